This is an optimization exercise on Yosys and OpenROAD, whose aim is small area, a short achievable clock period and few clock cycles per item, not a production implementation.
Where RTL was checked, it was by simulation tests only, not by an equivalence proof against the original.
Runs are listed by start time; runs that overlapped did not see each other's results, and the first one shown may already differ from the original design.
Not every run is shown, and edits may drop behaviour that the tests do not exercise.
Only the layout flow was run in runs 2 and 4 to 8; the RTL was not checked for function there.

`flow/run.sh`:
```
#!/bin/bash
# synth_recipe.tcl (not shown) runs the flow's synth.tcl, then flattens the netlist and writes it again
# the make line also repeats each setting of config.mk as NAME=value (left out here)
make -C /OpenROAD-flow-scripts/flow DESIGN_CONFIG=/design/flow/config.mk WORK_HOME=/design/flow/orfs CLKGATE_MAP_FILE= SYNTH_SCRIPT=/design/flow/synth_recipe.tcl finish
```
`flow/config.mk`:
```
export PLATFORM = sky130hd
export DESIGN_NAME = flow_hash
export DESIGN_NICKNAME = flow_hash
export VERILOG_FILES = /design/flow/design.v
export SDC_FILE = /design/flow/constraint.sdc
export NUM_CORES = 4
export LEC_CHECK = 0
export CAP_MARGIN = 20
export CORE_MARGIN = 2
export CORE_UTILIZATION = 40
export SLEW_MARGIN = 20
```
`flow/constraint.sdc`:
```
create_clock -name core_clock -period 11.0 [get_ports {clk}]
set_input_delay 2.2000 -clock core_clock [delete_from_list [all_inputs] [get_ports {clk}]]
set_output_delay 2.2000 -clock core_clock [all_outputs]
set_load 0.01 [all_outputs]
```
`flow/design.v`:
```
module flow_hash (
    input  wire         clk,
    input  wire         rst,
    input  wire [63:0]  hash_key0,
    input  wire [63:0]  hash_key1,
    input  wire [4:0]   bucket_bits,
    input  wire         in_valid,
    output wire         in_ready,
    input  wire         in_ipv6,
    input  wire         in_sym,
    input  wire [7:0]   in_proto,
    input  wire [15:0]  in_zone,
    input  wire [15:0]  in_sport,
    input  wire [15:0]  in_dport,
    input  wire [127:0] in_saddr,
    input  wire [127:0] in_daddr,
    output wire         out_valid,
    input  wire         out_ready,
    output wire [63:0]  out_hash,
    output wire [3:0]   out_shard,
    output wire [21:0]  out_bucket,
    output wire [15:0]  out_group,
    output wire         out_key_swap
);
    localparam [1:0] S_IDLE  = 2'd0;
    localparam [1:0] S_COMP  = 2'd1;
    localparam [1:0] S_FINAL = 2'd2;
    localparam [1:0] S_DONE  = 2'd3;
    reg  [1:0]   state;
    reg  [63:0]  v0, v1, v2, v3;
    reg  [63:0]  msg [0:4];       
    reg  [2:0]   nblk;            
    reg  [2:0]   blk;             
    reg  [1:0]   rnd;             
    reg          key_swap;
    wire [127:0] sa = in_ipv6 ? in_saddr : {96'd0, in_saddr[31:0]};
    wire [127:0] da = in_ipv6 ? in_daddr : {96'd0, in_daddr[31:0]};
    wire src_gt = (sa > da) || ((sa == da) && (in_sport > in_dport));
    wire swap   = in_sym && src_gt;
    wire [127:0] ka = swap ? da : sa;
    wire [127:0] kb = swap ? sa : da;
    wire [15:0]  kp_s = swap ? in_dport : in_sport;
    wire [15:0]  kp_d = swap ? in_sport : in_dport;
    wire [63:0] key_w0 = {in_ipv6 ? 8'h06 : 8'h04, in_proto, in_zone, kp_s, kp_d};
    wire [63:0] m0_new, m1_new, m2_new, m3_new, m4_new;
    byte_rev64 u_m0 (.d(key_w0), .q(m0_new));
    byte_rev64 u_m1 (.d(in_ipv6 ? ka[127:64] : {ka[31:0], kb[31:0]}), .q(m1_new));
    byte_rev64 u_m2 (.d(ka[63:0]),   .q(m2_new));
    byte_rev64 u_m3 (.d(kb[127:64]), .q(m3_new));
    byte_rev64 u_m4 (.d(kb[63:0]),   .q(m4_new));
    wire [7:0]  key_len = (nblk == 3'd5) ? 8'd40 : 8'd16;
    wire [63:0] m_cur   = (blk == nblk) ? {key_len, 56'd0} : msg[blk];
    reg  [63:0] r_v2, r_v3;
    always @(*) begin
        r_v2 = v2;
        r_v3 = v3;
        if (state == S_COMP && rnd == 2'd0)
            r_v3 = v3 ^ m_cur;
        if (state == S_FINAL && rnd == 2'd0)
            r_v2 = v2 ^ 64'hff;
    end
    wire [63:0] n0, n1, n2, n3;
    sip_round u_round (
        .v0_i(v0), .v1_i(v1), .v2_i(r_v2), .v3_i(r_v3),
        .v0_o(n0), .v1_o(n1), .v2_o(n2), .v3_o(n3)
    );
    assign in_ready = (state == S_IDLE);
    wire   accept   = in_valid && in_ready;
    always @(posedge clk) begin
        if (rst) begin
            state <= S_IDLE;
        end else begin
            case (state)
            S_IDLE: begin
                if (accept) begin
                    v0 <= hash_key0 ^ 64'h736f6d6570736575;
                    v1 <= hash_key1 ^ 64'h646f72616e646f6d;
                    v2 <= hash_key0 ^ 64'h6c7967656e657261;
                    v3 <= hash_key1 ^ 64'h7465646279746573;
                    msg[0] <= m0_new;
                    msg[1] <= m1_new;
                    msg[2] <= m2_new;
                    msg[3] <= m3_new;
                    msg[4] <= m4_new;
                    nblk <= in_ipv6 ? 3'd5 : 3'd2;
                    key_swap <= swap;
                    blk <= 3'd0;
                    rnd <= 2'd0;
                    state <= S_COMP;
                end
            end
            S_COMP: begin
                v1 <= n1;
                v2 <= n2;
                v3 <= n3;
                if (rnd == 2'd0) begin
                    v0  <= n0;
                    rnd <= 2'd1;
                end else begin
                    v0  <= n0 ^ m_cur;
                    rnd <= 2'd0;
                    if (blk == nblk)
                        state <= S_FINAL;
                    else
                        blk <= blk + 3'd1;
                end
            end
            S_FINAL: begin
                v0 <= n0;
                v1 <= n1;
                v2 <= n2;
                v3 <= n3;
                rnd <= rnd + 2'd1;
                if (rnd == 2'd3)
                    state <= S_DONE;
            end
            S_DONE: begin
                if (out_ready)
                    state <= S_IDLE;
            end
            endcase
        end
    end
    wire [21:0] bucket_mask = (bucket_bits >= 5'd22) ? 22'h3fffff
                                                     : ((22'd1 << bucket_bits) - 22'd1);
    assign out_valid    = (state == S_DONE);
    assign out_hash     = v0 ^ v1 ^ v2 ^ v3;
    assign out_shard    = out_hash[63:60];
    assign out_bucket   = out_hash[21:0] & bucket_mask;
    assign out_group    = out_bucket[15:0];
    assign out_key_swap = key_swap;
endmodule
module sip_round (
    input  wire [63:0] v0_i,
    input  wire [63:0] v1_i,
    input  wire [63:0] v2_i,
    input  wire [63:0] v3_i,
    output wire [63:0] v0_o,
    output wire [63:0] v1_o,
    output wire [63:0] v2_o,
    output wire [63:0] v3_o
);
    wire [63:0] a0 = v0_i + v1_i;
    wire [63:0] a1 = {v1_i[50:0], v1_i[63:51]} ^ a0;       
    wire [63:0] a0r = {a0[31:0], a0[63:32]};                
    wire [63:0] a2 = v2_i + v3_i;
    wire [63:0] a3 = {v3_i[47:0], v3_i[63:48]} ^ a2;        
    wire [63:0] b0 = a0r + a3;
    wire [63:0] b3 = {a3[42:0], a3[63:43]} ^ b0;            
    wire [63:0] b2 = a2 + a1;
    wire [63:0] b1 = {a1[46:0], a1[63:47]} ^ b2;            
    assign v0_o = b0;
    assign v1_o = b1;
    assign v2_o = {b2[31:0], b2[63:32]};                   
    assign v3_o = b3;
endmodule
module byte_rev64 (
    input  wire [63:0] d,
    output wire [63:0] q
);
    assign q = {d[7:0], d[15:8], d[23:16], d[31:24],
                d[39:32], d[47:40], d[55:48], d[63:56]};
endmodule
```
==> results of run 1 <==
-- placed cells by master, fill, tap and decap left out, drive strengths merged, types with 10 or more instances in the layout --
cell type / synthesis / routed
xor2: 260 / 260
nand3: 84 / 84
nor2b: 106 / 106
nand4: 96 / 96
a211oi: 30 / 30
o211ai: 84 / 84
nor3: 43 / 43
mux2: 138 / 138
xnor2: 485 / 485
or2: 16 / 16
nand2: 451 / 451
o31a: 15 / 15
edfxtp: 576 / 576
nor4: 16 / 16
o21ai: 209 / 209
a211o: 19 / 19
nand2b: 58 / 58
a21o: 253 / 253
ha: 410 / 410
o21a: 40 / 40
a21boi: 21 / 21
clkbuf: 262 / 86
a21oi: 432 / 432
o21bai: 56 / 56
xnor3: 10 / 10
clkinv: 0 / 24
a221oi: 47 / 47
inv: 248 / 250
nor2: 267 / 268
clkdlybuf4s50: 0 / 558
a31oi: 61 / 61
a22oi: 127 / 127
mux4: 64 / 64
o31ai: 18 / 18
and2: 21 / 21
or3: 10 / 10
buf: 53 / 212
mux2i: 139 / 139
diode: 0 / 15
and3: 25 / 25
-- per-layer routing --
layer  track usage [%]  routed length [um]  vias up
met5                 0                 242        -
met4             32.31               25540       38
met3             10.78               32190      707
met2             65.59              127700     3455
met1             56.37              115400    24482
li1                  -                   -    20788
-- metrics by stage --
step,instance area (um2),setup WS [ns]
2_1_floorplan,51640,0.02163
3_3_place_gp,59870,0.7766
3_5_place_dp,59890,0.7038
4_1_cts,62140,0.6856
5_1_grt,62190,0.1833
6_report,62230,0.5275
-- kinds of logic (layout without fill, tap and decap cells) --
family / count (synthesis) / count (layout) / synth area share [%]
compound gates: 1485 / 1485 / 19.03
simple gates: 1223 / 1224 / 11.18
other cells: 0 / 15 / 0
buf+inv: 563 / 1139 / 4.292
flops: 578 / 578 / 33.58
mux: 341 / 341 / 8.496
xor+xnor: 759 / 759 / 13.34
fa+ha+maj: 414 / 414 / 10.09
-- repair_timing --
item / CTS / global route
gates resized for setup: 0 / 1
hold buffers: 0 / 0
endpoints found under the setup margin: 0 / 1
-- Yosys cell counts, types with 16 or more instances --
library cell	n
a211o_1	18
a211oi_1	27
a21boi_0	17
a21o_1	253
a21oi_1	429
a221oi_1	46
a22oi_1	125
a31oi_1	58
and2_1	21
and3_1	25
buf_1	26
buf_4	20
clkbuf_1	262
edfxtp_1	576
ha_1	410
inv_1	246
mux2_2	138
mux2i_1	139
mux4_2	64
nand2_1	451
nand2b_1	58
nand3_1	84
nand4_1	96
nor2_1	267
nor2b_1	105
nor3_1	42
o211ai_1	84
o21a_1	39
o21ai_0	190
o21ai_1	17
o21bai_1	56
o31ai_1	17
or2_2	16
xnor2_1	483
xor2_1	257
-- sequential cells by signal, indices dropped and copies added (netlist names) --
signal,cells
blk,3
nblk,2
rnd,2
v1,64
v2,64
state,2
msg,312
key_swap,1
v0,64
v3,64
-- layout make-up --
class	count	area [um2]	share of cell area, %
Sequential cell	578	17340	27.86
Timing Repair Buffer	770	7243	11.64
Clock buffer	86	1812	2.911
Antenna cell	15	37.54	0.06032
Clock inverter	35	442.9	0.7118
Inverter	248	932.1	1.498
Tap cell	1662	2079	3.342
Multi-Input combinational cell	4223	32340	51.98
-- worst max-delay path, delay by kind of cell (launching register included) --
family / cells / cell delay [ns]
compound gates: 23 / 5.62
buf+inv: 2 / 0.45
flops: 1 / 0.62
xor+xnor: 4 / 1.72
fa+ha+maj: 3 / 1.40
simple gates: 3 / 0.49
-- final timing paths --
check,from,endpoint,cells past startpoint
max,blk[2]$_SDFFCE_PN0P_,v0[63]$_DFFE_PP_,35
min,state[1]$_SDFFE_PP0P_,state[1]$_SDFFE_PP0P_,2
max reg2reg,blk[2]$_SDFFCE_PN0P_,v0[63]$_DFFE_PP_,35
min reg2reg,state[1]$_SDFFE_PP0P_,state[1]$_SDFFE_PP0P_,2
==> run notes, run 1 <==
dpl hpwl 255,000 um; Primary FF master, synth edfxtp_1; Via Count 49,470; Max-Cap Viols 0; Layout Skew 0.03354 ns; # port buffers 559; initial antenna violation count 31; CTS Buf Count 69; Final Non-Filler Cells 7,617; Slowest-stage cell, CP xnor2_1; drt pass-1 iters 8; num ports 560; Remaining DRCs 0; Clock Latency Late Sink 0.68 ns; pin count of the biggest net entering global routing 181; initial DRC count 7,290; status finished clean; maximum clock insertion buffer count 3; reg2reg setup slack 0.53 ns; Setup crit start kind register; Layout fillers 12,048; die width 363.3 um; vias in the first global route 46,068; FMAX 95.49 MHz; asr flop ratio synth 0%; vias per inst 6.495; unrepaired setup endpoints after global routing false; largest area contributor in the netlist edfxtp_1; dpl cells 7,480; Final setup violation count 0; maximum net fanout on the critical path 24; sequential share of the synthesized area 33.58%; Initial Util 40.39%; worst slew pin tran 1.419 ns; CP endpoint kind register; per-cell routed wire length 39.53 um; GPL Wtd Cong 1.150; cells after synthesis 5,363; Hold Path Class register to register; Final min period 10.47 ns; Avg Inst Size Synth 9.628 um2; Root Buffer Master clkbuf_16; Fin. Hold Viols 0; height of the chip 363.3 um; synthesis-to-layout area growth 20.52%; fraction of layout cells with a size suffix above 1 10.19%; post-CTS setup buffers 0; worst hold slack 0.5914 ns; Worst slew margin 5.052%; first-pass GRT wire length 396,300 um; top post-synthesis cells by area edfxtp_1 33%, ha_1 9.9%, xnor2_1 8.2%; clock sinks 578; Finished Core Util 48.67%; row cnt 131; post-route ant nets 0; Clock transition at path regs 0.06 ns; Yosys Warn Count 2; #FFs+latches synth 578; Total Routing Usage GR 44.35%; H-tree levels 3; largest stage delay on the critical path 0.76 ns; synthesized area 0.05163 mm2; worst endpoint required time 11.50 ns; Total Wirelength 301,100 um; CTS tree built; fin. max-slew vios 0; Critical Path Most Common Cell a21o_1; nets@finish 6,755; EDFF count, synth 576; Fin Setup TNS 0 ns; Unique masters post-synth 97; Worst Setup Path Type register to register; top cell type's share of synthesized area 33.50%; core footprint 0.1278 mm2; Worst Path Arrival 10.97 ns; die area 0.1320 mm2; Final Cycle Share 95.20%; grt ovf 0
Power of run 1 is not shown: default switching activity piles up to over one toggle a cycle in this logic, so the estimate is an artifact.
==> run 2: changes to the inputs <==
==> flow/design.v (replaced) <==
module flow_hash (
    input  wire         clk,
    input  wire         rst,
    input  wire [63:0]  hash_key0,
    input  wire [63:0]  hash_key1,
    input  wire [4:0]   bucket_bits,
    input  wire         in_valid,
    output wire         in_ready,
    input  wire         in_ipv6,
    input  wire         in_sym,
    input  wire [7:0]   in_proto,
    input  wire [15:0]  in_zone,
    input  wire [15:0]  in_sport,
    input  wire [15:0]  in_dport,
    input  wire [127:0] in_saddr,
    input  wire [127:0] in_daddr,
    output wire         out_valid,
    input  wire         out_ready,
    output wire [63:0]  out_hash,
    output wire [3:0]   out_shard,
    output wire [21:0]  out_bucket,
    output wire [15:0]  out_group,
    output wire         out_key_swap
);
    reg          busy;            
    reg  [3:0]   cnt;             
    reg          ipv6;
    reg          key_swap;
    reg  [63:0]  v0, v1, v2, v3;
    reg  [63:0]  s0;              
    reg  [63:0]  s1, s2, s3, s4;  
    reg  [63:0]  mw;              
    reg          res_full;
    reg  [63:0]  res_hash;
    reg          res_swap;
    reg  [4:0]   bb;
    wire [127:0] sa = in_ipv6 ? in_saddr : {96'd0, in_saddr[31:0]};
    wire [127:0] da = in_ipv6 ? in_daddr : {96'd0, in_daddr[31:0]};
    wire src_gt = (sa > da) || ((sa == da) && (in_sport > in_dport));
    wire swap   = in_sym && src_gt;
    wire [15:0]  kp_s = swap ? in_dport : in_sport;
    wire [15:0]  kp_d = swap ? in_sport : in_dport;
    wire [63:0] m0_new;
    wire [63:0] sa_hi, sa_lo, da_hi, da_lo;
    byte_rev64 u_m0 (.d({in_ipv6 ? 8'h06 : 8'h04, in_proto, in_zone, kp_s, kp_d}), .q(m0_new));
    byte_rev64 u_s1 (.d(in_saddr[127:64]), .q(sa_hi));
    byte_rev64 u_s2 (.d(in_saddr[63:0]),   .q(sa_lo));
    byte_rev64 u_s3 (.d(in_daddr[127:64]), .q(da_hi));
    byte_rev64 u_s4 (.d(in_daddr[63:0]),   .q(da_lo));
    wire [3:0]  last_cnt = ipv6 ? 4'd15 : 4'd9;
    wire [3:0]  fin_cnt  = ipv6 ? 4'd12 : 4'd6;
    wire        in_comp  = cnt < fin_cnt;
    wire        last     = busy && (cnt == last_cnt);
    wire [2:0]  nw = cnt[3:1] + 3'd1;
    reg  [63:0] m_next;
    always @(*) begin
        m_next = 64'd0;
        if (ipv6) begin
            case (nw)
            3'd1: m_next = key_swap ? s3 : s1;
            3'd2: m_next = key_swap ? s4 : s2;
            3'd3: m_next = key_swap ? s1 : s3;
            3'd4: m_next = key_swap ? s2 : s4;
            3'd5: m_next = {8'd40, 56'd0};
            default: m_next = 64'd0;
            endcase
        end else begin
            case (nw)
            3'd1: m_next = key_swap ? {s2[63:32], s4[63:32]} : {s4[63:32], s2[63:32]};
            3'd2: m_next = {8'd16, 56'd0};
            default: m_next = 64'd0;
            endcase
        end
    end
    wire        xin  = in_comp && !cnt[0];    
    wire        xout = in_comp &&  cnt[0];    
    wire        fin0 = cnt == fin_cnt;        
    wire [63:0] r_v3 = v3 ^ (mw & {64{xin}});
    wire [63:0] r_v2 = {v2[63:8], v2[7:0] ^ {8{fin0}}};
    wire [63:0] n0, n1, n2, n3;
    sip_round u_round (
        .v0_i(v0), .v1_i(v1), .v2_i(r_v2), .v3_i(r_v3),
        .v0_o(n0), .v1_o(n1), .v2_o(n2), .v3_o(n3)
    );
    wire   finish = last && !res_full;
    assign in_ready = !busy || finish;
    wire   init   = !busy || last;
    always @(posedge clk) begin
        if (init) begin
            v0 <= hash_key0 ^ 64'h736f6d6570736575;
            v1 <= hash_key1 ^ 64'h646f72616e646f6d;
            v2 <= hash_key0 ^ 64'h6c7967656e657261;
            v3 <= hash_key1 ^ 64'h7465646279746573;
            cnt <= 4'd0;
        end else begin
            v0 <= n0 ^ (mw & {64{xout}});
            v1 <= n1;
            v2 <= n2;
            v3 <= n3;
            cnt <= cnt + 4'd1;
        end
        if (in_ready) begin
            s0 <= m0_new;
            s1 <= sa_hi;
            s2 <= sa_lo;
            s3 <= da_hi;
            s4 <= da_lo;
            ipv6 <= in_ipv6;
            key_swap <= swap;
        end
        if (in_ready)
            mw <= m0_new;
        else if (last)
            mw <= s0;
        else if (cnt[0])
            mw <= m_next;
        if (finish) begin
            res_hash <= n0 ^ n1 ^ n2 ^ n3;
            res_swap <= key_swap;
        end
        bb <= bucket_bits;
        if (rst) begin
            busy <= 1'b0;
            res_full <= 1'b0;
        end else begin
            if (in_ready)
                busy <= in_valid;
            if (finish)
                res_full <= 1'b1;
            else if (out_ready)
                res_full <= 1'b0;
        end
    end
    wire [21:0] bucket_mask = (bb >= 5'd22) ? 22'h3fffff
                                            : ((22'd1 << bb) - 22'd1);
    assign out_valid    = res_full;
    assign out_hash     = res_hash;
    assign out_shard    = res_hash[63:60];
    assign out_bucket   = res_hash[21:0] & bucket_mask;
    assign out_group    = out_bucket[15:0];
    assign out_key_swap = res_swap;
endmodule
module sip_round (
    input  wire [63:0] v0_i,
    input  wire [63:0] v1_i,
    input  wire [63:0] v2_i,
    input  wire [63:0] v3_i,
    output wire [63:0] v0_o,
    output wire [63:0] v1_o,
    output wire [63:0] v2_o,
    output wire [63:0] v3_o
);
    wire [63:0] a0 = v0_i + v1_i;
    wire [63:0] a1 = {v1_i[50:0], v1_i[63:51]} ^ a0;       
    wire [63:0] a0r = {a0[31:0], a0[63:32]};                
    wire [63:0] a2 = v2_i + v3_i;
    wire [63:0] a3 = {v3_i[47:0], v3_i[63:48]} ^ a2;        
    wire [63:0] b0 = a0r + a3;
    wire [63:0] b3 = {a3[42:0], a3[63:43]} ^ b0;            
    wire [63:0] b2 = a2 + a1;
    wire [63:0] b1 = {a1[46:0], a1[63:47]} ^ b2;            
    assign v0_o = b0;
    assign v1_o = b1;
    assign v2_o = {b2[31:0], b2[63:32]};                   
    assign v3_o = b3;
endmodule
module byte_rev64 (
    input  wire [63:0] d,
    output wire [63:0] q
);
    assign q = {d[7:0], d[15:8], d[23:16], d[31:24],
                d[39:32], d[47:40], d[55:48], d[63:56]};
endmodule
==> run notes, run 2 <==
post-route ant nets 0; FMAX 94.81 MHz; nets@finish 6,945; Primary FF master, synth edfxtp_1; CTS Buf Count 85; most frequent cells in the layout 601 x nand2_1, 558 x clkdlybuf4s50_1, 452 x xnor2_1, 443 x edfxtp_1, 414 x a21oi_1; unrepaired setup endpoints after global routing false; DP Area 0.06063 mm2; clock sinks 710; commonest non-fill, non-tap cell in the layout nand2_1; height of the chip 363.2 um; Initial Util 40.36%; num ports 560; Root Buffer Master clkbuf_16; Fin Setup TNS 0 ns; H-tree levels 3; row cnt 131; Worst slew margin 17.02%; Slowest-stage cell, CP edfxtp_1; sequential share of the synthesized area 36.14%; vias per inst 6.205; status finished clean; worst slew pin tran 1.239 ns; drt pass-1 iters 8; maximum net fanout on the critical path 17; Hold Path Class register to register; Critical Path Most Common Cell a21o_1; Final setup violation count 0; maximum clock insertion buffer count 3; most common cell in the netlist nand2_1; Total Wirelength 303,600 um; EDFF count, synth 443; Fin. Hold Viols 0; worst endpoint required time 11.63 ns; Yosys Warn Count 1; pin count of the biggest net entering global routing 201; top post-synthesis cells by area edfxtp_1 26%, dfxtp_1 10%, ha_1 9.5%; Unique masters post-synth 124; asr flop ratio synth 0%; cts hold-fix bufs 0; Clock transition at path regs 0.07 ns; die area 0.1319 mm2; fin. max-slew vios 0; Setup crit start kind register; cells after synthesis 5,433; Final Non-Filler Cells 7,857; Worst Setup Path Type register to register; synthesized area 0.05160 mm2; top cell type's share of synthesized area 25.78%; vias in the first global route 45,975; CTS tree built; design area 0.06379 mm2; Final min period 10.55 ns; Avg Inst Size Synth 9.497 um2; #FFs+latches synth 710; per-cell routed wire length 38.65 um; initial DRC count 7,033; CP endpoint kind register; Clock Latency Late Sink 0.75 ns; Worst Path Arrival 11.17 ns; die width 363.2 um; Final Cycle Share 95.89%; Via Count 48,751; Max-Cap Viols 0; Layout Skew 0.05131 ns; dpl hpwl 259,000 um; grt ovf 0; Total Routing Usage GR 44.86%; largest stage delay on the critical path 0.62 ns; synthesis-to-layout area growth 23.64%; post-CTS setup buffers 0; first-pass GRT wire length 397,700 um; fraction of layout cells with a size suffix above 1 10.60%; dpl cells 7,674; largest area contributor in the netlist edfxtp_1; worst hold slack 0.6255 ns; initial antenna violation count 45; core footprint 0.1278 mm2; commonest cells in the netlist 602 x nand2_1, 470 x xnor2_1, 443 x edfxtp_1; GPL Wtd Cong 1.160; Remaining DRCs 0; # port buffers 559
[run 2: cell types whose count changed in the layout (fill, tap and decap cells not counted), sizes merged, moves of 42 or more]
cell	delta
o21ai	+175
nand2	+151
xor2	+42
mux2i	-87
a22oi	-95
mux2	-72
and2	+118
dfxtp	+265
buf	+69
a21o	-70
o211ai	-58
edfxtp	-133
[run 2: metrics by stage]
step | util, % | setup WS [ns]
finish | 49.90 | 0.4520
CTS | 49.84 | 0.5296
global route | 49.87 | 0.1133
floorplan | - | 1.694
detailed placement | 47.43 | 0.5616
global placement | 47.41 | 0.8367
[run 2: worst max-delay path, delay by kind of cell (launching register included)]
kind | cells | cell delay [ns]
DFF | 1 | 0.62
AOI/OAI and AO/OA | 17 | 3.80
xor gates and xnor gates | 4 | 1.33
buffers and inverters | 5 | 1.27
adders and majority gates | 3 | 1.34
and+or+nand+nor | 8 | 2.09
[run 2: per-layer routing]
| layer | vias up | part of all wire, % | global-route usage, % |
|---|---|---|---|
| met5 | - | 0.080 | 0 |
| met4 | 36 | 10 | 36.51 |
| met3 | 843 | 10 | 12.03 |
| met2 | 3261 | 42 | 66.40 |
| met1 | 23662 | 38 | 54.78 |
| li1 | 20949 | - | - |
[run 2: logic make-up (layout without fill, tap and decap cells)]
family                     count (synthesis)  count (layout)  share of synthesized area, %
AOI/OAI and AO/OA                       1481            1481                         18.91
and+or+nand+nor                         1404            1404                         13.02
xor gates and xnor gates                 814             814                         14.95
DFF                                      710             710                         36.14
buffers and inverters                    480            1219                         3.671
adders and majority gates                400             400                         9.724
muxes                                    144             144                         3.584
other                                      0              23                             0
[run 2: final timing paths]
| path | startpoint | to | slack, ns | depth (start not counted) |
|---|---|---|---|---|
| setup / recovery | s0[1]$_DFFE_PP_ | v0[61]$_DFF_P_ | 0.45 | 37 |
| hold / removal | s0[39]$_DFFE_PP_ | mw[39]$_DFFE_PP_ | 0.63 | 2 |
| setup reg to reg | s0[1]$_DFFE_PP_ | v0[61]$_DFF_P_ | 0.45 | 37 |
| hold reg to reg | s0[39]$_DFFE_PP_ | mw[39]$_DFFE_PP_ | 0.63 | 2 |
[run 2: area by class of cell]
type | count | area, um2
Inverter | 220 | 825.8
Multi-Input combinational cell | 4243 | 31370
Fill cell | 11835 | 64050
Sequential cell | 710 | 18650
Clock inverter | 64 | 894.6
Antenna cell | 23 | 57.56
Tap cell | 1662 | 2079
Timing Repair Buffer | 839 | 7730
Clock buffer | 96 | 2188
[run 2: repair_timing]
item                                    4_1_cts  5_1_grt
endpoints found under the hold margin         0        0
resized for setup                             0        2
endpoints found under the setup margin        0        3
Power of run 2 is left out for the same reason.
==> run 3: changes to the inputs <==
--- a/flow/design.v
+++ b/flow/design.v
@@ -28,2 +28,4 @@
     reg          key_swap;
+    reg          seen;            
+    reg          swap_pre;        
     reg  [63:0]  v0, v1, v2, v3;
@@ -39,3 +41,3 @@
     wire src_gt = (sa > da) || ((sa == da) && (in_sport > in_dport));
-    wire swap   = in_sym && src_gt;
+    wire swap   = swap_pre;
     wire [15:0]  kp_s = swap ? in_dport : in_sport;
@@ -51,3 +53,4 @@
     wire [3:0]  fin_cnt  = ipv6 ? 4'd12 : 4'd6;
-    wire        in_comp  = cnt < fin_cnt;
+    wire        odd_comp = cnt[0] && (cnt < fin_cnt);   
+    wire        pre_fin  = cnt == fin_cnt - 4'd1;       
     wire        last     = busy && (cnt == last_cnt);
@@ -74,15 +77,11 @@
     end
-    wire        xin  = in_comp && !cnt[0];    
-    wire        xout = in_comp &&  cnt[0];    
-    wire        fin0 = cnt == fin_cnt;        
-    wire [63:0] r_v3 = v3 ^ (mw & {64{xin}});
-    wire [63:0] r_v2 = {v2[63:8], v2[7:0] ^ {8{fin0}}};
-    wire [63:0] n0, n1, n2, n3;
+    wire [63:0] n0, n1, n2, n3, nh;
     sip_round u_round (
-        .v0_i(v0), .v1_i(v1), .v2_i(r_v2), .v3_i(r_v3),
-        .v0_o(n0), .v1_o(n1), .v2_o(n2), .v3_o(n3)
+        .v0_i(v0), .v1_i(v1), .v2_i(v2), .v3_i(v3),
+        .v0_o(n0), .v1_o(n1), .v2_o(n2), .v3_o(n3), .h_o(nh)
     );
-    wire   finish = last && !res_full;
-    assign in_ready = !busy || finish;
-    wire   init   = !busy || last;
+    wire   finish  = last && !res_full;
+    assign in_ready = seen && (!busy || finish);
+    wire   accept  = in_valid && in_ready;
+    wire   init    = !busy || last;
     always @(posedge clk) begin
@@ -92,9 +91,9 @@
             v2 <= hash_key0 ^ 64'h6c7967656e657261;
-            v3 <= hash_key1 ^ 64'h7465646279746573;
+            v3 <= hash_key1 ^ 64'h7465646279746573 ^ (in_ready ? m0_new : s0);
             cnt <= 4'd0;
         end else begin
-            v0 <= n0 ^ (mw & {64{xout}});
+            v0 <= odd_comp ? n0 ^ mw : n0;
             v1 <= n1;
-            v2 <= n2;
-            v3 <= n3;
+            v2 <= pre_fin ? n2 ^ 64'hff : n2;
+            v3 <= odd_comp ? n3 ^ m_next : n3;
             cnt <= cnt + 4'd1;
@@ -117,5 +116,6 @@
         if (finish) begin
-            res_hash <= n0 ^ n1 ^ n2 ^ n3;
+            res_hash <= nh;
             res_swap <= key_swap;
         end
+        swap_pre <= in_sym && src_gt;
         bb <= bucket_bits;
@@ -124,5 +124,7 @@
             res_full <= 1'b0;
+            seen <= 1'b0;
         end else begin
-            if (in_ready)
-                busy <= in_valid;
+            seen <= in_valid && !accept;
+            if (!busy || finish)
+                busy <= accept;
             if (finish)
@@ -150,3 +152,4 @@
     output wire [63:0] v2_o,
-    output wire [63:0] v3_o
+    output wire [63:0] v3_o,
+    output wire [63:0] h_o
 );
@@ -165,2 +168,3 @@
     assign v3_o = b3;
+    assign h_o  = {a1[46:0], a1[63:47]} ^ {a3[42:0], a3[63:43]} ^ b2 ^ {b2[31:0], b2[63:32]};
 endmodule
--- a/flow/config.mk
+++ b/flow/config.mk
@@ -10,2 +10,3 @@
 export CORE_UTILIZATION = 40
+export SETUP_SLACK_MARGIN = 5
 export SLEW_MARGIN = 20
==> run notes, run 3 <==
Final min period 6.794 ns; Hold Path Class register to register; asr flop ratio synth 0%; fin. max-slew vios 0; largest area contributor in the netlist edfxtp_1; Layout Skew 0.04565 ns; Clock transition at path regs 0.06 ns; post-route ant nets 0; clock sinks 720; Worst Setup Path Type register to register; num ports 560; first-pass GRT wire length 421,200 um; drt pass-1 iters 6; Total Routing Usage GR 47.48%; die area 0.1317 mm2; grt ovf 0; die width 362.9 um; Layout fillers 11,157; top cell type's share of synthesized area 22.56%; worst endpoint required time 11.62 ns; Final setup violation count 0; Final Cycle Share 61.76%; Max-Cap Viols 0; Clock Latency Late Sink 0.75 ns; fraction of layout cells with a size suffix above 1 22.90%; Reg area 0.01832 mm2; initial DRC count 7,067; H-tree levels 3; Worst Path Arrival 7.41 ns; dpl hpwl 264,000 um; commonest non-fill, non-tap cell in the layout nand2_1; vias in the first global route 48,739; most frequent cells in the layout 646 x nand2_1, 558 x clkdlybuf4s50_1, 521 x a21oi_1, 387 x edfxtp_1, 372 x nor2_1; worst slew pin tran 1.428 ns; CTS Buf Count 89; Fin Setup TNS 0 ns; FMAX 147.2 MHz; Avg Inst Size Synth 8.953 um2; Yosys Warn Count 1; per-cell routed wire length 38.36 um; EDFF count, synth 387; top post-synthesis cells by area edfxtp_1 23%, dfxtp_1 13%, ha_1 9.7%; Worst slew margin 4.450%; pin count of the biggest net entering global routing 143; reg2reg setup slack 4.21 ns; #FFs+latches synth 720; Remaining DRCs 0; cells after synthesis 5,753; status finished clean; Total Wirelength 320,400 um; Root Buffer Master clkbuf_16; Via Count 52,421; synthesis-to-layout area growth 41.86%; Primary FF master, synth edfxtp_1; maximum net fanout on the critical path 7; vias per inst 6.277; row cnt 131; GPL Wtd Cong 1.219; unrepaired setup endpoints after global routing true; Unique masters post-synth 99; multi-input logic area 0.03864 mm2; synthesized area 0.05151 mm2; height of the chip 362.9 um; cts hold-fix bufs 0; maximum clock insertion buffer count 3; initial antenna violation count 56; most common cell in the netlist nand2_1; core footprint 0.1277 mm2; CP endpoint kind register; commonest cells in the netlist 678 x nand2_1, 598 x a21oi_1, 485 x xnor2_1; Initial Util 40.34%; Fin. Hold Viols 0; # port buffers 559; Setup crit start kind register; CTS tree built; nets@finish 7,432; sequential share of the synthesized area 35.50%
-- run 3: cell types whose count changed in the layout (fill, tap and decap cells not counted), sizes merged, moves of 48 or more --
cell	delta
edfxtp	-56
xor2	+48
dfxtp	+66
o21a	+62
o21ai	-97
buf	+188
nand2	+76
a21oi	+182
nor2	+182
inv	-79
-- run 3: cell type report --
type                            instances  share of cell area (%)
Tap cell                             1662                   2.846
Inverter                              142                  0.7500
Antenna cell                           35                  0.1199
Clock inverter                         50                   1.050
Multi-Input combinational cell       4598                   52.88
Timing Repair Buffer                 1027                   13.91
Sequential cell                       720                   25.07
Clock buffer                          117                   3.372
-- run 3: cell families (layout without fill, tap and decap cells) --
logic type	after synthesis	after routing	share of synthesized area (%)
AO/OA/AOI/OAI	1643	1643	20.35
XOR/XNOR	846	846	14.69
adder cells (fa/ha/maj)	403	403	9.847
buffers and inverters	435	1336	3.408
flip-flops	720	720	35.50
multiplexers	104	104	2.167
other	0	35	0
AND/OR/NAND/NOR	1602	1602	14.04
-- run 3: worst max-delay path, cell delays in order (launching register included) --
cell	delay, ns
dfxtp_1	0.37
ha_2	0.47
nand2_1	0.12
nor2_1	0.23
nand4_1	0.25
nor3_2	0.32
a21oi_4	0.09
buf_12	0.15
nor2_4	0.12
a21oi_4	0.09
xnor2_1	0.79
xor2_2	0.64
ha_1	0.47
inv_1	0.17
nor2_1	0.06
nor2_1	0.17
nand2_1	0.08
o31a_1	0.29
buf_6	0.14
o2111ai_4	0.26
a21oi_2	0.10
or2_4	0.28
a221oi_4	0.32
buf_4	0.17
xnor3_2	0.30
o21a_1	0.19
-- run 3: stage by stage --
step	instance area (um2)	hold slack (ns)	cells	utilization (%)	worst slack, ns
3_3_place_gp	59220	0.4649	7798	46.38	1.743
4_1_cts	69960	0.4768	8203	54.79	4.189
3_5_place_dp	59420	0.4663	7804	46.54	2.383
6_report	73070	0.4826	8351	57.23	4.206
2_1_floorplan	51580	0.4244	5753	-	4.995
5_1_grt	73030	0.5102	8336	57.20	4.045
-- run 3: what timing repair did --
item / in CTS / in global routing
pin swaps: 230 / 195
setup buffers: 232 / 111
setup endpoints to repair: 293 / 259
resized for setup: 872 / 370
-- run 3: path summary, 6_finish.rpt --
kind / start / endpoint / depth (start not counted)
max: v1[21]$_DFF_P_ / v1[61]$_DFF_P_ / 25
min: cnt[0]$_SDFF_PN0_ / cnt[0]$_SDFF_PN0_ / 1
max reg2reg: v1[21]$_DFF_P_ / v1[61]$_DFF_P_ / 25
min reg2reg: cnt[0]$_SDFF_PN0_ / cnt[0]$_SDFF_PN0_ / 1
-- run 3: metal layers --
| metal | up-vias | part of all wire, % | track usage [%] | wire (um) |
|---|---|---|---|---|
| li1 | 22144 | - | - | - |
| met1 | 25738 | 37 | 58.59 | 119700 |
| met2 | 3535 | 40 | 67.18 | 129500 |
| met3 | 982 | 12 | 15.82 | 38560 |
| met4 | 22 | 10 | 38.38 | 32490 |
| met5 | - | 0.037 | 0 | 119 |
Testbench counts for the RTL of run 3, summed over its fixed seeds: cycles 37,616, items 3,200.
Power of run 3 is left out for the same reason.
==> run 4: changes to the inputs <==
--- a/flow/design.v
+++ b/flow/design.v
@@ -155,10 +155,11 @@
 );
-    wire [63:0] a0 = v0_i + v1_i;
+    wire [63:0] a0, a2, b0, b2;
+    add64 u_a0 (.a(v0_i), .b(v1_i), .s(a0));
     wire [63:0] a1 = {v1_i[50:0], v1_i[63:51]} ^ a0;       
     wire [63:0] a0r = {a0[31:0], a0[63:32]};                
-    wire [63:0] a2 = v2_i + v3_i;
+    add64 u_a2 (.a(v2_i), .b(v3_i), .s(a2));
     wire [63:0] a3 = {v3_i[47:0], v3_i[63:48]} ^ a2;        
-    wire [63:0] b0 = a0r + a3;
+    add64 u_b0 (.a(a0r), .b(a3), .s(b0));
     wire [63:0] b3 = {a3[42:0], a3[63:43]} ^ b0;            
-    wire [63:0] b2 = a2 + a1;
+    add64 u_b2 (.a(a2), .b(a1), .s(b2));
     wire [63:0] b1 = {a1[46:0], a1[63:47]} ^ b2;            
@@ -170,2 +171,494 @@
 endmodule
+module add64 (
+    input  wire [63:0] a,
+    input  wire [63:0] b,
+    output wire [63:0] s
+);
+    wire [63:0] g0, p0;
+    add64_pg u_pg (.a(a), .b(b), .g(g0), .p(p0));
+    wire [31:0] g1;
+    wire [30:0] q1;
+    add64_l0 u_l0 (.gi({g0[63], g0[61], g0[59], g0[57], g0[55], g0[53], g0[51], g0[49], g0[47], g0[45], g0[43], g0[41], g0[39], g0[37], g0[35], g0[33], g0[31], g0[29], g0[27], g0[25], g0[23], g0[21], g0[19], g0[17], g0[15], g0[13], g0[11], g0[9], g0[7], g0[5], g0[3], g0[1]}), .pi({p0[63], p0[61], p0[59], p0[57], p0[55], p0[53], p0[51], p0[49], p0[47], p0[45], p0[43], p0[41], p0[39], p0[37], p0[35], p0[33], p0[31], p0[29], p0[27], p0[25], p0[23], p0[21], p0[19], p0[17], p0[15], p0[13], p0[11], p0[9], p0[7], p0[5], p0[3], p0[1]}), .gj({g0[62], g0[60], g0[58], g0[56], g0[54], g0[52], g0[50], g0[48], g0[46], g0[44], g0[42], g0[40], g0[38], g0[36], g0[34], g0[32], g0[30], g0[28], g0[26], g0[24], g0[22], g0[20], g0[18], g0[16], g0[14], g0[12], g0[10], g0[8], g0[6], g0[4], g0[2], g0[0]}), .go(g1), .pa({p0[63], p0[61], p0[59], p0[57], p0[55], p0[53], p0[51], p0[49], p0[47], p0[45], p0[43], p0[41], p0[39], p0[37], p0[35], p0[33], p0[31], p0[29], p0[27], p0[25], p0[23], p0[21], p0[19], p0[17], p0[15], p0[13], p0[11], p0[9], p0[7], p0[5], p0[3]}), .pb({p0[62], p0[60], p0[58], p0[56], p0[54], p0[52], p0[50], p0[48], p0[46], p0[44], p0[42], p0[40], p0[38], p0[36], p0[34], p0[32], p0[30], p0[28], p0[26], p0[24], p0[22], p0[20], p0[18], p0[16], p0[14], p0[12], p0[10], p0[8], p0[6], p0[4], p0[2]}), .po(q1));
+    wire [30:0] g2;
+    wire [29:0] q2;
+    add64_l1 u_l1 (.gi({g1[31], g1[30], g1[29], g1[28], g1[27], g1[26], g1[25], g1[24], g1[23], g1[22], g1[21], g1[20], g1[19], g1[18], g1[17], g1[16], g1[15], g1[14], g1[13], g1[12], g1[11], g1[10], g1[9], g1[8], g1[7], g1[6], g1[5], g1[4], g1[3], g1[2], g1[1]}), .pi({q1[30], q1[29], q1[28], q1[27], q1[26], q1[25], q1[24], q1[23], q1[22], q1[21], q1[20], q1[19], q1[18], q1[17], q1[16], q1[15], q1[14], q1[13], q1[12], q1[11], q1[10], q1[9], q1[8], q1[7], q1[6], q1[5], q1[4], q1[3], q1[2], q1[1], q1[0]}), .gj({g1[30], g1[29], g1[28], g1[27], g1[26], g1[25], g1[24], g1[23], g1[22], g1[21], g1[20], g1[19], g1[18], g1[17], g1[16], g1[15], g1[14], g1[13], g1[12], g1[11], g1[10], g1[9], g1[8], g1[7], g1[6], g1[5], g1[4], g1[3], g1[2], g1[1], g1[0]}), .go(g2), .pa({q1[30], q1[29], q1[28], q1[27], q1[26], q1[25], q1[24], q1[23], q1[22], q1[21], q1[20], q1[19], q1[18], q1[17], q1[16], q1[15], q1[14], q1[13], q1[12], q1[11], q1[10], q1[9], q1[8], q1[7], q1[6], q1[5], q1[4], q1[3], q1[2], q1[1]}), .pb({q1[29], q1[28], q1[27], q1[26], q1[25], q1[24], q1[23], q1[22], q1[21], q1[20], q1[19], q1[18], q1[17], q1[16], q1[15], q1[14], q1[13], q1[12], q1[11], q1[10], q1[9], q1[8], q1[7], q1[6], q1[5], q1[4], q1[3], q1[2], q1[1], q1[0]}), .po(q2));
+    wire [29:0] g3;
+    wire [27:0] q3;
+    add64_l2 u_l2 (.gi({g2[30], g2[29], g2[28], g2[27], g2[26], g2[25], g2[24], g2[23], g2[22], g2[21], g2[20], g2[19], g2[18], g2[17], g2[16], g2[15], g2[14], g2[13], g2[12], g2[11], g2[10], g2[9], g2[8], g2[7], g2[6], g2[5], g2[4], g2[3], g2[2], g2[1]}), .pi({q2[29], q2[28], q2[27], q2[26], q2[25], q2[24], q2[23], q2[22], q2[21], q2[20], q2[19], q2[18], q2[17], q2[16], q2[15], q2[14], q2[13], q2[12], q2[11], q2[10], q2[9], q2[8], q2[7], q2[6], q2[5], q2[4], q2[3], q2[2], q2[1], q2[0]}), .gj({g2[28], g2[27], g2[26], g2[25], g2[24], g2[23], g2[22], g2[21], g2[20], g2[19], g2[18], g2[17], g2[16], g2[15], g2[14], g2[13], g2[12], g2[11], g2[10], g2[9], g2[8], g2[7], g2[6], g2[5], g2[4], g2[3], g2[2], g2[1], g2[0], g1[0]}), .go(g3), .pa({q2[29], q2[28], q2[27], q2[26], q2[25], q2[24], q2[23], q2[22], q2[21], q2[20], q2[19], q2[18], q2[17], q2[16], q2[15], q2[14], q2[13], q2[12], q2[11], q2[10], q2[9], q2[8], q2[7], q2[6], q2[5], q2[4], q2[3], q2[2]}), .pb({q2[27], q2[26], q2[25], q2[24], q2[23], q2[22], q2[21], q2[20], q2[19], q2[18], q2[17], q2[16], q2[15], q2[14], q2[13], q2[12], q2[11], q2[10], q2[9], q2[8], q2[7], q2[6], q2[5], q2[4], q2[3], q2[2], q2[1], q2[0]}), .po(q3));
+    wire [27:0] g4;
+    wire [23:0] q4;
+    add64_l3 u_l3 (.gi({g3[29], g3[28], g3[27], g3[26], g3[25], g3[24], g3[23], g3[22], g3[21], g3[20], g3[19], g3[18], g3[17], g3[16], g3[15], g3[14], g3[13], g3[12], g3[11], g3[10], g3[9], g3[8], g3[7], g3[6], g3[5], g3[4], g3[3], g3[2]}), .pi({q3[27], q3[26], q3[25], q3[24], q3[23], q3[22], q3[21], q3[20], q3[19], q3[18], q3[17], q3[16], q3[15], q3[14], q3[13], q3[12], q3[11], q3[10], q3[9], q3[8], q3[7], q3[6], q3[5], q3[4], q3[3], q3[2], q3[1], q3[0]}), .gj({g3[25], g3[24], g3[23], g3[22], g3[21], g3[20], g3[19], g3[18], g3[17], g3[16], g3[15], g3[14], g3[13], g3[12], g3[11], g3[10], g3[9], g3[8], g3[7], g3[6], g3[5], g3[4], g3[3], g3[2], g3[1], g3[0], g2[0], g1[0]}), .go(g4), .pa({q3[27], q3[26], q3[25], q3[24], q3[23], q3[22], q3[21], q3[20], q3[19], q3[18], q3[17], q3[16], q3[15], q3[14], q3[13], q3[12], q3[11], q3[10], q3[9], q3[8], q3[7], q3[6], q3[5], q3[4]}), .pb({q3[23], q3[22], q3[21], q3[20], q3[19], q3[18], q3[17], q3[16], q3[15], q3[14], q3[13], q3[12], q3[11], q3[10], q3[9], q3[8], q3[7], q3[6], q3[5], q3[4], q3[3], q3[2], q3[1], q3[0]}), .po(q4));
+    wire [23:0] g5;
+    wire [15:0] q5;
+    add64_l4 u_l4 (.gi({g4[27], g4[26], g4[25], g4[24], g4[23], g4[22], g4[21], g4[20], g4[19], g4[18], g4[17], g4[16], g4[15], g4[14], g4[13], g4[12], g4[11], g4[10], g4[9], g4[8], g4[7], g4[6], g4[5], g4[4]}), .pi({q4[23], q4[22], q4[21], q4[20], q4[19], q4[18], q4[17], q4[16], q4[15], q4[14], q4[13], q4[12], q4[11], q4[10], q4[9], q4[8], q4[7], q4[6], q4[5], q4[4], q4[3], q4[2], q4[1], q4[0]}), .gj({g4[19], g4[18], g4[17], g4[16], g4[15], g4[14], g4[13], g4[12], g4[11], g4[10], g4[9], g4[8], g4[7], g4[6], g4[5], g4[4], g4[3], g4[2], g4[1], g4[0], g3[1], g3[0], g2[0], g1[0]}), .go(g5), .pa({q4[23], q4[22], q4[21], q4[20], q4[19], q4[18], q4[17], q4[16], q4[15], q4[14], q4[13], q4[12], q4[11], q4[10], q4[9], q4[8]}), .pb({q4[15], q4[14], q4[13], q4[12], q4[11], q4[10], q4[9], q4[8], q4[7], q4[6], q4[5], q4[4], q4[3], q4[2], q4[1], q4[0]}), .po(q5));
+    wire [15:0] g6;
+    add64_l5 u_l5 (.gi({g5[23], g5[22], g5[21], g5[20], g5[19], g5[18], g5[17], g5[16], g5[15], g5[14], g5[13], g5[12], g5[11], g5[10], g5[9], g5[8]}), .pi({q5[15], q5[14], q5[13], q5[12], q5[11], q5[10], q5[9], q5[8], q5[7], q5[6], q5[5], q5[4], q5[3], q5[2], q5[1], q5[0]}), .gj({g5[7], g5[6], g5[5], g5[4], g5[3], g5[2], g5[1], g5[0], g4[3], g4[2], g4[1], g4[0], g3[1], g3[0], g2[0], g1[0]}), .go(g6));
+    wire [30:0] g7;
+    add64_l6 u_l6 (.gi({g0[62], g0[60], g0[58], g0[56], g0[54], g0[52], g0[50], g0[48], g0[46], g0[44], g0[42], g0[40], g0[38], g0[36], g0[34], g0[32], g0[30], g0[28], g0[26], g0[24], g0[22], g0[20], g0[18], g0[16], g0[14], g0[12], g0[10], g0[8], g0[6], g0[4], g0[2]}), .pi({p0[62], p0[60], p0[58], p0[56], p0[54], p0[52], p0[50], p0[48], p0[46], p0[44], p0[42], p0[40], p0[38], p0[36], p0[34], p0[32], p0[30], p0[28], p0[26], p0[24], p0[22], p0[20], p0[18], p0[16], p0[14], p0[12], p0[10], p0[8], p0[6], p0[4], p0[2]}), .gj({g6[14], g6[13], g6[12], g6[11], g6[10], g6[9], g6[8], g6[7], g6[6], g6[5], g6[4], g6[3], g6[2], g6[1], g6[0], g5[7], g5[6], g5[5], g5[4], g5[3], g5[2], g5[1], g5[0], g4[3], g4[2], g4[1], g4[0], g3[1], g3[0], g2[0], g1[0]}), .go(g7));
+    add64_sum u_sum (.p(p0), .c({g7[30], g6[14], g7[29], g6[13], g7[28], g6[12], g7[27], g6[11], g7[26], g6[10], g7[25], g6[9], g7[24], g6[8], g7[23], g6[7], g7[22], g6[6], g7[21], g6[5], g7[20], g6[4], g7[19], g6[3], g7[18], g6[2], g7[17], g6[1], g7[16], g6[0], g7[15], g5[7], g7[14], g5[6], g7[13], g5[5], g7[12], g5[4], g7[11], g5[3], g7[10], g5[2], g7[9], g5[1], g7[8], g5[0], g7[7], g4[3], g7[6], g4[2], g7[5], g4[1], g7[4], g4[0], g7[3], g3[1], g7[2], g3[0], g7[1], g2[0], g7[0], g1[0], g0[0]}), .s(s));
+endmodule
+module add64_pg (
+    input  wire [63:0] a,
+    input  wire [63:0] b,
+    output wire [63:0] g,
+    output wire [63:0] p
+);
+    assign g = a & b;
+    assign p = a ^ b;
+endmodule
+module add64_l0 (
+    input  wire [31:0] gi,
+    input  wire [31:0] pi,
+    input  wire [31:0] gj,
+    input  wire [30:0] pa,
+    input  wire [30:0] pb,
+    output wire [30:0] po,
+    output wire [31:0] go
+);
+    assign go[0] = ~(gi[0] | (pi[0] & gj[0]));
+    assign go[1] = ~(gi[1] | (pi[1] & gj[1]));
+    assign go[2] = ~(gi[2] | (pi[2] & gj[2]));
+    assign go[3] = ~(gi[3] | (pi[3] & gj[3]));
+    assign go[4] = ~(gi[4] | (pi[4] & gj[4]));
+    assign go[5] = ~(gi[5] | (pi[5] & gj[5]));
+    assign go[6] = ~(gi[6] | (pi[6] & gj[6]));
+    assign go[7] = ~(gi[7] | (pi[7] & gj[7]));
+    assign go[8] = ~(gi[8] | (pi[8] & gj[8]));
+    assign go[9] = ~(gi[9] | (pi[9] & gj[9]));
+    assign go[10] = ~(gi[10] | (pi[10] & gj[10]));
+    assign go[11] = ~(gi[11] | (pi[11] & gj[11]));
+    assign go[12] = ~(gi[12] | (pi[12] & gj[12]));
+    assign go[13] = ~(gi[13] | (pi[13] & gj[13]));
+    assign go[14] = ~(gi[14] | (pi[14] & gj[14]));
+    assign go[15] = ~(gi[15] | (pi[15] & gj[15]));
+    assign go[16] = ~(gi[16] | (pi[16] & gj[16]));
+    assign go[17] = ~(gi[17] | (pi[17] & gj[17]));
+    assign go[18] = ~(gi[18] | (pi[18] & gj[18]));
+    assign go[19] = ~(gi[19] | (pi[19] & gj[19]));
+    assign go[20] = ~(gi[20] | (pi[20] & gj[20]));
+    assign go[21] = ~(gi[21] | (pi[21] & gj[21]));
+    assign go[22] = ~(gi[22] | (pi[22] & gj[22]));
+    assign go[23] = ~(gi[23] | (pi[23] & gj[23]));
+    assign go[24] = ~(gi[24] | (pi[24] & gj[24]));
+    assign go[25] = ~(gi[25] | (pi[25] & gj[25]));
+    assign go[26] = ~(gi[26] | (pi[26] & gj[26]));
+    assign go[27] = ~(gi[27] | (pi[27] & gj[27]));
+    assign go[28] = ~(gi[28] | (pi[28] & gj[28]));
+    assign go[29] = ~(gi[29] | (pi[29] & gj[29]));
+    assign go[30] = ~(gi[30] | (pi[30] & gj[30]));
+    assign go[31] = ~(gi[31] | (pi[31] & gj[31]));
+    assign po[0] = ~(pa[0] & pb[0]);
+    assign po[1] = ~(pa[1] & pb[1]);
+    assign po[2] = ~(pa[2] & pb[2]);
+    assign po[3] = ~(pa[3] & pb[3]);
+    assign po[4] = ~(pa[4] & pb[4]);
+    assign po[5] = ~(pa[5] & pb[5]);
+    assign po[6] = ~(pa[6] & pb[6]);
+    assign po[7] = ~(pa[7] & pb[7]);
+    assign po[8] = ~(pa[8] & pb[8]);
+    assign po[9] = ~(pa[9] & pb[9]);
+    assign po[10] = ~(pa[10] & pb[10]);
+    assign po[11] = ~(pa[11] & pb[11]);
+    assign po[12] = ~(pa[12] & pb[12]);
+    assign po[13] = ~(pa[13] & pb[13]);
+    assign po[14] = ~(pa[14] & pb[14]);
+    assign po[15] = ~(pa[15] & pb[15]);
+    assign po[16] = ~(pa[16] & pb[16]);
+    assign po[17] = ~(pa[17] & pb[17]);
+    assign po[18] = ~(pa[18] & pb[18]);
+    assign po[19] = ~(pa[19] & pb[19]);
+    assign po[20] = ~(pa[20] & pb[20]);
+    assign po[21] = ~(pa[21] & pb[21]);
+    assign po[22] = ~(pa[22] & pb[22]);
+    assign po[23] = ~(pa[23] & pb[23]);
+    assign po[24] = ~(pa[24] & pb[24]);
+    assign po[25] = ~(pa[25] & pb[25]);
+    assign po[26] = ~(pa[26] & pb[26]);
+    assign po[27] = ~(pa[27] & pb[27]);
+    assign po[28] = ~(pa[28] & pb[28]);
+    assign po[29] = ~(pa[29] & pb[29]);
+    assign po[30] = ~(pa[30] & pb[30]);
+endmodule
+module add64_l1 (
+    input  wire [30:0] gi,
+    input  wire [30:0] pi,
+    input  wire [30:0] gj,
+    input  wire [29:0] pa,
+    input  wire [29:0] pb,
+    output wire [29:0] po,
+    output wire [30:0] go
+);
+    assign go[0] = (~gi[0] | (~pi[0] & ~gj[0]));
+    assign go[1] = (~gi[1] | (~pi[1] & ~gj[1]));
+    assign go[2] = (~gi[2] | (~pi[2] & ~gj[2]));
+    assign go[3] = (~gi[3] | (~pi[3] & ~gj[3]));
+    assign go[4] = (~gi[4] | (~pi[4] & ~gj[4]));
+    assign go[5] = (~gi[5] | (~pi[5] & ~gj[5]));
+    assign go[6] = (~gi[6] | (~pi[6] & ~gj[6]));
+    assign go[7] = (~gi[7] | (~pi[7] & ~gj[7]));
+    assign go[8] = (~gi[8] | (~pi[8] & ~gj[8]));
+    assign go[9] = (~gi[9] | (~pi[9] & ~gj[9]));
+    assign go[10] = (~gi[10] | (~pi[10] & ~gj[10]));
+    assign go[11] = (~gi[11] | (~pi[11] & ~gj[11]));
+    assign go[12] = (~gi[12] | (~pi[12] & ~gj[12]));
+    assign go[13] = (~gi[13] | (~pi[13] & ~gj[13]));
+    assign go[14] = (~gi[14] | (~pi[14] & ~gj[14]));
+    assign go[15] = (~gi[15] | (~pi[15] & ~gj[15]));
+    assign go[16] = (~gi[16] | (~pi[16] & ~gj[16]));
+    assign go[17] = (~gi[17] | (~pi[17] & ~gj[17]));
+    assign go[18] = (~gi[18] | (~pi[18] & ~gj[18]));
+    assign go[19] = (~gi[19] | (~pi[19] & ~gj[19]));
+    assign go[20] = (~gi[20] | (~pi[20] & ~gj[20]));
+    assign go[21] = (~gi[21] | (~pi[21] & ~gj[21]));
+    assign go[22] = (~gi[22] | (~pi[22] & ~gj[22]));
+    assign go[23] = (~gi[23] | (~pi[23] & ~gj[23]));
+    assign go[24] = (~gi[24] | (~pi[24] & ~gj[24]));
+    assign go[25] = (~gi[25] | (~pi[25] & ~gj[25]));
+    assign go[26] = (~gi[26] | (~pi[26] & ~gj[26]));
+    assign go[27] = (~gi[27] | (~pi[27] & ~gj[27]));
+    assign go[28] = (~gi[28] | (~pi[28] & ~gj[28]));
+    assign go[29] = (~gi[29] | (~pi[29] & ~gj[29]));
+    assign go[30] = (~gi[30] | (~pi[30] & ~gj[30]));
+    assign po[0] = (~pa[0] & ~pb[0]);
+    assign po[1] = (~pa[1] & ~pb[1]);
+    assign po[2] = (~pa[2] & ~pb[2]);
+    assign po[3] = (~pa[3] & ~pb[3]);
+    assign po[4] = (~pa[4] & ~pb[4]);
+    assign po[5] = (~pa[5] & ~pb[5]);
+    assign po[6] = (~pa[6] & ~pb[6]);
+    assign po[7] = (~pa[7] & ~pb[7]);
+    assign po[8] = (~pa[8] & ~pb[8]);
+    assign po[9] = (~pa[9] & ~pb[9]);
+    assign po[10] = (~pa[10] & ~pb[10]);
+    assign po[11] = (~pa[11] & ~pb[11]);
+    assign po[12] = (~pa[12] & ~pb[12]);
+    assign po[13] = (~pa[13] & ~pb[13]);
+    assign po[14] = (~pa[14] & ~pb[14]);
+    assign po[15] = (~pa[15] & ~pb[15]);
+    assign po[16] = (~pa[16] & ~pb[16]);
+    assign po[17] = (~pa[17] & ~pb[17]);
+    assign po[18] = (~pa[18] & ~pb[18]);
+    assign po[19] = (~pa[19] & ~pb[19]);
+    assign po[20] = (~pa[20] & ~pb[20]);
+    assign po[21] = (~pa[21] & ~pb[21]);
+    assign po[22] = (~pa[22] & ~pb[22]);
+    assign po[23] = (~pa[23] & ~pb[23]);
+    assign po[24] = (~pa[24] & ~pb[24]);
+    assign po[25] = (~pa[25] & ~pb[25]);
+    assign po[26] = (~pa[26] & ~pb[26]);
+    assign po[27] = (~pa[27] & ~pb[27]);
+    assign po[28] = (~pa[28] & ~pb[28]);
+    assign po[29] = (~pa[29] & ~pb[29]);
+endmodule
+module add64_l2 (
+    input  wire [29:0] gi,
+    input  wire [29:0] pi,
+    input  wire [29:0] gj,
+    input  wire [27:0] pa,
+    input  wire [27:0] pb,
+    output wire [27:0] po,
+    output wire [29:0] go
+);
+    assign go[0] = ~(gi[0] | (pi[0] & ~gj[0]));
+    assign go[1] = ~(gi[1] | (pi[1] & gj[1]));
+    assign go[2] = ~(gi[2] | (pi[2] & gj[2]));
+    assign go[3] = ~(gi[3] | (pi[3] & gj[3]));
+    assign go[4] = ~(gi[4] | (pi[4] & gj[4]));
+    assign go[5] = ~(gi[5] | (pi[5] & gj[5]));
+    assign go[6] = ~(gi[6] | (pi[6] & gj[6]));
+    assign go[7] = ~(gi[7] | (pi[7] & gj[7]));
+    assign go[8] = ~(gi[8] | (pi[8] & gj[8]));
+    assign go[9] = ~(gi[9] | (pi[9] & gj[9]));
+    assign go[10] = ~(gi[10] | (pi[10] & gj[10]));
+    assign go[11] = ~(gi[11] | (pi[11] & gj[11]));
+    assign go[12] = ~(gi[12] | (pi[12] & gj[12]));
+    assign go[13] = ~(gi[13] | (pi[13] & gj[13]));
+    assign go[14] = ~(gi[14] | (pi[14] & gj[14]));
+    assign go[15] = ~(gi[15] | (pi[15] & gj[15]));
+    assign go[16] = ~(gi[16] | (pi[16] & gj[16]));
+    assign go[17] = ~(gi[17] | (pi[17] & gj[17]));
+    assign go[18] = ~(gi[18] | (pi[18] & gj[18]));
+    assign go[19] = ~(gi[19] | (pi[19] & gj[19]));
+    assign go[20] = ~(gi[20] | (pi[20] & gj[20]));
+    assign go[21] = ~(gi[21] | (pi[21] & gj[21]));
+    assign go[22] = ~(gi[22] | (pi[22] & gj[22]));
+    assign go[23] = ~(gi[23] | (pi[23] & gj[23]));
+    assign go[24] = ~(gi[24] | (pi[24] & gj[24]));
+    assign go[25] = ~(gi[25] | (pi[25] & gj[25]));
+    assign go[26] = ~(gi[26] | (pi[26] & gj[26]));
+    assign go[27] = ~(gi[27] | (pi[27] & gj[27]));
+    assign go[28] = ~(gi[28] | (pi[28] & gj[28]));
+    assign go[29] = ~(gi[29] | (pi[29] & gj[29]));
+    assign po[0] = ~(pa[0] & pb[0]);
+    assign po[1] = ~(pa[1] & pb[1]);
+    assign po[2] = ~(pa[2] & pb[2]);
+    assign po[3] = ~(pa[3] & pb[3]);
+    assign po[4] = ~(pa[4] & pb[4]);
+    assign po[5] = ~(pa[5] & pb[5]);
+    assign po[6] = ~(pa[6] & pb[6]);
+    assign po[7] = ~(pa[7] & pb[7]);
+    assign po[8] = ~(pa[8] & pb[8]);
+    assign po[9] = ~(pa[9] & pb[9]);
+    assign po[10] = ~(pa[10] & pb[10]);
+    assign po[11] = ~(pa[11] & pb[11]);
+    assign po[12] = ~(pa[12] & pb[12]);
+    assign po[13] = ~(pa[13] & pb[13]);
+    assign po[14] = ~(pa[14] & pb[14]);
+    assign po[15] = ~(pa[15] & pb[15]);
+    assign po[16] = ~(pa[16] & pb[16]);
+    assign po[17] = ~(pa[17] & pb[17]);
+    assign po[18] = ~(pa[18] & pb[18]);
+    assign po[19] = ~(pa[19] & pb[19]);
+    assign po[20] = ~(pa[20] & pb[20]);
+    assign po[21] = ~(pa[21] & pb[21]);
+    assign po[22] = ~(pa[22] & pb[22]);
+    assign po[23] = ~(pa[23] & pb[23]);
+    assign po[24] = ~(pa[24] & pb[24]);
+    assign po[25] = ~(pa[25] & pb[25]);
+    assign po[26] = ~(pa[26] & pb[26]);
+    assign po[27] = ~(pa[27] & pb[27]);
+endmodule
+module add64_l3 (
+    input  wire [27:0] gi,
+    input  wire [27:0] pi,
+    input  wire [27:0] gj,
+    input  wire [23:0] pa,
+    input  wire [23:0] pb,
+    output wire [23:0] po,
+    output wire [27:0] go
+);
+    assign go[0] = (~gi[0] | (~pi[0] & ~gj[0]));
+    assign go[1] = (~gi[1] | (~pi[1] & gj[1]));
+    assign go[2] = (~gi[2] | (~pi[2] & ~gj[2]));
+    assign go[3] = (~gi[3] | (~pi[3] & ~gj[3]));
+    assign go[4] = (~gi[4] | (~pi[4] & ~gj[4]));
+    assign go[5] = (~gi[5] | (~pi[5] & ~gj[5]));
+    assign go[6] = (~gi[6] | (~pi[6] & ~gj[6]));
+    assign go[7] = (~gi[7] | (~pi[7] & ~gj[7]));
+    assign go[8] = (~gi[8] | (~pi[8] & ~gj[8]));
+    assign go[9] = (~gi[9] | (~pi[9] & ~gj[9]));
+    assign go[10] = (~gi[10] | (~pi[10] & ~gj[10]));
+    assign go[11] = (~gi[11] | (~pi[11] & ~gj[11]));
+    assign go[12] = (~gi[12] | (~pi[12] & ~gj[12]));
+    assign go[13] = (~gi[13] | (~pi[13] & ~gj[13]));
+    assign go[14] = (~gi[14] | (~pi[14] & ~gj[14]));
+    assign go[15] = (~gi[15] | (~pi[15] & ~gj[15]));
+    assign go[16] = (~gi[16] | (~pi[16] & ~gj[16]));
+    assign go[17] = (~gi[17] | (~pi[17] & ~gj[17]));
+    assign go[18] = (~gi[18] | (~pi[18] & ~gj[18]));
+    assign go[19] = (~gi[19] | (~pi[19] & ~gj[19]));
+    assign go[20] = (~gi[20] | (~pi[20] & ~gj[20]));
+    assign go[21] = (~gi[21] | (~pi[21] & ~gj[21]));
+    assign go[22] = (~gi[22] | (~pi[22] & ~gj[22]));
+    assign go[23] = (~gi[23] | (~pi[23] & ~gj[23]));
+    assign go[24] = (~gi[24] | (~pi[24] & ~gj[24]));
+    assign go[25] = (~gi[25] | (~pi[25] & ~gj[25]));
+    assign go[26] = (~gi[26] | (~pi[26] & ~gj[26]));
+    assign go[27] = (~gi[27] | (~pi[27] & ~gj[27]));
+    assign po[0] = (~pa[0] & ~pb[0]);
+    assign po[1] = (~pa[1] & ~pb[1]);
+    assign po[2] = (~pa[2] & ~pb[2]);
+    assign po[3] = (~pa[3] & ~pb[3]);
+    assign po[4] = (~pa[4] & ~pb[4]);
+    assign po[5] = (~pa[5] & ~pb[5]);
+    assign po[6] = (~pa[6] & ~pb[6]);
+    assign po[7] = (~pa[7] & ~pb[7]);
+    assign po[8] = (~pa[8] & ~pb[8]);
+    assign po[9] = (~pa[9] & ~pb[9]);
+    assign po[10] = (~pa[10] & ~pb[10]);
+    assign po[11] = (~pa[11] & ~pb[11]);
+    assign po[12] = (~pa[12] & ~pb[12]);
+    assign po[13] = (~pa[13] & ~pb[13]);
+    assign po[14] = (~pa[14] & ~pb[14]);
+    assign po[15] = (~pa[15] & ~pb[15]);
+    assign po[16] = (~pa[16] & ~pb[16]);
+    assign po[17] = (~pa[17] & ~pb[17]);
+    assign po[18] = (~pa[18] & ~pb[18]);
+    assign po[19] = (~pa[19] & ~pb[19]);
+    assign po[20] = (~pa[20] & ~pb[20]);
+    assign po[21] = (~pa[21] & ~pb[21]);
+    assign po[22] = (~pa[22] & ~pb[22]);
+    assign po[23] = (~pa[23] & ~pb[23]);
+endmodule
+module add64_l4 (
+    input  wire [23:0] gi,
+    input  wire [23:0] pi,
+    input  wire [23:0] gj,
+    input  wire [15:0] pa,
+    input  wire [15:0] pb,
+    output wire [15:0] po,
+    output wire [23:0] go
+);
+    assign go[0] = ~(gi[0] | (pi[0] & ~gj[0]));
+    assign go[1] = ~(gi[1] | (pi[1] & gj[1]));
+    assign go[2] = ~(gi[2] | (pi[2] & ~gj[2]));
+    assign go[3] = ~(gi[3] | (pi[3] & ~gj[3]));
+    assign go[4] = ~(gi[4] | (pi[4] & gj[4]));
+    assign go[5] = ~(gi[5] | (pi[5] & gj[5]));
+    assign go[6] = ~(gi[6] | (pi[6] & gj[6]));
+    assign go[7] = ~(gi[7] | (pi[7] & gj[7]));
+    assign go[8] = ~(gi[8] | (pi[8] & gj[8]));
+    assign go[9] = ~(gi[9] | (pi[9] & gj[9]));
+    assign go[10] = ~(gi[10] | (pi[10] & gj[10]));
+    assign go[11] = ~(gi[11] | (pi[11] & gj[11]));
+    assign go[12] = ~(gi[12] | (pi[12] & gj[12]));
+    assign go[13] = ~(gi[13] | (pi[13] & gj[13]));
+    assign go[14] = ~(gi[14] | (pi[14] & gj[14]));
+    assign go[15] = ~(gi[15] | (pi[15] & gj[15]));
+    assign go[16] = ~(gi[16] | (pi[16] & gj[16]));
+    assign go[17] = ~(gi[17] | (pi[17] & gj[17]));
+    assign go[18] = ~(gi[18] | (pi[18] & gj[18]));
+    assign go[19] = ~(gi[19] | (pi[19] & gj[19]));
+    assign go[20] = ~(gi[20] | (pi[20] & gj[20]));
+    assign go[21] = ~(gi[21] | (pi[21] & gj[21]));
+    assign go[22] = ~(gi[22] | (pi[22] & gj[22]));
+    assign go[23] = ~(gi[23] | (pi[23] & gj[23]));
+    assign po[0] = ~(pa[0] & pb[0]);
+    assign po[1] = ~(pa[1] & pb[1]);
+    assign po[2] = ~(pa[2] & pb[2]);
+    assign po[3] = ~(pa[3] & pb[3]);
+    assign po[4] = ~(pa[4] & pb[4]);
+    assign po[5] = ~(pa[5] & pb[5]);
+    assign po[6] = ~(pa[6] & pb[6]);
+    assign po[7] = ~(pa[7] & pb[7]);
+    assign po[8] = ~(pa[8] & pb[8]);
+    assign po[9] = ~(pa[9] & pb[9]);
+    assign po[10] = ~(pa[10] & pb[10]);
+    assign po[11] = ~(pa[11] & pb[11]);
+    assign po[12] = ~(pa[12] & pb[12]);
+    assign po[13] = ~(pa[13] & pb[13]);
+    assign po[14] = ~(pa[14] & pb[14]);
+    assign po[15] = ~(pa[15] & pb[15]);
+endmodule
+module add64_l5 (
+    input  wire [15:0] gi,
+    input  wire [15:0] pi,
+    input  wire [15:0] gj,
+    output wire [15:0] go
+);
+    assign go[0] = (~gi[0] | (~pi[0] & ~gj[0]));
+    assign go[1] = (~gi[1] | (~pi[1] & gj[1]));
+    assign go[2] = (~gi[2] | (~pi[2] & ~gj[2]));
+    assign go[3] = (~gi[3] | (~pi[3] & ~gj[3]));
+    assign go[4] = (~gi[4] | (~pi[4] & gj[4]));
+    assign go[5] = (~gi[5] | (~pi[5] & gj[5]));
+    assign go[6] = (~gi[6] | (~pi[6] & gj[6]));
+    assign go[7] = (~gi[7] | (~pi[7] & gj[7]));
+    assign go[8] = (~gi[8] | (~pi[8] & ~gj[8]));
+    assign go[9] = (~gi[9] | (~pi[9] & ~gj[9]));
+    assign go[10] = (~gi[10] | (~pi[10] & ~gj[10]));
+    assign go[11] = (~gi[11] | (~pi[11] & ~gj[11]));
+    assign go[12] = (~gi[12] | (~pi[12] & ~gj[12]));
+    assign go[13] = (~gi[13] | (~pi[13] & ~gj[13]));
+    assign go[14] = (~gi[14] | (~pi[14] & ~gj[14]));
+    assign go[15] = (~gi[15] | (~pi[15] & ~gj[15]));
+endmodule
+module add64_l6 (
+    input  wire [30:0] gi,
+    input  wire [30:0] pi,
+    input  wire [30:0] gj,
+    output wire [30:0] go
+);
+    assign go[0] = ~(gi[0] | (pi[0] & ~gj[0]));
+    assign go[1] = ~(gi[1] | (pi[1] & gj[1]));
+    assign go[2] = ~(gi[2] | (pi[2] & ~gj[2]));
+    assign go[3] = ~(gi[3] | (pi[3] & ~gj[3]));
+    assign go[4] = ~(gi[4] | (pi[4] & gj[4]));
+    assign go[5] = ~(gi[5] | (pi[5] & gj[5]));
+    assign go[6] = ~(gi[6] | (pi[6] & gj[6]));
+    assign go[7] = ~(gi[7] | (pi[7] & gj[7]));
+    assign go[8] = ~(gi[8] | (pi[8] & ~gj[8]));
+    assign go[9] = ~(gi[9] | (pi[9] & ~gj[9]));
+    assign go[10] = ~(gi[10] | (pi[10] & ~gj[10]));
+    assign go[11] = ~(gi[11] | (pi[11] & ~gj[11]));
+    assign go[12] = ~(gi[12] | (pi[12] & ~gj[12]));
+    assign go[13] = ~(gi[13] | (pi[13] & ~gj[13]));
+    assign go[14] = ~(gi[14] | (pi[14] & ~gj[14]));
+    assign go[15] = ~(gi[15] | (pi[15] & ~gj[15]));
+    assign go[16] = ~(gi[16] | (pi[16] & gj[16]));
+    assign go[17] = ~(gi[17] | (pi[17] & gj[17]));
+    assign go[18] = ~(gi[18] | (pi[18] & gj[18]));
+    assign go[19] = ~(gi[19] | (pi[19] & gj[19]));
+    assign go[20] = ~(gi[20] | (pi[20] & gj[20]));
+    assign go[21] = ~(gi[21] | (pi[21] & gj[21]));
+    assign go[22] = ~(gi[22] | (pi[22] & gj[22]));
+    assign go[23] = ~(gi[23] | (pi[23] & gj[23]));
+    assign go[24] = ~(gi[24] | (pi[24] & gj[24]));
+    assign go[25] = ~(gi[25] | (pi[25] & gj[25]));
+    assign go[26] = ~(gi[26] | (pi[26] & gj[26]));
+    assign go[27] = ~(gi[27] | (pi[27] & gj[27]));
+    assign go[28] = ~(gi[28] | (pi[28] & gj[28]));
+    assign go[29] = ~(gi[29] | (pi[29] & gj[29]));
+    assign go[30] = ~(gi[30] | (pi[30] & gj[30]));
+endmodule
+module add64_sum (
+    input  wire [63:0] p,
+    input  wire [62:0] c,
+    output wire [63:0] s
+);
+    assign s[0] = p[0];
+    assign s[1] = p[1] ^ c[0];
+    assign s[2] = p[2] ^ ~c[1];
+    assign s[3] = p[3] ^ ~c[2];
+    assign s[4] = p[4] ^ c[3];
+    assign s[5] = p[5] ^ ~c[4];
+    assign s[6] = p[6] ^ ~c[5];
+    assign s[7] = p[7] ^ ~c[6];
+    assign s[8] = p[8] ^ ~c[7];
+    assign s[9] = p[9] ^ ~c[8];
+    assign s[10] = p[10] ^ c[9];
+    assign s[11] = p[11] ^ ~c[10];
+    assign s[12] = p[12] ^ c[11];
+    assign s[13] = p[13] ^ ~c[12];
+    assign s[14] = p[14] ^ c[13];
+    assign s[15] = p[15] ^ ~c[14];
+    assign s[16] = p[16] ^ c[15];
+    assign s[17] = p[17] ^ ~c[16];
+    assign s[18] = p[18] ^ ~c[17];
+    assign s[19] = p[19] ^ ~c[18];
+    assign s[20] = p[20] ^ ~c[19];
+    assign s[21] = p[21] ^ ~c[20];
+    assign s[22] = p[22] ^ ~c[21];
+    assign s[23] = p[23] ^ ~c[22];
+    assign s[24] = p[24] ^ ~c[23];
+    assign s[25] = p[25] ^ ~c[24];
+    assign s[26] = p[26] ^ ~c[25];
+    assign s[27] = p[27] ^ ~c[26];
+    assign s[28] = p[28] ^ ~c[27];
+    assign s[29] = p[29] ^ ~c[28];
+    assign s[30] = p[30] ^ ~c[29];
+    assign s[31] = p[31] ^ ~c[30];
+    assign s[32] = p[32] ^ ~c[31];
+    assign s[33] = p[33] ^ ~c[32];
+    assign s[34] = p[34] ^ c[33];
+    assign s[35] = p[35] ^ ~c[34];
+    assign s[36] = p[36] ^ c[35];
+    assign s[37] = p[37] ^ ~c[36];
+    assign s[38] = p[38] ^ c[37];
+    assign s[39] = p[39] ^ ~c[38];
+    assign s[40] = p[40] ^ c[39];
+    assign s[41] = p[41] ^ ~c[40];
+    assign s[42] = p[42] ^ c[41];
+    assign s[43] = p[43] ^ ~c[42];
+    assign s[44] = p[44] ^ c[43];
+    assign s[45] = p[45] ^ ~c[44];
+    assign s[46] = p[46] ^ c[45];
+    assign s[47] = p[47] ^ ~c[46];
+    assign s[48] = p[48] ^ c[47];
+    assign s[49] = p[49] ^ ~c[48];
+    assign s[50] = p[50] ^ c[49];
+    assign s[51] = p[51] ^ ~c[50];
+    assign s[52] = p[52] ^ c[51];
+    assign s[53] = p[53] ^ ~c[52];
+    assign s[54] = p[54] ^ c[53];
+    assign s[55] = p[55] ^ ~c[54];
+    assign s[56] = p[56] ^ c[55];
+    assign s[57] = p[57] ^ ~c[56];
+    assign s[58] = p[58] ^ c[57];
+    assign s[59] = p[59] ^ ~c[58];
+    assign s[60] = p[60] ^ c[59];
+    assign s[61] = p[61] ^ ~c[60];
+    assign s[62] = p[62] ^ c[61];
+    assign s[63] = p[63] ^ ~c[62];
+endmodule
 module byte_rev64 (
--- a/flow/config.mk
+++ b/flow/config.mk
@@ -12 +12,3 @@
 export SLEW_MARGIN = 20
+export SYNTH_HIERARCHICAL = 1
+export SYNTH_MINIMUM_KEEP_SIZE = 0
==> run notes, run 4 <==
reg-to-reg critical path startpoint v3[13]$_DFF_P_; WHS Path Cells 2; initial antenna violation count 39; core footprint 0.1315 mm2; vias per inst 5.775; Crit path max-delay family simple AND/OR/NAND/NOR gates; first-pass GRT wire length 372,300 um; Final min period 6.135 ns; Worst Setup Path Type register to register; nets@finish 6,875; design area 0.06527 mm2; Total Routing Usage GR 40.98%; Final setup violation count 0; reg2reg setup slack 4.86 ns; DP Area 0.05813 mm2; Layout Skew 0.03290 ns; worst slew pin tran 1.288 ns; maximum clock insertion buffer count 3; height of the chip 367.7 um; Yosys Warn Count 7; unrepaired setup endpoints after global routing true; CP endpoint kind register; Avg Inst Size Synth 9.267 um2; H-tree levels 3; Root Buffer Master clkbuf_16; Via Count 45,406; row cnt 133; CTS Buf Count 90; GPL Wtd Cong 1.065; CP Cell Sequence ha_1, nand2_2, nor2_2, nand2_1, nor2_1, nand2_1, o21ai_2, a21oi_2, xnor2_4, xnor2_4, inv_1, ha_1, nand2_1, nor2_1, nand2_1, nor2_1, nand2_1, o21ai_2, xor2_1, xor2_1, o21ai_0; worst endpoint required time 11.52 ns; Worst Path Arrival 6.65 ns; Slowest-stage cell, CP ha_1; # port buffers 559; Hold Crit Start res_full$_SDFFE_PP0P_; status finished clean; worst path bufs/invs 1; pin count of the biggest net entering global routing 152; cts hold-fix bufs 0; CTS tree built; grt ovf 0; fin. max-slew vios 0; fraction of layout cells with a size suffix above 1 19.24%; Clock Latency Late Sink 0.72 ns; cells after synthesis 5,711; commonest non-fill, non-tap cell in the layout nand2_1; synthesis-to-layout area growth 23.33%; Setup crit start kind register; vias in the first global route 42,802; Initial Util 40.26%; Critical Path Most Common Cell nand2_1; clock sinks 720; Remaining DRCs 0; largest stage delay on the critical path 0.47 ns; R2R depth 21; Worst R2R End v0[44]$_DFF_P_; Total Wirelength 285,600 um; most frequent cells in the layout 804 x nand2_1, 558 x clkdlybuf4s50_1, 387 x a21oi_1, 387 x ha_1, 387 x edfxtp_1; initial DRC count 5,541; die width 367.7 um; FMAX 163.0 MHz; Fin. Hold Viols 0; synthesized area 0.05292 mm2; per-cell routed wire length 36.32 um; Hold EP res_full$_SDFFE_PP0P_; num ports 560; Worst slew margin 13.71%; maximum net fanout on the critical path 3; Clock transition at path regs 0.06 ns; Max-Cap Viols 0; Hold Path Class register to register; dpl hpwl 242,600 um; Fin Setup TNS 0 ns; Final Cycle Share 55.77%; drt pass-1 iters 6; post-route ant nets 0; die area 0.1352 mm2
==> run 4: worst max path at each step <==
stage / from / end / depth (start not counted)
2_1_floorplan: cnt[1]$_SDFF_PN0_ / in_ready / 12
3_3_place_gp: v3[1]$_DFF_P_ / v0[53]$_DFF_P_ / 23
3_5_place_dp: v3[1]$_DFF_P_ / v0[53]$_DFF_P_ / 23
4_1_cts: v1[13]$_DFF_P_ / res_hash[29]$_DFFE_PP_ / 20
5_1_grt: v3[13]$_DFF_P_ / v3[55]$_DFF_P_ / 24
6_report: v3[13]$_DFF_P_ / v0[44]$_DFF_P_ / 21
==> run 4: worst reg2reg max path, delay by kind of cell, from the launching register on <==
family	cells	cell delay, ns
AND/OR/NAND/NOR	10	2.04
XOR/XNOR	4	1.46
AO/OA/AOI/OAI	4	1.08
adder cells (fa/ha/maj)	2	0.88
flip-flops	1	0.40
buffers and inverters	1	0.10
==> run 4: through the flow <==
| stage | setup WS [ns] | utilization, % | instances | hold slack (ns) |
|---|---|---|---|---|
| after floorplan | 5.009 | - | 5716 | 0.4277 |
| after global routing | 4.923 | 49.63 | 7855 | 0.5135 |
| after CTS | 5.001 | 48.42 | 7807 | 0.4908 |
| after detailed placement | 3.681 | 44.22 | 7579 | 0.4789 |
| after global placement | 3.642 | 44.20 | 7578 | 0.4832 |
| final | 4.865 | 49.65 | 7862 | 0.4892 |
==> run 4: metal layers <==
metal  GRT usage, %  up-vias  wire length, um
met3          6.525      520            22610
met5              0        -              126
met2          65.34     2499           127600
met4          24.64       20            21610
li1               -    20001                -
met1          52.30    22366           113700
==> run 4: timing repair <==
action                                  4_1_cts  5_1_grt
pin swaps                                    56       46
endpoints found under the setup margin      256      125
gates cloned                                  1        0
hold endpoints to repair                      0        0
setup buffers                                58       45
resized for setup                           340      208
==> run 4: final cells by class <==
| cell class | instances | area (um2) |
|---|---|---|
| repair inverters | 1 | 8.758 |
| repair buffers | 726 | 7108 |
| inverters | 271 | 1042 |
| diodes | 10 | 25.02 |
| flip-flops and latches | 720 | 18330 |
| well taps | 1755 | 2196 |
| fillers | 12249 | 66200 |
| clock buffers | 130 | 2525 |
| clock inverters | 39 | 425.4 |
| multi-input cells | 4210 | 33610 |
Power of run 4 is left out for the same reason.
==> run 5: changes to the inputs <==
--- a/flow/design.v
+++ b/flow/design.v
@@ -31,5 +31,5 @@
     reg  [63:0]  v0, v1, v2, v3;
-    reg  [63:0]  s0;              
     reg  [63:0]  s1, s2, s3, s4;  
     reg  [63:0]  mw;              
+    reg          pend;
     reg          res_full;
@@ -83,3 +83,5 @@
     wire   finish  = last && !res_full;
-    assign in_ready = seen && (!busy || finish);
+    wire   park    = last && res_full;
+    wire   unpark  = pend && !res_full;
+    assign in_ready = seen && !pend && (!busy || finish);
     wire   accept  = in_valid && in_ready;
@@ -91,3 +93,3 @@
             v2 <= hash_key0 ^ 64'h6c7967656e657261;
-            v3 <= hash_key1 ^ 64'h7465646279746573 ^ (in_ready ? m0_new : s0);
+            v3 <= hash_key1 ^ 64'h7465646279746573 ^ m0_new;
             cnt <= 4'd0;
@@ -101,3 +103,2 @@
         if (in_ready) begin
-            s0 <= m0_new;
             s1 <= sa_hi;
@@ -109,7 +110,7 @@
         end
-        if (in_ready)
+        if (park)
+            mw <= nh;
+        else if (in_ready)
             mw <= m0_new;
-        else if (last)
-            mw <= s0;
-        else if (cnt[0])
+        else if (busy && cnt[0])
             mw <= m_next;
@@ -118,2 +119,5 @@
             res_swap <= key_swap;
+        end else if (unpark) begin
+            res_hash <= mw;
+            res_swap <= key_swap;
         end
@@ -125,7 +129,12 @@
             seen <= 1'b0;
+            pend <= 1'b0;
         end else begin
             seen <= in_valid && !accept;
-            if (!busy || finish)
+            if (!busy || last)
                 busy <= accept;
-            if (finish)
+            if (park)
+                pend <= 1'b1;
+            else if (unpark)
+                pend <= 1'b0;
+            if (finish || unpark)
                 res_full <= 1'b1;
==> flow/flow/run.sh (new file) <==
#!/bin/bash
bash standard.sh SETUP_SLACK_MARGIN=6 finish > standard.log 2>&1
==> flow/standard.sh (new file) <==
#!/bin/bash
# synth_recipe.tcl (not shown) runs the flow's synth.tcl, then flattens the netlist and writes it again
# the make line also repeats each setting of config.mk as NAME=value (left out here)
make -C /OpenROAD-flow-scripts/flow DESIGN_CONFIG=/design/flow/config.mk WORK_HOME=/design/flow/orfs CLKGATE_MAP_FILE= SYNTH_SCRIPT=/design/flow/synth_recipe.tcl "${@:-finish}"
--- a/flow/config.mk
+++ b/flow/config.mk
@@ -9,3 +9,3 @@
 export CORE_MARGIN = 2
-export CORE_UTILIZATION = 40
+export CORE_UTILIZATION = 60
 export SETUP_SLACK_MARGIN = 5
removed: flow/run.sh
==> run notes, run 5 <==
Stop stage global routing (5_1_grt); H-tree levels 3; pin count of the biggest net entering global routing 143; die width 297.7 um; Initial Util 60.69%; cells after synthesis 5,715; cts hold-fix bufs 0; height of the chip 297.7 um; Yosys Warn Count 7; num ports 560; dpl hpwl 209,900 um; Root Buffer Master clkbuf_16; # port buffers 559; dpl cells 6,952; row cnt 107; Total Routing Usage GR 77.82%; CTS Buf Count 75; Avg Inst Size Synth 9.056 um2; worst endpoint type register input; GRT worst endpoint res_hash[43]$_DFFE_PP_/D; clock sinks 657; grt ovf 142; status stopped before the end; maximum clock insertion buffer count 3; synthesized area 0.05176 mm2; pre-CTS WS 3.612 ns; GPL Wtd Cong 1.209; tool error message [ERROR GRT-0232] Routing congestion too high. Check the congestion heatmap in the GUI.
-- run 5: layer usage --
metal / GRT overflow / GRT usage [%]
met5: 0 / 26.79
met4: 72 / 85.26
met3: 1 / 60.64
met2: 69 / 95.56
met1: 0 / 75.37
-- run 5: through the flow --
stage                     util, %  hold slack, ns  cell area [um2]
after floorplan                 -          0.4277            51820
after global placement      65.59          0.4792            55930
after detailed placement    65.61          0.5404            55950
after CTS                   82.05          0.5503            69980
-- run 5: worst min path at each step --
stage	from	end	slack (ns)	depth (start not counted)
floorplan	key_swap$_DFFE_PP_	res_swap$_DFFE_PP_	0.43	0
global placement	cnt[0]$_SDFF_PN0_	cnt[0]$_SDFF_PN0_	0.48	1
detailed placement	cnt[0]$_SDFF_PN0_	cnt[0]$_SDFF_PN0_	0.54	1
CTS	cnt[0]$_SDFF_PN0_	cnt[0]$_SDFF_PN0_	0.55	1
-- run 5: what timing repair did --
action	in CTS
endpoints found under the hold margin	0
endpoints found under the setup margin	459
cloned	5
pin swaps	430
setup buffers	346
resized for setup	1560
==> run 6: changes to the inputs <==
==> flow/flow/run.sh (replaced) <==
#!/bin/bash
bash standard.sh SETUP_SLACK_MARGIN=7 finish > standard.log 2>&1
==> run notes, run 6 <==
clock sinks 657; H-tree levels 3; row cnt 107; die width 297.7 um; first-pass GRT wire length 586,400 um; tool error message [ERROR GRT-0116] Global routing finished with congestion. Check the congestion regions in the DRC Viewer.; synthesized area 0.05176 mm2; grt ovf 2,870; # port buffers 559; height of the chip 297.7 um; dpl cells 6,955; dpl hpwl 212,200 um; status stopped before the end; cells after synthesis 5,715; vias in the first global route 70,068; Stop stage global routing (5_1_grt); cts hold-fix bufs 0; num ports 560; pin count of the biggest net entering global routing 126; GPL Wtd Cong 1.189; CTS Buf Count 78; maximum clock insertion buffer count 3; pre-CTS WS 4.210 ns; Total Routing Usage GR 89.57%; Initial Util 60.69%; Yosys Warn Count 7; Root Buffer Master clkbuf_16; Avg Inst Size Synth 9.056 um2
run 6: per-stage QoR:
stage          hold slack (ns)  instance area, um2  util [%]
2_1_floorplan           0.4277               54460         -
3_3_place_gp            0.4886               58450     68.54
3_5_place_dp            0.5140               58450     68.54
4_1_cts                 0.5446               77600     90.99
run 6: routing by layer:
layer,global-route usage [%],overflow
met1,86.39,49
met2,107.1,1985
met3,74.85,54
met4,93.54,771
met5,46.65,11
run 6: worst max path at each step:
stage / startpoint / slack (ns) / to / cells after the start
after detailed placement: v1[14]$_DFF_P_ / 4.21 / res_hash[49]$_DFFE_PP_ / 21
after global placement: v1[14]$_DFF_P_ / 4.08 / res_hash[49]$_DFFE_PP_ / 21
after floorplan: cnt[1]$_SDFF_PN0_ / 4.38 / in_ready / 10
after CTS: v1[1]$_DFF_P_ / 5.72 / res_hash[63]$_DFFE_PP_ / 25
run 6: repair_timing:
action / 4_1_cts
pin swaps: 698
endpoints found under the hold margin: 0
resized for setup: 2325
endpoints found under the setup margin: 687
setup buffers: 554
cloned: 12
==> run 7: changes to the inputs <==
--- a/flow/design.v
+++ b/flow/design.v
@@ -37,6 +37,28 @@
     reg          res_swap;
-    reg  [4:0]   bb;
-    wire [127:0] sa = in_ipv6 ? in_saddr : {96'd0, in_saddr[31:0]};
-    wire [127:0] da = in_ipv6 ? in_daddr : {96'd0, in_daddr[31:0]};
-    wire src_gt = (sa > da) || ((sa == da) && (in_sport > in_dport));
+    reg  [21:0]  bmask;
+    reg          last;            
+    reg          rdy;             
+    function [1:0] cmp128(input [127:0] a, input [127:0] b);
+        reg [127:0] g, e;
+        integer n, i;
+        begin
+            g = a & ~b;
+            e = ~(a ^ b);
+            for (n = 64; n >= 1; n = n / 2)
+                for (i = 0; i < n; i = i + 1) begin
+                    g[i] = g[2*i+1] | (e[2*i+1] & g[2*i]);
+                    e[i] = e[2*i+1] & e[2*i];
+                end
+            cmp128 = {g[0], e[0]};
+        end
+    endfunction
+    function [63:0] bswap(input [63:0] d);
+        bswap = {d[7:0], d[15:8], d[23:16], d[31:24],
+                 d[39:32], d[47:40], d[55:48], d[63:56]};
+    endfunction
+    wire [1:0] c_hi = cmp128({32'd0, in_saddr[127:32]}, {32'd0, in_daddr[127:32]});
+    wire [1:0] c_lo = cmp128({96'd0, in_saddr[31:0]}, {96'd0, in_daddr[31:0]});
+    wire [1:0] c_pt = cmp128({112'd0, in_sport}, {112'd0, in_dport});
+    wire lo_gt  = c_lo[1] || (c_lo[0] && c_pt[1]);    
+    wire src_gt = in_ipv6 ? (c_hi[1] || (c_hi[0] && lo_gt)) : lo_gt;
     wire swap   = swap_pre;
@@ -44,9 +66,7 @@
     wire [15:0]  kp_d = swap ? in_sport : in_dport;
-    wire [63:0] m0_new;
-    wire [63:0] sa_hi, sa_lo, da_hi, da_lo;
-    byte_rev64 u_m0 (.d({in_ipv6 ? 8'h06 : 8'h04, in_proto, in_zone, kp_s, kp_d}), .q(m0_new));
-    byte_rev64 u_s1 (.d(in_saddr[127:64]), .q(sa_hi));
-    byte_rev64 u_s2 (.d(in_saddr[63:0]),   .q(sa_lo));
-    byte_rev64 u_s3 (.d(in_daddr[127:64]), .q(da_hi));
-    byte_rev64 u_s4 (.d(in_daddr[63:0]),   .q(da_lo));
+    wire [63:0] m0_new = bswap({in_ipv6 ? 8'h06 : 8'h04, in_proto, in_zone, kp_s, kp_d});
+    wire [63:0] sa_hi  = bswap(in_saddr[127:64]);
+    wire [63:0] sa_lo  = bswap(in_saddr[63:0]);
+    wire [63:0] da_hi  = bswap(in_daddr[127:64]);
+    wire [63:0] da_lo  = bswap(in_daddr[63:0]);
     wire [3:0]  last_cnt = ipv6 ? 4'd15 : 4'd9;
@@ -55,3 +75,2 @@
     wire        pre_fin  = cnt == fin_cnt - 4'd1;       
-    wire        last     = busy && (cnt == last_cnt);
     wire [2:0]  nw = cnt[3:1] + 3'd1;
@@ -84,6 +103,12 @@
     wire   park    = last && res_full;
-    wire   unpark  = pend && !res_full;
-    assign in_ready = seen && !pend && (!busy || finish);
-    wire   accept  = in_valid && in_ready;
     wire   init    = !busy || last;
+    assign in_ready = rdy;
+    wire   accept  = in_valid && rdy;
+    wire   take    = out_valid && out_ready;
+    wire   seen_n     = in_valid && !accept;
+    wire   busy_n     = init ? accept : 1'b1;
+    wire   pend_n     = park || (pend && !(take && !res_full));
+    wire   res_full_n = finish || (res_full && !out_ready);
+    wire   last_n     = busy && !last && (cnt == last_cnt - 4'd1);
+    wire   rdy_n      = seen_n && !pend_n && (!busy_n || (last_n && !res_full_n));
     always @(posedge clk) begin
@@ -102,3 +127,3 @@
         end
-        if (in_ready) begin
+        if (rdy) begin
             s1 <= sa_hi;
@@ -112,3 +137,3 @@
             mw <= nh;
-        else if (in_ready)
+        else if (rdy)
             mw <= m0_new;
@@ -119,8 +144,5 @@
             res_swap <= key_swap;
-        end else if (unpark) begin
-            res_hash <= mw;
-            res_swap <= key_swap;
         end
         swap_pre <= in_sym && src_gt;
-        bb <= bucket_bits;
+        bmask <= (bucket_bits >= 5'd22) ? 22'h3fffff : ((22'd1 << bucket_bits) - 22'd1);
         if (rst) begin
@@ -130,24 +152,20 @@
             pend <= 1'b0;
+            last <= 1'b0;
+            rdy <= 1'b0;
         end else begin
-            seen <= in_valid && !accept;
-            if (!busy || last)
-                busy <= accept;
-            if (park)
-                pend <= 1'b1;
-            else if (unpark)
-                pend <= 1'b0;
-            if (finish || unpark)
-                res_full <= 1'b1;
-            else if (out_ready)
-                res_full <= 1'b0;
+            seen <= seen_n;
+            busy <= busy_n;
+            pend <= pend_n;
+            res_full <= res_full_n;
+            last <= last_n;
+            rdy <= rdy_n;
         end
     end
-    wire [21:0] bucket_mask = (bb >= 5'd22) ? 22'h3fffff
-                                            : ((22'd1 << bb) - 22'd1);
-    assign out_valid    = res_full;
-    assign out_hash     = res_hash;
-    assign out_shard    = res_hash[63:60];
-    assign out_bucket   = res_hash[21:0] & bucket_mask;
+    wire [63:0] h = res_full ? res_hash : mw;
+    assign out_valid    = res_full || pend;
+    assign out_hash     = h;
+    assign out_shard    = h[63:60];
+    assign out_bucket   = h[21:0] & bmask;
     assign out_group    = out_bucket[15:0];
-    assign out_key_swap = res_swap;
+    assign out_key_swap = res_full ? res_swap : key_swap;
 endmodule
==> flow/run.sh (new file) <==
#!/bin/bash
# synth_recipe.tcl (not shown) runs the flow's synth.tcl, then flattens the netlist and writes it again
# the make line also repeats each setting of config.mk as NAME=value (left out here)
make -C /OpenROAD-flow-scripts/flow DESIGN_CONFIG=/design/flow/config.mk WORK_HOME=/design/flow/orfs CLKGATE_MAP_FILE= SYNTH_SCRIPT=/design/flow/synth_recipe.tcl finish
--- a/flow/config.mk
+++ b/flow/config.mk
@@ -9,3 +9,3 @@
 export CORE_MARGIN = 2
-export CORE_UTILIZATION = 60
+export CORE_UTILIZATION = 55
 export SETUP_SLACK_MARGIN = 5
removed: flow/flow/run.sh
removed: flow/standard.sh
==> run notes, run 7 <==
CTS Buf Count 79; maximum clock insertion buffer count 3; Initial Util 55.42%; pin count of the biggest net entering global routing 152; GPL Wtd Cong 1.270; H-tree levels 3; clock sinks 675; cts hold-fix bufs 0; die width 305.2 um; tool error message [ERROR GRT-0229] Vertical edge usage exceeds the maximum allowed. (40, 24) usage=65535 limit=2200; height of the chip 305.2 um; num ports 560; Stop stage global routing (5_1_grt); cells after synthesis 5,425; synthesized area 0.04988 mm2; # port buffers 559; Avg Inst Size Synth 9.195 um2; status stopped before the end; Root Buffer Master clkbuf_16; Yosys Warn Count 7; DP Area 0.05647 mm2; row cnt 110; dpl hpwl 228,700 um
run 7: per-stage QoR:
stage	std cells	setup WS [ns]	utilization (%)
3_5_place_dp	6998	2.900	62.74
3_3_place_gp	6998	2.793	62.73
4_1_cts	7204	4.884	68.08
2_1_floorplan	5425	5.354	-
run 7: timing repair:
item	4_1_cts
gates cloned	0
setup buffers	60
gates resized for setup	242
endpoints found under the setup margin	270
pin swaps	49
run 7: how the worst min path moves through the flow:
stage                         end  slack [ns]  cells after the start              from
3_3_place_gp      pend$_SDFF_PP0_        0.46                      2   pend$_SDFF_PP0_
3_5_place_dp      pend$_SDFF_PP0_        0.47                      2   pend$_SDFF_PP0_
4_1_cts           pend$_SDFF_PP0_        0.53                      2   pend$_SDFF_PP0_
2_1_floorplan  key_swap$_DFFE_PP_        0.41                      0  swap_pre$_DFF_P_
==> run 8: changes to the inputs <==
--- a/flow/design.v
+++ b/flow/design.v
@@ -99,2 +99,10 @@
         .v0_i(v0), .v1_i(v1), .v2_i(v2), .v3_i(v3),
+        .x0(odd_comp ? mw : 64'd0),
+        .x2({56'd0, {8{pre_fin}}}),
+        .x3(odd_comp ? m_next : 64'd0),
+        .init(init),
+        .k0(hash_key0 ^ 64'h736f6d6570736575),
+        .k1(hash_key1 ^ 64'h646f72616e646f6d),
+        .k2(hash_key0 ^ 64'h6c7967656e657261),
+        .k3(hash_key1 ^ 64'h7465646279746573 ^ m0_new),
         .v0_o(n0), .v1_o(n1), .v2_o(n2), .v3_o(n3), .h_o(nh)
@@ -114,15 +122,7 @@
     always @(posedge clk) begin
-        if (init) begin
-            v0 <= hash_key0 ^ 64'h736f6d6570736575;
-            v1 <= hash_key1 ^ 64'h646f72616e646f6d;
-            v2 <= hash_key0 ^ 64'h6c7967656e657261;
-            v3 <= hash_key1 ^ 64'h7465646279746573 ^ m0_new;
-            cnt <= 4'd0;
-        end else begin
-            v0 <= odd_comp ? n0 ^ mw : n0;
-            v1 <= n1;
-            v2 <= pre_fin ? n2 ^ 64'hff : n2;
-            v3 <= odd_comp ? n3 ^ m_next : n3;
-            cnt <= cnt + 4'd1;
-        end
+        v0 <= n0;
+        v1 <= n1;
+        v2 <= n2;
+        v3 <= n3;
+        cnt <= init ? 4'd0 : cnt + 4'd1;
         if (rdy) begin
@@ -176,2 +176,10 @@
     input  wire [63:0] v3_i,
+    input  wire [63:0] x0,
+    input  wire [63:0] x2,
+    input  wire [63:0] x3,
+    input  wire        init,
+    input  wire [63:0] k0,
+    input  wire [63:0] k1,
+    input  wire [63:0] k2,
+    input  wire [63:0] k3,
     output wire [63:0] v0_o,
@@ -182,56 +190,117 @@
 );
-    wire [63:0] a0, a2, b0, b2;
-    add64 u_a0 (.a(v0_i), .b(v1_i), .s(a0));
-    wire [63:0] a1 = {v1_i[50:0], v1_i[63:51]} ^ a0;       
-    wire [63:0] a0r = {a0[31:0], a0[63:32]};                
-    add64 u_a2 (.a(v2_i), .b(v3_i), .s(a2));
-    wire [63:0] a3 = {v3_i[47:0], v3_i[63:48]} ^ a2;        
-    add64 u_b0 (.a(a0r), .b(a3), .s(b0));
-    wire [63:0] b3 = {a3[42:0], a3[63:43]} ^ b0;            
-    add64 u_b2 (.a(a2), .b(a1), .s(b2));
-    wire [63:0] b1 = {a1[46:0], a1[63:47]} ^ b2;            
-    assign v0_o = b0;
-    assign v1_o = b1;
-    assign v2_o = {b2[31:0], b2[63:32]};                   
-    assign v3_o = b3;
-    assign h_o  = {a1[46:0], a1[63:47]} ^ {a3[42:0], a3[63:43]} ^ b2 ^ {b2[31:0], b2[63:32]};
-endmodule
-module add64 (
-    input  wire [63:0] a,
-    input  wire [63:0] b,
-    output wire [63:0] s
+    wire [63:0] ga0, pa0, ga2, pa2, gb0, pb0, gb2, pb2, a1, a3;
+    wire [62:0] ca0, ca2, cb0, cb2;
+    sr_pg     u_pg  (.v0(v0_i), .v1(v1_i), .v2(v2_i), .v3(v3_i),
+                     .ga0(ga0), .pa0(pa0), .ga2(ga2), .pa2(pa2));
+    add64_pfx u_ca0 (.g(ga0), .p(pa0), .c(ca0));
+    add64_pfx u_ca2 (.g(ga2), .p(pa2), .c(ca2));
+    sr_mid    u_mid (.v1(v1_i), .v3(v3_i), .pa0(pa0), .ca0(ca0), .pa2(pa2), .ca2(ca2),
+                     .gb0(gb0), .pb0(pb0), .gb2(gb2), .pb2(pb2), .a1(a1), .a3(a3));
+    add64_pfx u_cb0 (.g(gb0), .p(pb0), .c(cb0));
+    add64_pfx u_cb2 (.g(gb2), .p(pb2), .c(cb2));
+    sr_post   u_post (.pb0(pb0), .cb0(cb0), .pb2(pb2), .cb2(cb2), .a1(a1), .a3(a3),
+                      .x0(x0), .x2(x2), .x3(x3), .init(init),
+                      .k0(k0), .k1(k1), .k2(k2), .k3(k3),
+                      .v0(v0_o), .v1(v1_o), .v2(v2_o), .v3(v3_o), .h(h_o));
+endmodule
+module sr_pg (
+    input  wire [63:0] v0,
+    input  wire [63:0] v1,
+    input  wire [63:0] v2,
+    input  wire [63:0] v3,
+    output wire [63:0] ga0,
+    output wire [63:0] pa0,
+    output wire [63:0] ga2,
+    output wire [63:0] pa2
+);
+    assign ga0 = v0 & v1;
+    assign pa0 = v0 ^ v1;
+    assign ga2 = v2 & v3;
+    assign pa2 = v2 ^ v3;
+endmodule
+module sr_mid (
+    input  wire [63:0] v1,
+    input  wire [63:0] v3,
+    input  wire [63:0] pa0,
+    input  wire [62:0] ca0,
+    input  wire [63:0] pa2,
+    input  wire [62:0] ca2,
+    output wire [63:0] gb0,
+    output wire [63:0] pb0,
+    output wire [63:0] gb2,
+    output wire [63:0] pb2,
+    output wire [63:0] a1,
+    output wire [63:0] a3
+);
+    localparam [62:0] INV = 63'h55555555ffff55f6;
+    wire [63:0] a0  = pa0 ^ {ca0 ^ INV, 1'b0};
+    wire [63:0] a2  = pa2 ^ {ca2 ^ INV, 1'b0};
+    wire [63:0] a0r = {a0[31:0], a0[63:32]};
+    assign a1  = {v1[50:0], v1[63:51]} ^ a0;
+    assign a3  = {v3[47:0], v3[63:48]} ^ a2;
+    assign gb0 = a0r & a3;
+    assign pb0 = a0r ^ a3;
+    assign gb2 = a2 & a1;
+    assign pb2 = a2 ^ a1;
+endmodule
+module sr_post (
+    input  wire [63:0] pb0,
+    input  wire [62:0] cb0,
+    input  wire [63:0] pb2,
+    input  wire [62:0] cb2,
+    input  wire [63:0] a1,
+    input  wire [63:0] a3,
+    input  wire [63:0] x0,
+    input  wire [63:0] x2,
+    input  wire [63:0] x3,
+    input  wire        init,
+    input  wire [63:0] k0,
+    input  wire [63:0] k1,
+    input  wire [63:0] k2,
+    input  wire [63:0] k3,
+    output wire [63:0] v0,
+    output wire [63:0] v1,
+    output wire [63:0] v2,
+    output wire [63:0] v3,
+    output wire [63:0] h
+);
+    localparam [62:0] INV = 63'h55555555ffff55f6;
+    wire [63:0] b0  = pb0 ^ {cb0 ^ INV, 1'b0};
+    wire [63:0] b2  = pb2 ^ {cb2 ^ INV, 1'b0};
+    wire [63:0] a1r = {a1[46:0], a1[63:47]};              
+    wire [63:0] a3r = {a3[42:0], a3[63:43]};              
+    wire [63:0] b2r = {b2[31:0], b2[63:32]};              
+    assign v0 = init ? k0 : b0 ^ x0;
+    assign v1 = init ? k1 : a1r ^ b2;
+    assign v2 = init ? k2 : b2r ^ x2;
+    assign v3 = init ? k3 : a3r ^ b0 ^ x3;
+    assign h  = a1r ^ a3r ^ b2 ^ b2r;
+endmodule
+module add64_pfx (
+    input  wire [63:0] g,
+    input  wire [63:0] p,
+    output wire [62:0] c
 );
-    wire [63:0] g0, p0;
-    add64_pg u_pg (.a(a), .b(b), .g(g0), .p(p0));
     wire [31:0] g1;
     wire [30:0] q1;
-    add64_l0 u_l0 (.gi({g0[63], g0[61], g0[59], g0[57], g0[55], g0[53], g0[51], g0[49], g0[47], g0[45], g0[43], g0[41], g0[39], g0[37], g0[35], g0[33], g0[31], g0[29], g0[27], g0[25], g0[23], g0[21], g0[19], g0[17], g0[15], g0[13], g0[11], g0[9], g0[7], g0[5], g0[3], g0[1]}), .pi({p0[63], p0[61], p0[59], p0[57], p0[55], p0[53], p0[51], p0[49], p0[47], p0[45], p0[43], p0[41], p0[39], p0[37], p0[35], p0[33], p0[31], p0[29], p0[27], p0[25], p0[23], p0[21], p0[19], p0[17], p0[15], p0[13], p0[11], p0[9], p0[7], p0[5], p0[3], p0[1]}), .gj({g0[62], g0[60], g0[58], g0[56], g0[54], g0[52], g0[50], g0[48], g0[46], g0[44], g0[42], g0[40], g0[38], g0[36], g0[34], g0[32], g0[30], g0[28], g0[26], g0[24], g0[22], g0[20], g0[18], g0[16], g0[14], g0[12], g0[10], g0[8], g0[6], g0[4], g0[2], g0[0]}), .go(g1), .pa({p0[63], p0[61], p0[59], p0[57], p0[55], p0[53], p0[51], p0[49], p0[47], p0[45], p0[43], p0[41], p0[39], p0[37], p0[35], p0[33], p0[31], p0[29], p0[27], p0[25], p0[23], p0[21], p0[19], p0[17], p0[15], p0[13], p0[11], p0[9], p0[7], p0[5], p0[3]}), .pb({p0[62], p0[60], p0[58], p0[56], p0[54], p0[52], p0[50], p0[48], p0[46], p0[44], p0[42], p0[40], p0[38], p0[36], p0[34], p0[32], p0[30], p0[28], p0[26], p0[24], p0[22], p0[20], p0[18], p0[16], p0[14], p0[12], p0[10], p0[8], p0[6], p0[4], p0[2]}), .po(q1));
+    add64_pfx_l0 u_l0 (.gi({g[63], g[61], g[59], g[57], g[55], g[53], g[51], g[49], g[47], g[45], g[43], g[41], g[39], g[37], g[35], g[33], g[31], g[29], g[27], g[25], g[23], g[21], g[19], g[17], g[15], g[13], g[11], g[9], g[7], g[5], g[3], g[1]}), .pi({p[63], p[61], p[59], p[57], p[55], p[53], p[51], p[49], p[47], p[45], p[43], p[41], p[39], p[37], p[35], p[33], p[31], p[29], p[27], p[25], p[23], p[21], p[19], p[17], p[15], p[13], p[11], p[9], p[7], p[5], p[3], p[1]}), .gj({g[62], g[60], g[58], g[56], g[54], g[52], g[50], g[48], g[46], g[44], g[42], g[40], g[38], g[36], g[34], g[32], g[30], g[28], g[26], g[24], g[22], g[20], g[18], g[16], g[14], g[12], g[10], g[8], g[6], g[4], g[2], g[0]}), .go(g1), .pa({p[63], p[61], p[59], p[57], p[55], p[53], p[51], p[49], p[47], p[45], p[43], p[41], p[39], p[37], p[35], p[33], p[31], p[29], p[27], p[25], p[23], p[21], p[19], p[17], p[15], p[13], p[11], p[9], p[7], p[5], p[3]}), .pb({p[62], p[60], p[58], p[56], p[54], p[52], p[50], p[48], p[46], p[44], p[42], p[40], p[38], p[36], p[34], p[32], p[30], p[28], p[26], p[24], p[22], p[20], p[18], p[16], p[14], p[12], p[10], p[8], p[6], p[4], p[2]}), .po(q1));
     wire [30:0] g2;
     wire [29:0] q2;
-    add64_l1 u_l1 (.gi({g1[31], g1[30], g1[29], g1[28], g1[27], g1[26], g1[25], g1[24], g1[23], g1[22], g1[21], g1[20], g1[19], g1[18], g1[17], g1[16], g1[15], g1[14], g1[13], g1[12], g1[11], g1[10], g1[9], g1[8], g1[7], g1[6], g1[5], g1[4], g1[3], g1[2], g1[1]}), .pi({q1[30], q1[29], q1[28], q1[27], q1[26], q1[25], q1[24], q1[23], q1[22], q1[21], q1[20], q1[19], q1[18], q1[17], q1[16], q1[15], q1[14], q1[13], q1[12], q1[11], q1[10], q1[9], q1[8], q1[7], q1[6], q1[5], q1[4], q1[3], q1[2], q1[1], q1[0]}), .gj({g1[30], g1[29], g1[28], g1[27], g1[26], g1[25], g1[24], g1[23], g1[22], g1[21], g1[20], g1[19], g1[18], g1[17], g1[16], g1[15], g1[14], g1[13], g1[12], g1[11], g1[10], g1[9], g1[8], g1[7], g1[6], g1[5], g1[4], g1[3], g1[2], g1[1], g1[0]}), .go(g2), .pa({q1[30], q1[29], q1[28], q1[27], q1[26], q1[25], q1[24], q1[23], q1[22], q1[21], q1[20], q1[19], q1[18], q1[17], q1[16], q1[15], q1[14], q1[13], q1[12], q1[11], q1[10], q1[9], q1[8], q1[7], q1[6], q1[5], q1[4], q1[3], q1[2], q1[1]}), .pb({q1[29], q1[28], q1[27], q1[26], q1[25], q1[24], q1[23], q1[22], q1[21], q1[20], q1[19], q1[18], q1[17], q1[16], q1[15], q1[14], q1[13], q1[12], q1[11], q1[10], q1[9], q1[8], q1[7], q1[6], q1[5], q1[4], q1[3], q1[2], q1[1], q1[0]}), .po(q2));
+    add64_pfx_l1 u_l1 (.gi({g1[31], g1[30], g1[29], g1[28], g1[27], g1[26], g1[25], g1[24], g1[23], g1[22], g1[21], g1[20], g1[19], g1[18], g1[17], g1[16], g1[15], g1[14], g1[13], g1[12], g1[11], g1[10], g1[9], g1[8], g1[7], g1[6], g1[5], g1[4], g1[3], g1[2], g1[1]}), .pi({q1[30], q1[29], q1[28], q1[27], q1[26], q1[25], q1[24], q1[23], q1[22], q1[21], q1[20], q1[19], q1[18], q1[17], q1[16], q1[15], q1[14], q1[13], q1[12], q1[11], q1[10], q1[9], q1[8], q1[7], q1[6], q1[5], q1[4], q1[3], q1[2], q1[1], q1[0]}), .gj({g1[30], g1[29], g1[28], g1[27], g1[26], g1[25], g1[24], g1[23], g1[22], g1[21], g1[20], g1[19], g1[18], g1[17], g1[16], g1[15], g1[14], g1[13], g1[12], g1[11], g1[10], g1[9], g1[8], g1[7], g1[6], g1[5], g1[4], g1[3], g1[2], g1[1], g1[0]}), .go(g2), .pa({q1[30], q1[29], q1[28], q1[27], q1[26], q1[25], q1[24], q1[23], q1[22], q1[21], q1[20], q1[19], q1[18], q1[17], q1[16], q1[15], q1[14], q1[13], q1[12], q1[11], q1[10], q1[9], q1[8], q1[7], q1[6], q1[5], q1[4], q1[3], q1[2], q1[1]}), .pb({q1[29], q1[28], q1[27], q1[26], q1[25], q1[24], q1[23], q1[22], q1[21], q1[20], q1[19], q1[18], q1[17], q1[16], q1[15], q1[14], q1[13], q1[12], q1[11], q1[10], q1[9], q1[8], q1[7], q1[6], q1[5], q1[4], q1[3], q1[2], q1[1], q1[0]}), .po(q2));
     wire [29:0] g3;
     wire [27:0] q3;
-    add64_l2 u_l2 (.gi({g2[30], g2[29], g2[28], g2[27], g2[26], g2[25], g2[24], g2[23], g2[22], g2[21], g2[20], g2[19], g2[18], g2[17], g2[16], g2[15], g2[14], g2[13], g2[12], g2[11], g2[10], g2[9], g2[8], g2[7], g2[6], g2[5], g2[4], g2[3], g2[2], g2[1]}), .pi({q2[29], q2[28], q2[27], q2[26], q2[25], q2[24], q2[23], q2[22], q2[21], q2[20], q2[19], q2[18], q2[17], q2[16], q2[15], q2[14], q2[13], q2[12], q2[11], q2[10], q2[9], q2[8], q2[7], q2[6], q2[5], q2[4], q2[3], q2[2], q2[1], q2[0]}), .gj({g2[28], g2[27], g2[26], g2[25], g2[24], g2[23], g2[22], g2[21], g2[20], g2[19], g2[18], g2[17], g2[16], g2[15], g2[14], g2[13], g2[12], g2[11], g2[10], g2[9], g2[8], g2[7], g2[6], g2[5], g2[4], g2[3], g2[2], g2[1], g2[0], g1[0]}), .go(g3), .pa({q2[29], q2[28], q2[27], q2[26], q2[25], q2[24], q2[23], q2[22], q2[21], q2[20], q2[19], q2[18], q2[17], q2[16], q2[15], q2[14], q2[13], q2[12], q2[11], q2[10], q2[9], q2[8], q2[7], q2[6], q2[5], q2[4], q2[3], q2[2]}), .pb({q2[27], q2[26], q2[25], q2[24], q2[23], q2[22], q2[21], q2[20], q2[19], q2[18], q2[17], q2[16], q2[15], q2[14], q2[13], q2[12], q2[11], q2[10], q2[9], q2[8], q2[7], q2[6], q2[5], q2[4], q2[3], q2[2], q2[1], q2[0]}), .po(q3));
+    add64_pfx_l2 u_l2 (.gi({g2[30], g2[29], g2[28], g2[27], g2[26], g2[25], g2[24], g2[23], g2[22], g2[21], g2[20], g2[19], g2[18], g2[17], g2[16], g2[15], g2[14], g2[13], g2[12], g2[11], g2[10], g2[9], g2[8], g2[7], g2[6], g2[5], g2[4], g2[3], g2[2], g2[1]}), .pi({q2[29], q2[28], q2[27], q2[26], q2[25], q2[24], q2[23], q2[22], q2[21], q2[20], q2[19], q2[18], q2[17], q2[16], q2[15], q2[14], q2[13], q2[12], q2[11], q2[10], q2[9], q2[8], q2[7], q2[6], q2[5], q2[4], q2[3], q2[2], q2[1], q2[0]}), .gj({g2[28], g2[27], g2[26], g2[25], g2[24], g2[23], g2[22], g2[21], g2[20], g2[19], g2[18], g2[17], g2[16], g2[15], g2[14], g2[13], g2[12], g2[11], g2[10], g2[9], g2[8], g2[7], g2[6], g2[5], g2[4], g2[3], g2[2], g2[1], g2[0], g1[0]}), .go(g3), .pa({q2[29], q2[28], q2[27], q2[26], q2[25], q2[24], q2[23], q2[22], q2[21], q2[20], q2[19], q2[18], q2[17], q2[16], q2[15], q2[14], q2[13], q2[12], q2[11], q2[10], q2[9], q2[8], q2[7], q2[6], q2[5], q2[4], q2[3], q2[2]}), .pb({q2[27], q2[26], q2[25], q2[24], q2[23], q2[22], q2[21], q2[20], q2[19], q2[18], q2[17], q2[16], q2[15], q2[14], q2[13], q2[12], q2[11], q2[10], q2[9], q2[8], q2[7], q2[6], q2[5], q2[4], q2[3], q2[2], q2[1], q2[0]}), .po(q3));
     wire [27:0] g4;
     wire [23:0] q4;
-    add64_l3 u_l3 (.gi({g3[29], g3[28], g3[27], g3[26], g3[25], g3[24], g3[23], g3[22], g3[21], g3[20], g3[19], g3[18], g3[17], g3[16], g3[15], g3[14], g3[13], g3[12], g3[11], g3[10], g3[9], g3[8], g3[7], g3[6], g3[5], g3[4], g3[3], g3[2]}), .pi({q3[27], q3[26], q3[25], q3[24], q3[23], q3[22], q3[21], q3[20], q3[19], q3[18], q3[17], q3[16], q3[15], q3[14], q3[13], q3[12], q3[11], q3[10], q3[9], q3[8], q3[7], q3[6], q3[5], q3[4], q3[3], q3[2], q3[1], q3[0]}), .gj({g3[25], g3[24], g3[23], g3[22], g3[21], g3[20], g3[19], g3[18], g3[17], g3[16], g3[15], g3[14], g3[13], g3[12], g3[11], g3[10], g3[9], g3[8], g3[7], g3[6], g3[5], g3[4], g3[3], g3[2], g3[1], g3[0], g2[0], g1[0]}), .go(g4), .pa({q3[27], q3[26], q3[25], q3[24], q3[23], q3[22], q3[21], q3[20], q3[19], q3[18], q3[17], q3[16], q3[15], q3[14], q3[13], q3[12], q3[11], q3[10], q3[9], q3[8], q3[7], q3[6], q3[5], q3[4]}), .pb({q3[23], q3[22], q3[21], q3[20], q3[19], q3[18], q3[17], q3[16], q3[15], q3[14], q3[13], q3[12], q3[11], q3[10], q3[9], q3[8], q3[7], q3[6], q3[5], q3[4], q3[3], q3[2], q3[1], q3[0]}), .po(q4));
+    add64_pfx_l3 u_l3 (.gi({g3[29], g3[28], g3[27], g3[26], g3[25], g3[24], g3[23], g3[22], g3[21], g3[20], g3[19], g3[18], g3[17], g3[16], g3[15], g3[14], g3[13], g3[12], g3[11], g3[10], g3[9], g3[8], g3[7], g3[6], g3[5], g3[4], g3[3], g3[2]}), .pi({q3[27], q3[26], q3[25], q3[24], q3[23], q3[22], q3[21], q3[20], q3[19], q3[18], q3[17], q3[16], q3[15], q3[14], q3[13], q3[12], q3[11], q3[10], q3[9], q3[8], q3[7], q3[6], q3[5], q3[4], q3[3], q3[2], q3[1], q3[0]}), .gj({g3[25], g3[24], g3[23], g3[22], g3[21], g3[20], g3[19], g3[18], g3[17], g3[16], g3[15], g3[14], g3[13], g3[12], g3[11], g3[10], g3[9], g3[8], g3[7], g3[6], g3[5], g3[4], g3[3], g3[2], g3[1], g3[0], g2[0], g1[0]}), .go(g4), .pa({q3[27], q3[26], q3[25], q3[24], q3[23], q3[22], q3[21], q3[20], q3[19], q3[18], q3[17], q3[16], q3[15], q3[14], q3[13], q3[12], q3[11], q3[10], q3[9], q3[8], q3[7], q3[6], q3[5], q3[4]}), .pb({q3[23], q3[22], q3[21], q3[20], q3[19], q3[18], q3[17], q3[16], q3[15], q3[14], q3[13], q3[12], q3[11], q3[10], q3[9], q3[8], q3[7], q3[6], q3[5], q3[4], q3[3], q3[2], q3[1], q3[0]}), .po(q4));
     wire [23:0] g5;
     wire [15:0] q5;
-    add64_l4 u_l4 (.gi({g4[27], g4[26], g4[25], g4[24], g4[23], g4[22], g4[21], g4[20], g4[19], g4[18], g4[17], g4[16], g4[15], g4[14], g4[13], g4[12], g4[11], g4[10], g4[9], g4[8], g4[7], g4[6], g4[5], g4[4]}), .pi({q4[23], q4[22], q4[21], q4[20], q4[19], q4[18], q4[17], q4[16], q4[15], q4[14], q4[13], q4[12], q4[11], q4[10], q4[9], q4[8], q4[7], q4[6], q4[5], q4[4], q4[3], q4[2], q4[1], q4[0]}), .gj({g4[19], g4[18], g4[17], g4[16], g4[15], g4[14], g4[13], g4[12], g4[11], g4[10], g4[9], g4[8], g4[7], g4[6], g4[5], g4[4], g4[3], g4[2], g4[1], g4[0], g3[1], g3[0], g2[0], g1[0]}), .go(g5), .pa({q4[23], q4[22], q4[21], q4[20], q4[19], q4[18], q4[17], q4[16], q4[15], q4[14], q4[13], q4[12], q4[11], q4[10], q4[9], q4[8]}), .pb({q4[15], q4[14], q4[13], q4[12], q4[11], q4[10], q4[9], q4[8], q4[7], q4[6], q4[5], q4[4], q4[3], q4[2], q4[1], q4[0]}), .po(q5));
+    add64_pfx_l4 u_l4 (.gi({g4[27], g4[26], g4[25], g4[24], g4[23], g4[22], g4[21], g4[20], g4[19], g4[18], g4[17], g4[16], g4[15], g4[14], g4[13], g4[12], g4[11], g4[10], g4[9], g4[8], g4[7], g4[6], g4[5], g4[4]}), .pi({q4[23], q4[22], q4[21], q4[20], q4[19], q4[18], q4[17], q4[16], q4[15], q4[14], q4[13], q4[12], q4[11], q4[10], q4[9], q4[8], q4[7], q4[6], q4[5], q4[4], q4[3], q4[2], q4[1], q4[0]}), .gj({g4[19], g4[18], g4[17], g4[16], g4[15], g4[14], g4[13], g4[12], g4[11], g4[10], g4[9], g4[8], g4[7], g4[6], g4[5], g4[4], g4[3], g4[2], g4[1], g4[0], g3[1], g3[0], g2[0], g1[0]}), .go(g5), .pa({q4[23], q4[22], q4[21], q4[20], q4[19], q4[18], q4[17], q4[16], q4[15], q4[14], q4[13], q4[12], q4[11], q4[10], q4[9], q4[8]}), .pb({q4[15], q4[14], q4[13], q4[12], q4[11], q4[10], q4[9], q4[8], q4[7], q4[6], q4[5], q4[4], q4[3], q4[2], q4[1], q4[0]}), .po(q5));
     wire [15:0] g6;
-    add64_l5 u_l5 (.gi({g5[23], g5[22], g5[21], g5[20], g5[19], g5[18], g5[17], g5[16], g5[15], g5[14], g5[13], g5[12], g5[11], g5[10], g5[9], g5[8]}), .pi({q5[15], q5[14], q5[13], q5[12], q5[11], q5[10], q5[9], q5[8], q5[7], q5[6], q5[5], q5[4], q5[3], q5[2], q5[1], q5[0]}), .gj({g5[7], g5[6], g5[5], g5[4], g5[3], g5[2], g5[1], g5[0], g4[3], g4[2], g4[1], g4[0], g3[1], g3[0], g2[0], g1[0]}), .go(g6));
+    add64_pfx_l5 u_l5 (.gi({g5[23], g5[22], g5[21], g5[20], g5[19], g5[18], g5[17], g5[16], g5[15], g5[14], g5[13], g5[12], g5[11], g5[10], g5[9], g5[8]}), .pi({q5[15], q5[14], q5[13], q5[12], q5[11], q5[10], q5[9], q5[8], q5[7], q5[6], q5[5], q5[4], q5[3], q5[2], q5[1], q5[0]}), .gj({g5[7], g5[6], g5[5], g5[4], g5[3], g5[2], g5[1], g5[0], g4[3], g4[2], g4[1], g4[0], g3[1], g3[0], g2[0], g1[0]}), .go(g6));
     wire [30:0] g7;
-    add64_l6 u_l6 (.gi({g0[62], g0[60], g0[58], g0[56], g0[54], g0[52], g0[50], g0[48], g0[46], g0[44], g0[42], g0[40], g0[38], g0[36], g0[34], g0[32], g0[30], g0[28], g0[26], g0[24], g0[22], g0[20], g0[18], g0[16], g0[14], g0[12], g0[10], g0[8], g0[6], g0[4], g0[2]}), .pi({p0[62], p0[60], p0[58], p0[56], p0[54], p0[52], p0[50], p0[48], p0[46], p0[44], p0[42], p0[40], p0[38], p0[36], p0[34], p0[32], p0[30], p0[28], p0[26], p0[24], p0[22], p0[20], p0[18], p0[16], p0[14], p0[12], p0[10], p0[8], p0[6], p0[4], p0[2]}), .gj({g6[14], g6[13], g6[12], g6[11], g6[10], g6[9], g6[8], g6[7], g6[6], g6[5], g6[4], g6[3], g6[2], g6[1], g6[0], g5[7], g5[6], g5[5], g5[4], g5[3], g5[2], g5[1], g5[0], g4[3], g4[2], g4[1], g4[0], g3[1], g3[0], g2[0], g1[0]}), .go(g7));
-    add64_sum u_sum (.p(p0), .c({g7[30], g6[14], g7[29], g6[13], g7[28], g6[12], g7[27], g6[11], g7[26], g6[10], g7[25], g6[9], g7[24], g6[8], g7[23], g6[7], g7[22], g6[6], g7[21], g6[5], g7[20], g6[4], g7[19], g6[3], g7[18], g6[2], g7[17], g6[1], g7[16], g6[0], g7[15], g5[7], g7[14], g5[6], g7[13], g5[5], g7[12], g5[4], g7[11], g5[3], g7[10], g5[2], g7[9], g5[1], g7[8], g5[0], g7[7], g4[3], g7[6], g4[2], g7[5], g4[1], g7[4], g4[0], g7[3], g3[1], g7[2], g3[0], g7[1], g2[0], g7[0], g1[0], g0[0]}), .s(s));
+    add64_pfx_l6 u_l6 (.gi({g[62], g[60], g[58], g[56], g[54], g[52], g[50], g[48], g[46], g[44], g[42], g[40], g[38], g[36], g[34], g[32], g[30], g[28], g[26], g[24], g[22], g[20], g[18], g[16], g[14], g[12], g[10], g[8], g[6], g[4], g[2]}), .pi({p[62], p[60], p[58], p[56], p[54], p[52], p[50], p[48], p[46], p[44], p[42], p[40], p[38], p[36], p[34], p[32], p[30], p[28], p[26], p[24], p[22], p[20], p[18], p[16], p[14], p[12], p[10], p[8], p[6], p[4], p[2]}), .gj({g6[14], g6[13], g6[12], g6[11], g6[10], g6[9], g6[8], g6[7], g6[6], g6[5], g6[4], g6[3], g6[2], g6[1], g6[0], g5[7], g5[6], g5[5], g5[4], g5[3], g5[2], g5[1], g5[0], g4[3], g4[2], g4[1], g4[0], g3[1], g3[0], g2[0], g1[0]}), .go(g7));
+    assign c = {g7[30], g6[14], g7[29], g6[13], g7[28], g6[12], g7[27], g6[11], g7[26], g6[10], g7[25], g6[9], g7[24], g6[8], g7[23], g6[7], g7[22], g6[6], g7[21], g6[5], g7[20], g6[4], g7[19], g6[3], g7[18], g6[2], g7[17], g6[1], g7[16], g6[0], g7[15], g5[7], g7[14], g5[6], g7[13], g5[5], g7[12], g5[4], g7[11], g5[3], g7[10], g5[2], g7[9], g5[1], g7[8], g5[0], g7[7], g4[3], g7[6], g4[2], g7[5], g4[1], g7[4], g4[0], g7[3], g3[1], g7[2], g3[0], g7[1], g2[0], g7[0], g1[0], g[0]};
 endmodule
-module add64_pg (
-    input  wire [63:0] a,
-    input  wire [63:0] b,
-    output wire [63:0] g,
-    output wire [63:0] p
-);
-    assign g = a & b;
-    assign p = a ^ b;
-endmodule
-module add64_l0 (
+module add64_pfx_l0 (
     input  wire [31:0] gi,
@@ -308,3 +377,3 @@
 endmodule
-module add64_l1 (
+module add64_pfx_l1 (
     input  wire [30:0] gi,
@@ -379,3 +448,3 @@
 endmodule
-module add64_l2 (
+module add64_pfx_l2 (
     input  wire [29:0] gi,
@@ -447,3 +516,3 @@
 endmodule
-module add64_l3 (
+module add64_pfx_l3 (
     input  wire [27:0] gi,
@@ -509,3 +578,3 @@
 endmodule
-module add64_l4 (
+module add64_pfx_l4 (
     input  wire [23:0] gi,
@@ -559,3 +628,3 @@
 endmodule
-module add64_l5 (
+module add64_pfx_l5 (
     input  wire [15:0] gi,
@@ -582,3 +651,3 @@
 endmodule
-module add64_l6 (
+module add64_pfx_l6 (
     input  wire [30:0] gi,
@@ -620,72 +689,2 @@
 endmodule
-module add64_sum (
-    input  wire [63:0] p,
-    input  wire [62:0] c,
-    output wire [63:0] s
-);
-    assign s[0] = p[0];
-    assign s[1] = p[1] ^ c[0];
-    assign s[2] = p[2] ^ ~c[1];
-    assign s[3] = p[3] ^ ~c[2];
-    assign s[4] = p[4] ^ c[3];
-    assign s[5] = p[5] ^ ~c[4];
-    assign s[6] = p[6] ^ ~c[5];
-    assign s[7] = p[7] ^ ~c[6];
-    assign s[8] = p[8] ^ ~c[7];
-    assign s[9] = p[9] ^ ~c[8];
-    assign s[10] = p[10] ^ c[9];
-    assign s[11] = p[11] ^ ~c[10];
-    assign s[12] = p[12] ^ c[11];
-    assign s[13] = p[13] ^ ~c[12];
-    assign s[14] = p[14] ^ c[13];
-    assign s[15] = p[15] ^ ~c[14];
-    assign s[16] = p[16] ^ c[15];
-    assign s[17] = p[17] ^ ~c[16];
-    assign s[18] = p[18] ^ ~c[17];
-    assign s[19] = p[19] ^ ~c[18];
-    assign s[20] = p[20] ^ ~c[19];
-    assign s[21] = p[21] ^ ~c[20];
-    assign s[22] = p[22] ^ ~c[21];
-    assign s[23] = p[23] ^ ~c[22];
-    assign s[24] = p[24] ^ ~c[23];
-    assign s[25] = p[25] ^ ~c[24];
-    assign s[26] = p[26] ^ ~c[25];
-    assign s[27] = p[27] ^ ~c[26];
-    assign s[28] = p[28] ^ ~c[27];
-    assign s[29] = p[29] ^ ~c[28];
-    assign s[30] = p[30] ^ ~c[29];
-    assign s[31] = p[31] ^ ~c[30];
-    assign s[32] = p[32] ^ ~c[31];
-    assign s[33] = p[33] ^ ~c[32];
-    assign s[34] = p[34] ^ c[33];
-    assign s[35] = p[35] ^ ~c[34];
-    assign s[36] = p[36] ^ c[35];
-    assign s[37] = p[37] ^ ~c[36];
-    assign s[38] = p[38] ^ c[37];
-    assign s[39] = p[39] ^ ~c[38];
-    assign s[40] = p[40] ^ c[39];
-    assign s[41] = p[41] ^ ~c[40];
-    assign s[42] = p[42] ^ c[41];
-    assign s[43] = p[43] ^ ~c[42];
-    assign s[44] = p[44] ^ c[43];
-    assign s[45] = p[45] ^ ~c[44];
-    assign s[46] = p[46] ^ c[45];
-    assign s[47] = p[47] ^ ~c[46];
-    assign s[48] = p[48] ^ c[47];
-    assign s[49] = p[49] ^ ~c[48];
-    assign s[50] = p[50] ^ c[49];
-    assign s[51] = p[51] ^ ~c[50];
-    assign s[52] = p[52] ^ c[51];
-    assign s[53] = p[53] ^ ~c[52];
-    assign s[54] = p[54] ^ c[53];
-    assign s[55] = p[55] ^ ~c[54];
-    assign s[56] = p[56] ^ c[55];
-    assign s[57] = p[57] ^ ~c[56];
-    assign s[58] = p[58] ^ c[57];
-    assign s[59] = p[59] ^ ~c[58];
-    assign s[60] = p[60] ^ c[59];
-    assign s[61] = p[61] ^ ~c[60];
-    assign s[62] = p[62] ^ c[61];
-    assign s[63] = p[63] ^ ~c[62];
-endmodule
 module byte_rev64 (
--- a/flow/config.mk
+++ b/flow/config.mk
@@ -9,3 +9,3 @@
 export CORE_MARGIN = 2
-export CORE_UTILIZATION = 55
+export CORE_UTILIZATION = 42
 export SETUP_SLACK_MARGIN = 5
==> run notes, run 8 <==
status finished clean; post-route ant nets 0; initial DRC count 5,962; Avg Inst Size Synth 9.176 um2; Root Buffer Master clkbuf_16; die width 347.9 um; Slowest-stage cell, CP ha_1; Remaining DRCs 0; Initial Util 42.23%; Max-Cap Viols 0; Hold Path Class register to register; Yosys Warn Count 7; multi-input logic area 0.03342 mm2; maximum net fanout on the critical path 3; first-pass GRT wire length 361,600 um; Finished Core Util 54.47%; Clock Latency Late Sink 0.73 ns; core footprint 0.1176 mm2; fraction of layout cells with a size suffix above 1 18.20%; Critical Path Most Common Cell nand2_1; per-cell routed wire length 35.75 um; Total Wirelength 275,100 um; grt ovf 0; height of the chip 347.9 um; GPL Wtd Cong 1.150; Setup crit start kind register; worst slew pin tran 1.295 ns; FMAX 163.1 MHz; die area 0.1210 mm2; synthesized area 0.04966 mm2; clock sinks 675; Final setup violation count 0; row cnt 126; Fin Setup TNS 0 ns; vias in the first global route 43,613; Layout fillers 10,631; unrepaired setup endpoints after global routing true; num ports 560; Final min period 6.131 ns; initial antenna violation count 25; Reg area 0.01741 mm2; dpl hpwl 234,000 um; Worst Setup Path Type register to register; maximum clock insertion buffer count 3; Fin. Hold Viols 0; cts hold-fix bufs 0; Final Cycle Share 55.74%; Worst slew margin 13.39%; # port buffers 559; nets@finish 6,931; Total Routing Usage GR 44.15%; Layout Skew 0.05470 ns; Via Count 45,805; commonest non-fill, non-tap cell in the layout nand2_1; pin count of the biggest net entering global routing 161; cells after synthesis 5,412; DP Area 0.05715 mm2; Clock transition at path regs 0.06 ns; vias per inst 5.953; worst hold slack 0.4975 ns; Worst Path Arrival 6.53 ns; synthesis-to-layout area growth 28.99%; H-tree levels 3; CP endpoint kind register; most frequent cells in the layout 644 x nand2_1, 559 x clkdlybuf4s50_1, 478 x xnor2_1, 392 x ha_1, 387 x edfxtp_1; worst endpoint required time 11.40 ns; CP Cell Sequence ha_1, nand2_1, nor2_1, nand2_1, nor2_1, nand2_1, o21ai_2, a21oi_1, xnor2_2, ha_1, a21oi_4, o21ai_1, a21oi_1, o21ai_1, a21oi_2, o21ai_4, a21oi_1, xnor2_2, buf_4, xor2_2, xnor2_2, nand2_1, o31ai_1; CTS tree built; design area 0.06406 mm2; fin. max-slew vios 0; drt pass-1 iters 6; CTS Buf Count 84; largest stage delay on the critical path 0.39 ns
[run 8: cell type report]
| type | count | area share [%] |
|---|---|---|
| flip-flops and latches | 675 | 27.18 |
| multi-input cells | 4264 | 52.17 |
| clock buffers | 109 | 3.522 |
| inverters | 327 | 1.916 |
| well taps | 1536 | 3.000 |
| diodes | 11 | 0.04297 |
| clock inverters | 46 | 1.010 |
| repair buffers | 726 | 11.16 |
[run 8: repair_timing]
action | CTS | global route
setup buffers | 36 | 58
setup endpoints to repair | 321 | 169
pin swaps | 21 | 33
resized for setup | 272 | 181
[run 8: critical path: cells and delay by family, from the launching register on]
family	cells	cell delay, ns
AOI/OAI and AO/OA	10	2.17
and+or+nand+nor	6	1.36
xor gates and xnor gates	4	0.96
adders and majority gates	2	0.77
DFF	1	0.36
buffers and inverters	1	0.16
[run 8: per-layer routing]
metal  up-vias  wire length, um  part of all wire, %  GRT usage [%]
li1      20013                -                    -              -
met1     22362           105900                   39          55.17
met2      2742           115500                   42          65.37
met3       670            27100                  9.9          10.50
met4        18            26450                  9.6          34.81
met5         -              115                0.042              0
[run 8: worst paths after layout]
| path | end | cells past startpoint | slack, ns | start |
|---|---|---|---|---|
| worst min register to register | pend$_SDFF_PP0_ | 2 | 0.50 | pend$_SDFF_PP0_ |
| worst min-delay path | pend$_SDFF_PP0_ | 2 | 0.50 | pend$_SDFF_PP0_ |
| worst max register to register | mw[5]$_DFFE_PP_ | 23 | 4.87 | v3[30]$_DFF_P_ |
| worst max-delay path | mw[5]$_DFFE_PP_ | 23 | 4.87 | v3[30]$_DFF_P_ |
[run 8: stage by stage]
| step | worst slack [ns] | cells |
|---|---|---|
| after floorplan | 6.112 | 5467 |
| after global placement | 2.643 | 7432 |
| after detailed placement | 3.425 | 7433 |
| after CTS | 4.937 | 7624 |
| after global routing | 4.876 | 7683 |
| final | 4.869 | 7694 |
Power of run 8 is left out for the same reason.
==> run 9: changes to the inputs <==
--- a/flow/design.v
+++ b/flow/design.v
@@ -190,13 +190,14 @@
 );
-    wire [63:0] ga0, pa0, ga2, pa2, gb0, pb0, gb2, pb2, a1, a3;
+    wire [63:0] ga0, ta0, ga2, ta2, gb0, tb0, gb2, tb2, a0r, a1, a2, a3;
     wire [62:0] ca0, ca2, cb0, cb2;
     sr_pg     u_pg  (.v0(v0_i), .v1(v1_i), .v2(v2_i), .v3(v3_i),
-                     .ga0(ga0), .pa0(pa0), .ga2(ga2), .pa2(pa2));
-    add64_pfx u_ca0 (.g(ga0), .p(pa0), .c(ca0));
-    add64_pfx u_ca2 (.g(ga2), .p(pa2), .c(ca2));
-    sr_mid    u_mid (.v1(v1_i), .v3(v3_i), .pa0(pa0), .ca0(ca0), .pa2(pa2), .ca2(ca2),
-                     .gb0(gb0), .pb0(pb0), .gb2(gb2), .pb2(pb2), .a1(a1), .a3(a3));
-    add64_pfx u_cb0 (.g(gb0), .p(pb0), .c(cb0));
-    add64_pfx u_cb2 (.g(gb2), .p(pb2), .c(cb2));
-    sr_post   u_post (.pb0(pb0), .cb0(cb0), .pb2(pb2), .cb2(cb2), .a1(a1), .a3(a3),
+                     .ga0(ga0), .ta0(ta0), .ga2(ga2), .ta2(ta2));
+    add64_pfx u_ca0 (.g(ga0), .p(ta0), .c(ca0));
+    add64_pfx u_ca2 (.g(ga2), .p(ta2), .c(ca2));
+    sr_mid    u_mid (.v0(v0_i), .v1(v1_i), .v2(v2_i), .v3(v3_i), .ca0(ca0), .ca2(ca2),
+                     .gb0(gb0), .tb0(tb0), .gb2(gb2), .tb2(tb2),
+                     .a0r(a0r), .a1(a1), .a2(a2), .a3(a3));
+    add64_pfx u_cb0 (.g(gb0), .p(tb0), .c(cb0));
+    add64_pfx u_cb2 (.g(gb2), .p(tb2), .c(cb2));
+    sr_post   u_post (.a0r(a0r), .cb0(cb0), .a2(a2), .cb2(cb2), .a1(a1), .a3(a3),
                       .x0(x0), .x2(x2), .x3(x3), .init(init),
@@ -211,23 +212,25 @@
     output wire [63:0] ga0,
-    output wire [63:0] pa0,
+    output wire [63:0] ta0,
     output wire [63:0] ga2,
-    output wire [63:0] pa2
+    output wire [63:0] ta2
 );
     assign ga0 = v0 & v1;
-    assign pa0 = v0 ^ v1;
+    assign ta0 = v0 | v1;
     assign ga2 = v2 & v3;
-    assign pa2 = v2 ^ v3;
+    assign ta2 = v2 | v3;
 endmodule
 module sr_mid (
+    input  wire [63:0] v0,
     input  wire [63:0] v1,
+    input  wire [63:0] v2,
     input  wire [63:0] v3,
-    input  wire [63:0] pa0,
     input  wire [62:0] ca0,
-    input  wire [63:0] pa2,
     input  wire [62:0] ca2,
     output wire [63:0] gb0,
-    output wire [63:0] pb0,
+    output wire [63:0] tb0,
     output wire [63:0] gb2,
-    output wire [63:0] pb2,
+    output wire [63:0] tb2,
+    output wire [63:0] a0r,
     output wire [63:0] a1,
+    output wire [63:0] a2,
     output wire [63:0] a3
@@ -235,5 +238,5 @@
     localparam [62:0] INV = 63'h55555555ffff55f6;
-    wire [63:0] a0  = pa0 ^ {ca0 ^ INV, 1'b0};
-    wire [63:0] a2  = pa2 ^ {ca2 ^ INV, 1'b0};
-    wire [63:0] a0r = {a0[31:0], a0[63:32]};
+    wire [63:0] a0  = v0 ^ v1 ^ {ca0 ^ INV, 1'b0};
+    assign a2  = v2 ^ v3 ^ {ca2 ^ INV, 1'b0};
+    assign a0r = {a0[31:0], a0[63:32]};
     assign a1  = {v1[50:0], v1[63:51]} ^ a0;
@@ -241,10 +244,10 @@
     assign gb0 = a0r & a3;
-    assign pb0 = a0r ^ a3;
+    assign tb0 = a0r | a3;
     assign gb2 = a2 & a1;
-    assign pb2 = a2 ^ a1;
+    assign tb2 = a2 | a1;
 endmodule
 module sr_post (
-    input  wire [63:0] pb0,
+    input  wire [63:0] a0r,
     input  wire [62:0] cb0,
-    input  wire [63:0] pb2,
+    input  wire [63:0] a2,
     input  wire [62:0] cb2,
@@ -267,4 +270,4 @@
     localparam [62:0] INV = 63'h55555555ffff55f6;
-    wire [63:0] b0  = pb0 ^ {cb0 ^ INV, 1'b0};
-    wire [63:0] b2  = pb2 ^ {cb2 ^ INV, 1'b0};
+    wire [63:0] b0  = a0r ^ a3 ^ {cb0 ^ INV, 1'b0};
+    wire [63:0] b2  = a2 ^ a1 ^ {cb2 ^ INV, 1'b0};
     wire [63:0] a1r = {a1[46:0], a1[63:47]};              
==> flow/flow/run.sh (new file) <==
#!/bin/bash
bash standard.sh SETUP_SLACK_MARGIN=6 finish > standard.log 2>&1
==> flow/standard.sh (new file) <==
#!/bin/bash
# synth_recipe.tcl (not shown) runs the flow's synth.tcl, then flattens the netlist and writes it again
# the make line also repeats each setting of config.mk as NAME=value (left out here)
make -C /OpenROAD-flow-scripts/flow DESIGN_CONFIG=/design/flow/config.mk WORK_HOME=/design/flow/orfs CLKGATE_MAP_FILE= SYNTH_SCRIPT=/design/flow/synth_recipe.tcl "${@:-finish}"
--- a/flow/config.mk
+++ b/flow/config.mk
@@ -9,3 +9,3 @@
 export CORE_MARGIN = 2
-export CORE_UTILIZATION = 42
+export CORE_UTILIZATION = 45
 export SETUP_SLACK_MARGIN = 5
removed: flow/run.sh
==> run notes, run 9 <==
Fin. Hold Viols 0; Crit path max-delay family compound AO/OA/AOI/OAI gates; Fin Setup TNS 0 ns; die area 0.1219 mm2; worst endpoint required time 11.39 ns; vias per inst 5.893; CP endpoint kind register; H-tree levels 3; status finished clean; CTS tree built; Remaining DRCs 0; num ports 560; largest stage delay on the critical path 0.44 ns; clock sinks 675; dpl hpwl 227,200 um; Layout Skew 0.03785 ns; fin. max-slew vios 0; worst slew pin tran 1.284 ns; Worst slew margin 14.40%; reg2reg setup slack 5.81 ns; Setup crit start kind register; crit path to mw[19]$_DFFE_PP_; nets@finish 7,241; Yosys Warn Count 7; # port buffers 559; post-route ant nets 0; maximum clock insertion buffer count 3; Clock Latency Late Sink 0.71 ns; height of the chip 349.1 um; Worst R2R End mw[19]$_DFFE_PP_; Total Routing Usage GR 43.32%; routed wl met2 117,300 um; CTS Buf Count 83; cts hold-fix bufs 0; Avg Inst Size Synth 9.096 um2; per-cell routed wire length 33.11 um; core footprint 0.1181 mm2; fraction of layout cells with a size suffix above 1 28.09%; reg-to-reg critical path startpoint v0[23]$_DFF_P_; vias in the first global route 45,717; Clock transition at path regs 0.06 ns; Worst Setup Path Type register to register; maximum net fanout on the critical path 3; most frequent cells in the layout 665 x nand2_1, 580 x inv_1, 559 x clkdlybuf4s50_1, 387 x edfxtp_1, 344 x xnor2_1; uppermost routed layer met5; Worst Path Arrival 5.58 ns; commonest non-fill, non-tap cell in the layout nand2_1; Final Cycle Share 47.16%; Setup crit start v0[23]$_DFF_P_; met3 routed WL 30,950 um; Total Wirelength 273,200 um; Max-Cap Viols 0; Slowest-stage cell, CP xor3_2; WP depth 23; die width 349.1 um; wl on met1 102,600 um; Critical Path Most Common Cell a21oi_2; drt pass-1 iters 6; FMAX 192.8 MHz; initial antenna violation count 26; row cnt 126; worst path bufs/invs 0; Final min period 5.188 ns; Hold Path Class register to register; Initial Util 45.38%; first-pass GRT wire length 359,700 um; R2R depth 23; Root Buffer Master clkbuf_16; synthesis-to-layout area growth 31.55%; grt ovf 0; CP Cell Sequence or2_4, a21oi_4, o21ai_1, a21oi_2, o21ai_2, a21oi_2, o21ai_4, a21oi_1, xor3_2, xor2_2, nand2_1, a21oi_4, o21ai_1, a21oi_2, o21ai_1, a21oi_2, o21ai_4, a21oi_2, xnor3_2, xnor2_2, xnor2_1, nand2_1, o31ai_1; Via Count 48,623; GPL Wtd Cong 1.103; cells after synthesis 5,891; Final setup violation count 0; synthesized area 0.05359 mm2; pin count of the biggest net entering global routing 194; unrepaired setup endpoints after global routing true; initial DRC count 5,917
[run 9: cell count changes in the layout (fill, tap and decap cells not counted), sizes merged, moves of 84 or more]
cell and delta:
and2 +126, buf +85, ha -255, inv +255, nand2 +103, nor2 +126
or2 +124, xnor2 -159, xnor3 +168, xor2 -92, xor3 +84
[run 9: worst min-delay path by stage]
stage | startpoint | end | cells after the start
2_1_floorplan | swap_pre$_DFF_P_ | key_swap$_DFFE_PP_ | 0
3_3_place_gp | pend$_SDFF_PP0_ | pend$_SDFF_PP0_ | 2
3_5_place_dp | pend$_SDFF_PP0_ | pend$_SDFF_PP0_ | 2
4_1_cts | pend$_SDFF_PP0_ | pend$_SDFF_PP0_ | 2
5_1_grt | pend$_SDFF_PP0_ | pend$_SDFF_PP0_ | 2
6_report | pend$_SDFF_PP0_ | pend$_SDFF_PP0_ | 2
[run 9: layout make-up]
cell class / instances / area (um2)
antenna: 5 / 12.51
timing repair buffer: 811 / 7836
sequential: 675 / 17580
fill: 10388 / 47590
inverter: 583 / 2188
tap: 1536 / 1922
clock buffer: 114 / 2255
multi-input combinational: 4489 / 38250
clock inverter: 38 / 444.2
[run 9: routing by layer]
layer	track usage (%)	vias to the layer above
li1	-	21446
met1	53.18	23771
met2	65.63	2788
met3	13.08	596
met4	28.86	22
met5	0	-
[run 9: repair_timing]
action	4_1_cts	5_1_grt
setup buffers	111	96
gates cloned	0	0
setup endpoints to repair	388	252
gates resized for setup	624	527
pin swaps	102	118
[run 9: tightest hold or removal path: stages, from the launching register on]
cell,delay [ns]
dfxtp_1,0.33
nand2_1,0.06
a21oi_1,0.06
[run 9: metrics by stage]
| stage | worst slack [ns] | utilization (%) | instance area (um2) | std cells | hold slack [ns] |
|---|---|---|---|---|---|
| global placement | 4.345 | 51.49 | 60800 | 7886 | 0.4633 |
| global route | 5.726 | 59.69 | 70480 | 8246 | 0.5384 |
| detailed placement | 4.301 | 51.50 | 60820 | 7887 | 0.4749 |
| CTS | 5.895 | 57.02 | 67320 | 8150 | 0.4842 |
| finish | 5.812 | 59.70 | 70490 | 8251 | 0.4961 |
| floorplan | 6.112 | - | 53800 | 5946 | 0.4064 |
Testbench counts for the RTL of run 9, summed over its fixed seeds: cycles 37,616, items 3,200.
Power of run 9 is left out for the same reason.
==> run 10: changes to the inputs <==
==> flow/flow/run.sh (replaced) <==
#!/bin/bash
bash standard.sh SETUP_SLACK_MARGIN=6 \
    "BUFFER_PORTS_ARGS=-buffer_cell sky130_fd_sc_hd__buf_2" \
    finish > standard.log 2>&1
==> run notes, run 10 <==
Worst Setup Path Type register to register; most frequent cells in the layout 645 x nand2_1, 581 x inv_1, 559 x buf_2, 387 x edfxtp_1, 349 x xnor2_1; drt pass-1 iters 6; Layout Skew 0.04659 ns; Initial Util 45.38%; R2R depth 23; Total Wirelength 277,100 um; Worst slew margin 20.61%; H-tree levels 3; Hold Path Class register to register; largest stage delay on the critical path 0.52 ns; cells after synthesis 5,891; synthesized area 0.05359 mm2; maximum net fanout on the critical path 4; Critical Path Most Common Cell nand2_1; Hold Crit Start pend$_SDFF_PP0_; worst slew pin tran 1.191 ns; Worst Path Arrival 5.61 ns; status finished clean; synthesis-to-layout area growth 27.39%; pin count of the biggest net entering global routing 160; dpl hpwl 232,900 um; height of the chip 349.1 um; clock sinks 675; Reg area 0.01761 mm2; Setup crit start kind register; die width 349.1 um; Hold EP pend$_SDFF_PP0_; Max-Cap Viols 0; grt ovf 0; CTS Buf Count 84; Fin. Hold Viols 0; initial antenna violation count 37; nets@finish 7,230; design area 0.06826 mm2; Remaining DRCs 0; Final Cycle Share 47.07%; post-route ant nets 0; DP Area 0.05796 mm2; WHS Path Cells 2; vias per inst 5.870; fin. max-slew vios 0; Clock Latency Late Sink 0.72 ns; Total Routing Usage GR 44.13%; Via Count 48,486; Yosys Warn Count 7; Slowest-stage cell, CP dfxtp_2; Root Buffer Master clkbuf_16; reg-to-reg critical path startpoint v1[52]$_DFF_P_; core footprint 0.1181 mm2; first-pass GRT wire length 365,500 um; die area 0.1219 mm2; Worst R2R End mw[31]$_DFFE_PP_; Final min period 5.177 ns; CTS tree built; # port buffers 559; vias in the first global route 45,465; Worst Slack Setup Final 5.823 ns; maximum clock insertion buffer count 3; CP endpoint kind register; initial DRC count 5,552; num ports 560; per-cell routed wire length 33.54 um; Layout fillers 10,563; commonest non-fill, non-tap cell in the layout nand2_1; Fin Setup TNS 0 ns; CP Cell Sequence or2_1, nand2_1, nor2_2, nand2_1, nor2_1, nand2_1, o21ai_4, a21oi_1, xor3_2, xor2_4, nand2_1, nand2_2, nor2_4, nand2_1, nor2_4, nand2_1, o21ai_4, a21oi_2, xnor3_2, xnor2_4, xnor2_2, nand2_1, o31ai_2; multi-input logic area 0.03868 mm2; pre-CTS WS 3.907 ns; row cnt 126; FMAX 193.1 MHz; Clock transition at path regs 0.06 ns; Avg Inst Size Synth 9.096 um2; unrepaired setup endpoints after global routing true; GPL Wtd Cong 1.079; reg2reg setup slack 5.82 ns; Final setup violation count 0; worst endpoint required time 11.43 ns; fraction of layout cells with a size suffix above 1 37.13%
run 10: critical path: cells and delay by family, from the launching register on:
| kind | cells | cell delay [ns] |
|---|---|---|
| simple gates | 13 | 2.27 |
| xor+xnor | 5 | 1.19 |
| compound gates | 5 | 0.89 |
| flops | 1 | 0.52 |
run 10: worst max path at each step:
stage               cells past startpoint           start          endpoint
floorplan                               5  rdy$_SDFF_PP0_   mw[0]$_DFFE_PP_
global route                           23  v1[21]$_DFF_P_  mw[45]$_DFFE_PP_
detailed placement                     20   v1[1]$_DFF_P_    v2[30]$_DFF_P_
CTS                                    23  v3[21]$_DFF_P_  mw[63]$_DFFE_PP_
global placement                       22   v1[1]$_DFF_P_  mw[59]$_DFFE_PP_
finish                                 23  v1[52]$_DFF_P_  mw[31]$_DFFE_PP_
run 10: timing repair:
item | CTS | global route
endpoints found under the setup margin | 420 | 267
pin swaps | 113 | 154
hold buffers | 0 | 0
setup buffers | 118 | 84
gates resized for setup | 690 | 552
cloned | 0 | 0
run 10: layout make-up:
type | count | area share, %
Tap cell | 1536 | 2.815
Clock inverter | 53 | 0.8560
Inverter | 583 | 3.206
Timing Repair Buffer | 799 | 7.260
Clock buffer | 104 | 3.325
Multi-Input combinational cell | 4489 | 56.67
Sequential cell | 675 | 25.79
Antenna cell | 21 | 0.07698
run 10: per-layer routing:
layer  share of wire (%)  GRT usage (%)  routed length, um  vias to the layer above
met1                  38          54.69             105800                    23706
li1                    -              -                  -                    21466
met2                  42          65.42             117200                     2700
met3                  11          13.67              30430                      584
met4                 8.5          30.67              23450                       30
met5               0.066              0                184                        -
run 10: per-stage QoR:
stage | hold slack [ns] | util (%) | cells
after floorplan | 0.4064 | - | 5946
after global placement | 0.4761 | 49.08 | 7879
after detailed placement | 0.4908 | 49.09 | 7880
after CTS | 0.4973 | 55.05 | 8155
after global routing | 0.5155 | 57.78 | 8245
final | 0.5019 | 57.81 | 8260
Power of run 10 is left out for the same reason.
==> run 11: changes to the inputs <==
--- a/flow/design.v
+++ b/flow/design.v
@@ -201,5 +201,7 @@
     add64_pfx u_cb2 (.g(gb2), .p(tb2), .c(cb2));
-    sr_post   u_post (.a0r(a0r), .cb0(cb0), .a2(a2), .cb2(cb2), .a1(a1), .a3(a3),
-                      .x0(x0), .x2(x2), .x3(x3), .init(init),
-                      .k0(k0), .k1(k1), .k2(k2), .k3(k3),
+    wire [63:0] e0, e1, e2, e3, eh;
+    sr_early  u_early (.a0r(a0r), .a1(a1), .a2(a2), .a3(a3), .x0(x0), .x2(x2), .x3(x3),
+                       .e0(e0), .e1(e1), .e2(e2), .e3(e3), .eh(eh));
+    sr_post   u_post (.cb0(cb0), .cb2(cb2), .e0(e0), .e1(e1), .e2(e2), .e3(e3), .eh(eh),
+                      .init(init), .k0(k0), .k1(k1), .k2(k2), .k3(k3),
                       .v0(v0_o), .v1(v1_o), .v2(v2_o), .v3(v3_o), .h(h_o));
@@ -248,8 +250,6 @@
 endmodule
-module sr_post (
+module sr_early (
     input  wire [63:0] a0r,
-    input  wire [62:0] cb0,
-    input  wire [63:0] a2,
-    input  wire [62:0] cb2,
     input  wire [63:0] a1,
+    input  wire [63:0] a2,
     input  wire [63:0] a3,
@@ -258,2 +258,27 @@
     input  wire [63:0] x3,
+    output wire [63:0] e0,
+    output wire [63:0] e1,
+    output wire [63:0] e2,
+    output wire [63:0] e3,
+    output wire [63:0] eh
+);
+    wire [63:0] pb0 = a0r ^ a3;
+    wire [63:0] pb2 = a2 ^ a1;
+    wire [63:0] a1r = {a1[46:0], a1[63:47]};              
+    wire [63:0] a3r = {a3[42:0], a3[63:43]};              
+    wire [63:0] pbr = {pb2[31:0], pb2[63:32]};            
+    assign e0 = pb0 ^ x0;
+    assign e1 = a1r ^ pb2;
+    assign e2 = pbr ^ x2;
+    assign e3 = a3r ^ pb0 ^ x3;
+    assign eh = a1r ^ a3r ^ pb2 ^ pbr;
+endmodule
+module sr_post (
+    input  wire [62:0] cb0,
+    input  wire [62:0] cb2,
+    input  wire [63:0] e0,
+    input  wire [63:0] e1,
+    input  wire [63:0] e2,
+    input  wire [63:0] e3,
+    input  wire [63:0] eh,
     input  wire        init,
@@ -270,12 +295,10 @@
     localparam [62:0] INV = 63'h55555555ffff55f6;
-    wire [63:0] b0  = a0r ^ a3 ^ {cb0 ^ INV, 1'b0};
-    wire [63:0] b2  = a2 ^ a1 ^ {cb2 ^ INV, 1'b0};
-    wire [63:0] a1r = {a1[46:0], a1[63:47]};              
-    wire [63:0] a3r = {a3[42:0], a3[63:43]};              
-    wire [63:0] b2r = {b2[31:0], b2[63:32]};              
-    assign v0 = init ? k0 : b0 ^ x0;
-    assign v1 = init ? k1 : a1r ^ b2;
-    assign v2 = init ? k2 : b2r ^ x2;
-    assign v3 = init ? k3 : a3r ^ b0 ^ x3;
-    assign h  = a1r ^ a3r ^ b2 ^ b2r;
+    wire [63:0] c0  = {cb0 ^ INV, 1'b0};
+    wire [63:0] c2  = {cb2 ^ INV, 1'b0};
+    wire [63:0] c2r = {c2[31:0], c2[63:32]};
+    assign v0 = init ? k0 : e0 ^ c0;
+    assign v1 = init ? k1 : e1 ^ c2;
+    assign v2 = init ? k2 : e2 ^ c2r;
+    assign v3 = init ? k3 : e3 ^ c0;
+    assign h  = eh ^ c2 ^ c2r;
 endmodule
==> run notes, run 11 <==
status finished clean; design area 0.06860 mm2; vias in the first global route 46,197; CP Cell Sequence or2_4, nand2_1, nor2_1, nand2_1, nor2_1, nand2_1, o21ai_4, a21oi_2, xor3_2, xor2_4, nand2_1, a21oi_4, buf_4, o21ai_1, a21oi_2, o21ai_1, a21oi_2, o21ai_4, buf_12, a21oi_4, xnor2_2, xnor2_1, nor2_1, a21oi_1; drt pass-1 iters 6; row cnt 128; Remaining DRCs 0; WP depth 24; worst endpoint required time 11.40 ns; die area 0.1255 mm2; FMAX 197.7 MHz; fraction of layout cells with a size suffix above 1 31.75%; Worst Path Arrival 5.45 ns; Final min period 5.059 ns; cells after synthesis 6,097; initial antenna violation count 45; nets@finish 7,428; Initial Util 45.36%; # port buffers 559; initial DRC count 5,493; largest stage delay on the critical path 0.46 ns; unrepaired setup endpoints after global routing true; Total Wirelength 276,600 um; commonest non-fill, non-tap cell in the layout nand2_1; num ports 560; WHS Path Cells 2; first-pass GRT wire length 367,000 um; multi-input logic area 0.03901 mm2; worst slew pin tran 1.272 ns; Hold Path Class register to register; Fin Setup TNS 0 ns; die width 354.3 um; Final setup violation count 0; fin. max-slew vios 0; Worst Setup Path Type register to register; Slowest-stage cell, CP xor3_2; most frequent cells in the layout 676 x nand2_1, 597 x inv_1, 559 x buf_2, 477 x xnor2_1, 394 x xor2_1; Total Routing Usage GR 42.58%; synthesized area 0.05522 mm2; H-tree levels 3; dpl hpwl 235,300 um; CTS Buf Count 83; Setup crit start kind register; Layout Skew 0.03954 ns; Critical Path Most Common Cell nand2_1; GPL Wtd Cong 1.135; worst path bufs/invs 2; vias per inst 5.748; maximum net fanout on the critical path 4; Clock transition at path regs 0.06 ns; per-cell routed wire length 32.36 um; height of the chip 354.3 um; Max-Cap Viols 0; core footprint 0.1217 mm2; Root Buffer Master clkbuf_16; CP endpoint kind register; DP Area 0.05979 mm2; cts hold-fix bufs 0; Clock Latency Late Sink 0.71 ns; R2R depth 24; clock sinks 675; pin count of the biggest net entering global routing 207; Layout fillers 11,211; CTS tree built; Yosys Warn Count 7; Fin. Hold Viols 0; maximum clock insertion buffer count 3; post-route ant nets 0; Crit path max-delay family compound AO/OA/AOI/OAI gates; synthesis-to-layout area growth 24.24%; Worst slew margin 15.19%; Avg Inst Size Synth 9.056 um2; Reg area 0.01752 mm2; Via Count 49,140; grt ovf 0; Final Cycle Share 45.99%
-- run 11: final cells by class --
class / count / area share, %
tap: 1625 / 2.964
timing repair buffer: 771 / 6.958
antenna: 23 / 0.08390
clock buffer: 109 / 3.378
inverter: 598 / 3.272
sequential: 675 / 25.54
multi-input combinational: 4701 / 56.87
clock inverter: 47 / 0.9320
-- run 11: repair_timing --
action | 4_1_cts | 5_1_grt
setup endpoints to repair | 383 | 177
setup buffers | 51 | 114
gates resized for setup | 452 | 460
pin swaps | 37 | 107
-- run 11: through the flow --
| stage | setup slack [ns] | hold slack, ns | util (%) | std cells |
|---|---|---|---|---|
| 3_5_place_dp | 3.580 | 0.4747 | 49.12 | 8205 |
| 3_3_place_gp | 3.708 | 0.4779 | 49.12 | 8205 |
| 6_report | 5.941 | 0.4942 | 56.36 | 8549 |
| 2_1_floorplan | 6.382 | 0.4064 | - | 6152 |
| 4_1_cts | 6.000 | 0.4870 | 53.80 | 8412 |
| 5_1_grt | 5.842 | 0.5367 | 56.32 | 8529 |
-- run 11: final timing paths --
kind	endpoint	slack (ns)	startpoint
hold reg to reg	pend$_SDFF_PP0_	0.49	pend$_SDFF_PP0_
hold / removal	pend$_SDFF_PP0_	0.49	pend$_SDFF_PP0_
setup / recovery	mw[49]$_DFFE_PP_	5.94	v0[13]$_DFF_P_
setup reg to reg	mw[49]$_DFFE_PP_	5.94	v0[13]$_DFF_P_
-- run 11: layer usage --
layer	track usage (%)	wire length, um	vias up
met5	0	261	-
met4	26.51	21740	44
met3	10.75	29360	630
met2	65.42	119600	2673
met1	53.68	105600	23959
li1	-	-	21834
-- run 11: worst min-delay path, cell delays in order, from the launching register on --
cell and delay (ns):
dfxtp_1 0.33, nand2_1 0.06, a21oi_1 0.05
Testbench counts for the RTL of run 11, summed over its fixed seeds: cycles 37,616, items 3,200.
Power of run 11 is left out for the same reason.
==> run 12: changes to the inputs <==
==> flow/design.v: back to that of run 9 <==
==> flow/flow/run.sh (replaced) <==
#!/bin/bash
bash standard.sh SETUP_SLACK_MARGIN=6 \
    "BUFFER_PORTS_ARGS=-buffer_cell sky130_fd_sc_hd__buf_1" \
    finish > standard.log 2>&1
--- a/flow/config.mk
+++ b/flow/config.mk
@@ -10,2 +10,4 @@
 export CORE_UTILIZATION = 45
+export CTS_BUF_LIST = sky130_fd_sc_hd__clkbuf_8
+export CTS_CLUSTER_SIZE = 20
 export SETUP_SLACK_MARGIN = 5
==> run notes, run 12 <==
vias per inst 5.880; clock sinks 675; worst slew pin tran 1.251 ns; Worst slew margin 16.60%; Yosys Warn Count 7; per-cell routed wire length 33.06 um; initial DRC count 6,256; Hold Path Class register to register; Root Buffer Master clkbuf_8; Clock Latency Late Sink 0.87 ns; post-route ant nets 0; maximum clock insertion buffer count 3; dpl hpwl 230,500 um; # port buffers 559; status finished clean; Worst Setup Path Type register to register; maximum net fanout on the critical path 4; Total Routing Usage GR 43.96%; nets@finish 7,314; Clock transition at path regs 0.06 ns; die width 349.1 um; Max-Cap Viols 0; Layout fillers 10,667; core footprint 0.1181 mm2; Layout Skew 0.06948 ns; GPL Wtd Cong 1.091; initial antenna violation count 30; first-pass GRT wire length 364,000 um; grt ovf 0; die area 0.1219 mm2; Remaining DRCs 0; H-tree levels 4; fraction of layout cells with a size suffix above 1 30.01%; Setup crit start kind register; CP endpoint kind register; CTS Buf Count 132; pin count of the biggest net entering global routing 227; Worst Path Arrival 5.71 ns; drt pass-1 iters 7; commonest non-fill, non-tap cell in the layout nand2_1; Final Cycle Share 46.74%; largest stage delay on the critical path 0.39 ns; Fin Setup TNS 0 ns; Avg Inst Size Synth 9.096 um2; synthesized area 0.05359 mm2; Final min period 5.142 ns; height of the chip 349.1 um; Slowest-stage cell, CP dfxtp_2; CTS tree built; row cnt 126; synthesis-to-layout area growth 26.46%; Fin. Hold Viols 0; vias in the first global route 45,919; Total Wirelength 276,700 um; FMAX 194.5 MHz; fin. max-slew vios 0; worst endpoint required time 11.57 ns; cts hold-fix bufs 0; cells after synthesis 5,891; Final setup violation count 0; unrepaired setup endpoints after global routing true; Initial Util 45.38%; reg2reg setup slack 5.86 ns; Via Count 49,195; num ports 560; Critical Path Most Common Cell a21oi_2; most frequent cells in the layout 650 x nand2_1, 623 x inv_1, 559 x buf_1, 387 x edfxtp_1, 335 x xnor2_1
==> run 12: stage by stage <==
| step | cells | setup WS, ns | instance area (um2) | utilization [%] | hold WS [ns] |
|---|---|---|---|---|---|
| floorplan | 5946 | 6.112 | 53800 | - | 0.4064 |
| global route | 8360 | 5.769 | 67750 | 57.37 | 0.5601 |
| detailed placement | 7889 | 3.926 | 57350 | 48.57 | 0.4757 |
| global placement | 7889 | 3.845 | 57350 | 48.57 | 0.4640 |
| finish | 8367 | 5.858 | 67760 | 57.39 | 0.4858 |
| CTS | 8253 | 5.923 | 64110 | 54.29 | 0.4842 |
==> run 12: layout make-up <==
| class | count | area (um2) | share of cell area [%] |
|---|---|---|---|
| sequential | 675 | 17600 | 25.98 |
| tap | 1536 | 1922 | 2.836 |
| clock inverter | 94 | 546.8 | 0.8069 |
| multi-input combinational | 4489 | 38910 | 57.43 |
| clock buffer | 145 | 1996 | 2.945 |
| antenna | 10 | 25.02 | 0.03693 |
| timing repair buffer | 835 | 4568 | 6.741 |
| inverter | 583 | 2188 | 3.229 |
==> run 12: worst max-delay path, delay by kind of cell, from the launching register on <==
family,cells,cell delay (ns)
compound gates,15,2.46
xor+xnor,5,1.23
buf+inv,2,0.29
flops,1,0.39
simple gates,3,0.48
==> run 12: what timing repair did <==
item	CTS	global route
setup buffers	125	102
endpoints found under the setup margin	391	286
pin swaps	117	199
resized for setup	692	601
==> run 12: metal layers <==
metal / GRT usage [%] / share of wire [%] / up-vias
li1: - / - / 21645
met1: 54.25 / 38 / 23907
met2: 65.89 / 43 / 2896
met3: 13.73 / 11 / 713
met4: 29.36 / 8.1 / 34
met5: 0 / 0.10 / -
==> run 12: final timing paths <==
| check | startpoint | endpoint | cells after the start |
|---|---|---|---|
| max | v1[21]$_DFF_P_ | mw[27]$_DFFE_PP_ | 25 |
| min reg2reg | pend$_SDFF_PP0_ | pend$_SDFF_PP0_ | 2 |
| min | pend$_SDFF_PP0_ | pend$_SDFF_PP0_ | 2 |
| max reg2reg | v1[21]$_DFF_P_ | mw[27]$_DFFE_PP_ | 25 |
Testbench counts for the RTL of run 12, summed over its fixed seeds: cycles 37,616, items 3,200.
Power of run 12 is left out for the same reason.
==> run 13: changes to the inputs <==
==> flow/design.v: back to that of run 11 <==
==> run notes, run 13 <==
Finished Core Util 56.02%; Clock Latency Late Sink 0.92 ns; reg2reg setup slack 5.96 ns; num ports 560; CTS Buf Count 132; # port buffers 559; GPL Wtd Cong 1.082; Setup crit start v1[53]$_DFF_P_; vias per inst 5.705; die width 354.3 um; post-route ant nets 0; most frequent cells in the layout 659 x nand2_1, 638 x inv_1, 559 x buf_1, 463 x xnor2_1, 387 x edfxtp_1; Max-Cap Viols 0; Root Buffer Master clkbuf_8; H-tree levels 4; FMAX 198.3 MHz; maximum net fanout on the critical path 4; Remaining DRCs 0; initial antenna violation count 28; Hold Crit Start pend$_SDFF_PP0_; unrepaired setup endpoints after global routing true; first-pass GRT wire length 372,600 um; dpl hpwl 239,800 um; grt ovf 0; clock sinks 675; maximum clock insertion buffer count 3; reg-to-reg critical path startpoint v1[53]$_DFF_P_; row cnt 128; pin count of the biggest net entering global routing 210; CP endpoint kind register; core footprint 0.1217 mm2; fin. max-slew vios 0; Final setup violation count 0; die area 0.1255 mm2; worst slew pin tran 1.249 ns; Layout Skew 0.05116 ns; Worst slew margin 16.71%; Avg Inst Size Synth 9.056 um2; height of the chip 354.3 um; Clock transition at path regs 0.08 ns; per-cell routed wire length 32.67 um; Fin Setup TNS 0 ns; Worst Path Arrival 5.78 ns; Worst R2R End v0[43]$_DFF_P_; Total Routing Usage GR 43.59%; drt pass-1 iters 6; cts hold-fix bufs 0; R2R depth 20; Fin. Hold Viols 0; Hold Path Class register to register; worst endpoint required time 11.74 ns; status finished clean; vias in the first global route 46,654; synthesized area 0.05522 mm2; nets@finish 7,493; Total Wirelength 282,200 um; Final Cycle Share 45.84%; Final min period 5.043 ns; Via Count 49,277; crit path to v0[43]$_DFF_P_; CTS tree built; fraction of layout cells with a size suffix above 1 24.94%; Worst Setup Path Type register to register; synthesis-to-layout area growth 23.49%; initial DRC count 5,179; Yosys Warn Count 7; commonest non-fill, non-tap cell in the layout nand2_1; Setup crit start kind register; Initial Util 45.36%; cells after synthesis 6,097
## run 13: changes by cell type in the layout (fill, tap and decap cells not counted), sizes merged, moves of 34 or more
cell / previous run / this run
xnor2: 422 / 529
xor3: 84 / 121
nor2: 445 / 496
a21oi: 584 / 630
xor2: 249 / 448
nor2b: 48 / 8
xnor3: 169 / 106
buf: 835 / 787
mux2: 199 / 154
a221oi: 90 / 3
mux4: 0 / 34
## run 13: layout make-up
class,count,area (um2)
fill,11259,53530
multi-input combinational,4701,39480
sequential,675,17530
timing repair buffer,787,4249
inverter,598,2250
clock buffer,151,2078
tap,1625,2033
clock inverter,88,529.3
antenna,13,32.53
## run 13: layer usage
metal | global-route usage [%] | vias up | share of wire (%) | wire, um
met2 | 67.43 | 2681 | 44 | 123700
met5 | 0.5283 | - | 0.087 | 246
met4 | 26.51 | 24 | 7.5 | 21050
met3 | 12.89 | 596 | 10 | 29430
met1 | 53.54 | 23993 | 38 | 107800
li1 | - | 21983 | - | -
## run 13: critical path, cell delays in order, from the launching register on
cell and delay, ns:
dfxtp_2 0.41, or2_1 0.31, nand2_1 0.28, o21ai_1 0.15
a21oi_1 0.21, o21ai_1 0.19, a21oi_4 0.20, o21ai_4 0.12
a21oi_2 0.15, xor3_2 0.50, buf_4 0.18, nand2_1 0.13
nand2_2 0.19, nor2_2 0.28, nand2_1 0.22, nor2_4 0.24
nand2_1 0.10, o21ai_2 0.33, a21oi_2 0.15, xor2_2 0.33
o21ai_0 0.17
## run 13: worst min-delay path by stage
stage	endpoint	slack [ns]	depth (start not counted)
finish	pend$_SDFF_PP0_	0.49	2
global route	pend$_SDFF_PP0_	0.53	2
CTS	pend$_SDFF_PP0_	0.49	2
detailed placement	pend$_SDFF_PP0_	0.48	2
global placement	pend$_SDFF_PP0_	0.47	2
floorplan	key_swap$_DFFE_PP_	0.41	0
## run 13: repair_timing
action | CTS | global route
pin swaps | 39 | 119
resized for setup | 504 | 502
setup endpoints to repair | 395 | 205
setup buffers | 75 | 103
## run 13: metrics by stage
| stage | worst slack (ns) | hold WS [ns] | area (um2) | std cells |
|---|---|---|---|---|
| 3_3_place_gp | 3.732 | 0.4674 | 59100 | 8208 |
| 4_1_cts | 5.866 | 0.4866 | 64990 | 8522 |
| 5_1_grt | 5.825 | 0.5303 | 68160 | 8627 |
| 6_report | 5.957 | 0.4869 | 68190 | 8638 |
| 2_1_floorplan | 6.382 | 0.4064 | 55430 | 6152 |
| 3_5_place_dp | 3.634 | 0.4765 | 59100 | 8208 |
Testbench counts for the RTL of run 13, summed over its fixed seeds: cycles 37,616, items 3,200.
Power of run 13 is left out for the same reason.
==> run 14: changes to the inputs <==
==> flow/flow/run.sh (replaced) <==
#!/bin/bash
bash standard.sh SETUP_SLACK_MARGIN=6.5 \
    "BUFFER_PORTS_ARGS=-buffer_cell sky130_fd_sc_hd__buf_1" \
    finish > standard.log 2>&1
==> run notes, run 14 <==
unrepaired setup endpoints after global routing true; fin. max-slew vios 0; CTS tree built; Clock transition at path regs 0.06 ns; CP Cell Sequence or2_4, a21oi_4, buf_6, o21ai_4, a21oi_4, o21ai_4, a21oi_4, inv_2, a21oi_2, xor3_4, xor2_4, nand2_2, a21oi_4, o21ai_4, a21oi_4, o21ai_2, a21oi_4, o21ai_4, buf_12, xor2_4, xnor2_2, nor2_1, a21oi_1; drt pass-1 iters 6; nets@finish 7,760; clock sinks 675; Setup crit start v1[17]$_DFF_P_; dpl hpwl 244,500 um; vias in the first global route 49,171; worst endpoint required time 11.62 ns; status finished clean; Fin Setup TNS 0 ns; maximum net fanout on the critical path 4; CP endpoint kind register; Total Wirelength 297,200 um; initial antenna violation count 23; H-tree levels 4; synthesis-to-layout area growth 38.59%; reg-to-reg critical path startpoint v1[17]$_DFF_P_; maximum clock insertion buffer count 3; pin count of the biggest net entering global routing 205; per-cell routed wire length 33.39 um; Fin. Hold Viols 0; Final Cycle Share 45.67%; Yosys Warn Count 7; largest stage delay on the critical path 0.48 ns; num ports 560; most frequent cells in the layout 615 x inv_1, 583 x nand2_1, 479 x buf_1, 387 x edfxtp_1, 383 x xnor2_1; Worst Path Arrival 5.64 ns; Avg Inst Size Synth 9.056 um2; Clock Latency Late Sink 0.93 ns; Remaining DRCs 0; Final Non-Filler Cells 8,903; Reg area 0.01760 mm2; Total Routing Usage GR 45.56%; Final min period 5.023 ns; Final setup violation count 0; dpl cells 8,203; commonest non-fill, non-tap cell in the layout inv_1; first-pass GRT wire length 389,500 um; Max-Cap Viols 0; Finished Core Util 62.87%; CTS Buf Count 131; die area 0.1255 mm2; Root Buffer Master clkbuf_8; Slowest-stage cell, CP xor3_4; Hold Path Class register to register; Setup crit start kind register; vias per inst 5.814; post-route ant nets 0; Initial Util 45.36%; cells after synthesis 6,097; Layout Skew 0.05741 ns; core footprint 0.1217 mm2; worst slew pin tran 1.301 ns; Critical Path Most Common Cell a21oi_4; worst hold slack 0.4795 ns; # port buffers 559; FMAX 199.1 MHz; multi-input logic area 0.04407 mm2; die width 354.3 um; Worst Setup Path Type register to register; grt ovf 0; fraction of layout cells with a size suffix above 1 36.29%; Worst slew margin 13.30%; synthesized area 0.05522 mm2; row cnt 128; Layout fillers 10,252; GPL Wtd Cong 1.086; Via Count 51,764; height of the chip 354.3 um; Hold Crit Start pend$_SDFF_PP0_; initial DRC count 5,784
run 14: layer usage:
layer	GRT usage (%)	part of all wire, %	up-vias
met1	55.70	37	25587
met3	12.88	11	724
met4	29.33	8.3	16
li1	-	-	22460
met5	0	0.073	-
met2	70.57	44	2977
run 14: final timing paths:
check        cells after the start  slack (ns)               end
max                             23        5.98  mw[62]$_DFFE_PP_
min                              2        0.48   pend$_SDFF_PP0_
max reg2reg                     23        5.98  mw[62]$_DFFE_PP_
min reg2reg                      2        0.48   pend$_SDFF_PP0_
run 14: what timing repair did:
action	CTS	global route
gates cloned	5	0
setup buffers	236	210
setup endpoints to repair	475	407
pin swaps	204	340
hold buffers	0	0
gates resized for setup	1399	948
run 14: layout make-up:
cell class,count,area share [%]
clock buffers,140,2.518
flip-flops and latches,675,23.00
diodes,12,0.03924
repair buffers,1055,10.42
inverters,598,2.961
clock inverters,97,0.8159
multi-input cells,4701,57.59
well taps,1625,2.657
run 14: critical path, delay by kind of cell, from the launching register on:
| kind | cells | cell delay, ns |
|---|---|---|
| xor+xnor | 4 | 1.19 |
| buf+inv | 3 | 0.36 |
| flops | 1 | 0.35 |
| simple gates | 3 | 0.56 |
| compound gates | 13 | 2.27 |
run 14: per-stage QoR:
stage | setup slack, ns | cell area (um2)
floorplan | 6.609 | 55430
global placement | 3.834 | 59070
detailed placement | 3.751 | 59090
CTS | 6.028 | 70580
global route | 5.907 | 76510
finish | 5.977 | 76520
Power of run 14 is left out for the same reason.
==> run 15: changes to the inputs <==
==> flow/flow/run.sh (replaced) <==
#!/bin/bash
bash standard.sh SETUP_SLACK_MARGIN=5.75 \
    "BUFFER_PORTS_ARGS=-buffer_cell sky130_fd_sc_hd__buf_1" \
    finish > standard.log 2>&1
==> run notes, run 15 <==
status finished clean; # port buffers 559; reg-to-reg critical path startpoint v3[23]$_DFF_P_; FMAX 187.6 MHz; cts hold-fix bufs 0; maximum net fanout on the critical path 4; unrepaired setup endpoints after global routing true; drt pass-1 iters 6; Initial Util 45.36%; post-route ant nets 0; Reg area 0.01745 mm2; core footprint 0.1217 mm2; pin count of the biggest net entering global routing 210; worst endpoint required time 11.76 ns; dpl hpwl 239,800 um; Final Non-Filler Cells 8,532; most frequent cells in the layout 712 x nand2_1, 642 x inv_1, 559 x buf_1, 479 x xnor2_1, 415 x nor2_1; Setup crit start v3[23]$_DFF_P_; Clock transition at path regs 0.06 ns; clock sinks 675; Final min period 5.332 ns; per-cell routed wire length 32.82 um; initial DRC count 5,294; CTS Buf Count 132; Hold Path Class register to register; Worst Path Arrival 6.09 ns; H-tree levels 4; Clock Latency Late Sink 0.92 ns; GPL Wtd Cong 1.082; CP endpoint kind register; CTS tree built; Layout fillers 11,545; row cnt 128; synthesis-to-layout area growth 18.33%; fin. max-slew vios 0; Layout Skew 0.05240 ns; Via Count 48,886; maximum clock insertion buffer count 3; commonest non-fill, non-tap cell in the layout nand2_1; Worst slew margin 21.95%; fraction of layout cells with a size suffix above 1 19.86%; height of the chip 354.3 um; first-pass GRT wire length 370,800 um; Hold Crit Start pend$_SDFF_PP0_; multi-input logic area 0.03767 mm2; dpl cells 8,208; Max-Cap Viols 0; die area 0.1255 mm2; grt ovf 0; vias in the first global route 46,239; synthesized area 0.05522 mm2; Fin Setup TNS 0 ns; nets@finish 7,391; num ports 560; Total Wirelength 280,100 um; Setup crit start kind register; Fin. Hold Viols 0; Final setup violation count 0; cells after synthesis 6,097; Final Cycle Share 48.47%; worst slew pin tran 1.171 ns; vias per inst 5.730; initial antenna violation count 30; Root Buffer Master clkbuf_8; Yosys Warn Count 7; Remaining DRCs 0; Worst Setup Path Type register to register; die width 354.3 um; Total Routing Usage GR 43.40%; Avg Inst Size Synth 9.056 um2
==> run 15: area by class of cell <==
type,count,area share [%]
Antenna cell,9,0.03447
Clock buffer,151,3.181
Clock inverter,88,0.8101
Inverter,598,3.436
Multi-Input combinational cell,4701,57.65
Sequential cell,675,26.70
Tap cell,1625,3.112
Timing Repair Buffer,685,5.071
==> run 15: what timing repair did <==
item                                    CTS  global route
pin swaps                                15            41
setup buffers                            27            49
gates resized for setup                 305           269
endpoints found under the setup margin  375           175
==> run 15: worst paths after layout <==
path / slack [ns] / cells past startpoint / endpoint
hold / removal: 0.49 / 2 / pend$_SDFF_PP0_
hold reg to reg: 0.49 / 2 / pend$_SDFF_PP0_
setup reg to reg: 5.67 / 20 / mw[10]$_DFFE_PP_
setup / recovery: 5.67 / 20 / mw[10]$_DFFE_PP_
==> run 15: metrics by stage <==
step,utilization [%],cell area [um2],hold slack [ns],worst slack (ns)
floorplan,-,55430,0.4064,6.382
global placement,48.55,59100,0.4674,3.732
detailed placement,48.56,59100,0.4765,3.634
CTS,52.26,63610,0.4866,5.615
global route,53.66,65320,0.5303,5.593
finish,53.68,65340,0.4875,5.668
==> run 15: worst max-delay path: stages (launching register included) <==
cell	delay (ns)
dfxtp_1	0.61
or2_1	0.22
nand2_1	0.24
nor2_1	0.29
nand2_1	0.17
nor2_1	0.26
nand2_1	0.12
o21ai_2	0.33
a21oi_1	0.13
xor3_2	0.37
nand2_1	0.21
nand2_2	0.18
nor2_1	0.28
nand2_1	0.16
nor2_2	0.22
nand2_1	0.13
o21ai_4	0.31
xnor2_1	0.22
xnor2_2	0.47
nor2_1	0.10
a21oi_1	0.13
==> run 15: routing by layer <==
metal	GRT usage [%]	up-vias	part of all wire [%]
li1	-	21785	-
met1	53.92	23890	39
met2	66.82	2589	44
met3	12.12	594	10
met4	26.79	28	7.6
met5	0	-	0.066
Power of run 15 is left out for the same reason.
==> run 16: changes to the inputs <==
==> flow/flow/run.sh (replaced) <==
#!/bin/bash
bash standard.sh SETUP_SLACK_MARGIN=6 \
    "BUFFER_PORTS_ARGS=-buffer_cell sky130_fd_sc_hd__buf_1" \
    finish > standard.log 2>&1
--- a/flow/config.mk
+++ b/flow/config.mk
@@ -9,3 +9,3 @@
 export CORE_MARGIN = 2
-export CORE_UTILIZATION = 45
+export CORE_UTILIZATION = 42
 export CTS_BUF_LIST = sky130_fd_sc_hd__clkbuf_8
==> run notes, run 16 <==
Initial Util 42.16%; per-cell routed wire length 33.17 um; Final setup violation count 0; most frequent cells in the layout 661 x nand2_1, 630 x inv_1, 559 x buf_1, 473 x xnor2_1, 387 x edfxtp_1; Avg Inst Size Synth 9.056 um2; grt met2 use 64.81%; Worst Path Arrival 5.74 ns; maximum clock insertion buffer count 3; dpl hpwl 247,800 um; # port buffers 559; height of the chip 366.6 um; synthesis-to-layout area growth 23.71%; worst endpoint required time 11.59 ns; clock sinks 675; H-tree levels 4; unrepaired setup endpoints after global routing true; Via Count 49,603; Root Buffer Master clkbuf_8; CTS Buf Count 132; row cnt 133; CP endpoint kind register; first-pass GRT wire length 384,000 um; core footprint 0.1310 mm2; WHS Path Cells 2; drt pass-1 iters 6; post-route ant nets 0; vias in the first global route 47,013; Setup crit start kind register; cells after synthesis 6,097; Clock Latency Late Sink 0.91 ns; Worst slew margin 17.42%; Hold EP pend$_SDFF_PP0_; Max-Cap Viols 0; pin count of the biggest net entering global routing 164; Crit path max-delay family compound AO/OA/AOI/OAI gates; fin. max-slew vios 0; Fin Setup TNS 0 ns; Remaining DRCs 0; Critical Path Most Common Cell a21oi_4; synthesized area 0.05522 mm2; Total Wirelength 291,000 um; Layout fillers 12,567; Fin. Hold Viols 0; grt ovf 0; die area 0.1344 mm2; CP Cell Sequence or2_1, a21oi_4, buf_4, o21ai_1, a21oi_1, o21ai_1, a21oi_2, o21ai_2, a21oi_1, xor3_2, xor2_4, nand2_2, a21oi_4, o21ai_4, a21oi_2, o21ai_1, a21oi_4, o21ai_4, a21oi_4, xnor2_2, xnor2_1, nor2_1, a21oi_1; Layout Skew 0.05001 ns; Hold Path Class register to register; Slowest-stage cell, CP xor3_2; initial DRC count 5,172; Clock transition at path regs 0.06 ns; nets@finish 7,493; FMAX 194.4 MHz; R2R depth 23; GPL Wtd Cong 1.063; worst path bufs/invs 1; Total Routing Usage GR 42.02%; M3 GR Usage 10.59%; largest stage delay on the critical path 0.53 ns; maximum net fanout on the critical path 4; Final Non-Filler Cells 8,774; Yosys Warn Count 7; die width 366.6 um; reg2reg setup slack 5.86 ns; Final min period 5.145 ns; vias per inst 5.653; Hold Crit Start pend$_SDFF_PP0_; worst hold slack 0.4819 ns; commonest non-fill, non-tap cell in the layout nand2_1; met1 Track Usage GR 52.78%; Worst Setup Path Type register to register; Worst R2R End mw[63]$_DFFE_PP_; reg-to-reg critical path startpoint v1[39]$_DFF_P_; num ports 560; worst slew pin tran 1.204 ns; status finished clean; grt peak-use layer met2; fraction of layout cells with a size suffix above 1 24.67%; Final Cycle Share 46.77%; dpl cells 8,345; CTS tree built; Finished Core Util 52.16%; initial antenna violation count 26
-- run 16: cell types whose count changed in the layout (fill, tap and decap cells not counted), moves of 27 or more --
cell and change:
a21oi_1 -43, a21oi_4 +40, buf_4 +80, dfxtp_1 -32, nand2_1 -51, nand2_2 +45
nor2_1 -29, nor2_4 +31, o21ai_1 -39, o21ai_4 +27
-- run 16: worst max path at each step --
stage | from | slack [ns] | to | depth (start not counted)
after floorplan | rdy$_SDFF_PP0_ | 6.38 | mw[0]$_DFFE_PP_ | 4
after global placement | v1[0]$_DFF_P_ | 3.17 | v0[61]$_DFF_P_ | 18
after detailed placement | v1[0]$_DFF_P_ | 3.15 | v0[61]$_DFF_P_ | 18
after CTS | v1[9]$_DFF_P_ | 5.93 | mw[29]$_DFFE_PP_ | 22
after global routing | v1[37]$_DFF_P_ | 5.85 | mw[21]$_DFFE_PP_ | 23
final | v1[39]$_DFF_P_ | 5.86 | mw[63]$_DFFE_PP_ | 23
-- run 16: stage by stage --
| stage | instance area, um2 | worst slack (ns) |
|---|---|---|
| after CTS | 65480 | 5.926 |
| after global routing | 68290 | 5.849 |
| after detailed placement | 59320 | 3.149 |
| final | 68310 | 5.855 |
| after global placement | 59320 | 3.170 |
| after floorplan | 55430 | 6.382 |
-- run 16: tightest hold or removal path: stages (launching register included) --
cell and delay [ns]:
dfxtp_1 0.32, nand2_1 0.06, a21oi_1 0.05
-- run 16: area by class of cell --
| type | count | area (um2) | share of cell area, % |
|---|---|---|---|
| multi-input combinational | 4701 | 39220 | 57.41 |
| sequential | 675 | 17510 | 25.64 |
| timing repair buffer | 787 | 4328 | 6.336 |
| inverter | 598 | 2245 | 3.286 |
| tap | 1755 | 2196 | 3.215 |
| clock buffer | 154 | 2120 | 3.103 |
| clock inverter | 90 | 653.1 | 0.9562 |
| antenna | 14 | 35.03 | 0.05129 |
-- run 16: what timing repair did --
item / in CTS / in global routing
setup buffers: 77 / 93
setup endpoints to repair: 411 / 217
resized for setup: 517 / 427
pin swaps: 51 / 108
hold buffers: 0 / 0
-- run 16: routing by layer --
metal	routed length, um	vias up	share of wire, %
met2	126600	2518	44
met1	114200	24552	39
met5	149	-	0.051
li1	-	21967	-
met4	22200	18	7.6
met3	27890	548	9.6
Power of run 16 is left out for the same reason.

[re-timing with driven ports]
In the flow no input, the clock included, has a driving cell. The finished layouts below were timed again as built, in two steps.
Step 1: set_driving_cell puts a clkbuf_16 on clk and a buf_2 on each other input, an assumption about the parent block.
Step 2, shift: input delay + t, output delay - t, t = (earliest + latest rising clock arrival at the registers) / 2. This alone moves slack from input paths to output paths.
Three values: ideal, step 1, step 2; two values: the first two.
run | shift t [ns] | slack for setup (ns) | clock arrival spread, ns | slew at the worst register clock pin (ns)
run 1 | 0.747 | 0.527 / 0.527 / 0.527 | 0.034 / 0.034 | 0.07 / 0.07
run 2 | 0.810 | 0.452 / 0.452 / 0.452 | 0.051 / 0.051 | 0.07 / 0.07
run 3 | 0.816 | 4.206 / 4.206 / 4.206 | 0.046 / 0.046 | 0.07 / 0.07
run 4 | 0.790 | 4.865 / 4.865 / 4.735 | 0.033 / 0.033 | 0.07 / 0.07
run 8 | 0.778 | 4.869 / 4.869 / 4.555 | 0.055 / 0.055 | 0.07 / 0.07
run 9 | 0.775 | 5.812 / 5.812 / 5.503 | 0.038 / 0.038 | 0.07 / 0.07
run 10 | 0.782 | 5.823 / 5.823 / 5.823 | 0.046 / 0.047 | 0.07 / 0.07
run 11 | 0.775 | 5.941 / 5.941 / 5.797 | 0.040 / 0.040 | 0.07 / 0.07
run 12 | 0.920 | 5.858 / 5.858 / 5.821 | 0.069 / 0.069 | 0.07 / 0.07
run 13 | 0.975 | 5.957 / 5.957 / 5.822 | 0.051 / 0.051 | 0.08 / 0.08
run 14 | 0.982 | 5.977 / 5.977 / 5.769 | 0.058 / 0.057 | 0.07 / 0.07
run 15 | 0.977 | 5.668 / 5.668 / 5.668 | 0.053 / 0.052 | 0.08 / 0.08
run 16 | 0.975 | 5.855 / 5.855 / 5.705 | 0.050 / 0.050 | 0.07 / 0.07
After both steps setup and hold are still met in every run listed. For run 8, which loses most, drivers alone change the setup slack by 0.000 ns; drivers and shift together by -0.314 ns.
